Source: an optimization exercise on an open RTL-to-GDS flow (aim: small area, a short achievable clock period and few clock cycles per item). Production flows keep margins and buffers that such runs may drop.
RTL that was checked went through simulation tests only; none was proved equivalent to the original.
Order is by start time. A run may have started before the one above it ended, and the first run may already hold edits.
Some runs may be left out. An edit can pass the tests and still lose a function that they never use.
Function not checked in runs 2 to 4: the RTL went through the layout flow alone.

$ cat config.mk
export PLATFORM = sky130hd
export DESIGN_NAME = ledger_sha256
export DESIGN_NICKNAME = ledger_sha256
export VERILOG_FILES = /design/flow/design.v
export SDC_FILE = /design/flow/constraint.sdc
export NUM_CORES = 4
export LEC_CHECK = 0
export CAP_MARGIN = 20
export CORE_MARGIN = 2
export CORE_UTILIZATION = 40
export SLEW_MARGIN = 20
$ cat constraint.sdc
create_clock -name core_clock -period 9.0 [get_ports {clk}]
set_input_delay 1.8000 -clock core_clock [delete_from_list [all_inputs] [get_ports {clk}]]
set_output_delay 1.8000 -clock core_clock [all_outputs]
set_load 0.01 [all_outputs]
$ cat design.v
module ledger_sha256 (
    input  wire         clk,
    input  wire         rst,
    input  wire         blk_valid,
    output wire         blk_ready,
    input  wire         blk_first,
    input  wire [511:0] blk_data,
    output reg          dig_valid,
    output wire [255:0] dig
);
    localparam [1:0] S_IDLE  = 2'd0,
                     S_ROUND = 2'd1,
                     S_FINAL = 2'd2;
    reg [1:0]  state;
    reg [5:0]  round;
    reg [31:0] h0, h1, h2, h3, h4, h5, h6, h7;
    reg [31:0] a, b, c, d, e, f, g, h;
    reg [31:0] w [0:15];
    assign blk_ready = (state == S_IDLE);
    assign dig = {h0, h1, h2, h3, h4, h5, h6, h7};
    wire [5:0]  k_sel = round;
    reg  [31:0] k_t;
    always @(*) begin
        case (k_sel)
            6'd0:  k_t = 32'h428a2f98; 6'd1:  k_t = 32'h71374491;
            6'd2:  k_t = 32'hb5c0fbcf; 6'd3:  k_t = 32'he9b5dba5;
            6'd4:  k_t = 32'h3956c25b; 6'd5:  k_t = 32'h59f111f1;
            6'd6:  k_t = 32'h923f82a4; 6'd7:  k_t = 32'hab1c5ed5;
            6'd8:  k_t = 32'hd807aa98; 6'd9:  k_t = 32'h12835b01;
            6'd10: k_t = 32'h243185be; 6'd11: k_t = 32'h550c7dc3;
            6'd12: k_t = 32'h72be5d74; 6'd13: k_t = 32'h80deb1fe;
            6'd14: k_t = 32'h9bdc06a7; 6'd15: k_t = 32'hc19bf174;
            6'd16: k_t = 32'he49b69c1; 6'd17: k_t = 32'hefbe4786;
            6'd18: k_t = 32'h0fc19dc6; 6'd19: k_t = 32'h240ca1cc;
            6'd20: k_t = 32'h2de92c6f; 6'd21: k_t = 32'h4a7484aa;
            6'd22: k_t = 32'h5cb0a9dc; 6'd23: k_t = 32'h76f988da;
            6'd24: k_t = 32'h983e5152; 6'd25: k_t = 32'ha831c66d;
            6'd26: k_t = 32'hb00327c8; 6'd27: k_t = 32'hbf597fc7;
            6'd28: k_t = 32'hc6e00bf3; 6'd29: k_t = 32'hd5a79147;
            6'd30: k_t = 32'h06ca6351; 6'd31: k_t = 32'h14292967;
            6'd32: k_t = 32'h27b70a85; 6'd33: k_t = 32'h2e1b2138;
            6'd34: k_t = 32'h4d2c6dfc; 6'd35: k_t = 32'h53380d13;
            6'd36: k_t = 32'h650a7354; 6'd37: k_t = 32'h766a0abb;
            6'd38: k_t = 32'h81c2c92e; 6'd39: k_t = 32'h92722c85;
            6'd40: k_t = 32'ha2bfe8a1; 6'd41: k_t = 32'ha81a664b;
            6'd42: k_t = 32'hc24b8b70; 6'd43: k_t = 32'hc76c51a3;
            6'd44: k_t = 32'hd192e819; 6'd45: k_t = 32'hd6990624;
            6'd46: k_t = 32'hf40e3585; 6'd47: k_t = 32'h106aa070;
            6'd48: k_t = 32'h19a4c116; 6'd49: k_t = 32'h1e376c08;
            6'd50: k_t = 32'h2748774c; 6'd51: k_t = 32'h34b0bcb5;
            6'd52: k_t = 32'h391c0cb3; 6'd53: k_t = 32'h4ed8aa4a;
            6'd54: k_t = 32'h5b9cca4f; 6'd55: k_t = 32'h682e6ff3;
            6'd56: k_t = 32'h748f82ee; 6'd57: k_t = 32'h78a5636f;
            6'd58: k_t = 32'h84c87814; 6'd59: k_t = 32'h8cc70208;
            6'd60: k_t = 32'h90befffa; 6'd61: k_t = 32'ha4506ceb;
            6'd62: k_t = 32'hbef9a3f7; default: k_t = 32'hc67178f2;
        endcase
    end
    wire [31:0] s1   = {e[5:0], e[31:6]} ^ {e[10:0], e[31:11]} ^ {e[24:0], e[31:25]};
    wire [31:0] ch   = (e & f) ^ (~e & g);
    wire [31:0] t1   = h + s1 + ch + k_t + w[0];
    wire [31:0] s0   = {a[1:0], a[31:2]} ^ {a[12:0], a[31:13]} ^ {a[21:0], a[31:22]};
    wire [31:0] maj  = (a & b) ^ (a & c) ^ (b & c);
    wire [31:0] t2   = s0 + maj;
    wire [31:0] ms0  = {w[1][6:0], w[1][31:7]} ^ {w[1][17:0], w[1][31:18]} ^ (w[1] >> 3);
    wire [31:0] ms1  = {w[14][16:0], w[14][31:17]} ^ {w[14][18:0], w[14][31:19]} ^ (w[14] >> 10);
    wire [31:0] wnew = ms1 + w[9] + ms0 + w[0];
    integer i;
    always @(posedge clk) begin
        if (rst) begin
            state     <= S_IDLE;
            round     <= 6'd0;
            dig_valid <= 1'b0;
        end else begin
            dig_valid <= 1'b0;
            case (state)
                S_IDLE: begin
                    if (blk_valid) begin
                        for (i = 0; i < 16; i = i + 1)
                            w[i] <= blk_data[511 - 32*i -: 32];
                        if (blk_first) begin
                            h0 <= 32'h6a09e667; h1 <= 32'hbb67ae85;
                            h2 <= 32'h3c6ef372; h3 <= 32'ha54ff53a;
                            h4 <= 32'h510e527f; h5 <= 32'h9b05688c;
                            h6 <= 32'h1f83d9ab; h7 <= 32'h5be0cd19;
                            a  <= 32'h6a09e667; b  <= 32'hbb67ae85;
                            c  <= 32'h3c6ef372; d  <= 32'ha54ff53a;
                            e  <= 32'h510e527f; f  <= 32'h9b05688c;
                            g  <= 32'h1f83d9ab; h  <= 32'h5be0cd19;
                        end else begin
                            a <= h0; b <= h1; c <= h2; d <= h3;
                            e <= h4; f <= h5; g <= h6; h <= h7;
                        end
                        round <= 6'd0;
                        state <= S_ROUND;
                    end
                end
                S_ROUND: begin
                    h <= g;
                    g <= f;
                    f <= e;
                    e <= d + t1;
                    d <= c;
                    c <= b;
                    b <= a;
                    a <= t1 + t2;
                    for (i = 0; i < 15; i = i + 1)
                        w[i] <= w[i+1];
                    w[15] <= wnew;
                    round <= round + 6'd1;
                    if (round == 6'd63)
                        state <= S_FINAL;
                end
                S_FINAL: begin
                    h0 <= h0 + a; h1 <= h1 + b; h2 <= h2 + c; h3 <= h3 + d;
                    h4 <= h4 + e; h5 <= h5 + f; h6 <= h6 + g; h7 <= h7 + h;
                    dig_valid <= 1'b1;
                    state     <= S_IDLE;
                end
                default: state <= S_IDLE;
            endcase
        end
    end
endmodule
$ cat run.sh
#!/bin/bash
# synth_recipe.tcl (not shown) runs the flow's synth.tcl, then flattens the netlist and writes it again
# the make line also repeats each setting of config.mk as NAME=value (left out here)
make -C /OpenROAD-flow-scripts/flow DESIGN_CONFIG=/design/flow/config.mk WORK_HOME=/design/flow/orfs CLKGATE_MAP_FILE= SYNTH_SCRIPT=/design/flow/synth_recipe.tcl finish
==> results of run 1 <==
-- how the worst max path moves through the flow --
stage / end / cells past startpoint
6_report: a[29] / 36
5_1_grt: a[29] / 36
4_1_cts: a[29] / 36
3_5_place_dp: a[29] / 36
3_3_place_gp: a[29] / 36
2_1_floorplan: state[0] / 5
-- per-layer routing --
metal  up-vias  GRT usage
li1      28420          -
met1     29850     0.3849
met2      2666     0.5061
met3       505    0.05559
met4        28     0.1510
met5         -          0
-- layout make-up --
type | instances | area share
inverter | 430 | 0.01860
tap | 2370 | 0.03417
antenna | 5 | 0.0001442
timing repair buffer | 842 | 0.09706
clock inverter | 79 | 0.01126
clock buffer | 157 | 0.04013
multi-input combinational | 5983 | 0.4348
sequential | 1065 | 0.3638
-- worst max-delay path, delay by kind of cell (launching register included) --
kind | cells | cell delay [ns]
adder cells (fa/ha/maj) | 7 | 2.86
AO/OA/AOI/OAI | 14 | 2.42
AND/OR/NAND/NOR | 8 | 1.33
XOR/XNOR | 4 | 0.73
flip-flops | 1 | 0.55
buffers and inverters | 3 | 0.18
-- state kept, by name, indices dropped and copies added (netlist names) --
name and flops:
w 512, h3 32, k_t 32, h0 32, g 32, c 32, a 32, h 32
h4 32, h7 32, f 32, state 2, dig_valid 1, e 32, h6 32, d 32
round 6, b 32, h1 32, h2 32, h5 32
-- placed cells by master (no fill, tap or decap), types with 27 or more instances in the layout --
| cell | n |
|---|---|
| a21o_1 | 196 |
| xor2_1 | 182 |
| a211oi_1 | 49 |
| ha_1 | 389 |
| a21oi_1 | 565 |
| o21ai_0 | 492 |
| edfxtp_1 | 1024 |
| xnor2_1 | 374 |
| clkinv_2 | 27 |
| nor2b_1 | 55 |
| o21a_1 | 54 |
| nand2_1 | 1892 |
| o31ai_1 | 35 |
| dfxtp_1 | 41 |
| nor2_1 | 512 |
| nand3b_1 | 30 |
| nand2b_1 | 161 |
| clkbuf_16 | 136 |
| a31oi_1 | 43 |
| buf_4 | 56 |
| inv_1 | 425 |
| mux2_2 | 28 |
| fa_1 | 195 |
| o21ai_1 | 30 |
| nor3_1 | 151 |
| and3_1 | 28 |
| clkdlybuf4s50_1 | 772 |
| nand3_1 | 78 |
| o21bai_1 | 43 |
-- synthesized netlist by cell type (11+ instances only) --
library cell / number
a2111oi_0: 12
a211oi_1: 49
a21boi_0: 12
a21o_1: 196
a21oi_1: 565
a221oi_1: 15
a31oi_1: 44
and2_1: 20
and3_1: 28
buf_1: 22
clkbuf_1: 392
dfxtp_1: 41
edfxtp_1: 1024
fa_1: 195
ha_1: 389
inv_1: 426
mux2_2: 28
mux2i_1: 26
nand2_1: 1893
nand2b_1: 162
nand3_1: 78
nand3b_1: 30
nand4_1: 20
nor2_1: 514
nor2b_1: 56
nor3_1: 152
nor3b_1: 13
nor4_1: 13
o211ai_1: 24
o21a_1: 54
o21ai_0: 492
o21ai_1: 31
o21bai_1: 43
o22ai_1: 24
o31ai_1: 35
or2_2: 15
or3_1: 25
or4_1: 11
xnor2_1: 374
xor2_1: 182
-- metrics by stage --
stage / utilization / instance area, µm² / std cells / hold WS, ns / setup WS (ns)
after floorplan: - / 72450 / 7892 / 0.4661 / -5.133
after global placement: 0.4562 / 82270 / 10690 / 0.4888 / 0.7966
after detailed placement: 0.4562 / 82280 / 10690 / 0.4885 / 0.7522
after CTS: 0.4809 / 86740 / 10930 / 0.4908 / 0.6926
after global routing: 0.4811 / 86770 / 10930 / 0.5202 / 0.05695
final: 0.4811 / 86770 / 10930 / 0.4882 / 0.6370
-- kinds of logic after synthesis --
kind of cell | Yosys count | share of synthesized area
fa+ha+maj | 587 | 0.1215
buf+inv | 844 | 0.04375
flops | 1065 | 0.4360
xor+xnor | 557 | 0.06748
simple gates | 3040 | 0.1768
mux | 55 | 0.008260
compound gates | 1744 | 0.1461
==> impl_metrics.prom, run 1 <==
# TYPE chip_impl_metric gauge
chip_impl_metric{name="cts_post_setup_buffers_inserted",unit=""} 0
chip_impl_metric{name="r2r_cells",unit=""} 36
chip_impl_metric{name="cts.reportedPaths.clkPinSlew",unit="ns"} 0.06
chip_impl_metric{name="drt-wirelength-per-cell",unit="µm"} 26.55
chip_impl_metric{name="max_transition_viols_final",unit=""} 0
chip_impl_info{name="min-delay-path-class",value="flop to flop"} 1
chip_impl_metric{name="route.detailed.drc",unit=""} 0
chip_impl_metric{name="max_cap_violations",unit=""} 0
chip_impl_metric{name="grt_first_pass_wirelength",unit="µm"} 412900
chip_impl_metric{name="final.period_utilization",unit=""} 0.9292
chip_impl_metric{name="total_standard_cell_area_after_synthesis",unit="µm²"} 72410
chip_impl_metric{name="floorplan.die.width",unit="µm"} 429.5
chip_impl_metric{name="cts.repair.resized",unit=""} 0
chip_impl_metric{name="vias_per_cell",unit=""} 5.623
chip_impl_metric{name="rows",unit=""} 156
chip_impl_metric{name="holdPathStages",unit=""} 2
chip_impl_info{name="crit-reg2reg-capture",value="a[29]"} 1
chip_impl_metric{name="dp_hpwl",unit="µm"} 221800
chip_impl_metric{name="cts_made_buffers",unit=""} 132
chip_impl_info{name="worstHoldEndpoint",value="w[14][8]"} 1
chip_impl_info{name="tritoncts",value="built"} 1
chip_impl_info{name="startpoint",value="e[7]"} 1
chip_impl_metric{name="drt_pre_antenna_iters",unit=""} 8
chip_impl_metric{name="antenna_found_initial",unit=""} 22
chip_impl_metric{name="wl_met3",unit="µm"} 21770
chip_impl_metric{name="buffer_ports.inserted",unit=""} 773
chip_impl_metric{name="syn_area_per_cell",unit="µm²"} 9.175
chip_impl_metric{name="synth_cell_type_count",unit=""} 88
chip_impl_info{name="holdCritStartpoint",value="w[15][8]"} 1
chip_impl_metric{name="grt_pass1_vias",unit=""} 59340
chip_impl_metric{name="grt_overflow",unit=""} 0
chip_impl_metric{name="initialDrtViolationCount",unit=""} 6470
chip_impl_metric{name="fin_crit",unit="ns"} 8.363
chip_impl_metric{name="synth_async_sr_flop_share",unit=""} 0
chip_impl_info{name="synth-main-ff-cell",value="edfxtp_1"} 1
chip_impl_metric{name="clock_latency",unit="ns"} 0.84
chip_impl_info{name="synth.area.top_cells",value="edfxtp_1 42%, nand2_1 9.8%, ha_1 6.7%"} 1
chip_impl_metric{name="synth-warning-count",unit=""} 2
chip_impl_info{name="regToRegStartpoint",value="e[7]"} 1
chip_impl_metric{name="timing_hold_violations_final",unit=""} 0
chip_impl_metric{name="critical_path_arrival",unit="ns"} 8.89
chip_impl_metric{name="worstPathMaxFanout",unit=""} 6
chip_impl_metric{name="number_of_synthesized_flops_with_an_enable_pin",unit=""} 1024
chip_impl_metric{name="synth.ff_latch_count",unit=""} 1065
chip_impl_metric{name="place_congestion",unit=""} 0.9820
chip_impl_info{name="run_status",value="complete, no violations"} 1
chip_impl_metric{name="initial_core_utilization",unit=""} 0.4015
chip_impl_metric{name="wl_met1",unit="µm"} 115200
chip_impl_info{name="end_kind",value="flop"} 1
chip_impl_metric{name="fill_cells",unit=""} 17270
chip_impl_metric{name="sequential_cell_area",unit="µm²"} 31570
chip_impl_metric{name="endpoint_required_time_on_the_critical_path",unit="ns"} 9.53
chip_impl_metric{name="design.final.nets",unit=""} 9554
chip_impl_metric{name="slew_headroom",unit=""} 0.1564
chip_impl_metric{name="via_count",unit=""} 61470
chip_impl_metric{name="tritoncts_num_sinks",unit=""} 1065
chip_impl_info{name="cp_slowest_cell",value="edfxtp_1"} 1
chip_impl_metric{name="multi_input_comb_area",unit="µm²"} 37730
chip_impl_metric{name="setup_viol_count_final",unit=""} 0
chip_impl_metric{name="htree_levels",unit=""} 4
chip_impl_metric{name="fin_worst_skew",unit="ns"} 0.03686
chip_impl_metric{name="regToRegSetupSlack",unit="ns"} 0.64
chip_impl_metric{name="critical-path-max-stage-delay",unit="ns"} 0.55
chip_impl_metric{name="antenna_violation_net_count_after_detailed_routing",unit=""} 0
chip_impl_info{name="synth_top_cell_by_area",value="edfxtp_1"} 1
chip_impl_metric{name="cts-root-to-sink-buffers",unit=""} 3
chip_impl_metric{name="core_region_area",unit="µm²"} 180400
chip_impl_metric{name="drt_wl_total",unit="µm"} 290200
chip_impl_info{name="worstSetupStartpointType",value="flop"} 1
chip_impl_metric{name="floorplan.die.height",unit="µm"} 429.5
chip_impl_metric{name="final_layout_size_suffix_gt1_frac",unit=""} 0.04032
chip_impl_metric{name="worst_slew_pin_slew",unit="ns"} 1.265
chip_impl_metric{name="track_usage",unit=""} 0.3061
chip_impl_info{name="top_layer",value="met5"} 1
chip_impl_metric{name="maximum_number_of_pins_on_one_net_before_global_route_repair",unit=""} 210
chip_impl_metric{name="area_growth",unit="%"} 19.84
chip_impl_metric{name="setup-tns-final",unit="ns"} 0
chip_impl_info{name="criticalPathCategory",value="flop to flop"} 1
chip_impl_metric{name="top_level_ports",unit=""} 774
chip_impl_metric{name="gate_count_of_the_mapped_netlist",unit=""} 7892
chip_impl_metric{name="share_of_the_synthesized_area_in_the_top_cell_type",unit=""} 0.4247
chip_impl_metric{name="die_area",unit="µm²"} 184400
chip_impl_metric{name="synth_seq_area_share",unit=""} 0.4360
chip_impl_metric{name="fmax",unit="MHz"} 119.6
chip_impl_info{name="unrepaired_setup_endpoints_after_global_routing",value="false"} 1
chip_impl_metric{name="detailroute.wirelength.met2",unit="µm"} 137300
chip_impl_info{name="cts-root-buf",value="clkbuf_16"} 1
chip_impl_metric{name="cts_hold_repair.buffers",unit=""} 0
chip_impl_metric{name="mappedNetlistNets",unit=""} 8992
chip_impl_info{name="cpMostUsedCell",value="fa_1"} 1
Testbench counts, summed over its fixed seeds: cycles 178,142, items 2,699.
Power of run 1 is not shown: default switching activity piles up to over one toggle a cycle in this logic, so the estimate is an artifact.
==> inputs of run 2 (changes only) <==
==> design.v (replaced) <==
module ledger_sha256 (
    input  wire         clk,
    input  wire         rst,
    input  wire         blk_valid,
    output wire         blk_ready,
    input  wire         blk_first,
    input  wire [511:0] blk_data,
    output reg          dig_valid,
    output wire [255:0] dig
);
    localparam [255:0] IV = {32'h6a09e667, 32'hbb67ae85, 32'h3c6ef372, 32'ha54ff53a,
                             32'h510e527f, 32'h9b05688c, 32'h1f83d9ab, 32'h5be0cd19};
    reg [5:0]  round;       
    reg        busy;        
    reg        nb;          
    reg        fr;          
    reg        cf;          
    reg [31:0] H0, H1, H2, H3, H4, H5, H6, H7;    
    reg [31:0] a, b, c, e, f, g, p, q;            
    reg [31:0] w [0:15];                          
    wire last   = (round == 6'd63);
    wire accept = blk_valid & blk_ready & ~rst;
    wire start  = last & nb;                      
    wire siv    = start & fr;                     
    wire kill   = rst | (last ? ~nb : ~busy);     
    assign blk_ready = (round == 6'd62);
    assign dig = {H0, H1, H2, H3, H4, H5, H6, H7};
    reg [31:0] kn;
    always @(*) begin
        case (round)
            6'd63: kn = 32'h428a2f98; 6'd0:  kn = 32'h71374491;
            6'd1:  kn = 32'hb5c0fbcf; 6'd2:  kn = 32'he9b5dba5;
            6'd3:  kn = 32'h3956c25b; 6'd4:  kn = 32'h59f111f1;
            6'd5:  kn = 32'h923f82a4; 6'd6:  kn = 32'hab1c5ed5;
            6'd7:  kn = 32'hd807aa98; 6'd8:  kn = 32'h12835b01;
            6'd9:  kn = 32'h243185be; 6'd10: kn = 32'h550c7dc3;
            6'd11: kn = 32'h72be5d74; 6'd12: kn = 32'h80deb1fe;
            6'd13: kn = 32'h9bdc06a7; 6'd14: kn = 32'hc19bf174;
            6'd15: kn = 32'he49b69c1; 6'd16: kn = 32'hefbe4786;
            6'd17: kn = 32'h0fc19dc6; 6'd18: kn = 32'h240ca1cc;
            6'd19: kn = 32'h2de92c6f; 6'd20: kn = 32'h4a7484aa;
            6'd21: kn = 32'h5cb0a9dc; 6'd22: kn = 32'h76f988da;
            6'd23: kn = 32'h983e5152; 6'd24: kn = 32'ha831c66d;
            6'd25: kn = 32'hb00327c8; 6'd26: kn = 32'hbf597fc7;
            6'd27: kn = 32'hc6e00bf3; 6'd28: kn = 32'hd5a79147;
            6'd29: kn = 32'h06ca6351; 6'd30: kn = 32'h14292967;
            6'd31: kn = 32'h27b70a85; 6'd32: kn = 32'h2e1b2138;
            6'd33: kn = 32'h4d2c6dfc; 6'd34: kn = 32'h53380d13;
            6'd35: kn = 32'h650a7354; 6'd36: kn = 32'h766a0abb;
            6'd37: kn = 32'h81c2c92e; 6'd38: kn = 32'h92722c85;
            6'd39: kn = 32'ha2bfe8a1; 6'd40: kn = 32'ha81a664b;
            6'd41: kn = 32'hc24b8b70; 6'd42: kn = 32'hc76c51a3;
            6'd43: kn = 32'hd192e819; 6'd44: kn = 32'hd6990624;
            6'd45: kn = 32'hf40e3585; 6'd46: kn = 32'h106aa070;
            6'd47: kn = 32'h19a4c116; 6'd48: kn = 32'h1e376c08;
            6'd49: kn = 32'h2748774c; 6'd50: kn = 32'h34b0bcb5;
            6'd51: kn = 32'h391c0cb3; 6'd52: kn = 32'h4ed8aa4a;
            6'd53: kn = 32'h5b9cca4f; 6'd54: kn = 32'h682e6ff3;
            6'd55: kn = 32'h748f82ee; 6'd56: kn = 32'h78a5636f;
            6'd57: kn = 32'h84c87814; 6'd58: kn = 32'h8cc70208;
            6'd59: kn = 32'h90befffa; 6'd60: kn = 32'ha4506ceb;
            6'd61: kn = 32'hbef9a3f7; default: kn = 32'hc67178f2;
        endcase
    end
    wire [31:0] C0 = cf ? IV[255:224] : H0;
    wire [31:0] C1 = cf ? IV[223:192] : H1;
    wire [31:0] C2 = cf ? IV[191:160] : H2;
    wire [31:0] C3 = cf ? IV[159:128] : H3;
    wire [31:0] C4 = cf ? IV[127:96]  : H4;
    wire [31:0] C5 = cf ? IV[95:64]   : H5;
    wire [31:0] C6 = cf ? IV[63:32]   : H6;
    wire [31:0] C7 = cf ? IV[31:0]    : H7;
    wire [31:0] x0 = last ? C0 : 32'd0;
    wire [31:0] x1 = last ? C1 : 32'd0;
    wire [31:0] x2 = last ? C2 : 32'd0;
    wire [31:0] x4 = last ? C4 : 32'd0;
    wire [31:0] x5 = last ? C5 : 32'd0;
    wire [31:0] x6 = last ? C6 : 32'd0;
    wire [31:0] x7 = last ? (fr ? IV[31:0]    : C7) : 32'd0;
    wire [31:0] x3 = last ? (fr ? IV[159:128] : C3) : 32'd0;
    wire [31:0] gy = siv ? 32'd0 : g;
    wire [31:0] cy = siv ? 32'd0 : c;
    wire [31:0] s1  = {e[5:0], e[31:6]} ^ {e[10:0], e[31:11]} ^ {e[24:0], e[31:25]};
    wire [31:0] ch  = (e & f) ^ (~e & g);
    wire [31:0] s0  = {a[1:0], a[31:2]} ^ {a[12:0], a[31:13]} ^ {a[21:0], a[31:22]};
    wire [31:0] maj = (a & b) ^ (a & c) ^ (b & c);
    function [63:0] csa(input [31:0] x, input [31:0] y, input [31:0] z);
        csa = {x ^ y ^ z, ((x & y) | (x & z) | (y & z)) << 1};
    endfunction
    wire [63:0] ca1 = csa(x0, p, ch);
    wire [63:0] ca2 = csa(s1, s0, maj);
    wire [63:0] ca3 = csa(ca1[63:32], ca1[31:0], ca2[63:32]);
    wire [63:0] ca4 = csa(ca3[63:32], ca3[31:0], ca2[31:0]);
    wire [31:0] asum = ca4[63:32] + ca4[31:0];
    wire [63:0] ce1 = csa(x4, q, ch);
    wire [63:0] ce2 = csa(ce1[63:32], ce1[31:0], s1);
    wire [31:0] esum = ce2[63:32] + ce2[31:0];
    wire [31:0] bsum = x1 + a;
    wire [31:0] csum = x2 + b;
    wire [31:0] fsum = x5 + e;
    wire [31:0] gsum = x6 + f;
    wire [63:0] cp1 = csa(x7, gy, kn);
    wire [63:0] cp2 = csa(cp1[63:32], cp1[31:0], w[0]);
    wire [31:0] psum = cp2[63:32] + cp2[31:0];
    wire [63:0] cq1 = csa(x3, cy, cp2[63:32]);
    wire [63:0] cq2 = csa(cq1[63:32], cq1[31:0], cp2[31:0]);
    wire [31:0] qsum = cq2[63:32] + cq2[31:0];
    wire [31:0] d3 = C3 + c;
    wire [31:0] d7 = C7 + g;
    wire [31:0] ms0  = {w[1][6:0], w[1][31:7]} ^ {w[1][17:0], w[1][31:18]} ^ (w[1] >> 3);
    wire [31:0] ms1  = {w[14][16:0], w[14][31:17]} ^ {w[14][18:0], w[14][31:19]} ^ (w[14] >> 10);
    wire [31:0] wnew = ms1 + w[9] + ms0 + w[0];
    function [31:0] nxt(input [31:0] v, input [31:0] iv, input k, input s);
        nxt = k ? 32'd0 : (s ? iv : v);
    endfunction
    integer i;
    always @(posedge clk) begin
        a <= nxt(asum, IV[255:224], kill, siv);
        b <= nxt(bsum, IV[223:192], kill, siv);
        c <= nxt(csum, IV[191:160], kill, siv);
        e <= nxt(esum, IV[127:96],  kill, siv);
        f <= nxt(fsum, IV[95:64],   kill, siv);
        g <= nxt(gsum, IV[63:32],   kill, siv);
        p <= kill ? 32'd0 : psum;
        q <= kill ? 32'd0 : qsum;
        if (last) begin
            H0 <= asum; H1 <= bsum; H2 <= csum; H3 <= d3;
            H4 <= esum; H5 <= fsum; H6 <= gsum; H7 <= d7;
        end
        for (i = 0; i < 15; i = i + 1)
            w[i] <= accept ? blk_data[511 - 32*i -: 32] : w[i+1];
        w[15] <= accept ? blk_data[31:0] : wnew;
        if (rst) begin
            round     <= 6'd62;
            busy      <= 1'b0;
            nb        <= 1'b0;
            fr        <= 1'b0;
            cf        <= 1'b0;
            dig_valid <= 1'b0;
        end else begin
            dig_valid <= busy & last;
            if (accept) begin
                nb <= 1'b1;
                fr <= blk_first;
            end
            if (last) begin
                nb    <= 1'b0;
                busy  <= nb;
                cf    <= nb & fr;
                round <= nb ? 6'd0 : 6'd62;
            end else if (busy | accept) begin
                round <= round + 6'd1;
            end
        end
    end
endmodule
==> run 2 against run 1 <==
  * Critical path depth decreased by 13
  * Maximum frequency up 5.3%
  * Register-to-register slack improved by 0.42 ns
  * First-iteration DRC count down 16%
  * Design area shrank 7.6%
  * Critical endpoint is now q[30]
==> impl_metrics.prom, run 2 <==
# TYPE chip_impl_metric gauge
chip_impl_metric{name="area_growth",unit="%"} 21.18
chip_impl_info{name="unrepaired_setup_endpoints_after_global_routing",value="false"} 1
chip_impl_metric{name="cts.repair.resized",unit=""} 0
chip_impl_metric{name="setup_viol_count_final",unit=""} 0
chip_impl_metric{name="via_count",unit=""} 57130
chip_impl_metric{name="antenna_found_initial",unit=""} 34
chip_impl_metric{name="drt-wirelength-per-cell",unit="µm"} 27.72
chip_impl_metric{name="grt_util_met3",unit=""} 0.05910
chip_impl_metric{name="place_congestion",unit=""} 1.009
chip_impl_metric{name="synth_seq_area_share",unit=""} 0.3617
chip_impl_info{name="most-common-layout-cells",value="1,746 x nand2_1, 810 x dfxtp_1, 773 x clkdlybuf4s50_1"} 1
chip_impl_metric{name="max_cap_violations",unit=""} 0
chip_impl_info{name="mostFrequentLayoutCell",value="nand2_1"} 1
chip_impl_info{name="holdCritStartpoint",value="w[15][22]"} 1
chip_impl_metric{name="design.final.nets",unit=""} 9455
chip_impl_info{name="regToRegStartpoint",value="round[5]"} 1
chip_impl_metric{name="route.detailed.drc",unit=""} 0
chip_impl_metric{name="adder_cell_fraction_of_synth_area",unit=""} 0.1826
chip_impl_metric{name="drt_pre_antenna_iters",unit=""} 7
chip_impl_metric{name="drt_wl_total",unit="µm"} 291400
chip_impl_metric{name="synth-warning-count",unit=""} 2
chip_impl_metric{name="grt_overflow",unit=""} 0
chip_impl_metric{name="fmax",unit="MHz"} 126.0
chip_impl_metric{name="top_level_ports",unit=""} 774
chip_impl_info{name="top_register",value="w"} 1
chip_impl_metric{name="cts.reportedPaths.clkPinSlew",unit="ns"} 0.06
chip_impl_metric{name="holdPathStages",unit=""} 2
chip_impl_metric{name="fin_crit",unit="ns"} 7.939
chip_impl_metric{name="number_of_synthesized_flops_with_an_enable_pin",unit=""} 256
chip_impl_metric{name="syn_area_per_cell",unit="µm²"} 8.750
chip_impl_metric{name="tritoncts_num_sinks",unit=""} 1067
chip_impl_metric{name="slew_headroom",unit=""} 0.2408
chip_impl_metric{name="worstPathMaxFanout",unit=""} 61
chip_impl_metric{name="clock_latency",unit="ns"} 0.79
chip_impl_metric{name="xor_xnor_portion_of_the_synthesized_cell_area",unit=""} 0.07244
chip_impl_metric{name="final_cells",unit=""} 10510
chip_impl_metric{name="final_layout_size_suffix_gt1_frac",unit=""} 0.04407
chip_impl_info{name="min-delay-path-class",value="flop to flop"} 1
chip_impl_metric{name="fill_cells",unit=""} 15990
chip_impl_info{name="cts-root-buf",value="clkbuf_16"} 1
chip_impl_info{name="end_kind",value="flop"} 1
chip_impl_metric{name="share_of_the_synthesized_area_in_the_top_cell_type",unit=""} 0.2455
chip_impl_metric{name="maximum_number_of_pins_on_one_net_before_global_route_repair",unit=""} 192
chip_impl_metric{name="cts_post_setup_buffers_inserted",unit=""} 0
chip_impl_metric{name="synth.ff_latch_count",unit=""} 1067
chip_impl_metric{name="timing_hold_violations_final",unit=""} 0
chip_impl_metric{name="final_critical_path_setup_slack",unit="ns"} 1.061
chip_impl_metric{name="synth_cell_type_count",unit=""} 99
chip_impl_metric{name="post-place-ws",unit="ns"} 1.211
chip_impl_metric{name="final.period_utilization",unit=""} 0.8821
chip_impl_metric{name="r2r_cells",unit=""} 23
chip_impl_info{name="synth_top_cell_by_area",value="dfxtp_1"} 1
chip_impl_info{name="grt-busiest-layer",value="met2"} 1
chip_impl_metric{name="yosys-mux-area-fraction",unit=""} 0.008306
chip_impl_metric{name="floorplan.die.height",unit="µm"} 410.6
chip_impl_metric{name="setup-tns-final",unit="ns"} 0
chip_impl_info{name="synth_most_common_cell",value="nand2_1"} 1
chip_impl_metric{name="die_area",unit="µm²"} 168600
chip_impl_metric{name="worst_slew_pin_slew",unit="ns"} 1.139
chip_impl_metric{name="htree_levels",unit=""} 3
chip_impl_info{name="startpoint",value="round[5]"} 1
chip_impl_metric{name="floorplan.die.width",unit="µm"} 410.6
chip_impl_metric{name="antenna_violation_net_count_after_detailed_routing",unit=""} 0
chip_impl_metric{name="max_transition_viols_final",unit=""} 0
chip_impl_metric{name="fin_worst_skew",unit="ns"} 0.06526
chip_impl_info{name="tritoncts",value="built"} 1
chip_impl_metric{name="sequential_cell_area",unit="µm²"} 23930
chip_impl_metric{name="endpoint_required_time_on_the_critical_path",unit="ns"} 9.71
chip_impl_metric{name="rows",unit=""} 149
chip_impl_metric{name="cts-root-to-sink-buffers",unit=""} 3
chip_impl_metric{name="largest_register_ff_count",unit=""} 512
chip_impl_metric{name="post-place-cells",unit=""} 10270
chip_impl_metric{name="grt_first_pass_wirelength",unit="µm"} 406200
chip_impl_info{name="synth.area.top_cells",value="dfxtp_1 25%, edfxtp_1 12%, fa_1 11%"} 1
chip_impl_metric{name="grt_pass1_vias",unit=""} 56000
chip_impl_metric{name="buffer_ports.inserted",unit=""} 773
chip_impl_metric{name="synth_compound_area_frac",unit=""} 0.1313
chip_impl_metric{name="cts_hold_repair.buffers",unit=""} 0
chip_impl_metric{name="vias_per_cell",unit=""} 5.435
chip_impl_metric{name="multi_input_comb_area",unit="µm²"} 39180
chip_impl_info{name="synth_top_cells_by_count",value="1,746 x nand2_1, 811 x dfxtp_1, 551 x nor2_1"} 1
chip_impl_metric{name="synth_async_sr_flop_share",unit=""} 0
chip_impl_info{name="run_status",value="complete, no violations"} 1
chip_impl_metric{name="track_usage",unit=""} 0.3368
chip_impl_info{name="criticalPathCategory",value="flop to flop"} 1
chip_impl_metric{name="critical_path_arrival",unit="ns"} 8.65
chip_impl_metric{name="initialDrtViolationCount",unit=""} 5463
chip_impl_metric{name="total_standard_cell_area_after_synthesis",unit="µm²"} 66130
chip_impl_metric{name="global_route.usage.met1",unit=""} 0.4126
chip_impl_metric{name="cts_made_buffers",unit=""} 121
chip_impl_metric{name="mappedNetlistNets",unit=""} 8812
chip_impl_info{name="main_combinational_cell_family_by_area_after_synthesis",value="simple AND/OR/NAND/NOR gates"} 1
chip_impl_metric{name="core_region_area",unit="µm²"} 164600
chip_impl_info{name="worstSetupStartpointType",value="flop"} 1
chip_impl_metric{name="initial_core_utilization",unit=""} 0.4017
chip_impl_metric{name="hold_slack",unit="ns"} 0.3752
chip_impl_metric{name="yosys.area_share.simple",unit=""} 0.1968
chip_impl_metric{name="dp_hpwl",unit="µm"} 232700
chip_impl_metric{name="grt_use_met2",unit=""} 0.5713
chip_impl_metric{name="gate_count_of_the_mapped_netlist",unit=""} 7558
chip_impl_info{name="synth-main-ff-cell",value="dfxtp_1"} 1
## run 2: cell count changes after synthesis, moves of 37 or more
cell	previous run	this run
edfxtp_1	1024	256
o21ai_0	492	272
and2_1	20	208
nor2_1	514	551
nand2b_1	162	40
dfxtp_1	41	811
nor3_1	152	103
a21oi_1	565	309
and3_1	28	67
clkbuf_1	392	254
fa_1	195	377
inv_1	426	505
nand2_1	1893	1746
o21a_1	54	116
## run 2: layout make-up
cell class              count  share of cell area
repair buffers            817              0.1018
inverters                 511             0.02409
clock inverters            48            0.007432
well taps                2189             0.03418
diodes                     18           0.0005621
flip-flops and latches   1067              0.2986
clock buffers             179             0.04454
multi-input cells        5683              0.4889
## run 2: logic make-up (layout without fill, tap and decap cells)
| family | Yosys count | after routing |
|---|---|---|
| mux | 51 | 51 |
| xor+xnor | 547 | 547 |
| compound gates | 1327 | 1327 |
| fa+ha+maj | 739 | 739 |
| other cells | 0 | 18 |
| simple gates | 3019 | 3019 |
| flops | 1067 | 1067 |
| buf+inv | 808 | 1555 |
## run 2: per-stage QoR
| step | util | instance area [µm²] |
|---|---|---|
| after floorplan | - | 66130 |
| after global placement | 0.4612 | 75930 |
| after detailed placement | 0.4612 | 75930 |
| after CTS | 0.4865 | 80090 |
| after global routing | 0.4866 | 80110 |
| final | 0.4868 | 80140 |
## run 2: worst paths after layout
kind / slack, ns / endpoint
max: 1.06 / q[30]
min: 0.38 / w[14][22]
min reg2reg: 0.38 / w[14][22]
max reg2reg: 1.06 / q[30]
## run 2: layer usage
layer,routed length (µm),vias to the layer above
met4,16600,28
met1,114900,27800
met3,20350,569
met5,183,-
met2,139300,2349
li1,-,26390
## run 2: critical path, cell delays in order (launching register included)
cell	delay (ns)
dfxtp_1	0.48
and3_1	0.29
nand3_4	0.37
inv_8	0.44
nand3_2	0.29
buf_4	0.43
nand2_1	0.20
fa_1	0.45
fa_1	0.55
inv_1	0.09
fa_1	0.57
fa_1	0.42
ha_1	0.24
inv_1	0.09
fa_1	0.20
nor2b_1	0.07
o21ai_0	0.22
a21oi_1	0.14
o21ai_0	0.43
a31oi_1	0.34
a311oi_1	0.69
o21ai_0	0.25
a31oi_1	0.26
mux2i_1	0.21
Power of run 2 is not shown: the default activity estimate is doubtful for this run.
==> inputs of run 3 (changes only) <==
--- a/config.mk
+++ b/config.mk
@@ -6,6 +6,8 @@
 export NUM_CORES = 4
 export LEC_CHECK = 0
+export ABC_CLOCK_PERIOD_IN_PS = 4500
 export CAP_MARGIN = 20
 export CORE_MARGIN = 2
 export CORE_UTILIZATION = 40
+export SETUP_SLACK_MARGIN = 4.0
 export SLEW_MARGIN = 20
==> run 3 against run 2 <==
  * Still clean on timing, DRC and antenna
  * Clock-buffer cell count fell by 3
  * Clock skew fell by 0.022 ns
  * Area after synthesis did not move
  * First-iteration DRC count fell by 4.2%
  * Setup slack improved by 2.4 ns
  * Die area did not move
  * Synthesized cell count did not move
  * Design area rose by 5.2%
  * Critical path depth fell by 6
  * Via count rose by 2.6%
  * Register-to-register slack improved by 2.4 ns
  * Cell count rose by 1.6%
==> impl_metrics.prom, run 3 <==
# TYPE chip_impl_metric gauge
chip_impl_info{name="min-delay-path-class",value="flop to flop"} 1
chip_impl_metric{name="gate_count_of_the_mapped_netlist",unit=""} 7558
chip_impl_metric{name="track_usage",unit=""} 0.3432
chip_impl_info{name="criticalPathCategory",value="flop to flop"} 1
chip_impl_metric{name="final_layout_size_suffix_gt1_frac",unit=""} 0.09728
chip_impl_metric{name="max_transition_viols_final",unit=""} 0
chip_impl_metric{name="cts.reportedPaths.clkPinSlew",unit="ns"} 0.06
chip_impl_metric{name="tritoncts_num_sinks",unit=""} 1067
chip_impl_metric{name="grt_first_pass_wirelength",unit="µm"} 414500
chip_impl_metric{name="fmax",unit="MHz"} 182.2
chip_impl_metric{name="cts_made_buffers",unit=""} 131
chip_impl_metric{name="route.detailed.drc",unit=""} 0
chip_impl_metric{name="number_of_synthesized_flops_with_an_enable_pin",unit=""} 256
chip_impl_info{name="synth_most_common_cell",value="nand2_1"} 1
chip_impl_metric{name="synth-warning-count",unit=""} 2
chip_impl_info{name="worstSetupStartpointType",value="flop"} 1
chip_impl_metric{name="grt_overflow",unit=""} 0
chip_impl_metric{name="floorplan.die.width",unit="µm"} 410.6
chip_impl_metric{name="multi_input_comb_area",unit="µm²"} 41000
chip_impl_metric{name="finalCoreUtilization",unit=""} 0.5122
chip_impl_metric{name="critical-path-max-stage-delay",unit="ns"} 0.56
chip_impl_metric{name="antenna_violation_net_count_after_detailed_routing",unit=""} 0
chip_impl_metric{name="critical_path_arrival",unit="ns"} 6.13
chip_impl_metric{name="mappedNetlistNets",unit=""} 8812
chip_impl_info{name="path_cells",value="buf_16 -> nor2b_1 -> and2_1 -> fa_1 -> fa_1 -> fa_1 -> fa_1 -> ha_4 -> and3_4 -> nand4_1 -> nor3_4 -> o311ai_4 -> buf_4 -> a211o_1 -> nand3_2 -> xnor2_2 -> nor2_1"} 1
chip_impl_metric{name="vias_per_cell",unit=""} 5.490
chip_impl_info{name="most-common-layout-cells",value="1,729 x nand2_1, 798 x dfxtp_1, 773 x clkdlybuf4s50_1"} 1
chip_impl_info{name="top_register",value="w"} 1
chip_impl_metric{name="cts-root-to-sink-buffers",unit=""} 3
chip_impl_info{name="cpMostUsedCell",value="fa_1"} 1
chip_impl_metric{name="initialDrtViolationCount",unit=""} 5236
chip_impl_metric{name="timing_hold_violations_final",unit=""} 0
chip_impl_info{name="synth.area.top_cells",value="dfxtp_1 25%, edfxtp_1 12%, fa_1 11%"} 1
chip_impl_metric{name="place_congestion",unit=""} 1.036
chip_impl_metric{name="htree_levels",unit=""} 4
chip_impl_metric{name="total_standard_cell_area_after_synthesis",unit="µm²"} 66130
chip_impl_metric{name="final.period_utilization",unit=""} 0.6100
chip_impl_metric{name="drt-wirelength-per-cell",unit="µm"} 27.85
chip_impl_info{name="synth_top_cell_by_area",value="dfxtp_1"} 1
chip_impl_metric{name="area_growth",unit="%"} 27.49
chip_impl_metric{name="dp_hpwl",unit="µm"} 230000
chip_impl_info{name="end_kind",value="flop"} 1
chip_impl_metric{name="die_area",unit="µm²"} 168600
chip_impl_metric{name="design.final.nets",unit=""} 9613
chip_impl_info{name="synth-main-ff-cell",value="dfxtp_1"} 1
chip_impl_metric{name="worst_slew_pin_slew",unit="ns"} 1.049
chip_impl_metric{name="synth.ff_latch_count",unit=""} 1067
chip_impl_metric{name="critPathBufInv",unit=""} 2
chip_impl_metric{name="top_level_ports",unit=""} 774
chip_impl_metric{name="core_region_area",unit="µm²"} 164600
chip_impl_metric{name="drt_pre_antenna_iters",unit=""} 8
chip_impl_info{name="run_status",value="complete, no violations"} 1
chip_impl_metric{name="share_of_the_synthesized_area_in_the_top_cell_type",unit=""} 0.2455
chip_impl_info{name="cp_slowest_cell",value="nor2b_1"} 1
chip_impl_metric{name="floorplan.die.height",unit="µm"} 410.6
chip_impl_metric{name="syn_area_per_cell",unit="µm²"} 8.750
chip_impl_metric{name="synth_cell_type_count",unit=""} 99
chip_impl_metric{name="fill_cells",unit=""} 15370
chip_impl_metric{name="endpoint_required_time_on_the_critical_path",unit="ns"} 9.64
chip_impl_metric{name="synth_async_sr_flop_share",unit=""} 0
chip_impl_metric{name="synth_seq_area_share",unit=""} 0.3617
chip_impl_info{name="mostFrequentLayoutCell",value="nand2_1"} 1
chip_impl_metric{name="maximum_number_of_pins_on_one_net_before_global_route_repair",unit=""} 190
chip_impl_metric{name="fin_worst_skew",unit="ns"} 0.04323
chip_impl_metric{name="max_cap_violations",unit=""} 0
chip_impl_info{name="synth_top_cells_by_count",value="1,746 x nand2_1, 811 x dfxtp_1, 551 x nor2_1"} 1
chip_impl_metric{name="initial_core_utilization",unit=""} 0.4017
chip_impl_metric{name="buffer_ports.inserted",unit=""} 773
chip_impl_metric{name="rows",unit=""} 149
chip_impl_metric{name="via_count",unit=""} 58620
chip_impl_metric{name="fin_crit",unit="ns"} 5.490
chip_impl_metric{name="setup_viol_count_final",unit=""} 0
chip_impl_metric{name="setup-tns-final",unit="ns"} 0
chip_impl_metric{name="drt_wl_total",unit="µm"} 297400
chip_impl_info{name="unrepaired_setup_endpoints_after_global_routing",value="true"} 1
chip_impl_metric{name="largest_register_ff_count",unit=""} 512
chip_impl_metric{name="clock_latency",unit="ns"} 0.80
chip_impl_metric{name="worstPathMaxFanout",unit=""} 30
chip_impl_metric{name="antenna_found_initial",unit=""} 43
chip_impl_info{name="tritoncts",value="built"} 1
chip_impl_metric{name="grt_pass1_vias",unit=""} 57850
chip_impl_metric{name="sequential_cell_area",unit="µm²"} 23960
chip_impl_info{name="cts-root-buf",value="clkbuf_16"} 1
chip_impl_info{name="timing.critical_path.max_delay_family",value="adder cells"} 1
chip_impl_metric{name="slew_headroom",unit=""} 0.3007
run 3: cell types whose count changed in the layout (fill, tap and decap cells not counted), sizes merged, moves of 2 or more:
cell      before  now
buf           44  176
nor2         553  556
bufinv         7   16
nand3         81   83
bufbuf         0    6
clkinvlp       4    8
clkinv        31   38
inv          517  519
run 3: cell families after synthesis:
group,share of synthesized area
AND/OR/NAND/NOR,0.1968
AO/OA/AOI/OAI,0.1313
flip-flops,0.3617
buffers and inverters,0.04683
adder cells (fa/ha/maj),0.1826
XOR/XNOR,0.07244
multiplexers,0.008305
run 3: path summary, 6_finish.rpt:
kind,start,to,slack [ns],depth (start not counted)
worst min-delay path,w[5][24],w[4][24],0.41,2
worst max-delay path,cf,q[31],3.51,17
worst min register to register,w[5][24],w[4][24],0.41,2
worst max register to register,cf,q[31],3.51,17
run 3: per-stage QoR:
step           setup WS (ns)  std cells  hold WS, ns  area [µm²]
6_report               3.510      10680       0.4054       84310
5_1_grt                3.400      10670       0.4129       84290
4_1_cts                3.558      10620       0.4010       83230
3_5_place_dp           2.185      10270       0.4056       76110
3_3_place_gp           2.297      10270       0.4033       76110
2_1_floorplan          3.661       7558       0.3988       66400
run 3: timing repair:
| action | 4_1_cts | 5_1_grt |
|---|---|---|
| resized for setup | 249 | 157 |
| hold buffers | 0 | 0 |
| setup buffers | 91 | 38 |
| gates cloned | 15 | 4 |
| pin swaps | 117 | 126 |
| endpoints found under the setup margin | 295 | 142 |
run 3: routing by layer:
layer	track usage	vias to the layer above	wire length, µm
met5	0	-	254
met4	0.2172	40	22660
met1	0.4032	28280	111400
li1	-	26720	-
met2	0.5730	2800	139800
met3	0.06939	776	23240
run 3: worst register-to-register path, cell delays in order (launching register included):
cell      delay [ns]
dfxtp_4         0.49
buf_16          0.25
nor2b_1         0.57
and2_1          0.25
fa_1            0.45
fa_1            0.54
fa_1            0.44
fa_1            0.50
ha_4            0.30
and3_4          0.22
nand4_1         0.23
nor3_4          0.32
o311ai_4        0.13
buf_4           0.16
a211o_1         0.26
nand3_2         0.08
xnor2_2         0.11
nor2_1          0.05
run 3: final cells by class:
cell class,count,share of cell area
Antenna cell,17,0.0005046
Clock buffer,176,0.04390
Clock inverter,68,0.01324
Inverter,511,0.02305
Multi-Input combinational cell,5688,0.4862
Sequential cell,1067,0.2841
Tap cell,2189,0.03249
Timing Repair Buffer,958,0.1162
Timing Repair inverter,2,0.0002078
Power of run 3 is not shown: the default activity estimate is doubtful for this run.
==> inputs of run 4 (changes only) <==
==> design.v (replaced) <==
module ledger_sha256 (
    input  wire         clk,
    input  wire         rst,
    input  wire         blk_valid,
    output wire         blk_ready,
    input  wire         blk_first,
    input  wire [511:0] blk_data,
    output reg          dig_valid,
    output wire [255:0] dig
);
    localparam [255:0] IV = {32'h6a09e667, 32'hbb67ae85, 32'h3c6ef372, 32'ha54ff53a,
                             32'h510e527f, 32'h9b05688c, 32'h1f83d9ab, 32'h5be0cd19};
    reg [5:0]  round;       
    reg        busy;        
    reg        nb;          
    reg        fr;          
    reg        cf;          
    reg [31:0] H0, H1, H2, H3, H4, H5, H6, H7;    
    reg [31:0] a, b, c, e, f, g, p, q;            
    reg [31:0] kr;                                
    reg [31:0] w [0:15];                          
    wire last   = (round == 6'd63);
    wire pre    = (round == 6'd62);
    wire r61    = (round == 6'd61);
    wire accept = blk_valid & blk_ready & ~rst;
    wire start  = last & nb;                      
    wire siv    = start & fr;                     
    wire kill   = rst | (last ? ~nb : ~busy);     
    wire en     = busy | last;
    assign blk_ready = pre;
    assign dig = {H0, H1, H2, H3, H4, H5, H6, H7};
    reg [31:0] k2;
    always @(*) begin
        case (round)
            6'd62: k2 = 32'h428a2f98; 6'd63: k2 = 32'h71374491;
            6'd0:  k2 = 32'hb5c0fbcf; 6'd1:  k2 = 32'he9b5dba5;
            6'd2:  k2 = 32'h3956c25b; 6'd3:  k2 = 32'h59f111f1;
            6'd4:  k2 = 32'h923f82a4; 6'd5:  k2 = 32'hab1c5ed5;
            6'd6:  k2 = 32'hd807aa98; 6'd7:  k2 = 32'h12835b01;
            6'd8:  k2 = 32'h243185be; 6'd9:  k2 = 32'h550c7dc3;
            6'd10: k2 = 32'h72be5d74; 6'd11: k2 = 32'h80deb1fe;
            6'd12: k2 = 32'h9bdc06a7; 6'd13: k2 = 32'hc19bf174;
            6'd14: k2 = 32'he49b69c1; 6'd15: k2 = 32'hefbe4786;
            6'd16: k2 = 32'h0fc19dc6; 6'd17: k2 = 32'h240ca1cc;
            6'd18: k2 = 32'h2de92c6f; 6'd19: k2 = 32'h4a7484aa;
            6'd20: k2 = 32'h5cb0a9dc; 6'd21: k2 = 32'h76f988da;
            6'd22: k2 = 32'h983e5152; 6'd23: k2 = 32'ha831c66d;
            6'd24: k2 = 32'hb00327c8; 6'd25: k2 = 32'hbf597fc7;
            6'd26: k2 = 32'hc6e00bf3; 6'd27: k2 = 32'hd5a79147;
            6'd28: k2 = 32'h06ca6351; 6'd29: k2 = 32'h14292967;
            6'd30: k2 = 32'h27b70a85; 6'd31: k2 = 32'h2e1b2138;
            6'd32: k2 = 32'h4d2c6dfc; 6'd33: k2 = 32'h53380d13;
            6'd34: k2 = 32'h650a7354; 6'd35: k2 = 32'h766a0abb;
            6'd36: k2 = 32'h81c2c92e; 6'd37: k2 = 32'h92722c85;
            6'd38: k2 = 32'ha2bfe8a1; 6'd39: k2 = 32'ha81a664b;
            6'd40: k2 = 32'hc24b8b70; 6'd41: k2 = 32'hc76c51a3;
            6'd42: k2 = 32'hd192e819; 6'd43: k2 = 32'hd6990624;
            6'd44: k2 = 32'hf40e3585; 6'd45: k2 = 32'h106aa070;
            6'd46: k2 = 32'h19a4c116; 6'd47: k2 = 32'h1e376c08;
            6'd48: k2 = 32'h2748774c; 6'd49: k2 = 32'h34b0bcb5;
            6'd50: k2 = 32'h391c0cb3; 6'd51: k2 = 32'h4ed8aa4a;
            6'd52: k2 = 32'h5b9cca4f; 6'd53: k2 = 32'h682e6ff3;
            6'd54: k2 = 32'h748f82ee; 6'd55: k2 = 32'h78a5636f;
            6'd56: k2 = 32'h84c87814; 6'd57: k2 = 32'h8cc70208;
            6'd58: k2 = 32'h90befffa; 6'd59: k2 = 32'ha4506ceb;
            6'd60: k2 = 32'hbef9a3f7; default: k2 = 32'hc67178f2;
        endcase
    end
    wire [31:0] C0 = cf ? IV[255:224] : H0;
    wire [31:0] C1 = cf ? IV[223:192] : H1;
    wire [31:0] C2 = cf ? IV[191:160] : H2;
    wire [31:0] C3 = cf ? IV[159:128] : H3;
    wire [31:0] C4 = cf ? IV[127:96]  : H4;
    wire [31:0] C5 = cf ? IV[95:64]   : H5;
    wire [31:0] C6 = cf ? IV[63:32]   : H6;
    wire [31:0] C7 = cf ? IV[31:0]    : H7;
    wire [31:0] init7 = fr ? IV[31:0]    : H7;
    wire [31:0] init3 = fr ? IV[159:128] : H3;
    wire [31:0] s1  = {e[5:0], e[31:6]} ^ {e[10:0], e[31:11]} ^ {e[24:0], e[31:25]};
    wire [31:0] ch  = (e & f) ^ (~e & g);
    wire [31:0] s0  = {a[1:0], a[31:2]} ^ {a[12:0], a[31:13]} ^ {a[21:0], a[31:22]};
    wire [31:0] maj = (a & b) ^ (a & c) ^ (b & c);
    function [63:0] csa(input [31:0] x, input [31:0] y, input [31:0] z);
        csa = {x ^ y ^ z, ((x & y) | (x & z) | (y & z)) << 1};
    endfunction
    function [31:0] add_bk(input [31:0] x, input [31:0] y);
        reg [31:0] gg, pp, G, P;
        integer i, l;
        begin
            gg = x & y; pp = x ^ y; G = gg; P = pp;
            for (l = 0; l < 5; l = l + 1)
                for (i = 0; i < 32; i = i + 1)
                    if ((i % (2 << l)) == (2 << l) - 1) begin
                        G[i] = G[i] | (P[i] & G[i-(1<<l)]);
                        P[i] = P[i] & P[i-(1<<l)];
                    end
            for (l = 3; l >= 0; l = l - 1)
                for (i = 0; i < 32; i = i + 1)
                    if (i >= (3 << l) - 1 && (i % (2 << l)) == (1 << l) - 1) begin
                        G[i] = G[i] | (P[i] & G[i-(1<<l)]);
                        P[i] = P[i] & P[i-(1<<l)];
                    end
            add_bk = pp ^ {G[30:0], 1'b0};
        end
    endfunction
    wire [63:0] ca1 = csa(p, ch, maj);
    wire [63:0] ca2 = csa(s1, s0, ca1[63:32]);
    wire [63:0] ca3 = csa(ca2[63:32], ca2[31:0], ca1[31:0]);
    wire [31:0] asum = ca3[63:32] + ca3[31:0];
    wire [63:0] ce1 = csa(q, ch, s1);
    wire [31:0] esum = ce1[63:32] + ce1[31:0];
    wire [31:0] gx  = last ? 32'd0 : g;
    wire [31:0] cx  = last ? 32'd0 : c;
    wire [31:0] wx  = en ? w[0] : 32'd0;
    wire [31:0] kx  = en ? kr : 32'd0;
    wire [31:0] px  = pre ? C0 : (last ? init7 : 32'd0);
    wire [31:0] qx1 = pre ? C4 : (last ? init3 : 32'd0);
    wire [31:0] qx2 = last ? init7 : 32'd0;
    wire [63:0] cp1 = csa(gx, kx, wx);
    wire [63:0] cp2 = csa(cp1[63:32], cp1[31:0], px);
    wire [31:0] psum = add_bk(cp2[63:32], cp2[31:0]);
    wire [63:0] cq1 = csa(cx, qx1, qx2);
    wire [63:0] cq2 = csa(cq1[63:32], cq1[31:0], cp1[63:32]);
    wire [63:0] cq3 = csa(cq2[63:32], cq2[31:0], cp1[31:0]);
    wire [31:0] qsum = add_bk(cq3[63:32], cq3[31:0]);
    wire [31:0] sa = add_bk(r61 ? C3 : (pre ? C2 : C1), a);
    wire [31:0] se = add_bk(r61 ? C7 : (pre ? C6 : C5), e);
    wire [31:0] ms0  = {w[1][6:0], w[1][31:7]} ^ {w[1][17:0], w[1][31:18]} ^ (w[1] >> 3);
    wire [31:0] ms1  = {w[14][16:0], w[14][31:17]} ^ {w[14][18:0], w[14][31:19]} ^ (w[14] >> 10);
    wire [63:0] cw1  = csa(ms1, w[9], ms0);
    wire [63:0] cw2  = csa(cw1[63:32], cw1[31:0], w[0]);
    wire [31:0] wnew = add_bk(cw2[63:32], cw2[31:0]);
    function [31:0] nxt(input [31:0] v, input [31:0] iv, input k, input s);
        nxt = k ? 32'd0 : (s ? iv : v);
    endfunction
    integer i;
    always @(posedge clk) begin
        a  <= nxt(asum, IV[255:224], kill, siv);
        b  <= nxt(last ? sa : a, IV[223:192], kill, siv);
        c  <= nxt(last ? H2 : b, IV[191:160], kill, siv);
        e  <= nxt(esum, IV[127:96],  kill, siv);
        f  <= nxt(last ? se : e, IV[95:64],   kill, siv);
        g  <= nxt(last ? H6 : f, IV[63:32],   kill, siv);
        p  <= psum;
        q  <= qsum;
        kr <= k2;
        if (busy & r61) begin H3 <= sa; H7 <= se; end
        if (busy & pre) begin H2 <= sa; H6 <= se; end
        if (last) begin
            H0 <= asum; H1 <= sa; H4 <= esum; H5 <= se;
        end
        for (i = 0; i < 15; i = i + 1)
            w[i] <= accept ? blk_data[511 - 32*i -: 32] : w[i+1];
        w[15] <= accept ? blk_data[31:0] : wnew;
        if (rst) begin
            round     <= 6'd62;
            busy      <= 1'b0;
            nb        <= 1'b0;
            fr        <= 1'b0;
            cf        <= 1'b0;
            dig_valid <= 1'b0;
        end else begin
            dig_valid <= busy & last;
            if (accept) begin
                nb <= 1'b1;
                fr <= blk_first;
            end
            if (last) begin
                nb    <= 1'b0;
                busy  <= nb;
                cf    <= nb & fr;
                round <= nb ? 6'd0 : 6'd62;
            end else if (busy | accept) begin
                round <= round + 6'd1;
            end
        end
    end
endmodule
==> run 4 against run 3 <==
  * Register-to-register slack worse by 0.69 ns
  * Design area down 9.6%
  * Maximum frequency down 11%
  * Synthesized cell count is 25% lower
  * Critical path depth rose by 11
  * Area after synthesis fell by 10%
==> impl_metrics.prom, run 4 <==
# TYPE chip_impl_metric gauge
chip_impl_metric{name="endpoint_required_time_on_the_critical_path",unit="ns"} 9.63
chip_impl_info{name="regToRegStartpoint",value="round[1]"} 1
chip_impl_metric{name="cts_made_buffers",unit=""} 118
chip_impl_metric{name="sequential_cell_area",unit="µm²"} 24060
chip_impl_metric{name="holdPathStages",unit=""} 1
chip_impl_metric{name="post-place-cells",unit=""} 8112
chip_impl_metric{name="place_congestion",unit=""} 0.9917
chip_impl_metric{name="drt_wl_total",unit="µm"} 252500
chip_impl_metric{name="multi_input_comb_area",unit="µm²"} 33760
chip_impl_metric{name="worst_slew_pin_slew",unit="ns"} 1.192
chip_impl_metric{name="route.detailed.drc",unit=""} 0
chip_impl_info{name="worstHoldEndpoint",value="w[14][29]"} 1
chip_impl_metric{name="drt-wirelength-per-cell",unit="µm"} 29.78
chip_impl_info{name="unrepaired_setup_endpoints_after_global_routing",value="true"} 1
chip_impl_metric{name="initialDrtViolationCount",unit=""} 5157
chip_impl_metric{name="synth_seq_area_share",unit=""} 0.4034
chip_impl_metric{name="setup_viol_count_final",unit=""} 0
chip_impl_metric{name="setup-tns-final",unit="ns"} 0
chip_impl_info{name="cts-root-buf",value="clkbuf_16"} 1
chip_impl_metric{name="syn_area_per_cell",unit="µm²"} 10.49
chip_impl_info{name="mostFrequentLayoutCell",value="clkdlybuf4s50_1"} 1
chip_impl_metric{name="design.final.nets",unit=""} 7596
chip_impl_metric{name="final.period_utilization",unit=""} 0.6863
chip_impl_metric{name="cts.reportedPaths.clkPinSlew",unit="ns"} 0.06
chip_impl_metric{name="worstPathMaxFanout",unit=""} 18
chip_impl_info{name="worstSetupStartpointType",value="flop"} 1
chip_impl_metric{name="total_standard_cell_area_after_synthesis",unit="µm²"} 59300
chip_impl_metric{name="largest_register_ff_count",unit=""} 512
chip_impl_metric{name="dpl_cell_area",unit="µm²"} 69020
chip_impl_info{name="most-common-layout-cells",value="773 x clkdlybuf4s50_1, 755 x dfxtp_1, 526 x inv_1"} 1
chip_impl_metric{name="track_usage",unit=""} 0.3262
chip_impl_metric{name="fin_crit",unit="ns"} 6.176
chip_impl_metric{name="critical-path-max-stage-delay",unit="ns"} 0.57
chip_impl_metric{name="gate_count_of_the_mapped_netlist",unit=""} 5653
chip_impl_info{name="synth-main-ff-cell",value="dfxtp_1"} 1
chip_impl_metric{name="max_cap_violations",unit=""} 0
chip_impl_info{name="criticalPathCategory",value="flop to flop"} 1
chip_impl_metric{name="fin_worst_skew",unit="ns"} 0.05529
chip_impl_info{name="holdCritStartpoint",value="w[15][29]"} 1
chip_impl_info{name="tritoncts",value="built"} 1
chip_impl_info{name="end_kind",value="flop"} 1
chip_impl_metric{name="die_area",unit="µm²"} 151400
chip_impl_metric{name="htree_levels",unit=""} 3
chip_impl_metric{name="floorplan.die.width",unit="µm"} 389.0
chip_impl_metric{name="top_level_ports",unit=""} 774
chip_impl_metric{name="fill_cells",unit=""} 13290
chip_impl_info{name="startpoint",value="round[1]"} 1
chip_impl_metric{name="final_critical_path_setup_slack",unit="ns"} 2.824
chip_impl_metric{name="buffer_ports.inserted",unit=""} 773
chip_impl_metric{name="antenna_violation_net_count_after_detailed_routing",unit=""} 0
chip_impl_info{name="run_status",value="complete, no violations"} 1
chip_impl_metric{name="antenna_found_initial",unit=""} 30
chip_impl_metric{name="synth-warning-count",unit=""} 2
chip_impl_info{name="min-delay-path-class",value="flop to flop"} 1
chip_impl_metric{name="core_region_area",unit="µm²"} 147500
chip_impl_metric{name="maximum_number_of_pins_on_one_net_before_global_route_repair",unit=""} 150
chip_impl_metric{name="floorplan.die.height",unit="µm"} 389.0
chip_impl_info{name="synth_top_cells_by_count",value="811 x dfxtp_1, 541 x inv_1, 496 x mux2_2"} 1
chip_impl_metric{name="slew_headroom",unit=""} 0.2053
chip_impl_info{name="synth_top_cell_by_area",value="dfxtp_1"} 1
chip_impl_metric{name="grt_pass1_vias",unit=""} 46290
chip_impl_metric{name="r2r_cells",unit=""} 28
chip_impl_metric{name="timing_hold_violations_final",unit=""} 0
chip_impl_metric{name="grt_first_pass_wirelength",unit="µm"} 349400
chip_impl_metric{name="final_cells",unit=""} 8479
chip_impl_metric{name="critical_path_arrival",unit="ns"} 6.81
chip_impl_info{name="top_register",value="w"} 1
chip_impl_metric{name="area_growth",unit="%"} 28.53
chip_impl_info{name="synth_most_common_cell",value="dfxtp_1"} 1
chip_impl_metric{name="number_of_synthesized_flops_with_an_enable_pin",unit=""} 256
chip_impl_info{name="synth.area.top_cells",value="dfxtp_1 27%, fa_1 14%, edfxtp_1 13%"} 1
chip_impl_info{name="crit-reg2reg-capture",value="q[31]"} 1
chip_impl_metric{name="clock_latency",unit="ns"} 0.78
chip_impl_metric{name="initial_core_utilization",unit=""} 0.4021
chip_impl_metric{name="share_of_the_synthesized_area_in_the_top_cell_type",unit=""} 0.2738
chip_impl_metric{name="drt_pre_antenna_iters",unit=""} 7
chip_impl_metric{name="synth_cell_type_count",unit=""} 81
chip_impl_metric{name="synth.ff_latch_count",unit=""} 1067
chip_impl_info{name="cp_slowest_cell",value="fa_1"} 1
chip_impl_metric{name="dp_hpwl",unit="µm"} 197200
chip_impl_metric{name="fmax",unit="MHz"} 161.9
chip_impl_metric{name="cts_hold_repair.buffers",unit=""} 0
chip_impl_metric{name="final_layout_size_suffix_gt1_frac",unit=""} 0.1894
chip_impl_metric{name="grt_overflow",unit=""} 0
chip_impl_metric{name="mappedNetlistNets",unit=""} 6810
chip_impl_metric{name="via_count",unit=""} 46550
chip_impl_metric{name="regToRegSetupSlack",unit="ns"} 2.82
chip_impl_metric{name="tritoncts_num_sinks",unit=""} 1067
chip_impl_metric{name="vias_per_cell",unit=""} 5.490
chip_impl_metric{name="rows",unit=""} 141
chip_impl_metric{name="synth_async_sr_flop_share",unit=""} 0
chip_impl_metric{name="max_transition_viols_final",unit=""} 0
chip_impl_metric{name="post-place-ws",unit="ns"} 1.647
chip_impl_metric{name="cts-root-to-sink-buffers",unit=""} 3
chip_impl_metric{name="final_cell_area",unit="µm²"} 76230
[run 4: cell count changes after synthesis, moves of 39 or more]
cell / change
a21o_1: -93
nand2_1: -1330
nor2b_1: -39
nor3_1: +51
xor2_1: -119
mux2_2: +465
o21a_1: -82
ha_1: -135
o21ai_0: -40
and2_1: -114
nor2_1: -212
a21oi_1: -49
[run 4: layout make-up]
type                            instances  share of cell area
Inverter                              545             0.02744
Timing Repair Buffer                  986              0.1308
Antenna cell                           11           0.0003611
Clock inverter                         55            0.007469
Tap cell                             1930             0.03168
Sequential cell                      1067              0.3156
Multi-Input combinational cell       3721              0.4429
Clock buffer                          164             0.04366
[run 4: worst max-delay path: cells and delay by family (launching register included)]
family          cells  cell delay, ns
buf+inv             6            0.84
compound gates      9            1.47
fa+ha+maj           6            2.25
simple gates        2            0.29
xor+xnor            5            0.75
flops               1            0.42
[run 4: timing repair]
action | CTS | global route
resized for setup | 277 | 167
setup buffers | 96 | 29
gates cloned | 9 | 3
pin swaps | 104 | 123
setup endpoints to repair | 335 | 142
[run 4: logic make-up (layout without fill, tap and decap cells)]
family          after synthesis  count (layout)  share of synthesized area
simple gates               1195            1196                    0.09021
flops                      1067            1067                     0.4034
compound gates              939             939                    0.09941
buf+inv                     866            1750                    0.05610
fa+ha+maj                   642             642                     0.1879
mux                         549             549                     0.1046
xor+xnor                    395             395                    0.05834
other cells                   0              11                          0
[run 4: worst max path at each step]
| stage | end | slack [ns] |
|---|---|---|
| after global routing | q[31] | 2.57 |
| after global placement | q[31] | 1.76 |
| after detailed placement | q[31] | 1.65 |
| after floorplan | q[31] | 2.91 |
| final | q[31] | 2.82 |
| after CTS | q[31] | 2.69 |
[run 4: metrics by stage]
step	hold slack, ns	util
global placement	0.4371	0.4680
detailed placement	0.4406	0.4680
global route	0.4465	0.5167
floorplan	0.4340	-
CTS	0.4288	0.5100
finish	0.4277	0.5168
[run 4: per-layer routing]
layer,share of wire,vias to the layer above,track usage
met4,0.053,24,0.1422
met5,0.00062,-,0
li1,-,20590,-
met2,0.47,2631,0.5430
met3,0.096,551,0.07491
met1,0.38,22750,0.4044
Power of run 4 is not shown: default switching activity piles up to over one toggle a cycle in this logic, so the estimate is an artifact.
==> inputs of run 5 (changes only) <==
--- a/design.v
+++ b/design.v
@@ -20,12 +20,30 @@
     reg [31:0] kr;                                
     reg [31:0] w [0:15];                          
-    wire last   = (round == 6'd63);
-    wire pre    = (round == 6'd62);
-    wire r61    = (round == 6'd61);
-    wire accept = blk_valid & blk_ready & ~rst;
-    wire start  = last & nb;                      
-    wire siv    = start & fr;                     
-    wire kill   = rst | (last ? ~nb : ~busy);     
-    wire en     = busy | last;
+    reg        last;        
+    reg        pre;         
+    reg        r61;         
+    reg        en;          
+    reg        kz;          
+    reg        siv;         
+    wire accept = blk_valid & pre & ~rst;
+    wire kill   = rst | kz;
+    reg [5:0] round_n;
+    reg       busy_n, nb_n;
+    always @(*) begin
+        round_n = round; busy_n = busy; nb_n = nb;
+        if (rst) begin
+            round_n = 6'd62; busy_n = 1'b0; nb_n = 1'b0;
+        end else begin
+            if (accept) nb_n = 1'b1;
+            if (last) begin
+                nb_n    = 1'b0;
+                busy_n  = nb;
+                round_n = nb ? 6'd0 : 6'd62;
+            end else if (busy | accept) begin
+                round_n = round + 6'd1;
+            end
+        end
+    end
+    wire last_n = (round_n == 6'd63);
     assign blk_ready = pre;
     assign dig = {H0, H1, H2, H3, H4, H5, H6, H7};
@@ -119,9 +137,9 @@
     wire [63:0] cp1 = csa(gx, kx, wx);
     wire [63:0] cp2 = csa(cp1[63:32], cp1[31:0], px);
-    wire [31:0] psum = add_bk(cp2[63:32], cp2[31:0]);
+    wire [31:0] psum = cp2[63:32] + cp2[31:0];
     wire [63:0] cq1 = csa(cx, qx1, qx2);
     wire [63:0] cq2 = csa(cq1[63:32], cq1[31:0], cp1[63:32]);
     wire [63:0] cq3 = csa(cq2[63:32], cq2[31:0], cp1[31:0]);
-    wire [31:0] qsum = add_bk(cq3[63:32], cq3[31:0]);
+    wire [31:0] qsum = cq3[63:32] + cq3[31:0];
     wire [31:0] sa = add_bk(r61 ? C3 : (pre ? C2 : C1), a);
     wire [31:0] se = add_bk(r61 ? C7 : (pre ? C6 : C5), e);
@@ -153,8 +171,14 @@
             w[i] <= accept ? blk_data[511 - 32*i -: 32] : w[i+1];
         w[15] <= accept ? blk_data[31:0] : wnew;
+        round <= round_n;
+        busy  <= busy_n;
+        nb    <= nb_n;
+        last  <= last_n;
+        pre   <= (round_n == 6'd62);
+        r61   <= (round_n == 6'd61);
+        en    <= busy_n | last_n;
+        kz    <= last_n ? ~nb_n : ~busy_n;
+        siv   <= accept & blk_first;
         if (rst) begin
-            round     <= 6'd62;
-            busy      <= 1'b0;
-            nb        <= 1'b0;
             fr        <= 1'b0;
             cf        <= 1'b0;
@@ -162,16 +186,6 @@
         end else begin
             dig_valid <= busy & last;
-            if (accept) begin
-                nb <= 1'b1;
-                fr <= blk_first;
-            end
-            if (last) begin
-                nb    <= 1'b0;
-                busy  <= nb;
-                cf    <= nb & fr;
-                round <= nb ? 6'd0 : 6'd62;
-            end else if (busy | accept) begin
-                round <= round + 6'd1;
-            end
+            if (accept) fr <= blk_first;
+            if (last)   cf <= nb & fr;
         end
     end
==> run 5 against run 4 <==
  * Area after synthesis grew 1.2%
  * Maximum frequency grew 24%
  * Still clean
  * Critical endpoint is now q[30]
  * Clock skew grew 0.030 ns
  * Critical path type unchanged
  * Setup slack gained 1.2 ns
  * Register-to-register slack gained 1.2 ns
  * Flip-flop and latch count grew 6
  * Core utilization shrank 0.47 points
==> impl_metrics.prom, run 5 <==
# TYPE chip_impl_metric gauge
chip_impl_metric{name="design.final.nets",unit=""} 7477
chip_impl_metric{name="final_layout_size_suffix_gt1_frac",unit=""} 0.1772
chip_impl_metric{name="total_standard_cell_area_after_synthesis",unit="µm²"} 60040
chip_impl_metric{name="yosys-mux-area-fraction",unit=""} 0.1233
chip_impl_info{name="cts-root-buf",value="clkbuf_16"} 1
chip_impl_metric{name="adder_cell_fraction_of_synth_area",unit=""} 0.1769
chip_impl_info{name="min-delay-path-class",value="flop to flop"} 1
chip_impl_info{name="unrepaired_setup_endpoints_after_global_routing",value="true"} 1
chip_impl_metric{name="synth-warning-count",unit=""} 2
chip_impl_info{name="synth.area.top_cells",value="dfxtp_1 27%, fa_1 13%, edfxtp_1 13%"} 1
chip_impl_metric{name="cts-root-to-sink-buffers",unit=""} 3
chip_impl_metric{name="final.period_utilization",unit=""} 0.5535
chip_impl_metric{name="fill_cells",unit=""} 13600
chip_impl_metric{name="tritoncts_num_sinks",unit=""} 1073
chip_impl_metric{name="post-place-ws",unit="ns"} 2.384
chip_impl_metric{name="via_count",unit=""} 46070
chip_impl_metric{name="endpoint_required_time_on_the_critical_path",unit="ns"} 9.67
chip_impl_metric{name="track_usage",unit=""} 0.3148
chip_impl_info{name="synth-main-ff-cell",value="dfxtp_1"} 1
chip_impl_info{name="mostFrequentLayoutCell",value="clkdlybuf4s50_1"} 1
chip_impl_metric{name="grt_overflow",unit=""} 0
chip_impl_metric{name="vias_per_cell",unit=""} 5.433
chip_impl_metric{name="floorplan.die.height",unit="µm"} 391.4
chip_impl_info{name="criticalPathCategory",value="flop to flop"} 1
chip_impl_metric{name="dp_hpwl",unit="µm"} 192200
chip_impl_metric{name="max_transition_viols_final",unit=""} 0
chip_impl_metric{name="rows",unit=""} 142
chip_impl_info{name="end_kind",value="flop"} 1
chip_impl_metric{name="drt_pre_antenna_iters",unit=""} 6
chip_impl_metric{name="synth_async_sr_flop_share",unit=""} 0
chip_impl_info{name="run_status",value="complete, no violations"} 1
chip_impl_metric{name="timing_hold_violations_final",unit=""} 0
chip_impl_metric{name="gate_count_of_the_mapped_netlist",unit=""} 5624
chip_impl_info{name="main_combinational_cell_family_by_area_after_synthesis",value="adder cells"} 1
chip_impl_metric{name="core_region_area",unit="µm²"} 149400
chip_impl_metric{name="mappedNetlistNets",unit=""} 6756
chip_impl_metric{name="die_area",unit="µm²"} 153200
chip_impl_info{name="most-common-layout-cells",value="773 x clkdlybuf4s50_1, 726 x dfxtp_1, 529 x inv_1"} 1
chip_impl_metric{name="top_level_ports",unit=""} 774
chip_impl_info{name="top_register",value="w"} 1
chip_impl_metric{name="grt_pass1_vias",unit=""} 45860
chip_impl_metric{name="yosys.area_share.simple",unit=""} 0.07261
chip_impl_info{name="worstSetupStartpointType",value="flop"} 1
chip_impl_info{name="synth_most_common_cell",value="dfxtp_1"} 1
chip_impl_metric{name="antenna_violation_net_count_after_detailed_routing",unit=""} 0
chip_impl_metric{name="setup_viol_count_final",unit=""} 0
chip_impl_info{name="synth_top_cells_by_count",value="817 x dfxtp_1, 535 x inv_1, 492 x mux2_2"} 1
chip_impl_metric{name="critical_path_arrival",unit="ns"} 5.65
chip_impl_metric{name="area_growth",unit="%"} 27.45
chip_impl_metric{name="synth_seq_area_share",unit=""} 0.4005
chip_impl_metric{name="fmax",unit="MHz"} 200.7
chip_impl_metric{name="cts.reportedPaths.clkPinSlew",unit="ns"} 0.06
chip_impl_metric{name="drt-wirelength-per-cell",unit="µm"} 29.15
chip_impl_metric{name="buffer_ports.inserted",unit=""} 773
chip_impl_metric{name="xor_xnor_portion_of_the_synthesized_cell_area",unit=""} 0.06039
chip_impl_metric{name="slew_headroom",unit=""} 0.2243
chip_impl_metric{name="setup-tns-final",unit="ns"} 0
chip_impl_metric{name="cts_hold_repair.buffers",unit=""} 0
chip_impl_info{name="synth_top_cell_by_area",value="dfxtp_1"} 1
chip_impl_metric{name="initialDrtViolationCount",unit=""} 4344
chip_impl_metric{name="worstPathMaxFanout",unit=""} 10
chip_impl_metric{name="antenna_found_initial",unit=""} 42
chip_impl_info{name="tritoncts",value="built"} 1
chip_impl_metric{name="max_cap_violations",unit=""} 0
chip_impl_metric{name="clock_latency",unit="ns"} 0.80
chip_impl_metric{name="drt_wl_total",unit="µm"} 247200
chip_impl_metric{name="place_congestion",unit=""} 1.006
chip_impl_metric{name="initial_core_utilization",unit=""} 0.4018
chip_impl_metric{name="fin_crit",unit="ns"} 4.982
chip_impl_metric{name="final_critical_path_setup_slack",unit="ns"} 4.018
chip_impl_metric{name="cts_made_buffers",unit=""} 121
chip_impl_metric{name="htree_levels",unit=""} 3
chip_impl_metric{name="number_of_synthesized_flops_with_an_enable_pin",unit=""} 256
chip_impl_metric{name="syn_area_per_cell",unit="µm²"} 10.68
chip_impl_metric{name="share_of_the_synthesized_area_in_the_top_cell_type",unit=""} 0.2724
chip_impl_metric{name="floorplan.die.width",unit="µm"} 391.4
chip_impl_metric{name="synth_cell_type_count",unit=""} 84
chip_impl_metric{name="worst_slew_pin_slew",unit="ns"} 1.164
chip_impl_metric{name="route.detailed.drc",unit=""} 0
chip_impl_metric{name="grt_first_pass_wirelength",unit="µm"} 340600
chip_impl_metric{name="largest_register_ff_count",unit=""} 512
chip_impl_metric{name="maximum_number_of_pins_on_one_net_before_global_route_repair",unit=""} 197
chip_impl_metric{name="synth.ff_latch_count",unit=""} 1073
chip_impl_metric{name="synth_compound_area_frac",unit=""} 0.1128
chip_impl_metric{name="fin_worst_skew",unit="ns"} 0.08527
run 5: cell types whose count changed in the layout (fill, tap and decap cells not counted), sizes merged, moves of 48 or more:
cell	before	now
a21oi	261	354
buf	203	128
mux2i	46	168
nand2	416	229
nor2	339	274
nor2b	25	73
nor3	154	31
o21ai	237	291
run 5: layer usage:
metal  vias to the layer above  part of all wire  GRT usage
li1                      20560                 -          -
met1                     22690              0.38     0.3856
met2                      2304              0.48     0.5365
met3                       488             0.088    0.06321
met4                        22             0.049     0.1347
met5                         -           0.00059          0
run 5: stage by stage:
step	hold slack, ns	instances	util	cell area [µm²]
after floorplan	0.4329	5624	-	60250
after global placement	0.4365	8154	0.4669	69760
after detailed placement	0.4395	8154	0.4669	69770
after CTS	0.4074	8439	0.5056	75550
after global routing	0.4207	8475	0.5120	76510
final	0.4180	8479	0.5121	76520
run 5: worst paths after layout:
| path | end | cells after the start | slack [ns] | from |
|---|---|---|---|---|
| max | q[30] | 22 | 4.02 | pre |
| min reg2reg | w[12][16] | 1 | 0.42 | w[13][16] |
| min | w[12][16] | 1 | 0.42 | w[13][16] |
| max reg2reg | q[30] | 22 | 4.02 | pre |
run 5: cell type report:
class / instances / area, µm² / share of cell area
multi-input cells: 3700 / 34020 / 0.4446
flip-flops and latches: 1073 / 24230 / 0.3166
repair buffers: 911 / 9415 / 0.1230
clock buffers: 155 / 3297 / 0.04309
well taps: 2016 / 2522 / 0.03297
inverters: 538 / 2028 / 0.02651
clock inverters: 74 / 980.9 / 0.01282
diodes: 12 / 30.03 / 0.0003924
run 5: critical path, stage by stage (launching register included):
cell and delay [ns]:
dfxtp_4 0.42, clkinvlp_4 0.10, buf_6 0.17, buf_16 0.15, buf_12 0.15, nand2_2 0.08, o21ai_2 0.06, fa_1 0.53
fa_1 0.45, fa_1 0.50, inv_2 0.09, ha_4 0.15, inv_2 0.04, fa_2 0.36, nor2b_4 0.17, o21bai_4 0.08
a21o_1 0.21, a211o_4 0.36, a21oi_4 0.23, o41ai_4 0.14, o2111ai_2 0.21, a21oi_2 0.08, xnor2_1 0.12
run 5: kinds of logic after synthesis:
family / Yosys count
multiplexers: 668
adder cells (fa/ha/maj): 617
AND/OR/NAND/NOR: 907
AO/OA/AOI/OAI: 1094
XOR/XNOR: 414
buffers and inverters: 851
flip-flops: 1073
run 5: what timing repair did:
action / CTS / global route
setup buffers: 49 / 25
gates resized for setup: 217 / 153
pin swaps: 44 / 79
setup endpoints to repair: 245 / 65
cloned: 7 / 3
Testbench counts for the RTL of run 5, summed over its fixed seeds: cycles 172,760, items 2,699.
Power of run 5 is not shown: the default activity estimate is doubtful for this run.
==> inputs of run 6 (changes only) <==
--- a/config.mk
+++ b/config.mk
@@ -6,8 +6,8 @@
 export NUM_CORES = 4
 export LEC_CHECK = 0
-export ABC_CLOCK_PERIOD_IN_PS = 4500
+export ABC_CLOCK_PERIOD_IN_PS = 4000
 export CAP_MARGIN = 20
 export CORE_MARGIN = 2
 export CORE_UTILIZATION = 40
-export SETUP_SLACK_MARGIN = 4.0
+export SETUP_SLACK_MARGIN = 5.0
 export SLEW_MARGIN = 20
==> run 6 against run 5 <==
  * Cell count increased by 3.1%
  * Largest cell class unchanged
  * Clock-buffer cell count up 11
  * Via count is 3.4% higher
  * Wire length grew 5.4%
==> impl_metrics.prom, run 6 <==
# TYPE chip_impl_metric gauge
chip_impl_metric{name="vias_per_cell",unit=""} 5.448
chip_impl_metric{name="gate_count_of_the_mapped_netlist",unit=""} 5624
chip_impl_metric{name="synth_seq_area_share",unit=""} 0.4005
chip_impl_info{name="synth_most_common_cell",value="dfxtp_1"} 1
chip_impl_info{name="synth_top_cell_by_area",value="dfxtp_1"} 1
chip_impl_metric{name="synth_async_sr_flop_share",unit=""} 0
chip_impl_metric{name="antenna_found_initial",unit=""} 52
chip_impl_info{name="timing.critical_path.max_delay_family",value="compound AO/OA/AOI/OAI gates"} 1
chip_impl_metric{name="place_congestion",unit=""} 0.9873
chip_impl_metric{name="max_cap_violations",unit=""} 0
chip_impl_metric{name="maximum_number_of_pins_on_one_net_before_global_route_repair",unit=""} 138
chip_impl_metric{name="yosys.area_share.simple",unit=""} 0.07261
chip_impl_metric{name="cts-root-to-sink-buffers",unit=""} 3
chip_impl_metric{name="xor_xnor_portion_of_the_synthesized_cell_area",unit=""} 0.06039
chip_impl_metric{name="antenna_violation_net_count_after_detailed_routing",unit=""} 0
chip_impl_metric{name="yosys-mux-area-fraction",unit=""} 0.1233
chip_impl_metric{name="final.period_utilization",unit=""} 0.5558
chip_impl_metric{name="floorplan.die.width",unit="µm"} 391.4
chip_impl_metric{name="syn_area_per_cell",unit="µm²"} 10.68
chip_impl_info{name="min-delay-path-class",value="flop to flop"} 1
chip_impl_metric{name="synth_cell_type_count",unit=""} 84
chip_impl_metric{name="critical-path-max-stage-delay",unit="ns"} 0.48
chip_impl_info{name="synth_top_cells_by_count",value="817 x dfxtp_1, 535 x inv_1, 492 x mux2_2"} 1
chip_impl_info{name="run_status",value="complete, no violations"} 1
chip_impl_info{name="tritoncts",value="built"} 1
chip_impl_metric{name="fin_crit",unit="ns"} 5.002
chip_impl_metric{name="tritoncts_num_sinks",unit=""} 1073
chip_impl_metric{name="number_of_synthesized_flops_with_an_enable_pin",unit=""} 256
chip_impl_info{name="criticalPathCategory",value="flop to flop"} 1
chip_impl_metric{name="cts.reportedPaths.clkPinSlew",unit="ns"} 0.06
chip_impl_info{name="synth.area.top_cells",value="dfxtp_1 27%, fa_1 13%, edfxtp_1 13%"} 1
chip_impl_metric{name="track_usage",unit=""} 0.3300
chip_impl_info{name="most-common-layout-cells",value="772 x clkdlybuf4s50_1, 682 x dfxtp_1, 490 x inv_1"} 1
chip_impl_metric{name="multi_input_comb_area",unit="µm²"} 36840
chip_impl_metric{name="grt_first_pass_wirelength",unit="µm"} 355500
chip_impl_metric{name="htree_levels",unit=""} 3
chip_impl_metric{name="drt-wirelength-per-cell",unit="µm"} 29.80
chip_impl_metric{name="synth.ff_latch_count",unit=""} 1073
chip_impl_info{name="end_kind",value="flop"} 1
chip_impl_metric{name="max_transition_viols_final",unit=""} 0
chip_impl_metric{name="worstPathMaxFanout",unit=""} 4
chip_impl_info{name="synth-main-ff-cell",value="dfxtp_1"} 1
chip_impl_metric{name="slew_headroom",unit=""} 0.1956
chip_impl_metric{name="synth-warning-count",unit=""} 2
chip_impl_info{name="cp_slowest_cell",value="dfxtp_4"} 1
chip_impl_metric{name="drt_wl_total",unit="µm"} 260500
chip_impl_metric{name="dp_hpwl",unit="µm"} 197400
chip_impl_metric{name="route.detailed.drc",unit=""} 0
chip_impl_info{name="cts-root-buf",value="clkbuf_16"} 1
chip_impl_metric{name="setup-tns-final",unit="ns"} 0
chip_impl_metric{name="adder_cell_fraction_of_synth_area",unit=""} 0.1769
chip_impl_metric{name="worst_slew_pin_slew",unit="ns"} 1.198
chip_impl_info{name="top_register",value="w"} 1
chip_impl_metric{name="area_growth",unit="%"} 36.54
chip_impl_metric{name="mappedNetlistNets",unit=""} 6756
chip_impl_metric{name="core_region_area",unit="µm²"} 149400
chip_impl_metric{name="largest_register_ff_count",unit=""} 512
chip_impl_info{name="mostFrequentLayoutCell",value="clkdlybuf4s50_1"} 1
chip_impl_metric{name="die_area",unit="µm²"} 153200
chip_impl_metric{name="design.final.nets",unit=""} 7746
chip_impl_info{name="unrepaired_setup_endpoints_after_global_routing",value="true"} 1
chip_impl_metric{name="top_level_ports",unit=""} 774
chip_impl_metric{name="via_count",unit=""} 47630
chip_impl_metric{name="critPathBufInv",unit=""} 8
chip_impl_metric{name="setup_viol_count_final",unit=""} 0
chip_impl_metric{name="critical_path_arrival",unit="ns"} 5.53
chip_impl_metric{name="total_standard_cell_area_after_synthesis",unit="µm²"} 60040
chip_impl_metric{name="cts_made_buffers",unit=""} 119
chip_impl_metric{name="final_layout_size_suffix_gt1_frac",unit=""} 0.2766
chip_impl_metric{name="fin_worst_skew",unit="ns"} 0.07304
chip_impl_metric{name="floorplan.die.height",unit="µm"} 391.4
chip_impl_metric{name="initialDrtViolationCount",unit=""} 4186
chip_impl_metric{name="endpoint_required_time_on_the_critical_path",unit="ns"} 9.52
chip_impl_metric{name="buffer_ports.inserted",unit=""} 773
chip_impl_metric{name="fmax",unit="MHz"} 199.9
chip_impl_metric{name="drt_pre_antenna_iters",unit=""} 8
chip_impl_metric{name="grt_overflow",unit=""} 0
chip_impl_metric{name="share_of_the_synthesized_area_in_the_top_cell_type",unit=""} 0.2724
chip_impl_metric{name="sequential_cell_area",unit="µm²"} 24380
chip_impl_info{name="main_combinational_cell_family_by_area_after_synthesis",value="adder cells"} 1
chip_impl_metric{name="timing_hold_violations_final",unit=""} 0
chip_impl_info{name="worstSetupStartpointType",value="flop"} 1
chip_impl_metric{name="fill_cells",unit=""} 12800
chip_impl_metric{name="clock_latency",unit="ns"} 0.79
chip_impl_metric{name="initial_core_utilization",unit=""} 0.4018
chip_impl_metric{name="grt_pass1_vias",unit=""} 47230
chip_impl_metric{name="rows",unit=""} 142
chip_impl_metric{name="synth_compound_area_frac",unit=""} 0.1128
-- run 6: changes by cell type in the layout (fill, tap and decap cells not counted), sizes merged, moves of 3 or more --
cell	before	now
clkinvlp	8	5
clkinv	47	39
clkbuf	158	170
bufinv	15	11
inv	542	537
buf	128	397
-- run 6: layout make-up --
| class | instances | area share |
|---|---|---|
| Multi-Input combinational cell | 3701 | 0.4494 |
| Sequential cell | 1073 | 0.2974 |
| Timing Repair Buffer | 1181 | 0.1469 |
| Clock buffer | 166 | 0.04093 |
| Tap cell | 2016 | 0.03077 |
| Inverter | 538 | 0.02495 |
| Clock inverter | 54 | 0.009234 |
| Antenna cell | 13 | 0.0003968 |
-- run 6: repair_timing --
action                                  in CTS  in global routing
setup buffers                              212                132
endpoints found under the setup margin     503                401
gates resized for setup                    750                362
pin swaps                                  285                281
hold buffers                                 0                  0
cloned                                      11                  3
-- run 6: worst register-to-register path, cell delays in order (launching register included) --
cell and delay [ns]:
dfxtp_4 0.48, clkinvlp_4 0.21, buf_6 0.16, buf_12 0.11, nor2_4 0.20, buf_8 0.16, buf_12 0.11, a22oi_2 0.05
o21ai_2 0.15, ha_2 0.21, inv_2 0.04, fa_2 0.36, nor2b_4 0.14, o21ai_4 0.08, a21oi_4 0.22, o2111ai_4 0.17
a21oi_2 0.19, buf_6 0.15, a31oi_4 0.12, o2bb2ai_4 0.17, o21a_1 0.20, o21a_1 0.21, fa_2 0.36, xor2_1 0.16
xnor2_1 0.17, buf_4 0.16
-- run 6: final timing paths --
kind / startpoint / end / slack (ns) / depth (start not counted)
hold / removal: w[12][13] / w[11][13] / 0.43 / 1
setup / recovery: pre / H3[31] / 4.00 / 25
setup reg to reg: pre / H3[31] / 4.00 / 25
hold reg to reg: w[12][13] / w[11][13] / 0.43 / 1
-- run 6: logic make-up (layout without fill, tap and decap cells) --
logic type      after synthesis  after routing
compound gates             1094           1094
flops                      1073           1073
simple gates                907            908
buf+inv                     851           1939
mux                         668            668
fa+ha+maj                   617            617
xor+xnor                    414            414
other cells                   0             13
-- run 6: per-stage QoR --
| stage | util | cells | hold slack, ns | instance area, µm² | setup WS [ns] |
|---|---|---|---|---|---|
| finish | 0.5486 | 8742 | 0.4271 | 81980 | 3.998 |
| global route | 0.5485 | 8733 | 0.4377 | 81950 | 3.905 |
| CTS | 0.5300 | 8594 | 0.4184 | 79200 | 4.010 |
| detailed placement | 0.4683 | 8151 | 0.4390 | 69980 | 2.453 |
| global placement | 0.4683 | 8151 | 0.4344 | 69980 | 2.460 |
| floorplan | - | 5624 | 0.4323 | 60670 | 3.505 |
-- run 6: per-layer routing --
layer  routed length, µm  share of wire  vias up  GRT usage
li1                    -              -    21090          -
met1               96770           0.37    23400     0.3975
met2              124800           0.48     2478     0.5532
met3               23820          0.091      614    0.08188
met4               14860          0.057       46     0.1524
met5                 300         0.0012        -          0
Power of run 6 is left out: the tool's default activity adds up to more than one toggle a clock period on the data nets, which glitch-free logic cannot reach.
==> inputs of run 7 (changes only) <==
--- a/design.v
+++ b/design.v
@@ -15,8 +15,7 @@
     reg        nb;          
     reg        fr;          
-    reg        cf;          
     reg [31:0] H0, H1, H2, H3, H4, H5, H6, H7;    
     reg [31:0] a, b, c, e, f, g, p, q;            
-    reg [31:0] kr;                                
+    reg [31:0] kw;                                
     reg [31:0] w [0:15];                          
     reg        last;        
@@ -26,6 +25,8 @@
     reg        kz;          
     reg        siv;         
+    reg        ivl;         
     wire accept = blk_valid & pre & ~rst;
     wire kill   = rst | kz;
+    wire hsh    = r61 | last | (pre & (busy | accept));    
     reg [5:0] round_n;
     reg       busy_n, nb_n;
@@ -39,6 +40,6 @@
                 nb_n    = 1'b0;
                 busy_n  = nb;
-                round_n = nb ? 6'd0 : 6'd62;
-            end else if (busy | accept) begin
+                round_n = nb ? 6'd0 : 6'd61;
+            end else if (busy | accept | r61) begin
                 round_n = round + 6'd1;
             end
@@ -85,14 +86,6 @@
         endcase
     end
-    wire [31:0] C0 = cf ? IV[255:224] : H0;
-    wire [31:0] C1 = cf ? IV[223:192] : H1;
-    wire [31:0] C2 = cf ? IV[191:160] : H2;
-    wire [31:0] C3 = cf ? IV[159:128] : H3;
-    wire [31:0] C4 = cf ? IV[127:96]  : H4;
-    wire [31:0] C5 = cf ? IV[95:64]   : H5;
-    wire [31:0] C6 = cf ? IV[63:32]   : H6;
-    wire [31:0] C7 = cf ? IV[31:0]    : H7;
-    wire [31:0] init7 = fr ? IV[31:0]    : H7;
-    wire [31:0] init3 = fr ? IV[159:128] : H3;
+    wire [31:0] init7 = fr ? IV[31:0]    : H6;
+    wire [31:0] init3 = fr ? IV[159:128] : H2;
     wire [31:0] s1  = {e[5:0], e[31:6]} ^ {e[10:0], e[31:11]} ^ {e[24:0], e[31:25]};
     wire [31:0] ch  = (e & f) ^ (~e & g);
@@ -128,25 +121,22 @@
     wire [63:0] ce1 = csa(q, ch, s1);
     wire [31:0] esum = ce1[63:32] + ce1[31:0];
-    wire [31:0] gx  = last ? 32'd0 : g;
-    wire [31:0] cx  = last ? 32'd0 : c;
-    wire [31:0] wx  = en ? w[0] : 32'd0;
-    wire [31:0] kx  = en ? kr : 32'd0;
-    wire [31:0] px  = pre ? C0 : (last ? init7 : 32'd0);
-    wire [31:0] qx1 = pre ? C4 : (last ? init3 : 32'd0);
-    wire [31:0] qx2 = last ? init7 : 32'd0;
-    wire [63:0] cp1 = csa(gx, kx, wx);
-    wire [63:0] cp2 = csa(cp1[63:32], cp1[31:0], px);
-    wire [31:0] psum = cp2[63:32] + cp2[31:0];
-    wire [63:0] cq1 = csa(cx, qx1, qx2);
-    wire [63:0] cq2 = csa(cq1[63:32], cq1[31:0], cp1[63:32]);
-    wire [63:0] cq3 = csa(cq2[63:32], cq2[31:0], cp1[31:0]);
-    wire [31:0] qsum = cq3[63:32] + cq3[31:0];
-    wire [31:0] sa = add_bk(r61 ? C3 : (pre ? C2 : C1), a);
-    wire [31:0] se = add_bk(r61 ? C7 : (pre ? C6 : C5), e);
+    wire [31:0] hx  = last ? init7 : g;           
+    wire [31:0] dx  = last ? init3 : c;           
+    wire [31:0] kwx = en ? kw : 32'd0;
+    wire [31:0] px  = pre ? H0 : 32'd0;
+    wire [31:0] qx  = pre ? H4 : 32'd0;
+    wire [63:0] cp1 = csa(hx, kwx, px);
+    wire [31:0] psum = cp1[63:32] + cp1[31:0];
+    wire [63:0] cq1 = csa(hx, kwx, dx);
+    wire [63:0] cq2 = csa(cq1[63:32], cq1[31:0], qx);
+    wire [31:0] qsum = cq2[63:32] + cq2[31:0];
+    wire [31:0] kwsum = k2 + (pre ? blk_data[511:480] : w[1]);
+    wire [31:0] sa = H3 + a;
+    wire [31:0] se = H7 + e;
     wire [31:0] ms0  = {w[1][6:0], w[1][31:7]} ^ {w[1][17:0], w[1][31:18]} ^ (w[1] >> 3);
     wire [31:0] ms1  = {w[14][16:0], w[14][31:17]} ^ {w[14][18:0], w[14][31:19]} ^ (w[14] >> 10);
     wire [63:0] cw1  = csa(ms1, w[9], ms0);
     wire [63:0] cw2  = csa(cw1[63:32], cw1[31:0], w[0]);
-    wire [31:0] wnew = add_bk(cw2[63:32], cw2[31:0]);
+    wire [31:0] wnew = cw2[63:32] + cw2[31:0];
     function [31:0] nxt(input [31:0] v, input [31:0] iv, input k, input s);
         nxt = k ? 32'd0 : (s ? iv : v);
@@ -156,15 +146,21 @@
         a  <= nxt(asum, IV[255:224], kill, siv);
         b  <= nxt(last ? sa : a, IV[223:192], kill, siv);
-        c  <= nxt(last ? H2 : b, IV[191:160], kill, siv);
+        c  <= nxt(last ? H1 : b, IV[191:160], kill, siv);
         e  <= nxt(esum, IV[127:96],  kill, siv);
         f  <= nxt(last ? se : e, IV[95:64],   kill, siv);
-        g  <= nxt(last ? H6 : f, IV[63:32],   kill, siv);
+        g  <= nxt(last ? H5 : f, IV[63:32],   kill, siv);
         p  <= psum;
         q  <= qsum;
-        kr <= k2;
-        if (busy & r61) begin H3 <= sa; H7 <= se; end
-        if (busy & pre) begin H2 <= sa; H6 <= se; end
-        if (last) begin
-            H0 <= asum; H1 <= sa; H4 <= esum; H5 <= se;
+        kw <= kwsum;
+        if (ivl) begin
+            {H0, H1, H2, H3, H4, H5, H6, H7} <= IV;
+        end else begin
+            if (last) begin
+                H0 <= asum; H4 <= esum;
+            end
+            if (hsh) begin
+                H1 <= sa; H2 <= H1; H3 <= H2;
+                H5 <= se; H6 <= H5; H7 <= H6;
+            end
         end
         for (i = 0; i < 15; i = i + 1)
@@ -180,12 +176,11 @@
         kz    <= last_n ? ~nb_n : ~busy_n;
         siv   <= accept & blk_first;
+        ivl   <= siv & ~rst;
         if (rst) begin
             fr        <= 1'b0;
-            cf        <= 1'b0;
             dig_valid <= 1'b0;
         end else begin
             dig_valid <= busy & last;
             if (accept) fr <= blk_first;
-            if (last)   cf <= nb & fr;
         end
     end
==> run 7 against run 6 <==
  * Clock-buffer cell count rose by 22
  * Critical path type unchanged
  * First-iteration DRC count up 22%
  * Cell count grew 20%
  * Wire length grew 12%
  * Register-to-register slack better by 0.08 ns
  * Area after synthesis grew 1.0%
  * Core utilization up 0.33 points
  * Setup slack improved by 0.077 ns
  * Flip-flop and latch count rose by 32
==> impl_metrics.prom, run 7 <==
# TYPE chip_impl_metric gauge
chip_impl_metric{name="tritoncts_num_sinks",unit=""} 1105
chip_impl_metric{name="core_region_area",unit="µm²"} 150100
chip_impl_metric{name="track_usage",unit=""} 0.3589
chip_impl_metric{name="endpoint_required_time_on_the_critical_path",unit="ns"} 9.61
chip_impl_metric{name="critical-path-max-stage-delay",unit="ns"} 0.74
chip_impl_metric{name="place_congestion",unit=""} 1.018
chip_impl_metric{name="grt_pass1_vias",unit=""} 55320
chip_impl_metric{name="synth_async_sr_flop_share",unit=""} 0
chip_impl_metric{name="largest_register_ff_count",unit=""} 512
chip_impl_metric{name="setup_viol_count_final",unit=""} 0
chip_impl_metric{name="drt-wirelength-per-cell",unit="µm"} 27.76
chip_impl_info{name="path_cells",value="xnor2_1 -> xnor2_1 -> fa_1 -> fa_1 -> ha_2 -> inv_2 -> fa_2 -> nor2b_2 -> o31a_1 -> o221ai_4 -> or2_4 -> a211oi_4 -> o41ai_4 -> o21ai_2 -> a21oi_2 -> xnor2_1 -> a21oi_1"} 1
chip_impl_metric{name="cts_made_buffers",unit=""} 133
chip_impl_metric{name="total_standard_cell_area_after_synthesis",unit="µm²"} 60660
chip_impl_metric{name="slew_headroom",unit=""} 0.1812
chip_impl_metric{name="timing_hold_violations_final",unit=""} 0
chip_impl_metric{name="synth-warning-count",unit=""} 2
chip_impl_metric{name="max_transition_viols_final",unit=""} 0
chip_impl_metric{name="antenna_found_initial",unit=""} 59
chip_impl_metric{name="route.detailed.drc",unit=""} 0
chip_impl_info{name="cpMostUsedCell",value="xnor2_1"} 1
chip_impl_metric{name="vias_per_cell",unit=""} 5.426
chip_impl_info{name="run_status",value="complete, no violations"} 1
chip_impl_metric{name="initialDrtViolationCount",unit=""} 5122
chip_impl_metric{name="post-place-ws",unit="ns"} 2.356
chip_impl_metric{name="setup-tns-final",unit="ns"} 0
chip_impl_info{name="most-common-layout-cells",value="2,040 x nand2_1, 1,000 x dfxtp_1, 757 x clkdlybuf4s50_1"} 1
chip_impl_metric{name="buffer_ports.inserted",unit=""} 773
chip_impl_metric{name="floorplan.die.width",unit="µm"} 393.4
chip_impl_metric{name="htree_levels",unit=""} 4
chip_impl_info{name="cp_slowest_cell",value="dfxtp_1"} 1
chip_impl_metric{name="critPathBufInv",unit=""} 1
chip_impl_metric{name="gate_count_of_the_mapped_netlist",unit=""} 7438
chip_impl_metric{name="holdPathStages",unit=""} 2
chip_impl_info{name="crit-reg2reg-capture",value="a[30]"} 1
chip_impl_metric{name="top_level_ports",unit=""} 774
chip_impl_metric{name="syn_area_per_cell",unit="µm²"} 8.156
chip_impl_metric{name="fin_worst_skew",unit="ns"} 0.04114
chip_impl_info{name="unrepaired_setup_endpoints_after_global_routing",value="true"} 1
chip_impl_info{name="mostFrequentLayoutCell",value="nand2_1"} 1
chip_impl_metric{name="area_growth",unit="%"} 36.60
chip_impl_metric{name="floorplan.die.height",unit="µm"} 393.4
chip_impl_info{name="worstSetupStartpointType",value="flop"} 1
chip_impl_info{name="timing.critical_path.max_delay_family",value="adder cells"} 1
chip_impl_metric{name="rows",unit=""} 142
chip_impl_metric{name="antenna_violation_net_count_after_detailed_routing",unit=""} 0
chip_impl_metric{name="drt_wl_total",unit="µm"} 290900
chip_impl_metric{name="clock_latency",unit="ns"} 0.80
chip_impl_metric{name="synth.ff_latch_count",unit=""} 1105
chip_impl_metric{name="cts-root-to-sink-buffers",unit=""} 3
chip_impl_metric{name="mappedNetlistNets",unit=""} 8502
chip_impl_metric{name="final_cells",unit=""} 10480
chip_impl_info{name="synth-main-ff-cell",value="dfxtp_1"} 1
chip_impl_metric{name="regToRegSetupSlack",unit="ns"} 4.07
chip_impl_metric{name="post-place-cells",unit=""} 9865
chip_impl_metric{name="maximum_number_of_pins_on_one_net_before_global_route_repair",unit=""} 171
chip_impl_metric{name="final.period_utilization",unit=""} 0.5473
chip_impl_metric{name="via_count",unit=""} 56870
chip_impl_metric{name="max_cap_violations",unit=""} 0
chip_impl_metric{name="critical_path_arrival",unit="ns"} 5.54
chip_impl_info{name="synth_top_cells_by_count",value="2,063 x nand2_1, 1,105 x dfxtp_1, 468 x inv_1"} 1
chip_impl_info{name="synth_most_common_cell",value="nand2_1"} 1
chip_impl_metric{name="design.final.nets",unit=""} 9401
chip_impl_metric{name="fmax",unit="MHz"} 203.0
chip_impl_metric{name="final_critical_path_setup_slack",unit="ns"} 4.075
chip_impl_metric{name="drt_pre_antenna_iters",unit=""} 6
chip_impl_metric{name="die_area",unit="µm²"} 154800
chip_impl_info{name="tritoncts",value="built"} 1
chip_impl_metric{name="cts.reportedPaths.clkPinSlew",unit="ns"} 0.06
chip_impl_info{name="min-delay-path-class",value="flop to flop"} 1
chip_impl_metric{name="grt_overflow",unit=""} 0
chip_impl_metric{name="synth_cell_type_count",unit=""} 87
chip_impl_metric{name="worstPathMaxFanout",unit=""} 7
chip_impl_info{name="worstHoldEndpoint",value="w[4][20]"} 1
chip_impl_info{name="synth_top_cell_by_area",value="dfxtp_1"} 1
chip_impl_metric{name="final_layout_size_suffix_gt1_frac",unit=""} 0.1660
chip_impl_metric{name="initial_core_utilization",unit=""} 0.4041
chip_impl_metric{name="number_of_synthesized_flops_with_an_enable_pin",unit=""} 0
chip_impl_metric{name="share_of_the_synthesized_area_in_the_top_cell_type",unit=""} 0.3647
chip_impl_info{name="regToRegStartpoint",value="a[24]"} 1
chip_impl_info{name="cts-root-buf",value="clkbuf_16"} 1
chip_impl_info{name="top_register",value="w"} 1
chip_impl_info{name="criticalPathCategory",value="flop to flop"} 1
chip_impl_metric{name="grt_first_pass_wirelength",unit="µm"} 402300
chip_impl_metric{name="worst_slew_pin_slew",unit="ns"} 1.224
chip_impl_info{name="end_kind",value="flop"} 1
chip_impl_metric{name="synth_seq_area_share",unit=""} 0.3647
chip_impl_metric{name="fin_crit",unit="ns"} 4.925
chip_impl_info{name="holdCritStartpoint",value="w[5][20]"} 1
chip_impl_metric{name="dp_hpwl",unit="µm"} 218700
chip_impl_info{name="synth.area.top_cells",value="dfxtp_1 36%, nand2_1 13%, fa_1 9.4%"} 1
chip_impl_metric{name="r2r_cells",unit=""} 17
-- run 7: worst min-delay path: stages, from the launching register on --
cell     delay (ns)
dfxtp_1        0.30
nand2_1        0.04
nand2_1        0.05
-- run 7: routing by layer --
| metal | global-route usage | vias to the layer above | part of all wire |
|---|---|---|---|
| met5 | 0 | - | 0.0014 |
| met4 | 0.2194 | 62 | 0.071 |
| met3 | 0.08446 | 704 | 0.077 |
| met2 | 0.5940 | 2478 | 0.47 |
| met1 | 0.4203 | 27500 | 0.38 |
| li1 | - | 26130 | - |
-- run 7: timing repair --
action | CTS | global route
setup buffers | 206 | 126
resized for setup | 639 | 347
cloned | 15 | 6
hold buffers | 0 | 0
pin swaps | 215 | 233
setup endpoints to repair | 795 | 261
-- run 7: per-stage QoR --
stage,instance area [µm²],hold slack [ns],util
floorplan,61970,0.3988,-
global placement,70760,0.4017,0.4713
detailed placement,70760,0.4041,0.4713
CTS,80040,0.4121,0.5331
global route,82840,0.4259,0.5518
finish,82860,0.4070,0.5519
-- run 7: area by class of cell --
type / instances / area, µm²
Clock inverter: 50 / 755.7
Inverter: 474 / 1817
Clock buffer: 188 / 3859
Multi-Input combinational cell: 5437 / 39560
Antenna cell: 24 / 60.06
Tap cell: 2016 / 2522
Timing Repair Buffer: 1186 / 11890
Sequential cell: 1105 / 22400
Fill cell: 13680 / 67270
-- run 7: cells by family after synthesis --
| family | Yosys count | share of synthesized area |
|---|---|---|
| AO/OA/AOI/OAI | 1277 | 0.1322 |
| XOR/XNOR | 479 | 0.06916 |
| adder cells (fa/ha/maj) | 549 | 0.1483 |
| buffers and inverters | 902 | 0.05610 |
| flip-flops | 1105 | 0.3647 |
| multiplexers | 185 | 0.03116 |
| AND/OR/NAND/NOR | 2941 | 0.1984 |
-- run 7: worst max path at each step --
| stage | start | endpoint | slack, ns | depth (start not counted) |
|---|---|---|---|---|
| floorplan | e[12] | H0[31] | 4.57 | 18 |
| global placement | rst | k2[16] | 2.36 | 10 |
| detailed placement | rst | k2[16] | 2.36 | 10 |
| CTS | a[14] | H0[31] | 4.15 | 18 |
| global route | a[2] | a[30] | 4.01 | 19 |
| finish | a[24] | a[30] | 4.07 | 17 |
Testbench counts for the RTL of run 7, summed over its fixed seeds: cycles 172,760, items 2,699.
Power of run 7 is not shown: the default activity estimate is doubtful for this run.
==> inputs of run 8 (changes only) <==
==> flow/run.sh (new file) <==
#!/bin/bash
set -o pipefail
cp standard.sh standard_sh_copy.log 2>/dev/null
export BUFFER_PORTS_ARGS="-buffer_cell sky130_fd_sc_hd__buf_1"
bash standard.sh > standard_run.log 2>&1
rc=$?
tail -20 standard_run.log
exit $rc
==> standard.sh (new file) <==
#!/bin/bash
# synth_recipe.tcl (not shown) runs the flow's synth.tcl, then flattens the netlist and writes it again
# the make line also repeats each setting of config.mk as NAME=value (left out here)
make -C /OpenROAD-flow-scripts/flow DESIGN_CONFIG=/design/flow/config.mk WORK_HOME=/design/flow/orfs CLKGATE_MAP_FILE= SYNTH_SCRIPT=/design/flow/synth_recipe.tcl "${@:-finish}"
--- a/config.mk
+++ b/config.mk
@@ -6,8 +6,8 @@
 export NUM_CORES = 4
 export LEC_CHECK = 0
-export ABC_CLOCK_PERIOD_IN_PS = 4000
+export ABC_CLOCK_PERIOD_IN_PS = 4500
 export CAP_MARGIN = 20
 export CORE_MARGIN = 2
 export CORE_UTILIZATION = 40
-export SETUP_SLACK_MARGIN = 5.0
+export SETUP_SLACK_MARGIN = 4.0
 export SLEW_MARGIN = 20
removed: run.sh
==> run 8 against run 7 <==
  * Critical path depth rose by 2
  * Cell count fell by 2.8%
  * Register-to-register slack got worse by 0.10 ns
  * Setup slack got worse by 0.10 ns
  * Maximum frequency fell by 2.0%
  * Core utilization fell by 7.1 points
  * Synthesized cell count did not move
==> impl_metrics.prom, run 8 <==
# TYPE chip_impl_metric gauge
chip_impl_info{name="run_status",value="complete, no violations"} 1
chip_impl_metric{name="cts_made_buffers",unit=""} 130
chip_impl_metric{name="gate_count_of_the_mapped_netlist",unit=""} 7438
chip_impl_info{name="tritoncts",value="built"} 1
chip_impl_metric{name="floorplan.die.width",unit="µm"} 393.4
chip_impl_metric{name="core_region_area",unit="µm²"} 150100
chip_impl_metric{name="track_usage",unit=""} 0.3475
chip_impl_metric{name="critical_path_arrival",unit="ns"} 5.69
chip_impl_metric{name="grt_pass1_vias",unit=""} 53670
chip_impl_metric{name="area_growth",unit="%"} 18.97
chip_impl_info{name="startpoint",value="last"} 1
chip_impl_metric{name="sequential_cell_area",unit="µm²"} 22300
chip_impl_metric{name="synth_seq_area_share",unit=""} 0.3647
chip_impl_info{name="criticalPathCategory",value="flop to flop"} 1
chip_impl_info{name="min-delay-path-class",value="flop to flop"} 1
chip_impl_metric{name="mappedNetlistNets",unit=""} 8502
chip_impl_metric{name="drt_wl_total",unit="µm"} 279500
chip_impl_metric{name="maximum_number_of_pins_on_one_net_before_global_route_repair",unit=""} 245
chip_impl_metric{name="cts_hold_repair.buffers",unit=""} 0
chip_impl_metric{name="max_cap_violations",unit=""} 0
chip_impl_info{name="most-common-layout-cells",value="2,060 x nand2_1, 1,033 x dfxtp_1, 772 x buf_1"} 1
chip_impl_info{name="synth_top_cells_by_count",value="2,063 x nand2_1, 1,105 x dfxtp_1, 468 x inv_1"} 1
chip_impl_metric{name="htree_levels",unit=""} 4
chip_impl_metric{name="total_standard_cell_area_after_synthesis",unit="µm²"} 60660
chip_impl_metric{name="top_level_ports",unit=""} 774
chip_impl_metric{name="r2r_cells",unit=""} 19
chip_impl_metric{name="setup_viol_count_final",unit=""} 0
chip_impl_metric{name="design.final.nets",unit=""} 9119
chip_impl_metric{name="endpoint_required_time_on_the_critical_path",unit="ns"} 9.66
chip_impl_metric{name="cts.reportedPaths.clkPinSlew",unit="ns"} 0.06
chip_impl_metric{name="place_congestion",unit=""} 1.036
chip_impl_info{name="crit-reg2reg-capture",value="q[31]"} 1
chip_impl_metric{name="critical-path-max-stage-delay",unit="ns"} 0.57
chip_impl_metric{name="timing_hold_violations_final",unit=""} 0
chip_impl_metric{name="multi_input_comb_area",unit="µm²"} 36560
chip_impl_metric{name="setup-tns-final",unit="ns"} 0
chip_impl_metric{name="initial_core_utilization",unit=""} 0.4041
chip_impl_metric{name="initialDrtViolationCount",unit=""} 5097
chip_impl_info{name="mostFrequentLayoutCell",value="nand2_1"} 1
chip_impl_info{name="timing.critical_path.max_delay_family",value="compound AO/OA/AOI/OAI gates"} 1
chip_impl_metric{name="critPathBufInv",unit=""} 5
chip_impl_metric{name="fin_crit",unit="ns"} 5.027
chip_impl_info{name="synth-main-ff-cell",value="dfxtp_1"} 1
chip_impl_info{name="cts-root-buf",value="clkbuf_16"} 1
chip_impl_metric{name="syn_area_per_cell",unit="µm²"} 8.156
chip_impl_info{name="critPathCapture",value="q[31]"} 1
chip_impl_metric{name="vias_per_cell",unit=""} 5.430
chip_impl_metric{name="slew_headroom",unit=""} 0.1712
chip_impl_metric{name="max_transition_viols_final",unit=""} 0
chip_impl_info{name="cp_slowest_cell",value="a22oi_2"} 1
chip_impl_metric{name="tritoncts_num_sinks",unit=""} 1105
chip_impl_metric{name="cts-root-to-sink-buffers",unit=""} 3
chip_impl_info{name="top_register",value="w"} 1
chip_impl_metric{name="worst_slew_pin_slew",unit="ns"} 1.234
chip_impl_metric{name="drt-wirelength-per-cell",unit="µm"} 27.43
chip_impl_metric{name="critical_path_cell_count",unit=""} 19
chip_impl_metric{name="final_layout_size_suffix_gt1_frac",unit=""} 0.08473
chip_impl_metric{name="buffer_ports.inserted",unit=""} 773
chip_impl_info{name="synth.area.top_cells",value="dfxtp_1 36%, nand2_1 13%, fa_1 9.4%"} 1
chip_impl_metric{name="largest_register_ff_count",unit=""} 512
chip_impl_metric{name="number_of_synthesized_flops_with_an_enable_pin",unit=""} 0
chip_impl_metric{name="antenna_violation_net_count_after_detailed_routing",unit=""} 0
chip_impl_metric{name="drt_pre_antenna_iters",unit=""} 6
chip_impl_metric{name="grt_overflow",unit=""} 0
chip_impl_metric{name="clock_latency",unit="ns"} 0.80
chip_impl_metric{name="die_area",unit="µm²"} 154800
chip_impl_metric{name="regToRegSetupSlack",unit="ns"} 3.97
chip_impl_info{name="unrepaired_setup_endpoints_after_global_routing",value="true"} 1
chip_impl_metric{name="final.period_utilization",unit=""} 0.5586
chip_impl_metric{name="worstPathMaxFanout",unit=""} 24
chip_impl_metric{name="antenna_found_initial",unit=""} 41
chip_impl_metric{name="fin_worst_skew",unit="ns"} 0.05386
chip_impl_info{name="regToRegStartpoint",value="last"} 1
chip_impl_info{name="cpMostUsedCell",value="fa_1"} 1
chip_impl_metric{name="fmax",unit="MHz"} 198.9
chip_impl_metric{name="dp_hpwl",unit="µm"} 218500
chip_impl_metric{name="floorplan.die.height",unit="µm"} 393.4
chip_impl_info{name="path_cells",value="inv_8 -> buf_16 -> a22oi_2 -> fa_1 -> inv_1 -> fa_1 -> inv_2 -> fa_2 -> nor2b_2 -> o31a_1 -> o21ai_2 -> nand3b_1 -> a311oi_2 -> buf_4 -> o311a_1 -> nor3_2 -> a221o_1 -> a21oi_2 -> xnor2_1"} 1
chip_impl_info{name="holdCritStartpoint",value="w[4][30]"} 1
chip_impl_metric{name="synth-warning-count",unit=""} 2
chip_impl_metric{name="rows",unit=""} 142
chip_impl_metric{name="grt_first_pass_wirelength",unit="µm"} 389900
chip_impl_info{name="synth_top_cell_by_area",value="dfxtp_1"} 1
chip_impl_info{name="worstSetupStartpointType",value="flop"} 1
chip_impl_metric{name="share_of_the_synthesized_area_in_the_top_cell_type",unit=""} 0.3647
chip_impl_metric{name="synth_cell_type_count",unit=""} 87
chip_impl_info{name="end_kind",value="flop"} 1
chip_impl_metric{name="fill_cells",unit=""} 14850
chip_impl_metric{name="route.detailed.drc",unit=""} 0
chip_impl_metric{name="via_count",unit=""} 55330
chip_impl_metric{name="synth.ff_latch_count",unit=""} 1105
chip_impl_info{name="synth_most_common_cell",value="nand2_1"} 1
chip_impl_metric{name="synth_async_sr_flop_share",unit=""} 0
run 8: cell counts after synthesis:
Identical to the previous run, type by type.
run 8: cell type report:
type / instances / share of cell area
Timing Repair Buffer: 911 / 0.05997
Multi-Input combinational cell: 5433 / 0.5065
Inverter: 474 / 0.02489
Tap cell: 2016 / 0.03495
Clock inverter: 57 / 0.01302
Sequential cell: 1105 / 0.3090
Clock buffer: 175 / 0.05104
Antenna cell: 19 / 0.0006588
run 8: worst reg2reg max path, cell delays in order, from the launching register on:
cell and delay, ns:
dfxtp_4 0.52, inv_8 0.09, buf_16 0.20, a22oi_2 0.59
fa_1 0.52, inv_1 0.07, fa_1 0.44, inv_2 0.08
fa_2 0.22, nor2b_2 0.05, o31a_1 0.33, o21ai_2 0.22
nand3b_1 0.23, a311oi_2 0.33, buf_4 0.20, o311a_1 0.16
nor3_2 0.06, a221o_1 0.36, a21oi_2 0.14, xnor2_1 0.08
run 8: logic make-up (layout without fill, tap and decap cells):
group	Yosys count	count (layout)	share of synthesized area
muxes	185	185	0.03116
adders and majority gates	549	549	0.1483
DFF	1105	1105	0.3647
AOI/OAI and AO/OA	1277	1277	0.1322
buffers and inverters	902	1617	0.05610
and+or+nand+nor	2941	2943	0.1984
xor gates and xnor gates	479	479	0.06916
other	0	19	0
run 8: metal layers:
metal | vias to the layer above | GRT usage | routed length (µm)
met4 | 48 | 0.2019 | 20120
met3 | 620 | 0.06969 | 21300
met1 | 26770 | 0.4215 | 108100
met2 | 2368 | 0.5717 | 129700
li1 | 25520 | - | -
met5 | - | 0 | 313
run 8: how the worst min path moves through the flow:
stage | to | slack [ns] | cells past startpoint
after CTS | w[4][24] | 0.41 | 2
after global placement | w[2][31] | 0.40 | 2
after floorplan | w[10][0] | 0.40 | 2
after detailed placement | w[3][11] | 0.40 | 2
final | w[3][30] | 0.40 | 2
after global routing | w[3][30] | 0.43 | 2
run 8: per-stage QoR:
| stage | std cells | area, µm² | hold slack [ns] | setup WS, ns | utilization |
|---|---|---|---|---|---|
| 2_1_floorplan | 7438 | 60670 | 0.3988 | 3.991 | - |
| 3_3_place_gp | 9851 | 65000 | 0.4012 | 2.223 | 0.4330 |
| 3_5_place_dp | 9855 | 65060 | 0.4042 | 2.343 | 0.4334 |
| 4_1_cts | 10120 | 70900 | 0.4070 | 3.871 | 0.4723 |
| 5_1_grt | 10180 | 72150 | 0.4295 | 3.910 | 0.4806 |
| 6_report | 10190 | 72170 | 0.4043 | 3.973 | 0.4807 |
run 8: timing repair:
action / CTS / global route
setup buffers: 27 / 49
gates resized for setup: 221 / 178
cloned: 4 / 4
pin swaps: 20 / 58
setup endpoints to repair: 169 / 64
Power of run 8 is not shown: the default activity estimate is doubtful for this run.
==> inputs of run 9 (changes only) <==
==> run.sh (new file) <==
#!/bin/bash
# synth_recipe.tcl (not shown) runs the flow's synth.tcl, then flattens the netlist and writes it again
# the make line also repeats each setting of config.mk as NAME=value (left out here)
make -C /OpenROAD-flow-scripts/flow DESIGN_CONFIG=/design/flow/config.mk WORK_HOME=/design/flow/orfs CLKGATE_MAP_FILE= SYNTH_SCRIPT=/design/flow/synth_recipe.tcl finish
removed: flow/run.sh
removed: standard.sh
==> run 9 against run 8 <==
  * Clock-buffer cell count grew 11
  * Synthesized cell count is the same
  * Register-to-register slack lost 0.02 ns
  * Hold slack gained 0.0053 ns
  * Core utilization grew 3.1 points
  * Cell count grew 0.13%
  * Sequential share of layout area shrank 1.9 points
  * Critical endpoint unchanged
  * Largest cell class unchanged
==> impl_metrics.prom, run 9 <==
# TYPE chip_impl_metric gauge
chip_impl_info{name="run_status",value="complete, no violations"} 1
chip_impl_info{name="holdCritStartpoint",value="w[12][27]"} 1
chip_impl_metric{name="drt-wirelength-per-cell",unit="µm"} 27.50
chip_impl_metric{name="final.period_utilization",unit=""} 0.5613
chip_impl_metric{name="worst_slew_pin_slew",unit="ns"} 1.252
chip_impl_metric{name="route.detailed.drc",unit=""} 0
chip_impl_metric{name="drt_wl_total",unit="µm"} 280500
chip_impl_info{name="synth_most_common_cell",value="nand2_1"} 1
chip_impl_metric{name="final_layout_size_suffix_gt1_frac",unit=""} 0.08020
chip_impl_metric{name="synth_seq_area_share",unit=""} 0.3647
chip_impl_metric{name="tritoncts_num_sinks",unit=""} 1105
chip_impl_metric{name="number_of_synthesized_flops_with_an_enable_pin",unit=""} 0
chip_impl_metric{name="endpoint_required_time_on_the_critical_path",unit="ns"} 9.70
chip_impl_info{name="timing.critical_path.max_delay_family",value="compound AO/OA/AOI/OAI gates"} 1
chip_impl_metric{name="place_congestion",unit=""} 1.037
chip_impl_info{name="synth_top_cells_by_count",value="2,063 x nand2_1, 1,105 x dfxtp_1, 468 x inv_1"} 1
chip_impl_metric{name="mappedNetlistNets",unit=""} 8502
chip_impl_info{name="criticalPathCategory",value="flop to flop"} 1
chip_impl_metric{name="max_transition_viols_final",unit=""} 0
chip_impl_info{name="tritoncts",value="built"} 1
chip_impl_metric{name="initial_core_utilization",unit=""} 0.4041
chip_impl_metric{name="critical-path-max-stage-delay",unit="ns"} 0.56
chip_impl_metric{name="cts-root-to-sink-buffers",unit=""} 3
chip_impl_metric{name="total_standard_cell_area_after_synthesis",unit="µm²"} 60660
chip_impl_metric{name="fin_worst_skew",unit="ns"} 0.04655
chip_impl_metric{name="synth_async_sr_flop_share",unit=""} 0
chip_impl_info{name="path_cells",value="buf_12 -> nand2b_4 -> buf_4 -> o22a_1 -> fa_1 -> inv_1 -> fa_1 -> inv_1 -> ha_1 -> a21oi_1 -> nor3b_2 -> nand3b_1 -> a311oi_4 -> buf_4 -> o311a_4 -> nor3_4 -> a221o_1 -> a21oi_2 -> xnor2_1"} 1
chip_impl_metric{name="slew_headroom",unit=""} 0.1653
chip_impl_metric{name="grt_first_pass_wirelength",unit="µm"} 389600
chip_impl_metric{name="buffer_ports.inserted",unit=""} 773
chip_impl_metric{name="holdPathStages",unit=""} 2
chip_impl_info{name="top_register",value="w"} 1
chip_impl_metric{name="cts_hold_repair.buffers",unit=""} 0
chip_impl_info{name="worstSetupStartpointType",value="flop"} 1
chip_impl_metric{name="cts_made_buffers",unit=""} 133
chip_impl_metric{name="synth-warning-count",unit=""} 2
chip_impl_metric{name="dp_hpwl",unit="µm"} 219800
chip_impl_metric{name="fin_crit",unit="ns"} 5.052
chip_impl_metric{name="synth_cell_type_count",unit=""} 87
chip_impl_info{name="unrepaired_setup_endpoints_after_global_routing",value="true"} 1
chip_impl_metric{name="multi_input_comb_area",unit="µm²"} 36290
chip_impl_metric{name="synth.ff_latch_count",unit=""} 1105
chip_impl_metric{name="floorplan.die.width",unit="µm"} 393.4
chip_impl_metric{name="syn_area_per_cell",unit="µm²"} 8.156
chip_impl_metric{name="hold_slack",unit="ns"} 0.4096
chip_impl_info{name="cp_slowest_cell",value="fa_1"} 1
chip_impl_metric{name="antenna_found_initial",unit=""} 58
chip_impl_metric{name="grt_overflow",unit=""} 0
chip_impl_info{name="cts-root-buf",value="clkbuf_16"} 1
chip_impl_metric{name="initialDrtViolationCount",unit=""} 5119
chip_impl_metric{name="gate_count_of_the_mapped_netlist",unit=""} 7438
chip_impl_metric{name="critical_path_cell_count",unit=""} 19
chip_impl_metric{name="vias_per_cell",unit=""} 5.409
chip_impl_metric{name="setup_viol_count_final",unit=""} 0
chip_impl_info{name="regToRegStartpoint",value="fr"} 1
chip_impl_metric{name="sequential_cell_area",unit="µm²"} 22300
chip_impl_info{name="end_kind",value="flop"} 1
chip_impl_metric{name="via_count",unit=""} 55190
chip_impl_metric{name="setup-tns-final",unit="ns"} 0
chip_impl_metric{name="fmax",unit="MHz"} 198.0
chip_impl_info{name="most-common-layout-cells",value="2,060 x nand2_1, 1,032 x dfxtp_1, 771 x clkdlybuf4s50_1"} 1
chip_impl_metric{name="timing_hold_violations_final",unit=""} 0
chip_impl_info{name="synth-main-ff-cell",value="dfxtp_1"} 1
chip_impl_info{name="synth_top_cell_by_area",value="dfxtp_1"} 1
chip_impl_metric{name="r2r_cells",unit=""} 19
chip_impl_metric{name="largest_register_ff_count",unit=""} 512
chip_impl_info{name="crit-reg2reg-capture",value="q[31]"} 1
chip_impl_metric{name="regToRegSetupSlack",unit="ns"} 3.95
chip_impl_info{name="min-delay-path-class",value="flop to flop"} 1
chip_impl_metric{name="drt_pre_antenna_iters",unit=""} 6
chip_impl_metric{name="finalCoreUtilization",unit=""} 0.5114
chip_impl_metric{name="worstPathMaxFanout",unit=""} 11
chip_impl_metric{name="top_level_ports",unit=""} 774
chip_impl_metric{name="design.final.nets",unit=""} 9127
chip_impl_metric{name="share_of_the_synthesized_area_in_the_top_cell_type",unit=""} 0.3647
chip_impl_metric{name="rows",unit=""} 142
chip_impl_metric{name="critical_path_arrival",unit="ns"} 5.75
chip_impl_metric{name="fill_cells",unit=""} 14320
chip_impl_metric{name="critPathBufInv",unit=""} 5
chip_impl_metric{name="clock_latency",unit="ns"} 0.79
chip_impl_metric{name="track_usage",unit=""} 0.3475
chip_impl_metric{name="antenna_violation_net_count_after_detailed_routing",unit=""} 0
chip_impl_metric{name="die_area",unit="µm²"} 154800
chip_impl_metric{name="htree_levels",unit=""} 4
chip_impl_info{name="mostFrequentLayoutCell",value="nand2_1"} 1
chip_impl_info{name="synth.area.top_cells",value="dfxtp_1 36%, nand2_1 13%, fa_1 9.4%"} 1
chip_impl_metric{name="maximum_number_of_pins_on_one_net_before_global_route_repair",unit=""} 249
chip_impl_metric{name="core_region_area",unit="µm²"} 150100
chip_impl_metric{name="area_growth",unit="%"} 26.55
chip_impl_info{name="worstHoldEndpoint",value="w[11][27]"} 1
chip_impl_metric{name="cts.reportedPaths.clkPinSlew",unit="ns"} 0.06
chip_impl_metric{name="grt_pass1_vias",unit=""} 53550
chip_impl_metric{name="floorplan.die.height",unit="µm"} 393.4
chip_impl_metric{name="max_cap_violations",unit=""} 0
run 9: per-layer routing:
metal | share of wire | vias up | GRT usage
met5 | 0.0016 | - | 0
met3 | 0.079 | 617 | 0.07747
li1 | - | 25570 | -
met4 | 0.067 | 68 | 0.1984
met2 | 0.47 | 2422 | 0.5837
met1 | 0.38 | 26510 | 0.4078
run 9: final cells by class:
type,instances,share of cell area
clock inverter,53,0.01040
clock buffer,186,0.04946
tap,2016,0.03286
sequential,1105,0.2904
multi-input combinational,5433,0.4728
timing repair buffer,916,0.1200
antenna,20,0.0006519
inverter,474,0.02347
run 9: logic make-up after synthesis:
| group | after synthesis | synth area share |
|---|---|---|
| compound gates | 1277 | 0.1322 |
| xor+xnor | 479 | 0.06916 |
| fa+ha+maj | 549 | 0.1483 |
| buf+inv | 902 | 0.05610 |
| flops | 1105 | 0.3647 |
| mux | 185 | 0.03116 |
| simple gates | 2941 | 0.1984 |
run 9: repair_timing:
action / in CTS / in global routing
cloned: 4 / 4
endpoints found under the setup margin: 138 / 54
setup buffers: 29 / 41
gates resized for setup: 220 / 133
pin swaps: 16 / 53
run 9: per-stage QoR:
stage               std cells  cell area [µm²]  worst slack [ns]
global placement         9866            69990             2.310
global route            10190            76740             3.863
finish                  10200            76770             3.948
detailed placement       9866            69990             2.192
CTS                     10140            75770             3.904
floorplan                7438            60670             3.991
run 9: how the worst max path moves through the flow:
stage               startpoint  endpoint  slack (ns)
floorplan                 last     q[31]        3.99
global placement          last     q[31]        2.31
detailed placement        last     q[31]        2.19
CTS                         fr     q[31]        3.90
global route              last     q[31]        3.86
finish                      fr     q[31]        3.95
run 9: worst register-to-register path, stage by stage (launching register included):
cell and delay, ns:
dfxtp_1 0.32, buf_12 0.16, nand2b_4 0.23, buf_4 0.22, o22a_1 0.35, fa_1 0.57, inv_1 0.06, fa_1 0.47
inv_1 0.04, ha_1 0.38, a21oi_1 0.27, nor3b_2 0.21, nand3b_1 0.17, a311oi_4 0.48, buf_4 0.22, o311a_4 0.21
nor3_4 0.05, a221o_1 0.33, a21oi_2 0.15, xnor2_1 0.12
Power of run 9 is not shown: the default activity estimate is doubtful for this run.
==> inputs of run 10 (changes only) <==
==> flow/run.sh (new file) <==
#!/bin/bash
set -o pipefail
cp standard.sh standard_sh_copy.log 2>/dev/null
export BUFFER_PORTS_ARGS="-buffer_cell sky130_fd_sc_hd__buf_1"
bash standard.sh > standard_run.log 2>&1
rc=$?
tail -20 standard_run.log
exit $rc
==> standard.sh (new file) <==
#!/bin/bash
# synth_recipe.tcl (not shown) runs the flow's synth.tcl, then flattens the netlist and writes it again
# the make line also repeats each setting of config.mk as NAME=value (left out here)
make -C /OpenROAD-flow-scripts/flow DESIGN_CONFIG=/design/flow/config.mk WORK_HOME=/design/flow/orfs CLKGATE_MAP_FILE= SYNTH_SCRIPT=/design/flow/synth_recipe.tcl "${@:-finish}"
--- a/config.mk
+++ b/config.mk
@@ -9,5 +9,5 @@
 export CAP_MARGIN = 20
 export CORE_MARGIN = 2
-export CORE_UTILIZATION = 40
+export CORE_UTILIZATION = 55
 export SETUP_SLACK_MARGIN = 4.0
 export SLEW_MARGIN = 20
removed: run.sh
==> run 10 against run 9 <==
  * Critical path type unchanged
  * Still clean on timing, DRC and antenna
  * Register-to-register slack better by 0.05 ns
  * Largest cell class unchanged
  * Hold slack improved by 0.0019 ns
  * Synthesized cell count is the same
  * Critical path depth down 3
  * Via count up 2.3%
  * Critical endpoint is now H0[31]
==> impl_metrics.prom, run 10 <==
# TYPE chip_impl_metric gauge
chip_impl_metric{name="synth_cell_type_count",unit=""} 87
chip_impl_info{name="holdCritStartpoint",value="w[6][24]"} 1
chip_impl_metric{name="tritoncts_num_sinks",unit=""} 1105
chip_impl_metric{name="antenna_found_initial",unit=""} 36
chip_impl_metric{name="core_region_area",unit="µm²"} 109200
chip_impl_metric{name="share_of_the_synthesized_area_in_the_top_cell_type",unit=""} 0.3647
chip_impl_metric{name="syn_area_per_cell",unit="µm²"} 8.156
chip_impl_metric{name="area_growth",unit="%"} 15.65
chip_impl_metric{name="max_cap_violations",unit=""} 0
chip_impl_info{name="criticalPathCategory",value="flop to flop"} 1
chip_impl_metric{name="critPathBufInv",unit=""} 2
chip_impl_info{name="synth_top_cell_by_area",value="dfxtp_1"} 1
chip_impl_info{name="startpoint",value="e[19]"} 1
chip_impl_metric{name="track_usage",unit=""} 0.4445
chip_impl_metric{name="via_count",unit=""} 56450
chip_impl_metric{name="initialDrtViolationCount",unit=""} 6543
chip_impl_metric{name="total_standard_cell_area_after_synthesis",unit="µm²"} 60660
chip_impl_info{name="synth.area.top_cells",value="dfxtp_1 36%, nand2_1 13%, fa_1 9.4%"} 1
chip_impl_metric{name="vias_per_cell",unit=""} 5.871
chip_impl_metric{name="final_layout_size_suffix_gt1_frac",unit=""} 0.07271
chip_impl_info{name="run_status",value="complete, no violations"} 1
chip_impl_metric{name="critical_path_arrival",unit="ns"} 5.62
chip_impl_metric{name="grt_overflow",unit=""} 0
chip_impl_info{name="timing.critical_path.max_delay_family",value="adder cells"} 1
chip_impl_metric{name="drt_wl_total",unit="µm"} 258300
chip_impl_metric{name="gate_count_of_the_mapped_netlist",unit=""} 7438
chip_impl_metric{name="buffer_ports.inserted",unit=""} 773
chip_impl_metric{name="clock_latency",unit="ns"} 0.75
chip_impl_metric{name="grt_pass1_vias",unit=""} 53430
chip_impl_info{name="end_kind",value="flop"} 1
chip_impl_info{name="synth-main-ff-cell",value="dfxtp_1"} 1
chip_impl_metric{name="largest_register_ff_count",unit=""} 512
chip_impl_metric{name="drt-wirelength-per-cell",unit="µm"} 26.86
chip_impl_info{name="worstSetupStartpointType",value="flop"} 1
chip_impl_metric{name="synth-warning-count",unit=""} 2
chip_impl_metric{name="worst_slew_pin_slew",unit="ns"} 1.196
chip_impl_metric{name="place_congestion",unit=""} 1.092
chip_impl_metric{name="max_transition_viols_final",unit=""} 0
chip_impl_info{name="top_register",value="w"} 1
chip_impl_info{name="cp_slowest_cell",value="dfxtp_1"} 1
chip_impl_metric{name="number_of_synthesized_flops_with_an_enable_pin",unit=""} 0
chip_impl_metric{name="fin_crit",unit="ns"} 5.001
chip_impl_metric{name="worstPathMaxFanout",unit=""} 6
chip_impl_metric{name="route.detailed.drc",unit=""} 0
chip_impl_metric{name="antenna_violation_net_count_after_detailed_routing",unit=""} 0
chip_impl_metric{name="htree_levels",unit=""} 3
chip_impl_info{name="cts-root-buf",value="clkbuf_16"} 1
chip_impl_metric{name="floorplan.die.width",unit="µm"} 336.1
chip_impl_metric{name="mappedNetlistNets",unit=""} 8502
chip_impl_metric{name="maximum_number_of_pins_on_one_net_before_global_route_repair",unit=""} 229
chip_impl_info{name="critPathCapture",value="H0[31]"} 1
chip_impl_metric{name="floorplan.die.height",unit="µm"} 336.1
chip_impl_metric{name="critical-path-max-stage-delay",unit="ns"} 0.65
chip_impl_info{name="cpMostUsedCell",value="fa_1"} 1
chip_impl_metric{name="rows",unit=""} 121
chip_impl_metric{name="cts_made_buffers",unit=""} 114
chip_impl_info{name="mostFrequentLayoutCell",value="nand2_1"} 1
chip_impl_metric{name="synth.ff_latch_count",unit=""} 1105
chip_impl_metric{name="cts_hold_repair.buffers",unit=""} 0
chip_impl_metric{name="synth_seq_area_share",unit=""} 0.3647
chip_impl_metric{name="r2r_cells",unit=""} 16
chip_impl_metric{name="drt_pre_antenna_iters",unit=""} 7
chip_impl_metric{name="setup_viol_count_final",unit=""} 0
chip_impl_metric{name="fmax",unit="MHz"} 199.9
chip_impl_info{name="min-delay-path-class",value="flop to flop"} 1
chip_impl_metric{name="cts.reportedPaths.clkPinSlew",unit="ns"} 0.07
chip_impl_metric{name="regToRegSetupSlack",unit="ns"} 4.00
chip_impl_metric{name="initial_core_utilization",unit=""} 0.5557
chip_impl_metric{name="timing_hold_violations_final",unit=""} 0
chip_impl_metric{name="slew_headroom",unit=""} 0.2028
chip_impl_info{name="unrepaired_setup_endpoints_after_global_routing",value="true"} 1
chip_impl_metric{name="synth_async_sr_flop_share",unit=""} 0
chip_impl_info{name="synth_most_common_cell",value="nand2_1"} 1
chip_impl_metric{name="endpoint_required_time_on_the_critical_path",unit="ns"} 9.61
chip_impl_metric{name="final.period_utilization",unit=""} 0.5557
chip_impl_metric{name="top_level_ports",unit=""} 774
chip_impl_metric{name="critical_path_cell_count",unit=""} 16
chip_impl_info{name="most-common-layout-cells",value="2,057 x nand2_1, 1,035 x dfxtp_1, 771 x buf_1"} 1
chip_impl_metric{name="design.final.nets",unit=""} 9080
chip_impl_metric{name="grt_first_pass_wirelength",unit="µm"} 363600
chip_impl_info{name="regToRegStartpoint",value="e[19]"} 1
chip_impl_info{name="tritoncts",value="built"} 1
chip_impl_info{name="synth_top_cells_by_count",value="2,063 x nand2_1, 1,105 x dfxtp_1, 468 x inv_1"} 1
chip_impl_metric{name="fill_cells",unit=""} 9516
chip_impl_info{name="path_cells",value="mux2i_2 -> fa_1 -> inv_1 -> fa_1 -> fa_1 -> ha_1 -> nand3_1 -> nor2_1 -> a211oi_1 -> o21ai_2 -> a21oi_2 -> buf_4 -> o31ai_4 -> a211oi_2 -> nor3_1 -> a311o_1"} 1
chip_impl_metric{name="setup-tns-final",unit="ns"} 0
chip_impl_info{name="crit-reg2reg-capture",value="H0[31]"} 1
chip_impl_metric{name="dp_hpwl",unit="µm"} 199300
chip_impl_metric{name="die_area",unit="µm²"} 113000
chip_impl_metric{name="fin_worst_skew",unit="ns"} 0.04483
chip_impl_metric{name="cts-root-to-sink-buffers",unit=""} 3
-- run 10: changes by cell type in the layout (fill, tap and decap cells not counted), sizes merged, moves of 3 or more --
| cell | delta |
|---|---|
| buf | +744 |
| clkbuf | -33 |
| clkdlybuf4s50 | -771 |
| clkinvlp | +5 |
| diode | +5 |
| inv | +3 |
-- run 10: cells by family (layout without fill, tap and decap cells) --
logic type | count (synthesis) | in the layout | share of synthesized area
simple gates | 2941 | 2943 | 0.1984
buf+inv | 902 | 1576 | 0.05610
flops | 1105 | 1105 | 0.3647
fa+ha+maj | 549 | 549 | 0.1483
mux | 185 | 185 | 0.03116
compound gates | 1277 | 1277 | 0.1322
xor+xnor | 479 | 479 | 0.06916
other cells | 0 | 25 | 0
-- run 10: worst min path at each step --
| stage | end | slack (ns) | cells after the start |
|---|---|---|---|
| floorplan | w[10][0] | 0.40 | 2 |
| global placement | w[5][1] | 0.40 | 2 |
| detailed placement | w[1][22] | 0.40 | 2 |
| CTS | w[9][19] | 0.41 | 2 |
| global route | w[3][11] | 0.43 | 2 |
| finish | w[5][24] | 0.41 | 2 |
-- run 10: stage by stage --
| step | setup slack [ns] | instances | area, µm² | hold WS (ns) | util |
|---|---|---|---|---|---|
| after floorplan | 3.991 | 7438 | 60670 | 0.3988 | - |
| after global placement | 2.338 | 9318 | 64380 | 0.4013 | 0.5898 |
| after detailed placement | 2.378 | 9318 | 64380 | 0.4034 | 0.5898 |
| after CTS | 3.949 | 9561 | 69280 | 0.4147 | 0.6347 |
| after global routing | 3.909 | 9601 | 70120 | 0.4262 | 0.6424 |
| final | 3.999 | 9615 | 70150 | 0.4115 | 0.6427 |
-- run 10: what timing repair did --
action | 4_1_cts | 5_1_grt
pin swaps | 13 | 31
setup buffers | 25 | 26
setup endpoints to repair | 214 | 73
gates cloned | 4 | 2
resized for setup | 184 | 126
-- run 10: tightest hold or removal path: cells and delay by family, from the launching register on --
family,cells,cell delay [ns]
flip-flops,1,0.31
AND/OR/NAND/NOR,2,0.09
-- run 10: per-layer routing --
layer | GRT usage | share of wire | wire length, µm
met5 | 0 | 0.00059 | 152
met1 | 0.5236 | 0.36 | 92550
met2 | 0.6950 | 0.44 | 114600
met4 | 0.3861 | 0.10 | 26970
met3 | 0.08708 | 0.093 | 24020
-- run 10: area by class of cell --
type | instances | area [µm²] | share of cell area
multi-input combinational | 5433 | 36170 | 0.5155
sequential | 1105 | 22260 | 0.3174
timing repair buffer | 888 | 4114 | 0.05864
clock buffer | 153 | 3209 | 0.04575
tap | 1476 | 1847 | 0.02632
inverter | 474 | 1787 | 0.02547
clock inverter | 61 | 704.4 | 0.01004
antenna | 25 | 62.56 | 0.0008917
Power of run 10 is not shown: the default activity estimate is doubtful for this run.
==> inputs of run 11 (changes only) <==
--- a/design.v
+++ b/design.v
@@ -19,4 +19,8 @@
     reg [31:0] kw;                                
     reg [31:0] w [0:15];                          
+    wire [31:0] w0  = w[0];
+    wire [31:0] w1  = ~w[1];
+    wire [31:0] w9  = ~w[9];
+    wire [31:0] w14 = w[14];
     reg        last;        
     reg        pre;         
@@ -131,11 +135,11 @@
     wire [63:0] cq2 = csa(cq1[63:32], cq1[31:0], qx);
     wire [31:0] qsum = cq2[63:32] + cq2[31:0];
-    wire [31:0] kwsum = k2 + (pre ? blk_data[511:480] : w[1]);
+    wire [31:0] kwsum = k2 + (pre ? blk_data[511:480] : w1);
     wire [31:0] sa = H3 + a;
     wire [31:0] se = H7 + e;
-    wire [31:0] ms0  = {w[1][6:0], w[1][31:7]} ^ {w[1][17:0], w[1][31:18]} ^ (w[1] >> 3);
-    wire [31:0] ms1  = {w[14][16:0], w[14][31:17]} ^ {w[14][18:0], w[14][31:19]} ^ (w[14] >> 10);
-    wire [63:0] cw1  = csa(ms1, w[9], ms0);
-    wire [63:0] cw2  = csa(cw1[63:32], cw1[31:0], w[0]);
+    wire [31:0] ms0  = {w1[6:0], w1[31:7]} ^ {w1[17:0], w1[31:18]} ^ (w1 >> 3);
+    wire [31:0] ms1  = {w14[16:0], w14[31:17]} ^ {w14[18:0], w14[31:19]} ^ (w14 >> 10);
+    wire [63:0] cw1  = csa(ms1, w9, ms0);
+    wire [63:0] cw2  = csa(cw1[63:32], cw1[31:0], w0);
     wire [31:0] wnew = cw2[63:32] + cw2[31:0];
     function [31:0] nxt(input [31:0] v, input [31:0] iv, input k, input s);
@@ -165,6 +169,6 @@
         end
         for (i = 0; i < 15; i = i + 1)
-            w[i] <= accept ? blk_data[511 - 32*i -: 32] : w[i+1];
-        w[15] <= accept ? blk_data[31:0] : wnew;
+            w[i] <= accept ? (blk_data[511 - 32*i -: 32] ^ {32{i[0]}}) : ~w[i+1];
+        w[15] <= accept ? ~blk_data[31:0] : ~wnew;
         round <= round_n;
         busy  <= busy_n;
==> run 11 against run 10 <==
  * Via count is 7.2% lower
  * Die area is 1.3% lower
  * Design area is 1.2% lower
  * Area after synthesis is 1.3% lower
  * Critical path depth is 1 higher
  * Cell count is 7.3% lower
  * Non-clock buffer count is 6 higher
  * Clock-buffer cell count is 10 higher
  * Hold slack worse by 0.022 ns
  * Core utilization is 0.35 points lower
  * Global-route usage is 1.1 points lower
==> impl_metrics.prom, run 11 <==
# TYPE chip_impl_metric gauge
chip_impl_info{name="run_status",value="complete, no violations"} 1
chip_impl_metric{name="route.detailed.drc",unit=""} 0
chip_impl_info{name="unrepaired_setup_endpoints_after_global_routing",value="true"} 1
chip_impl_metric{name="design.final.nets",unit=""} 8452
chip_impl_info{name="cts-root-buf",value="clkbuf_16"} 1
chip_impl_info{name="synth_top_cell_by_area",value="dfxtp_1"} 1
chip_impl_metric{name="setup_viol_count_final",unit=""} 0
chip_impl_metric{name="area_growth",unit="%"} 15.68
chip_impl_info{name="min-delay-path-class",value="flop to flop"} 1
chip_impl_info{name="most-common-layout-cells",value="1,065 x dfxtp_1, 880 x nand2_1, 772 x buf_1"} 1
chip_impl_metric{name="place_congestion",unit=""} 1.070
chip_impl_info{name="worstSetupStartpointType",value="flop"} 1
chip_impl_metric{name="track_usage",unit=""} 0.4337
chip_impl_info{name="path_cells",value="buf_12 -> buf_12 -> o22a_1 -> fa_1 -> fa_1 -> ha_1 -> o21a_1 -> o21ai_0 -> a21oi_1 -> o31ai_1 -> buf_4 -> o21ai_2 -> nand3_2 -> nand3_1 -> a31o_2 -> a21oi_1 -> xnor2_1"} 1
chip_impl_metric{name="vias_per_cell",unit=""} 5.878
chip_impl_metric{name="slew_headroom",unit=""} 0.1600
chip_impl_metric{name="grt_pass1_vias",unit=""} 50080
chip_impl_metric{name="final_layout_size_suffix_gt1_frac",unit=""} 0.07212
chip_impl_metric{name="finalCoreUtilization",unit=""} 0.6392
chip_impl_metric{name="drt_pre_antenna_iters",unit=""} 9
chip_impl_metric{name="cts_hold_repair.buffers",unit=""} 0
chip_impl_metric{name="max_cap_violations",unit=""} 0
chip_impl_metric{name="via_count",unit=""} 52400
chip_impl_metric{name="gate_count_of_the_mapped_netlist",unit=""} 6778
chip_impl_metric{name="final_critical_path_setup_slack",unit="ns"} 4.006
chip_impl_info{name="top_register",value="w"} 1
chip_impl_metric{name="post-place-ws",unit="ns"} 2.679
chip_impl_info{name="end_kind",value="flop"} 1
chip_impl_metric{name="top_level_ports",unit=""} 774
chip_impl_metric{name="fmax",unit="MHz"} 200.3
chip_impl_metric{name="setup-tns-final",unit="ns"} 0
chip_impl_info{name="timing.critical_path.max_delay_family",value="compound AO/OA/AOI/OAI gates"} 1
chip_impl_metric{name="critical_path_arrival",unit="ns"} 5.64
chip_impl_info{name="synth.area.top_cells",value="dfxtp_1 37%, fa_1 9.5%, mux2i_1 6.9%"} 1
chip_impl_metric{name="die_area",unit="µm²"} 111500
chip_impl_info{name="mostFrequentLayoutCell",value="dfxtp_1"} 1
chip_impl_metric{name="floorplan.die.width",unit="µm"} 334.0
chip_impl_metric{name="max_transition_viols_final",unit=""} 0
chip_impl_metric{name="core_region_area",unit="µm²"} 108400
chip_impl_metric{name="critical-path-max-stage-delay",unit="ns"} 0.62
chip_impl_metric{name="timing_hold_violations_final",unit=""} 0
chip_impl_metric{name="total_standard_cell_area_after_synthesis",unit="µm²"} 59890
chip_impl_metric{name="largest_register_ff_count",unit=""} 512
chip_impl_metric{name="cts.reportedPaths.clkPinSlew",unit="ns"} 0.06
chip_impl_metric{name="synth_seq_area_share",unit=""} 0.3693
chip_impl_info{name="synth_top_cells_by_count",value="1,105 x dfxtp_1, 883 x nand2_1, 546 x inv_1"} 1
chip_impl_metric{name="antenna_violation_net_count_after_detailed_routing",unit=""} 0
chip_impl_metric{name="buffer_ports.inserted",unit=""} 773
chip_impl_metric{name="endpoint_required_time_on_the_critical_path",unit="ns"} 9.64
chip_impl_metric{name="tritoncts_num_sinks",unit=""} 1105
chip_impl_metric{name="synth.ff_latch_count",unit=""} 1105
chip_impl_info{name="tritoncts",value="built"} 1
chip_impl_info{name="criticalPathCategory",value="flop to flop"} 1
chip_impl_metric{name="share_of_the_synthesized_area_in_the_top_cell_type",unit=""} 0.3693
chip_impl_metric{name="initial_core_utilization",unit=""} 0.5525
chip_impl_metric{name="grt_overflow",unit=""} 0
chip_impl_metric{name="synth_cell_type_count",unit=""} 93
chip_impl_metric{name="rows",unit=""} 121
chip_impl_info{name="synth-main-ff-cell",value="dfxtp_1"} 1
chip_impl_metric{name="htree_levels",unit=""} 3
chip_impl_metric{name="floorplan.die.height",unit="µm"} 334.0
chip_impl_metric{name="fin_crit",unit="ns"} 4.994
chip_impl_metric{name="cts_made_buffers",unit=""} 116
chip_impl_metric{name="cts-root-to-sink-buffers",unit=""} 3
chip_impl_metric{name="mappedNetlistNets",unit=""} 7842
chip_impl_metric{name="critPathBufInv",unit=""} 3
chip_impl_info{name="cp_slowest_cell",value="o22a_1"} 1
chip_impl_metric{name="grt_first_pass_wirelength",unit="µm"} 349200
chip_impl_metric{name="maximum_number_of_pins_on_one_net_before_global_route_repair",unit=""} 188
chip_impl_metric{name="clock_latency",unit="ns"} 0.76
chip_impl_metric{name="final.period_utilization",unit=""} 0.5549
chip_impl_metric{name="worstPathMaxFanout",unit=""} 71
chip_impl_metric{name="number_of_synthesized_flops_with_an_enable_pin",unit=""} 0
chip_impl_metric{name="drt-wirelength-per-cell",unit="µm"} 27.98
chip_impl_metric{name="worst_slew_pin_slew",unit="ns"} 1.247
chip_impl_metric{name="antenna_found_initial",unit=""} 20
chip_impl_metric{name="initialDrtViolationCount",unit=""} 5363
chip_impl_metric{name="dp_hpwl",unit="µm"} 197100
chip_impl_metric{name="synth_async_sr_flop_share",unit=""} 0
chip_impl_info{name="synth_most_common_cell",value="dfxtp_1"} 1
chip_impl_metric{name="drt_wl_total",unit="µm"} 249400
chip_impl_metric{name="synth-warning-count",unit=""} 2
chip_impl_metric{name="fin_worst_skew",unit="ns"} 0.05804
chip_impl_metric{name="syn_area_per_cell",unit="µm²"} 8.836
-- run 11: cell count changes in the layout (fill, tap and decap cells not counted), moves of 20 or more --
cell / delta
a211oi_1: -20
a21oi_1: +36
dfxtp_1: +30
inv_1: +79
mux2_2: -31
mux2i_1: +256
nand2_1: -1177
o21ai_0: +224
xnor2_1: +24
-- run 11: what timing repair did --
action	CTS	global route
pin swaps	14	26
cloned	4	1
setup endpoints to repair	234	114
setup buffers	14	12
gates resized for setup	136	120
-- run 11: final cells by class --
class                   instances  area [µm²]
fillers                      9340       39110
multi-input cells            4718       35030
flip-flops and latches       1105       22200
repair buffers                894        4076
clock buffers                 163        3311
inverters                     553        2090
well taps                    1414        1769
clock inverters                55       783.3
diodes                         12       30.03
-- run 11: per-layer routing --
metal / vias up / wire length, µm / track usage
met5: - / 113 / 0
met1: 25000 / 90010 / 0.5072
met4: 16 / 24370 / 0.3493
li1: 23830 / - / -
met2: 2826 / 112500 / 0.6901
met3: 729 / 22440 / 0.09231
-- run 11: path summary, 6_finish.rpt --
path	startpoint	to	slack [ns]	cells after the start
min	w[10][0]	w[9][0]	0.39	1
max	last	q[29]	4.01	17
max reg2reg	last	q[29]	4.01	17
min reg2reg	w[10][0]	w[9][0]	0.39	1
-- run 11: per-stage QoR --
stage	std cells	cell area, µm²	hold WS (ns)
after global routing	8911	69280	0.4010
after detailed placement	8652	63800	0.3924
after floorplan	6778	59900	0.3875
final	8914	69290	0.3894
after global placement	8652	63800	0.3894
after CTS	8888	68610	0.3924
-- run 11: cells by family (layout without fill, tap and decap cells) --
| logic type | after synthesis | in the layout | share of synthesized area |
|---|---|---|---|
| XOR/XNOR | 485 | 485 | 0.07092 |
| AO/OA/AOI/OAI | 1558 | 1558 | 0.1587 |
| multiplexers | 414 | 414 | 0.06919 |
| adder cells (fa/ha/maj) | 549 | 549 | 0.1502 |
| other | 0 | 12 | 0 |
| flip-flops | 1105 | 1105 | 0.3693 |
| AND/OR/NAND/NOR | 1709 | 1712 | 0.1210 |
| buffers and inverters | 958 | 1665 | 0.06063 |
Testbench counts for the RTL of run 11, summed over its fixed seeds: cycles 172,760, items 2,699.
Power of run 11 is not shown: default switching activity piles up to over one toggle a cycle in this logic, so the estimate is an artifact.
==> inputs of run 12 (changes only) <==
--- a/config.mk
+++ b/config.mk
@@ -10,4 +10,6 @@
 export CORE_MARGIN = 2
 export CORE_UTILIZATION = 55
+export CTS_CLUSTER_DIAMETER = 100
+export CTS_CLUSTER_SIZE = 22
 export SETUP_SLACK_MARGIN = 4.0
 export SLEW_MARGIN = 20
==> run 12 against run 11 <==
  * Via count shrank 1.6%
  * Area after synthesis is the same
  * Critical path depth grew 1
  * Non-clock buffer count grew 1
  * Design area shrank 3.5%
  * Maximum frequency shrank 0.79%
  * Cell count shrank 1.6%
  * Core utilization shrank 2.2 points
  * Critical path type unchanged
  * Largest cell class unchanged
  * Highest routed layer unchanged
==> impl_metrics.prom, run 12 <==
# TYPE chip_impl_metric gauge
chip_impl_info{name="run_status",value="complete, no violations"} 1
chip_impl_info{name="synth-main-ff-cell",value="dfxtp_1"} 1
chip_impl_metric{name="max_cap_violations",unit=""} 0
chip_impl_metric{name="die_area",unit="µm²"} 111500
chip_impl_metric{name="endpoint_required_time_on_the_critical_path",unit="ns"} 9.68
chip_impl_metric{name="fin_crit",unit="ns"} 5.034
chip_impl_metric{name="design.final.nets",unit=""} 8396
chip_impl_metric{name="maximum_number_of_pins_on_one_net_before_global_route_repair",unit=""} 188
chip_impl_info{name="cts-root-buf",value="clkbuf_16"} 1
chip_impl_metric{name="drt_wl_total",unit="µm"} 247000
chip_impl_metric{name="critical_path_arrival",unit="ns"} 5.72
chip_impl_metric{name="vias_per_cell",unit=""} 5.878
chip_impl_info{name="most-common-layout-cells",value="1,066 x dfxtp_1, 880 x nand2_1, 772 x buf_1"} 1
chip_impl_info{name="unrepaired_setup_endpoints_after_global_routing",value="true"} 1
chip_impl_info{name="worstHoldEndpoint",value="w[9][1]"} 1
chip_impl_metric{name="synth_cell_type_count",unit=""} 93
chip_impl_metric{name="fmax",unit="MHz"} 198.7
chip_impl_info{name="regToRegStartpoint",value="last"} 1
chip_impl_metric{name="final.period_utilization",unit=""} 0.5593
chip_impl_metric{name="synth_seq_area_share",unit=""} 0.3693
chip_impl_metric{name="track_usage",unit=""} 0.4269
chip_impl_metric{name="antenna_violation_net_count_after_detailed_routing",unit=""} 0
chip_impl_metric{name="place_congestion",unit=""} 1.070
chip_impl_metric{name="synth.ff_latch_count",unit=""} 1105
chip_impl_metric{name="critical-path-max-stage-delay",unit="ns"} 0.55
chip_impl_metric{name="r2r_cells",unit=""} 18
chip_impl_metric{name="top_level_ports",unit=""} 774
chip_impl_info{name="holdCritStartpoint",value="w[10][1]"} 1
chip_impl_metric{name="number_of_synthesized_flops_with_an_enable_pin",unit=""} 0
chip_impl_metric{name="route.detailed.drc",unit=""} 0
chip_impl_info{name="cp_slowest_cell",value="o22a_1"} 1
chip_impl_metric{name="syn_area_per_cell",unit="µm²"} 8.836
chip_impl_metric{name="tritoncts_num_sinks",unit=""} 1105
chip_impl_metric{name="initial_core_utilization",unit=""} 0.5525
chip_impl_metric{name="htree_levels",unit=""} 2
chip_impl_info{name="end_kind",value="flop"} 1
chip_impl_info{name="cpMostUsedCell",value="a21o_1"} 1
chip_impl_metric{name="worstPathMaxFanout",unit=""} 71
chip_impl_metric{name="regToRegSetupSlack",unit="ns"} 3.97
chip_impl_metric{name="largest_register_ff_count",unit=""} 512
chip_impl_metric{name="rows",unit=""} 121
chip_impl_info{name="mostFrequentLayoutCell",value="dfxtp_1"} 1
chip_impl_metric{name="synth_async_sr_flop_share",unit=""} 0
chip_impl_metric{name="core_region_area",unit="µm²"} 108400
chip_impl_metric{name="drt-wirelength-per-cell",unit="µm"} 28.16
chip_impl_metric{name="grt_pass1_vias",unit=""} 48940
chip_impl_info{name="criticalPathCategory",value="flop to flop"} 1
chip_impl_info{name="timing.critical_path.max_delay_family",value="compound AO/OA/AOI/OAI gates"} 1
chip_impl_metric{name="cts_made_buffers",unit=""} 59
chip_impl_metric{name="clock_latency",unit="ns"} 0.75
chip_impl_info{name="synth_top_cell_by_area",value="dfxtp_1"} 1
chip_impl_metric{name="grt_overflow",unit=""} 0
chip_impl_metric{name="synth-warning-count",unit=""} 2
chip_impl_metric{name="share_of_the_synthesized_area_in_the_top_cell_type",unit=""} 0.3693
chip_impl_info{name="synth_top_cells_by_count",value="1,105 x dfxtp_1, 883 x nand2_1, 546 x inv_1"} 1
chip_impl_metric{name="area_growth",unit="%"} 11.66
chip_impl_metric{name="slew_headroom",unit=""} 0.1456
chip_impl_info{name="synth_most_common_cell",value="dfxtp_1"} 1
chip_impl_metric{name="floorplan.die.width",unit="µm"} 334.0
chip_impl_metric{name="holdPathStages",unit=""} 1
chip_impl_info{name="path_cells",value="buf_4 -> buf_12 -> o22a_1 -> fa_1 -> inv_1 -> fa_1 -> inv_1 -> ha_1 -> a21o_1 -> a21o_1 -> a21o_1 -> a21oi_1 -> o31ai_4 -> a41o_1 -> a21o_1 -> a21o_1 -> a21oi_1 -> xnor2_1"} 1
chip_impl_metric{name="initialDrtViolationCount",unit=""} 5336
chip_impl_metric{name="floorplan.die.height",unit="µm"} 334.0
chip_impl_metric{name="cts.reportedPaths.clkPinSlew",unit="ns"} 0.10
chip_impl_metric{name="final_layout_size_suffix_gt1_frac",unit=""} 0.05661
chip_impl_metric{name="antenna_found_initial",unit=""} 18
chip_impl_info{name="top_register",value="w"} 1
chip_impl_info{name="tritoncts",value="built"} 1
chip_impl_metric{name="hold_slack",unit="ns"} 0.3984
chip_impl_metric{name="critPathBufInv",unit=""} 4
chip_impl_metric{name="worst_slew_pin_slew",unit="ns"} 1.268
chip_impl_metric{name="grt_first_pass_wirelength",unit="µm"} 343900
chip_impl_metric{name="cts-root-to-sink-buffers",unit=""} 3
chip_impl_metric{name="via_count",unit=""} 51570
chip_impl_metric{name="setup-tns-final",unit="ns"} 0
chip_impl_metric{name="max_transition_viols_final",unit=""} 0
chip_impl_metric{name="drt_pre_antenna_iters",unit=""} 6
chip_impl_metric{name="buffer_ports.inserted",unit=""} 773
chip_impl_metric{name="total_standard_cell_area_after_synthesis",unit="µm²"} 59890
chip_impl_metric{name="timing_hold_violations_final",unit=""} 0
chip_impl_info{name="synth.area.top_cells",value="dfxtp_1 37%, fa_1 9.5%, mux2i_1 6.9%"} 1
chip_impl_info{name="worstSetupStartpointType",value="flop"} 1
chip_impl_metric{name="dp_hpwl",unit="µm"} 197100
chip_impl_metric{name="mappedNetlistNets",unit=""} 7842
chip_impl_metric{name="setup_viol_count_final",unit=""} 0
chip_impl_info{name="min-delay-path-class",value="flop to flop"} 1
chip_impl_info{name="crit-reg2reg-capture",value="q[28]"} 1
chip_impl_metric{name="gate_count_of_the_mapped_netlist",unit=""} 6778
chip_impl_metric{name="fin_worst_skew",unit="ns"} 0.02586
-- run 12: cell families (layout without fill, tap and decap cells) --
kind of cell               count (synthesis)  after routing  share of synthesized area
DFF                                     1105           1105                     0.3693
buffers and inverters                    958           1525                    0.06063
muxes                                    414            414                    0.06919
adders and majority gates                549            549                     0.1502
AOI/OAI and AO/OA                       1558           1558                     0.1587
other                                      0             11                          0
and+or+nand+nor                         1709           1712                     0.1210
xor gates and xnor gates                 485            485                    0.07092
-- run 12: layout make-up --
cell class                 instances  area (µm²)
fill                            9631       41520
multi-input combinational       4718       34960
sequential                      1105       22200
timing repair buffer             895        4108
inverter                         553        2086
tap                             1414        1769
clock buffer                      64        1536
clock inverter                    13       185.2
antenna                           11       27.53
-- run 12: stage by stage --
stage | setup slack, ns | std cells | area, µm² | util
final | 3.966 | 8773 | 66870 | 0.6169
after global routing | 3.914 | 8768 | 66860 | 0.6168
after CTS | 3.891 | 8737 | 66070 | 0.6095
after detailed placement | 2.679 | 8652 | 63800 | 0.5886
after global placement | 2.716 | 8652 | 63800 | 0.5886
after floorplan | 4.057 | 6778 | 59900 | -
-- run 12: worst max path at each step --
stage	endpoint	slack, ns	from	cells after the start
6_report	q[28]	3.97	last	18
5_1_grt	q[28]	3.91	last	21
4_1_cts	H0[30]	3.89	e[11]	17
3_5_place_dp	k2[2]	2.68	rst	13
3_3_place_gp	k2[2]	2.72	rst	13
2_1_floorplan	q[28]	4.06	last	22
-- run 12: what timing repair did --
action,in CTS,in global routing
pin swaps,11,22
cloned,2,5
gates resized for setup,124,125
hold buffers,0,0
setup buffers,6,19
setup endpoints to repair,234,137
-- run 12: routing by layer --
layer | GRT usage | vias up | part of all wire
met5 | 0 | - | 0.00049
met4 | 0.3289 | 16 | 0.094
met3 | 0.07967 | 663 | 0.087
met2 | 0.6828 | 2631 | 0.45
met1 | 0.5092 | 24620 | 0.36
li1 | - | 23640 | -
-- run 12: worst reg2reg max path: cells and delay by family (launching register included) --
kind / cells / cell delay (ns)
AO/OA/AOI/OAI: 10 / 2.44
buffers and inverters: 4 / 0.70
XOR/XNOR: 1 / 0.13
flip-flops: 1 / 0.51
adder cells (fa/ha/maj): 3 / 1.18
Power of run 12 is left out for the same reason.
==> inputs of run 13 (changes only) <==
--- a/config.mk
+++ b/config.mk
@@ -9,7 +9,7 @@
 export CAP_MARGIN = 20
 export CORE_MARGIN = 2
-export CORE_UTILIZATION = 55
+export CORE_UTILIZATION = 58
 export CTS_CLUSTER_DIAMETER = 100
-export CTS_CLUSTER_SIZE = 22
+export CTS_CLUSTER_SIZE = 26
 export SETUP_SLACK_MARGIN = 4.0
 export SLEW_MARGIN = 20
==> run 13 against run 12 <==
  * Highest routed layer unchanged
  * Largest cell class unchanged
  * Core utilization up 3.6 points
  * Wire length increased by 0.59%
  * Synthesized cell count is the same
  * Critical endpoint is now H0[31]
  * Die area down 5.1%
  * Clock skew grew 0.030 ns
  * Still clean on timing, DRC and antenna
  * Flip-flop and latch count is the same
  * Cell count down 0.74%
  * Critical path depth down 4
  * First-iteration DRC count up 10%
  * Area after synthesis unchanged
  * Hold slack improved by 0.0043 ns
==> impl_metrics.prom, run 13 <==
# TYPE chip_impl_metric gauge
chip_impl_metric{name="final_critical_path_setup_slack",unit="ns"} 3.979
chip_impl_metric{name="dpl_cell_area",unit="µm²"} 63550
chip_impl_metric{name="final_layout_size_suffix_gt1_frac",unit=""} 0.05423
chip_impl_metric{name="tritoncts_num_sinks",unit=""} 1105
chip_impl_metric{name="hold_slack",unit="ns"} 0.4027
chip_impl_metric{name="cts.reportedPaths.clkPinSlew",unit="ns"} 0.10
chip_impl_metric{name="die_area",unit="µm²"} 105800
chip_impl_metric{name="grt_pass1_vias",unit=""} 50120
chip_impl_metric{name="clock_latency",unit="ns"} 0.75
chip_impl_info{name="synth_top_cell_by_area",value="dfxtp_1"} 1
chip_impl_info{name="synth.area.top_cells",value="dfxtp_1 37%, fa_1 9.5%, mux2i_1 6.9%"} 1
chip_impl_metric{name="cts_made_buffers",unit=""} 53
chip_impl_metric{name="grt_use_met2",unit=""} 0.7085
chip_impl_metric{name="drt_pre_antenna_iters",unit=""} 6
chip_impl_info{name="mostFrequentLayoutCell",value="dfxtp_1"} 1
chip_impl_info{name="unrepaired_setup_endpoints_after_global_routing",value="true"} 1
chip_impl_info{name="holdCritStartpoint",value="w[4][14]"} 1
chip_impl_metric{name="setup-tns-final",unit="ns"} 0
chip_impl_metric{name="floorplan.die.height",unit="µm"} 325.3
chip_impl_metric{name="buffer_ports.inserted",unit=""} 773
chip_impl_metric{name="initialDrtViolationCount",unit=""} 5895
chip_impl_metric{name="maximum_number_of_pins_on_one_net_before_global_route_repair",unit=""} 222
chip_impl_info{name="min-delay-path-class",value="flop to flop"} 1
chip_impl_metric{name="drt_wl_total",unit="µm"} 248500
chip_impl_metric{name="antenna_violation_net_count_after_detailed_routing",unit=""} 0
chip_impl_metric{name="largest_register_ff_count",unit=""} 512
chip_impl_info{name="criticalPathCategory",value="flop to flop"} 1
chip_impl_metric{name="place_congestion",unit=""} 1.125
chip_impl_metric{name="max_cap_violations",unit=""} 0
chip_impl_metric{name="max_transition_viols_final",unit=""} 0
chip_impl_metric{name="grt_util_met3",unit=""} 0.09610
chip_impl_metric{name="final.period_utilization",unit=""} 0.5578
chip_impl_metric{name="fill_cells",unit=""} 8612
chip_impl_metric{name="share_of_the_synthesized_area_in_the_top_cell_type",unit=""} 0.3693
chip_impl_info{name="grt-busiest-layer",value="met2"} 1
chip_impl_metric{name="multi_input_comb_area",unit="µm²"} 34990
chip_impl_metric{name="htree_levels",unit=""} 2
chip_impl_metric{name="antenna_found_initial",unit=""} 26
chip_impl_info{name="run_status",value="complete, no violations"} 1
chip_impl_metric{name="timing_hold_violations_final",unit=""} 0
chip_impl_metric{name="core_region_area",unit="µm²"} 102000
chip_impl_metric{name="area_growth",unit="%"} 11.17
chip_impl_metric{name="grt_overflow",unit=""} 0
chip_impl_metric{name="worstPathMaxFanout",unit=""} 6
chip_impl_metric{name="sequential_cell_area",unit="µm²"} 22240
chip_impl_info{name="worstSetupStartpointType",value="flop"} 1
chip_impl_metric{name="mappedNetlistNets",unit=""} 7842
chip_impl_metric{name="rows",unit=""} 117
chip_impl_info{name="most-common-layout-cells",value="1,048 x dfxtp_1, 881 x nand2_1, 772 x buf_1"} 1
chip_impl_info{name="cts-root-buf",value="clkbuf_16"} 1
chip_impl_metric{name="top_level_ports",unit=""} 774
chip_impl_metric{name="syn_area_per_cell",unit="µm²"} 8.836
chip_impl_metric{name="grt_first_pass_wirelength",unit="µm"} 348900
chip_impl_metric{name="setup_viol_count_final",unit=""} 0
chip_impl_metric{name="synth-warning-count",unit=""} 2
chip_impl_metric{name="fin_crit",unit="ns"} 5.021
chip_impl_info{name="tritoncts",value="built"} 1
chip_impl_info{name="regToRegStartpoint",value="e[9]"} 1
chip_impl_metric{name="design.final.nets",unit=""} 8365
chip_impl_metric{name="synth.ff_latch_count",unit=""} 1105
chip_impl_metric{name="route.detailed.drc",unit=""} 0
chip_impl_metric{name="critical_path_arrival",unit="ns"} 5.64
chip_impl_info{name="synth_most_common_cell",value="dfxtp_1"} 1
chip_impl_info{name="critPathCapture",value="H0[31]"} 1
chip_impl_metric{name="endpoint_required_time_on_the_critical_path",unit="ns"} 9.62
chip_impl_metric{name="drt-wirelength-per-cell",unit="µm"} 28.54
chip_impl_metric{name="cts-root-to-sink-buffers",unit=""} 3
chip_impl_metric{name="synth_cell_type_count",unit=""} 93
chip_impl_metric{name="fmax",unit="MHz"} 199.2
chip_impl_metric{name="regToRegSetupSlack",unit="ns"} 3.98
chip_impl_metric{name="global_route.usage.met1",unit=""} 0.5395
chip_impl_info{name="startpoint",value="e[9]"} 1
chip_impl_metric{name="initial_core_utilization",unit=""} 0.5870
chip_impl_metric{name="floorplan.die.width",unit="µm"} 325.3
chip_impl_metric{name="r2r_cells",unit=""} 14
chip_impl_metric{name="fin_worst_skew",unit="ns"} 0.05583
chip_impl_info{name="synth_top_cells_by_count",value="1,105 x dfxtp_1, 883 x nand2_1, 546 x inv_1"} 1
chip_impl_metric{name="worst_slew_pin_slew",unit="ns"} 1.223
chip_impl_metric{name="dp_hpwl",unit="µm"} 196000
chip_impl_metric{name="via_count",unit=""} 52850
chip_impl_metric{name="vias_per_cell",unit=""} 6.069
chip_impl_metric{name="post-place-ws",unit="ns"} 2.535
chip_impl_metric{name="track_usage",unit=""} 0.4535
chip_impl_info{name="crit-reg2reg-capture",value="H0[31]"} 1
chip_impl_info{name="end_kind",value="flop"} 1
chip_impl_metric{name="number_of_synthesized_flops_with_an_enable_pin",unit=""} 0
chip_impl_metric{name="synth_async_sr_flop_share",unit=""} 0
chip_impl_info{name="top_register",value="w"} 1
chip_impl_metric{name="total_standard_cell_area_after_synthesis",unit="µm²"} 59890
chip_impl_info{name="synth-main-ff-cell",value="dfxtp_1"} 1
chip_impl_metric{name="slew_headroom",unit=""} 0.1850
chip_impl_metric{name="gate_count_of_the_mapped_netlist",unit=""} 6778
chip_impl_metric{name="synth_seq_area_share",unit=""} 0.3693
chip_impl_metric{name="final_cell_area",unit="µm²"} 66580
-- run 13: cell counts after synthesis --
Identical to the previous run, type by type.
-- run 13: kinds of logic (layout without fill, tap and decap cells) --
family,Yosys count,count (layout),synth area share
xor+xnor,485,485,0.07092
buf+inv,958,1497,0.06063
flops,1105,1105,0.3693
fa+ha+maj,549,549,0.1502
simple gates,1709,1712,0.1210
compound gates,1558,1558,0.1587
other cells,0,20,0
mux,414,414,0.06919
-- run 13: worst min-delay path by stage --
stage	cells after the start	end
after global placement	1	w[7][23]
after detailed placement	1	w[5][15]
after floorplan	1	w[11][0]
after global routing	1	w[1][3]
after CTS	1	w[11][24]
final	1	w[3][14]
-- run 13: timing repair --
action | CTS | global route
hold buffers | 0 | 0
pin swaps | 7 | 23
endpoints found under the setup margin | 119 | 93
gates resized for setup | 135 | 129
setup buffers | 8 | 22
cloned | 3 | 3
-- run 13: layout make-up --
cell class                 instances  share of cell area
sequential                      1105              0.3341
multi-input combinational       4718              0.5255
tap                             1368             0.02571
clock inverter                    16            0.004153
clock buffer                      58             0.02050
antenna                           20           0.0007517
inverter                         553             0.03131
timing repair buffer             870             0.05797
-- run 13: critical path: stages, from the launching register on --
cell and delay [ns]:
dfxtp_1 0.67, mux2i_1 0.68, fa_1 0.54, inv_1 0.09
fa_1 0.42, fa_1 0.45, ha_1 0.36, nand2_1 0.12
o21ai_4 0.28, a31o_4 0.24, a31oi_4 0.12, o31a_1 0.35
a21oi_2 0.25, xnor2_2 0.10, a211oi_1 0.24
-- run 13: metal layers --
| metal | part of all wire | wire length [µm] |
|---|---|---|
| met5 | 0.00042 | 105 |
| met1 | 0.36 | 88910 |
| met4 | 0.10 | 25240 |
| met2 | 0.44 | 110100 |
| met3 | 0.097 | 24120 |
-- run 13: through the flow --
stage | std cells | utilization
after global placement | 8577 | 0.6227
after floorplan | 6778 | -
final | 8708 | 0.6525
after CTS | 8663 | 0.6444
after global routing | 8698 | 0.6523
after detailed placement | 8578 | 0.6229
Power of run 13 is left out for the same reason.
==> inputs of run 14 (changes only) <==
--- a/config.mk
+++ b/config.mk
@@ -9,7 +9,7 @@
 export CAP_MARGIN = 20
 export CORE_MARGIN = 2
-export CORE_UTILIZATION = 58
+export CORE_UTILIZATION = 55
 export CTS_CLUSTER_DIAMETER = 100
-export CTS_CLUSTER_SIZE = 26
-export SETUP_SLACK_MARGIN = 4.0
+export CTS_CLUSTER_SIZE = 22
+export SETUP_SLACK_MARGIN = 4.2
 export SLEW_MARGIN = 20
==> run 14 against run 13 <==
  * Still clean
  * Via count fell by 0.31%
  * Synthesized cell count did not move
  * Clock skew fell by 0.0041 ns
  * Critical path type unchanged
  * Highest routed layer unchanged
==> impl_metrics.prom, run 14 <==
# TYPE chip_impl_metric gauge
chip_impl_metric{name="floorplan.die.height",unit="µm"} 334.0
chip_impl_metric{name="die_area",unit="µm²"} 111500
chip_impl_metric{name="setup-tns-final",unit="ns"} 0
chip_impl_metric{name="synth.ff_latch_count",unit=""} 1105
chip_impl_info{name="synth_most_common_cell",value="dfxtp_1"} 1
chip_impl_metric{name="track_usage",unit=""} 0.4336
chip_impl_info{name="most-common-layout-cells",value="1,045 x dfxtp_1, 878 x nand2_1, 772 x buf_1"} 1
chip_impl_metric{name="gate_count_of_the_mapped_netlist",unit=""} 6778
chip_impl_info{name="min-delay-path-class",value="flop to flop"} 1
chip_impl_info{name="path_cells",value="buf_12 -> clkinv_8 -> buf_16 -> or3_1 -> o21ai_0 -> fa_1 -> fa_1 -> inv_1 -> ha_1 -> inv_1 -> nor2_1 -> a211o_1 -> a41o_1 -> a21o_1 -> a21o_1 -> a21oi_2 -> xnor2_1"} 1
chip_impl_info{name="regToRegStartpoint",value="last"} 1
chip_impl_metric{name="antenna_found_initial",unit=""} 20
chip_impl_info{name="cp_slowest_cell",value="fa_1"} 1
chip_impl_metric{name="worst_slew_pin_slew",unit="ns"} 1.344
chip_impl_metric{name="grt_first_pass_wirelength",unit="µm"} 350100
chip_impl_metric{name="cts-root-to-sink-buffers",unit=""} 3
chip_impl_info{name="cts-root-buf",value="clkbuf_16"} 1
chip_impl_metric{name="syn_area_per_cell",unit="µm²"} 8.836
chip_impl_metric{name="mappedNetlistNets",unit=""} 7842
chip_impl_info{name="startpoint",value="last"} 1
chip_impl_metric{name="fin_crit",unit="ns"} 4.915
chip_impl_metric{name="cts_made_buffers",unit=""} 60
chip_impl_metric{name="critPathBufInv",unit=""} 5
chip_impl_info{name="synth.area.top_cells",value="dfxtp_1 37%, fa_1 9.5%, mux2i_1 6.9%"} 1
chip_impl_metric{name="synth_cell_type_count",unit=""} 93
chip_impl_info{name="synth-main-ff-cell",value="dfxtp_1"} 1
chip_impl_metric{name="buffer_ports.inserted",unit=""} 773
chip_impl_metric{name="number_of_synthesized_flops_with_an_enable_pin",unit=""} 0
chip_impl_metric{name="route.detailed.drc",unit=""} 0
chip_impl_metric{name="place_congestion",unit=""} 1.050
chip_impl_metric{name="design.final.nets",unit=""} 8432
chip_impl_metric{name="top_level_ports",unit=""} 774
chip_impl_info{name="timing.critical_path.max_delay_family",value="compound AO/OA/AOI/OAI gates"} 1
chip_impl_metric{name="vias_per_cell",unit=""} 5.980
chip_impl_metric{name="final_layout_size_suffix_gt1_frac",unit=""} 0.07259
chip_impl_metric{name="critical-path-max-stage-delay",unit="ns"} 0.59
chip_impl_info{name="end_kind",value="flop"} 1
chip_impl_metric{name="critical_path_arrival",unit="ns"} 5.53
chip_impl_metric{name="tritoncts_num_sinks",unit=""} 1105
chip_impl_metric{name="drt_wl_total",unit="µm"} 252300
chip_impl_metric{name="endpoint_required_time_on_the_critical_path",unit="ns"} 9.62
chip_impl_metric{name="via_count",unit=""} 52690
chip_impl_info{name="synth_top_cells_by_count",value="1,105 x dfxtp_1, 883 x nand2_1, 546 x inv_1"} 1
chip_impl_metric{name="fmax",unit="MHz"} 203.5
chip_impl_metric{name="share_of_the_synthesized_area_in_the_top_cell_type",unit=""} 0.3693
chip_impl_metric{name="synth_seq_area_share",unit=""} 0.3693
chip_impl_metric{name="final.period_utilization",unit=""} 0.5461
chip_impl_metric{name="cts_hold_repair.buffers",unit=""} 0
chip_impl_metric{name="htree_levels",unit=""} 2
chip_impl_metric{name="maximum_number_of_pins_on_one_net_before_global_route_repair",unit=""} 192
chip_impl_info{name="unrepaired_setup_endpoints_after_global_routing",value="true"} 1
chip_impl_metric{name="slew_headroom",unit=""} 0.1008
chip_impl_metric{name="synth_async_sr_flop_share",unit=""} 0
chip_impl_info{name="mostFrequentLayoutCell",value="dfxtp_1"} 1
chip_impl_metric{name="initial_core_utilization",unit=""} 0.5525
chip_impl_metric{name="max_transition_viols_final",unit=""} 0
chip_impl_metric{name="grt_pass1_vias",unit=""} 49690
chip_impl_metric{name="core_region_area",unit="µm²"} 108400
chip_impl_metric{name="drt-wirelength-per-cell",unit="µm"} 28.64
chip_impl_metric{name="cts.reportedPaths.clkPinSlew",unit="ns"} 0.10
chip_impl_info{name="synth_top_cell_by_area",value="dfxtp_1"} 1
chip_impl_info{name="top_register",value="w"} 1
chip_impl_metric{name="setup_viol_count_final",unit=""} 0
chip_impl_info{name="run_status",value="complete, no violations"} 1
chip_impl_metric{name="drt_pre_antenna_iters",unit=""} 6
chip_impl_metric{name="max_cap_violations",unit=""} 0
chip_impl_metric{name="grt_overflow",unit=""} 0
chip_impl_metric{name="fin_worst_skew",unit="ns"} 0.05175
chip_impl_metric{name="timing_hold_violations_final",unit=""} 0
chip_impl_metric{name="dp_hpwl",unit="µm"} 198700
chip_impl_metric{name="floorplan.die.width",unit="µm"} 334.0
chip_impl_metric{name="synth-warning-count",unit=""} 2
chip_impl_metric{name="total_standard_cell_area_after_synthesis",unit="µm²"} 59890
chip_impl_metric{name="largest_register_ff_count",unit=""} 512
chip_impl_info{name="tritoncts",value="built"} 1
chip_impl_info{name="worstSetupStartpointType",value="flop"} 1
chip_impl_metric{name="initialDrtViolationCount",unit=""} 5443
chip_impl_metric{name="clock_latency",unit="ns"} 0.75
chip_impl_info{name="criticalPathCategory",value="flop to flop"} 1
chip_impl_metric{name="antenna_violation_net_count_after_detailed_routing",unit=""} 0
chip_impl_info{name="holdCritStartpoint",value="w[4][24]"} 1
chip_impl_metric{name="worstPathMaxFanout",unit=""} 22
chip_impl_metric{name="rows",unit=""} 121
chip_impl_metric{name="area_growth",unit="%"} 13.27
[run 14: cell count changes in the layout (fill, tap and decap cells not counted), moves of 9 or more]
cell	change
a21oi_2	+9
buf_4	+41
a21oi_1	-10
clkbuf_16	+10
ha_1	-11
[run 14: cells by family (layout without fill, tap and decap cells)]
group	Yosys count	count (layout)	share of synthesized area
AND/OR/NAND/NOR	1709	1709	0.1210
AO/OA/AOI/OAI	1558	1558	0.1587
flip-flops	1105	1105	0.3693
buffers and inverters	958	1564	0.06063
adder cells (fa/ha/maj)	549	549	0.1502
XOR/XNOR	485	485	0.07092
multiplexers	414	414	0.06919
other	0	12	0
[run 14: final timing paths]
kind | to | slack [ns] | cells past startpoint
min reg2reg | w[3][24] | 0.40 | 1
min | w[3][24] | 0.40 | 1
max | q[28] | 4.08 | 17
max reg2reg | q[28] | 4.08 | 17
[run 14: what timing repair did]
action	4_1_cts	5_1_grt
pin swaps	27	75
setup endpoints to repair	395	139
gates cloned	2	5
resized for setup	218	165
setup buffers	27	42
[run 14: per-layer routing]
layer  global-route usage  vias to the layer above  wire length (µm)  share of wire
met5                    0                        -                84        0.00033
met4               0.3365                       14             24120          0.096
met3              0.07944                      716             21860          0.087
met2               0.6921                     2907            113800           0.45
met1               0.5184                    25330             92410           0.37
li1                     -                    23720                 -              -
[run 14: per-stage QoR]
stage          instance area [µm²]  utilization  setup slack (ns)  instances  hold WS, ns
2_1_floorplan                59910            -             4.210       6778       0.3875
3_3_place_gp                 63730       0.5879             2.448       8643       0.3893
3_5_place_dp                 63730       0.5880             2.646       8643       0.3920
4_1_cts                      66640       0.6147             4.200       8750       0.3994
5_1_grt                      67820       0.6256             4.065       8801       0.4142
6_report                     67840       0.6258             4.085       8810       0.4042
[run 14: worst register-to-register path, stage by stage, from the launching register on]
cell and delay, ns:
dfxtp_4 0.47, buf_12 0.18, clkinv_8 0.14, buf_16 0.21, or3_1 0.40, o21ai_0 0.47, fa_1 0.60, fa_1 0.49
inv_1 0.04, ha_1 0.35, inv_1 0.14, nor2_1 0.08, a211o_1 0.29, a41o_1 0.24, a21o_1 0.24, a21o_1 0.18
a21oi_2 0.14, xnor2_1 0.16
[run 14: cell type report]
type                            count  area, µm²
Tap cell                         1414       1769
Timing Repair Buffer              933       4573
Multi-Input combinational cell   4715      35360
Clock buffer                       64       1536
Inverter                          553       2101
Sequential cell                  1105      22240
Fill cell                        9488      40560
Clock inverter                     14      234.0
Antenna cell                       12      30.03
Power of run 14 is left out for the same reason.

[static timing again, ports no longer ideal]
The results above use ideal ports. As a check the final layouts listed here were re-extracted and re-timed, cells and wires unchanged.
Step 1: set_driving_cell puts a clkbuf_16 on clk and a buf_2 on each other input, an assumption about the parent block.
Step 2 times the ports against the registers' clock, not the clock port: input delays grow and output delays shrink by t, the midpoint of the rising clock arrivals with the driver on.
Three values: ideal ports, drivers, drivers and shift; two values: the first two.
run | t, ns | setup WS [ns] | hold slack, ns | worst slew at a driven data input, ns | pins driven straight from the clock port
run 1 | 0.905 | 0.637 / 0.637 / 0.637 | 0.488 / 0.488 / 0.488 | 0.13 | 1
run 2 | 0.849 | 1.061 / 1.061 / 1.061 | 0.375 / 0.375 / 0.375 | 0.22 | 1
run 3 | 0.869 | 3.510 / 3.510 / 3.196 | 0.405 / 0.405 / 0.405 | 0.17 | 1
run 4 | 0.836 | 2.824 / 2.824 / 2.824 | 0.428 / 0.428 / 0.428 | 0.18 | 1
run 5 | 0.838 | 4.018 / 4.018 / 3.973 | 0.418 / 0.418 / 0.418 | 0.17 | 1
run 6 | 0.834 | 3.998 / 3.998 / 3.998 | 0.427 / 0.427 / 0.427 | 0.16 | 1
run 7 | 0.855 | 4.075 / 4.075 / 4.075 | 0.407 / 0.407 / 0.407 | 0.21 | 1
run 8 | 0.864 | 3.973 / 3.973 / 3.281 | 0.404 / 0.404 / 0.404 | 0.15 | 1
run 9 | 0.856 | 3.948 / 3.948 / 3.360 | 0.410 / 0.410 / 0.410 | 0.18 | 1
run 10 | 0.800 | 3.999 / 3.999 / 3.320 | 0.411 / 0.411 / 0.411 | 0.16 | 1
run 11 | 0.821 | 4.006 / 4.006 / 3.377 | 0.389 / 0.389 / 0.389 | 0.22 | 1
run 12 | 0.821 | 3.966 / 3.966 / 3.391 | 0.398 / 0.398 / 0.398 | 0.20 | 1
run 13 | 0.797 | 3.979 / 3.979 / 3.236 | 0.403 / 0.403 / 0.403 | 0.19 | 1
run 14 | 0.815 | 4.085 / 4.085 / 3.538 | 0.404 / 0.404 / 0.404 | 0.17 | 1
After both steps setup and hold are still met in every run listed. For run 13, which loses most, drivers alone change the setup slack by 0.000 ns; drivers and shift together by -0.743 ns.
